This design comes from an exercise in tuning for small area, a short achievable clock period and few clock cycles per item on the open sky130 flow, not from production work. RTL that was checked went through simulation tests only; none was proved equivalent to the original. Runs are listed by start time; runs that overlapped did not see each other's results, and the first one shown may already differ from the original design. Not every run is shown, and edits may drop behaviour that the tests do not exercise. Function not checked in run 2: the RTL went through the layout flow alone. Power is estimated from default activity; no workload was simulated.

File: flow/run.sh
#!/bin/bash
# synth_recipe.tcl (not shown) runs the flow's synth.tcl, then flattens the netlist and writes it again
# the make line also repeats each setting of config.mk as NAME=value (left out here)
make -C /OpenROAD-flow-scripts/flow DESIGN_CONFIG=/design/flow/config.mk WORK_HOME=/design/flow/orfs CLKGATE_MAP_FILE= SYNTH_SCRIPT=/design/flow/synth_recipe.tcl finish
File: flow/config.mk
export PLATFORM = sky130hd
export DESIGN_NAME = stitch_weight
export DESIGN_NICKNAME = stitch_weight
export VERILOG_FILES = /design/flow/design.v
export SDC_FILE = /design/flow/constraint.sdc
export NUM_CORES = 4
export LEC_CHECK = 0
export CAP_MARGIN = 20
export CORE_MARGIN = 2
export CORE_UTILIZATION = 40
export PLACE_DENSITY = 0.6
export SLEW_MARGIN = 20
File: flow/constraint.sdc
create_clock -name core_clock -period 25.0 [get_ports {clk}]
set_input_delay 5.0000 -clock core_clock [delete_from_list [all_inputs] [get_ports {clk}]]
set_output_delay 5.0000 -clock core_clock [all_outputs]
set_load 0.01 [all_outputs]
File: flow/design.v
module stitch_weight (
    input  wire        clk,
    input  wire        rst,
    input  wire        start,
    output wire        ready,
    input  wire [20:0] in_cx,         
    input  wire [18:0] in_cy,         
    input  wire [12:0] in_x0,         
    input  wire [10:0] in_y0,         
    input  wire [13:0] in_w,          
    input  wire [11:0] in_h,          
    input  wire [7:0]  in_ramp_l,
    input  wire [7:0]  in_ramp_r,
    input  wire [7:0]  in_ramp_t,
    input  wire [7:0]  in_ramp_b,
    input  wire        in_profile,
    output reg         done,
    output reg  [16:0] wn
);
    localparam [1:0] S_IDLE = 2'd0, S_SETUP = 2'd1, S_DIV = 2'd2, S_FIN = 2'd3;
    reg [1:0]  state;
    reg        axis;                  
    reg [4:0]  bitn;                  
    reg [20:0] r_cx;
    reg [18:0] r_cy;
    reg [12:0] r_x0;
    reg [10:0] r_y0;
    reg [13:0] r_w;
    reg [11:0] r_h;
    reg [7:0]  r_l, r_r, r_t, r_b;
    reg        r_prof;
    assign ready = (state == S_IDLE);
    wire [21:0] c    = axis ? {3'd0, r_cy} : {1'b0, r_cx};
    wire [22:0] lo0  = axis ? {r_y0, 8'd0} : {2'b0, r_x0, 8'd0};         
    wire [22:0] hi1  = axis ? ({r_y0, 8'd0} + {r_h, 8'd0})
                            : ({2'b0, r_x0, 8'd0} + {1'b0, r_w, 8'd0});  
    wire [7:0]  lo_w = axis ? r_t : r_l;
    wire [7:0]  hi_w = axis ? r_b : r_r;
    wire [22:0] lo1  = lo0 + {lo_w, 8'd0};
    wire [22:0] hi0  = hi1 - {hi_w, 8'd0};
    wire in_lo = (lo_w != 8'd0) && ({1'b0, c} >= lo0) && ({1'b0, c} < lo1);
    wire in_hi = (hi_w != 8'd0) && ({1'b0, c} >= hi0) && ({1'b0, c} < hi1);
    wire [15:0] n = in_lo ? (c - lo0) : (c - hi0);
    wire [15:0] d = in_lo ? {lo_w, 8'd0} : {hi_w, 8'd0};
    wire [31:0] n2   = n * n;
    wire [31:0] d2   = d * d;
    wire [47:0] d3   = d2 * d;
    wire [17:0] cub  = 3 * d - 2 * n;
    wire [49:0] num  = r_prof ? n2 * cub : n * d2;
    wire [67:0] dividend = {num, 17'd0} + d3;
    wire [67:0] divisor  = {d3, 1'b0};
    reg [67:0] rem;
    reg [83:0] den;                   
    reg [16:0] q;
    reg        ramp, comp;
    reg [16:0] wx, wy;
    wire        fits  = {16'd0, rem} >= den;
    wire [16:0] q_nxt = q | (fits ? (17'd1 << bitn) : 17'd0);
    wire [16:0] w_ax  = !ramp ? 17'd65536 : comp ? (17'd65536 - q_nxt) : q_nxt;
    wire [33:0] wprod = wx * wy + 34'd32768;
    always @(posedge clk) begin
        if (rst) begin
            state <= S_IDLE;
            done  <= 1'b0;
        end else begin
            done <= 1'b0;
            case (state)
                S_IDLE: begin
                    if (start) begin
                        r_cx <= in_cx;  r_cy <= in_cy;
                        r_x0 <= in_x0;  r_y0 <= in_y0;
                        r_w  <= in_w;   r_h  <= in_h;
                        r_l  <= in_ramp_l;  r_r <= in_ramp_r;
                        r_t  <= in_ramp_t;  r_b <= in_ramp_b;
                        r_prof <= in_profile;
                        axis  <= 1'b0;
                        state <= S_SETUP;
                    end
                end
                S_SETUP: begin
                    rem   <= dividend;
                    den   <= {divisor, 16'd0};
                    q     <= 17'd0;
                    bitn  <= 5'd16;
                    ramp  <= in_lo | in_hi;
                    comp  <= !in_lo & in_hi;
                    state <= S_DIV;
                end
                S_DIV: begin
                    if (fits)
                        rem <= rem - den[67:0];
                    q    <= q_nxt;
                    den  <= den >> 1;
                    bitn <= bitn - 5'd1;
                    if (bitn == 5'd0) begin
                        if (axis == 1'b0) begin
                            wx    <= w_ax;
                            axis  <= 1'b1;
                            state <= S_SETUP;
                        end else begin
                            wy    <= w_ax;
                            state <= S_FIN;
                        end
                    end
                end
                S_FIN: begin
                    wn    <= wprod[32:16];
                    done  <= 1'b1;
                    state <= S_IDLE;
                end
            endcase
        end
    end
endmodule
==> impl_metrics.env, run 1 <==
export IMPL_core_mm2=0.174
export IMPL_first_pass_iters=6
export IMPL_synth_area_mm2=0.0699
export IMPL_insertion_delay_ns=0.65
export IMPL_tightestPinTransition_ns=1.14
export IMPL_r2r_start="axis"
export IMPL_final_nets=9819
export IMPL_antenna_found_initial=3
export IMPL_place_hpwl_um=163000
export IMPL_routed_wl_um=203000
export IMPL_final_setup_skew_ns=0.0585
export IMPL_synth_cell_type_count=116
export IMPL_final_hold_violation_count=0
export IMPL_clkTransAtPathRegs_ns=0.06
export IMPL_maxCapViolations=0
export IMPL_grt_first_pass_wirelength_um=322000
export IMPL_required_ns=25.45
export IMPL_start_util_pct=40.2
export IMPL_seq_area_frac_synth_pct=14.4
export IMPL_globalRouteTotalUtil_pct=23.1
export IMPL_die_h_um=422
export IMPL_h_tree_depth=2
export IMPL_io_pins=145
export IMPL_cts_path_max_buffers=3
export IMPL_placement_io_buffers=144
export IMPL_path_max_fanout=31
export IMPL_synth_edf_count=332
export IMPL_die_area_mm2=0.178
export IMPL_syn_to_final_growth_pct=8.33
export IMPL_n_fill_cell=17100
export IMPL_detail_route_antenna_nets=0
export IMPL_first_global_vias=56500
export IMPL_grt_ovfl_total=0
export IMPL_drc_errors=0
export IMPL_post_place_ws_ns=3.76
export IMPL_cts_root_buf="clkbuf_16"
export IMPL_critPathArrivalTime_ns=21.95
export IMPL_vias=53600
export IMPL_yosysWarnings=1
export IMPL_syn_inst=7733
export IMPL_startpoint="axis"
export IMPL_holdWs_ns=0.543
export IMPL_numCtsBuffers=42
export IMPL_diodes=0
export IMPL_start_kind="flip-flop"
export IMPL_wl_per_cell_um=20.1
export IMPL_async_flop_share_pct=0
export IMPL_finalSetupViolCount=0
export IMPL_hp_class="flip-flop to flip-flop"
export IMPL_drive_above_1_share_pct=4.33
export IMPL_fp_row_count=153
export IMPL_place_congestion=0.934
export IMPL_fin_crit_ns=21.50
export IMPL_dpl_cell_area_mm2=0.0742
export IMPL_final_area_mm2=0.0757
export IMPL_drv_slew=0
export IMPL_max_slew_margin_pct=23.3
export IMPL_fin_ws_ns=3.50
export IMPL_drt_iter0_drc=3914
export IMPL_vias_per_cell=5.30
export IMPL_clock_fmax_mhz=46.5
export IMPL_fin_tns_setup_ns=0
export IMPL_min_from="den[62]"
export IMPL_synth_seq_cells=335
export IMPL_die_x_um=422
export IMPL_hold_buffers=0
export IMPL_syn_nets=9796
export IMPL_slowest_delay_ns=0.73
export IMPL_grt_max_degree=75
export IMPL_tritoncts="built"
export IMPL_status="complete, no violations"
export IMPL_slowest_stage="xor2_1"
export IMPL_cp_end_kind="flip-flop"
export IMPL_grt_setup_unrepaired="false"
export IMPL_syn_mean_instance_area_um2=9.04
export IMPL_ys_flop_type="edfxtp_1"
export IMPL_post_cts_resized=0
export IMPL_finalCritPeriodShare_pct=86.0
export IMPL_cts_sinks=335
export IMPL_path_class="flip-flop to flip-flop"
export IMPL_cts_setup_buffers=0
[final timing paths]
kind	end	slack, ns	cells past startpoint
setup / recovery	rem[67]	3.50	82
hold / removal	den[61]	0.54	1
setup reg to reg	rem[67]	3.50	82
hold reg to reg	den[61]	0.54	1
[cell usage in the layout, fill, tap and decap left out, types with 144 or more instances in the layout]
cell	n
inv_1	1513
nand2_1	911
fa_1	1112
and2_1	222
xnor2_1	201
o21ai_0	179
nor2_1	699
a21oi_1	275
clkdlybuf4s50_1	144
ha_1	824
edfxtp_1	332
[layer usage]
layer  up-vias  routed length (um)  global-route usage (%)
li1      24500                   -                       -
met5         -                   0                       0
met4         0                8570                    8.35
met2      1878               93600                    37.9
met3       355               13800                    3.05
met1     26900               87400                    31.1
[synth_stat cells, drive strengths merged, types with 44 or more instances]
library cell,instances,area (um^2)
o21a,45,338
nor3,74,382
nor2b,48,308
edfxtp,332,9970
inv,1523,5720
nand2b,65,407
nand4,44,282
xor2,122,1090
a21oi,279,1410
fa,1112,22300
and2,222,1390
nand2,913,3430
a21o,119,895
xnor2,215,1880
nand3,56,280
o21ai,198,998
mux2,44,503
mux2i,47,490
ha,825,10300
clkbuf,247,927
nor2,700,2640
[layout make-up]
cell class | count | area [um^2] | share of cell area, %
repair buffers | 267 | 2380 | 3.15
inverters | 1531 | 5750 | 7.60
multi-input cells | 5579 | 53200 | 70.3
clock buffers | 53 | 1090 | 1.44
well taps | 2325 | 2910 | 3.84
flip-flops and latches | 335 | 10000 | 13.3
clock inverters | 25 | 339 | 0.448
[worst max-delay path: cells and delay by family, from the launching register on]
family	cells	cell delay (ns)
flip-flops	1	0.60
XOR/XNOR	6	1.96
multiplexers	2	0.82
adder cells (fa/ha/maj)	18	7.85
AND/OR/NAND/NOR	19	3.90
AO/OA/AOI/OAI	24	4.66
buffers and inverters	13	1.48
[logic make-up after synthesis]
kind of cell             count (synthesis)  synth area share, %
multiplexers                            91                 1.42
AND/OR/NAND/NOR                       2262                 14.5
buffers and inverters                 1819                 9.85
AO/OA/AOI/OAI                          949                 8.87
XOR/XNOR                               339                 4.32
other                                    1              0.00537
adder cells (fa/ha/maj)               1937                 46.6
flip-flops                             335                 14.4
[stage by stage]
stage | instances | util, %
after floorplan | 7733 | -
after global routing | 10100 | 43.6
final | 10100 | 43.6
after CTS | 10100 | 43.6
after detailed placement | 10000 | 42.7
after global placement | 10000 | 42.7
[state kept, by name (all words and copies together), names as in the netlist, 14 cells and up]
| name | count |
|---|---|
| den | 65 |
| q | 17 |
| r_cx | 21 |
| r_cy | 19 |
| r_w | 14 |
| rem | 68 |
| wn | 17 |
| wx | 17 |
| wy | 17 |
Testbench counts, summed over its fixed seeds: cycles 121,600, points 3,200.
Power of run 1 is not shown: default switching activity piles up to over one toggle a cycle in this logic, so the estimate is an artifact.
==> run 2: changes to the inputs <==
==> flow/design.v (replaced) <==
module stitch_weight (
    input  wire        clk,
    input  wire        rst,
    input  wire        start,
    output wire        ready,
    input  wire [20:0] in_cx,
    input  wire [18:0] in_cy,
    input  wire [12:0] in_x0,
    input  wire [10:0] in_y0,
    input  wire [13:0] in_w,
    input  wire [11:0] in_h,
    input  wire [7:0]  in_ramp_l,
    input  wire [7:0]  in_ramp_r,
    input  wire [7:0]  in_ramp_t,
    input  wire [7:0]  in_ramp_b,
    input  wire        in_profile,
    output reg         done,
    output reg  [16:0] wn
);
    reg        va;
    reg [20:0] a_cx;
    reg [18:0] a_cy;
    reg [12:0] a_x0;
    reg [10:0] a_y0;
    reg [13:0] a_w;
    reg [11:0] a_h;
    reg [7:0]  a_l, a_r, a_t, a_b;
    reg        a_prof;
    wire [13:0] dx  = {1'b0, a_cx[20:8]} - {1'b0, a_x0};       
    wire [13:0] wrx = a_w - {6'd0, a_r};                       
    wire [14:0] hx  = {dx[13], dx} - {1'b0, wrx};              
    wire        lo_x = !dx[13] && (dx[12:0] < {5'd0, a_l});
    wire        hi_x = !hx[14] && (hx[13:0] < {6'd0, a_r});
    wire [14:0] n_x  = lo_x ? {dx[6:0], a_cx[7:0]} : {hx[6:0], a_cx[7:0]};
    wire [7:0]  w_x  = lo_x ? a_l : a_r;
    wire        s_x  = lo_x | hi_x;
    wire [11:0] dy  = {1'b0, a_cy[18:8]} - {1'b0, a_y0};
    wire [11:0] wry = a_h - {4'd0, a_b};
    wire [12:0] hy  = {dy[11], dy} - {1'b0, wry};
    wire        lo_y = !dy[11] && (dy[10:0] < {3'd0, a_t});
    wire        hi_y = !hy[12] && (hy[11:0] < {4'd0, a_b});
    wire [14:0] n_y  = lo_y ? {dy[6:0], a_cy[7:0]} : {hy[6:0], a_cy[7:0]};
    wire [7:0]  w_y  = lo_y ? a_t : a_b;
    wire        s_y  = lo_y | hi_y;
    wire        slow_a = s_x | s_y;
    reg        vb;
    reg [14:0] b_fn;                  
    reg [7:0]  b_fw;
    reg        b_fc;
    reg [14:0] b_on;                  
    reg [7:0]  b_ow;
    reg        b_oc, b_ov;
    reg        b_prof;
    localparam [2:0] E_IDLE = 3'd0, E_MUL1 = 3'd1, E_MUL2 = 3'd2, E_DIV = 3'd3,
                     E_FIN  = 3'd4, E_FMUL = 3'd5, E_DONE = 3'd6;
    reg [2:0]  ph;
    reg [3:0]  cnt;
    reg        prof;
    reg [7:0]  wc;                    
    reg        cc;                    
    reg [14:0] no;                    
    reg [7:0]  wo;
    reg        co, ho;                
    reg        second;                
    reg        fm;                    
    reg [30:0] xm;                    
    reg [16:0] bm;                    
    reg [30:0] acc;                   
    reg [23:0] lo;                    
    reg [5:0]  c0, c1, c2;
    reg        t1, t2;
    wire e_done   = (ph == E_DONE);
    wire out_fast = (c0 != 6'd0);
    wire out_slow = (c0 == 6'd0) & t1 & e_done;
    wire eng_free = (ph == E_IDLE) | out_slow;
    wire b_go     = vb & eng_free;
    wire take     = va & (!slow_a | !vb | b_go);
    wire arr_fast = take & !slow_a;
    wire arr_slow = take & slow_a;
    wire lagfull  = c0[5] | c1[5] | c2[5];
    assign ready = !(va & vb) & !lagfull;
    wire [5:0] c0a = out_slow ? c1 : out_fast ? (c0 - 6'd1) : c0;
    wire [5:0] c1a = out_slow ? c2 : c1;
    wire [5:0] c2a = out_slow ? 6'd0 : c2;
    wire       t1a = out_slow ? t2 : t1;
    wire       t2a = out_slow ? 1'b0 : t2;
    function [21:0] cube(input [6:0] w);       
        case (w)
            7'd1: cube = 22'd1;
            7'd2: cube = 22'd8;
            7'd3: cube = 22'd27;
            7'd4: cube = 22'd64;
            7'd5: cube = 22'd125;
            7'd6: cube = 22'd216;
            7'd7: cube = 22'd343;
            7'd8: cube = 22'd512;
            7'd9: cube = 22'd729;
            7'd10: cube = 22'd1000;
            7'd11: cube = 22'd1331;
            7'd12: cube = 22'd1728;
            7'd13: cube = 22'd2197;
            7'd14: cube = 22'd2744;
            7'd15: cube = 22'd3375;
            7'd16: cube = 22'd4096;
            7'd17: cube = 22'd4913;
            7'd18: cube = 22'd5832;
            7'd19: cube = 22'd6859;
            7'd20: cube = 22'd8000;
            7'd21: cube = 22'd9261;
            7'd22: cube = 22'd10648;
            7'd23: cube = 22'd12167;
            7'd24: cube = 22'd13824;
            7'd25: cube = 22'd15625;
            7'd26: cube = 22'd17576;
            7'd27: cube = 22'd19683;
            7'd28: cube = 22'd21952;
            7'd29: cube = 22'd24389;
            7'd30: cube = 22'd27000;
            7'd31: cube = 22'd29791;
            7'd32: cube = 22'd32768;
            7'd33: cube = 22'd35937;
            7'd34: cube = 22'd39304;
            7'd35: cube = 22'd42875;
            7'd36: cube = 22'd46656;
            7'd37: cube = 22'd50653;
            7'd38: cube = 22'd54872;
            7'd39: cube = 22'd59319;
            7'd40: cube = 22'd64000;
            7'd41: cube = 22'd68921;
            7'd42: cube = 22'd74088;
            7'd43: cube = 22'd79507;
            7'd44: cube = 22'd85184;
            7'd45: cube = 22'd91125;
            7'd46: cube = 22'd97336;
            7'd47: cube = 22'd103823;
            7'd48: cube = 22'd110592;
            7'd49: cube = 22'd117649;
            7'd50: cube = 22'd125000;
            7'd51: cube = 22'd132651;
            7'd52: cube = 22'd140608;
            7'd53: cube = 22'd148877;
            7'd54: cube = 22'd157464;
            7'd55: cube = 22'd166375;
            7'd56: cube = 22'd175616;
            7'd57: cube = 22'd185193;
            7'd58: cube = 22'd195112;
            7'd59: cube = 22'd205379;
            7'd60: cube = 22'd216000;
            7'd61: cube = 22'd226981;
            7'd62: cube = 22'd238328;
            7'd63: cube = 22'd250047;
            7'd64: cube = 22'd262144;
            7'd65: cube = 22'd274625;
            7'd66: cube = 22'd287496;
            7'd67: cube = 22'd300763;
            7'd68: cube = 22'd314432;
            7'd69: cube = 22'd328509;
            7'd70: cube = 22'd343000;
            7'd71: cube = 22'd357911;
            7'd72: cube = 22'd373248;
            7'd73: cube = 22'd389017;
            7'd74: cube = 22'd405224;
            7'd75: cube = 22'd421875;
            7'd76: cube = 22'd438976;
            7'd77: cube = 22'd456533;
            7'd78: cube = 22'd474552;
            7'd79: cube = 22'd493039;
            7'd80: cube = 22'd512000;
            7'd81: cube = 22'd531441;
            7'd82: cube = 22'd551368;
            7'd83: cube = 22'd571787;
            7'd84: cube = 22'd592704;
            7'd85: cube = 22'd614125;
            7'd86: cube = 22'd636056;
            7'd87: cube = 22'd658503;
            7'd88: cube = 22'd681472;
            7'd89: cube = 22'd704969;
            7'd90: cube = 22'd729000;
            7'd91: cube = 22'd753571;
            7'd92: cube = 22'd778688;
            7'd93: cube = 22'd804357;
            7'd94: cube = 22'd830584;
            7'd95: cube = 22'd857375;
            7'd96: cube = 22'd884736;
            7'd97: cube = 22'd912673;
            7'd98: cube = 22'd941192;
            7'd99: cube = 22'd970299;
            7'd100: cube = 22'd1000000;
            7'd101: cube = 22'd1030301;
            7'd102: cube = 22'd1061208;
            7'd103: cube = 22'd1092727;
            7'd104: cube = 22'd1124864;
            7'd105: cube = 22'd1157625;
            7'd106: cube = 22'd1191016;
            7'd107: cube = 22'd1225043;
            7'd108: cube = 22'd1259712;
            7'd109: cube = 22'd1295029;
            7'd110: cube = 22'd1331000;
            7'd111: cube = 22'd1367631;
            7'd112: cube = 22'd1404928;
            7'd113: cube = 22'd1442897;
            7'd114: cube = 22'd1481544;
            7'd115: cube = 22'd1520875;
            7'd116: cube = 22'd1560896;
            7'd117: cube = 22'd1601613;
            7'd118: cube = 22'd1643032;
            7'd119: cube = 22'd1685159;
            7'd120: cube = 22'd1728000;
            7'd121: cube = 22'd1771561;
            7'd122: cube = 22'd1815848;
            7'd123: cube = 22'd1860867;
            7'd124: cube = 22'd1906624;
            7'd125: cube = 22'd1953125;
            7'd126: cube = 22'd2000376;
            7'd127: cube = 22'd2048383;
            7'd0: cube = 22'd2097152;
        endcase
    endfunction
    wire [17:0] fz  = fm ? lo[17:0] : {1'b0, lo[17:1]};
    wire [18:0] fr  = {1'b0, fz} + 19'd1;
    wire [16:0] fu  = fr[17:1];
    wire [16:0] fw  = cc ? (17'h10000 - fu) : fu;
    wire [38:0] ms   = {8'd0, acc} + xm * bm[7:0];
    wire [30:0] macc = ms[38:8];
    wire [23:0] mlo  = {ms[7:0], lo[23:8]};
    wire [21:0] dv = xm[21:0];
    wire [22:0] r0 = acc[22:0];
    wire [17:0] yb = lo[17:0];
    wire [22:0] q1 = {r0[21:0], yb[17]};
    wire [23:0] d1 = {1'b0, q1} - {2'b0, dv};
    wire [22:0] r1 = d1[23] ? q1 : d1[22:0];
    wire [22:0] q2 = {r1[21:0], yb[16]};
    wire [23:0] d2 = {1'b0, q2} - {2'b0, dv};
    wire [22:0] r2 = d2[23] ? q2 : d2[22:0];
    wire [17:0] yq = {yb[15:0], !d1[23], !d2[23]};
    wire        ld_o = (ph == E_FIN) & ho & !second;
    wire [14:0] ln = b_go ? b_fn : no;
    wire [7:0]  lw = b_go ? b_fw : wo;
    wire        lc = b_go ? b_fc : co;
    wire        lp = b_go ? b_prof : prof;
    wire [16:0] lm = {1'b0, lw, 8'd0} + {2'b0, lw, 7'd0} - {2'd0, ln};    
    always @(posedge clk) begin
        if (rst) begin
            va <= 1'b0;
            vb <= 1'b0;
            ph <= E_IDLE;
            c0 <= 6'd0;  c1 <= 6'd0;  c2 <= 6'd0;
            t1 <= 1'b0;  t2 <= 1'b0;
            done <= 1'b0;
        end else begin
            if (ready)     va <= start;
            else if (take) va <= 1'b0;
            if (arr_slow)  vb <= 1'b1;
            else if (b_go) vb <= 1'b0;
            c0 <= c0a + {5'd0, arr_fast & !t1a};
            c1 <= c1a + {5'd0, arr_fast & t1a & !t2a};
            c2 <= c2a + {5'd0, arr_fast & t2a};
            t1 <= t1a | arr_slow;
            t2 <= t2a | (arr_slow & t1a);
            done <= out_fast | out_slow;
            if (b_go || ld_o)
                ph <= lp ? E_MUL1 : E_DIV;
            else case (ph)
                E_MUL1: if (cnt[0]) ph <= E_MUL2;
                E_MUL2: if (cnt[0]) ph <= E_DIV;
                E_DIV:  if (cnt == 4'd8) ph <= (ho | second) ? E_FIN : E_DONE;
                E_FIN:  ph <= E_FMUL;                   
                E_FMUL: if (cnt == 4'd2) ph <= E_DONE;
                E_DONE: if (out_slow) ph <= E_IDLE;
                default: ph <= E_IDLE;
            endcase
        end
        wn <= out_slow ? fw : 17'h10000;
        if (ready) begin
            a_cx <= in_cx;  a_cy <= in_cy;
            a_x0 <= in_x0;  a_y0 <= in_y0;
            a_w  <= in_w;   a_h  <= in_h;
            a_l  <= in_ramp_l;  a_r <= in_ramp_r;
            a_t  <= in_ramp_t;  a_b <= in_ramp_b;
            a_prof <= in_profile;
        end
        if (arr_slow) begin
            b_fn <= s_x ? n_x : n_y;
            b_fw <= s_x ? w_x : w_y;
            b_fc <= s_x ? !lo_x : !lo_y;
            b_on <= n_y;
            b_ow <= w_y;
            b_oc <= !lo_y;
            b_ov <= s_x & s_y;
            b_prof <= a_prof;
        end
        if (b_go || ld_o) begin
            wc  <= lw;
            cc  <= lc;
            cnt <= 4'd0;
            fm  <= 1'b0;
            if (b_go) begin
                prof   <= b_prof;
                second <= 1'b0;
                ho     <= b_ov;
                no     <= b_on;
                wo     <= b_ow;
                co     <= b_oc;
            end else begin
                second <= 1'b1;
                ho     <= 1'b0;
                no     <= fw[14:0];
                wo     <= {6'd0, fw[16:15]};
            end
            if (lp) begin
                xm  <= {14'd0, lm};
                bm  <= {2'd0, ln};
                acc <= 31'd0;
            end else begin
                xm  <= {23'd0, lw};
                acc <= {24'd0, ln[14:8]};
                lo  <= {6'd0, ln[7:0], 10'd0};
            end
        end else begin
            cnt <= cnt + 4'd1;
            case (ph)
                E_MUL1, E_MUL2, E_FMUL: begin
                    acc <= macc;
                    lo  <= mlo;
                    if (ph == E_FMUL) bm <= {8'd0, bm[16:8]};
                    else              bm <= {1'b0, bm[7:0], bm[15:8]};
                    if (ph == E_MUL1 && cnt[0]) begin
                        cnt <= 4'd0;
                        xm  <= {macc[14:0], mlo[23:8]};           
                        acc <= 31'd0;
                    end
                    if (ph == E_MUL2 && cnt[0]) begin
                        cnt <= 4'd0;
                        xm  <= {9'd0, cube(wc[6:0])};
                        acc <= {8'd0, macc[29:7]};                 
                        lo  <= {6'd0, macc[6:0], mlo[23:13]};      
                    end
                    if (ph == E_FMUL && cnt == 4'd2) begin
                        lo  <= {6'd0, macc[8:0], mlo[23:15]};      
                        fm  <= 1'b1;
                        cc  <= 1'b0;
                    end
                end
                E_DIV: begin
                    acc <= {8'd0, r2};
                    lo  <= {6'd0, yq};
                end
                E_FIN: begin                                       
                    cnt <= 4'd0;
                    xm  <= {14'd0, wo[1:0], no};
                    bm  <= fw;
                    acc <= 31'd0;
                end
                default: ;
            endcase
        end
    end
endmodule
==> impl_metrics.env, run 2 <==
export IMPL_insertion_delay_ns=0.60
export IMPL_synth_edf_count=311
export IMPL_async_flop_share_pct=0
export IMPL_cts_root_buf="clkbuf_16"
export IMPL_synth_common_cells="nand2_1, inv_1, edfxtp_1"
export IMPL_status="complete, no violations"
export IMPL_drv_slew=0
export IMPL_post_cts_resized=0
export IMPL_grt_max_degree=76
export IMPL_seq_area_frac_synth_pct=31.9
export IMPL_detail_route_antenna_nets=0
export IMPL_finish_utilization_pct=45.2
export IMPL_grt_ovfl_total=0
export IMPL_clock_fmax_mhz=132
export IMPL_tritoncts="built"
export IMPL_yosysWarnings=1
export IMPL_n_fill_cell=8195
export IMPL_syn_to_final_growth_pct=12.1
export IMPL_hp_class="flip-flop to flip-flop"
export IMPL_final_setup_skew_ns=0.0320
export IMPL_max_slew_margin_pct=35.9
export IMPL_vias=27100
export IMPL_synth_top_area_share_pct=27.7
export IMPL_clkTransAtPathRegs_ns=0.06
export IMPL_start_kind="flip-flop"
export IMPL_cts_sinks=381
export IMPL_wl_per_cell_um=20.5
export IMPL_synth_area_mm2=0.0337
export IMPL_largestRegisters="acc (31), xm (31), lo (24)"
export IMPL_cp_end_kind="output port"
export IMPL_syn_mean_instance_area_um2=9.16
export IMPL_drive_above_1_share_pct=5.46
export IMPL_die_x_um=294
export IMPL_maxCapViolations=0
export IMPL_finalSetupViolCount=0
export IMPL_finalCritPeriodShare_pct=30.3
export IMPL_final_nets=4322
export IMPL_h_tree_depth=2
export IMPL_fp_row_count=106
export IMPL_syn_nets=4261
export IMPL_critPathArrivalTime_ns=2.57
export IMPL_fin_tns_setup_ns=0
export IMPL_synth_seq_cells=381
export IMPL_final_common_cell="nand2_1"
export IMPL_first_global_vias=26800
export IMPL_die_area_mm2=0.0865
export IMPL_grt_setup_unrepaired="false"
export IMPL_vias_per_cell=5.59
export IMPL_cts_setup_buffers=0
export IMPL_drt_iter0_drc=2681
export IMPL_place_congestion=0.916
export IMPL_fin_ws_ns=17.43
export IMPL_placement_io_buffers=144
export IMPL_final_hold_violation_count=0
export IMPL_numCtsBuffers=45
export IMPL_core_mm2=0.0836
export IMPL_path_class="flip-flop to output port"
export IMPL_start_util_pct=40.3
export IMPL_post_place_ws_ns=17.92
export IMPL_hold_buffers=0
export IMPL_grt_first_pass_wirelength_um=155000
export IMPL_yosysMostFrequentCell="nand2_1"
export IMPL_syn_inst=3677
export IMPL_routed_wl_um=99300
export IMPL_path_max_fanout=51
export IMPL_antenna_found_initial=0
export IMPL_yosys_area_top_type="edfxtp_1"
export IMPL_globalRouteTotalUtil_pct=22.9
export IMPL_drc_errors=0
export IMPL_io_pins=145
export IMPL_ys_flop_type="edfxtp_1"
export IMPL_final_cell_mix="nand2_1, inv_1, edfxtp_1"
export IMPL_first_pass_iters=6
export IMPL_diodes=0
export IMPL_required_ns=20.00
export IMPL_die_h_um=294
export IMPL_tightestPinTransition_ns=0.935
export IMPL_fin_crit_ns=7.57
export IMPL_synth_cell_type_count=95
export IMPL_synth_area_leaders="edfxtp_1, fa_1, ha_1"
export IMPL_place_hpwl_um=74900
export IMPL_cts_path_max_buffers=3
==> run 2: metrics by stage <==
step / cells / hold slack (ns) / area [um^2]
floorplan: 3677 / 0.400 / 33700
global placement: 4771 / 0.403 / 36200
detailed placement: 4771 / 0.407 / 36200
CTS: 4854 / 0.421 / 37800
global route: 4854 / 0.426 / 37800
finish: 4854 / 0.422 / 37800
==> run 2: kinds of logic after synthesis <==
logic type                 after synthesis  synth area share (%)
and+or+nand+nor                       1118                  15.2
muxes                                   91                  2.93
AOI/OAI and AO/OA                      885                  17.0
xor gates and xnor gates               174                  4.52
adders and majority gates              458                  21.9
DFF                                    381                  31.9
buffers and inverters                  570                  6.53
==> run 2: area by class of cell <==
class	count	area, um^2	share of cell area, %
multi-input cells	2726	20800	55.2
flip-flops and latches	381	10700	28.4
repair buffers	196	1830	4.85
inverters	388	1460	3.86
well taps	1080	1350	3.58
clock buffers	54	1270	3.38
clock inverters	29	272	0.719
==> run 2: metal layers <==
layer,GRT usage (%),routed length (um),up-vias,share of wire (%)
li1,-,-,12900,-
met1,30.2,42000,13100,42
met2,38.8,47500,1003,48
met3,3.13,6380,175,6.4
met4,7.45,3460,0,3.5
met5,0,0,-,0
==> run 2: critical path, stage by stage (launching register included) <==
cell	delay, ns
dfxtp_1	0.35
a2111oi_2	0.36
buf_4	0.58
clkdlybuf4s50_1	0.66
==> run 2: path summary, 6_finish.rpt <==
kind	depth (start not counted)	from	endpoint	slack, ns
max reg2reg	26	xm[1]	acc[8]	17.76
min	0	b_oc	co	0.42
max	3	va	ready	17.43
min reg2reg	0	b_oc	co	0.42
Power of run 2 is left out for the same reason.
==> run 3: changes to the inputs <==
==> flow/design.v (replaced) <==
module stitch_weight (
    input  wire        clk,
    input  wire        rst,
    input  wire        start,
    output wire        ready,
    input  wire [20:0] in_cx,
    input  wire [18:0] in_cy,
    input  wire [12:0] in_x0,
    input  wire [10:0] in_y0,
    input  wire [13:0] in_w,
    input  wire [11:0] in_h,
    input  wire [7:0]  in_ramp_l,
    input  wire [7:0]  in_ramp_r,
    input  wire [7:0]  in_ramp_t,
    input  wire [7:0]  in_ramp_b,
    input  wire        in_profile,
    output reg         done,
    output reg  [16:0] wn
);
    reg        va;
    reg [20:0] a_cx;
    reg [18:0] a_cy;
    reg [12:0] a_x0;
    reg [10:0] a_y0;
    reg [13:0] a_w;
    reg [11:0] a_h;
    reg [7:0]  a_l, a_r, a_t, a_b;
    reg        a_prof;
    wire [13:0] dx  = {1'b0, a_cx[20:8]} - {1'b0, a_x0};            
    wire [14:0] hx  = {dx[13], dx} - {1'b0, a_w} + {7'd0, a_r};     
    wire        lo_x = !dx[13] && (dx[12:7] == 6'd0) && ({1'b0, dx[6:0]} < a_l);
    wire        hi_x = !hx[14] && (hx[13:7] == 7'd0) && ({1'b0, hx[6:0]} < a_r);
    wire [14:0] n_x  = lo_x ? {dx[6:0], a_cx[7:0]} : {hx[6:0], a_cx[7:0]};
    wire [7:0]  w_x  = lo_x ? a_l : a_r;
    wire        s_x  = lo_x | hi_x;
    wire [11:0] dy  = {1'b0, a_cy[18:8]} - {1'b0, a_y0};
    wire [12:0] hy  = {dy[11], dy} - {1'b0, a_h} + {5'd0, a_b};
    wire        lo_y = !dy[11] && (dy[10:7] == 4'd0) && ({1'b0, dy[6:0]} < a_t);
    wire        hi_y = !hy[12] && (hy[11:7] == 5'd0) && ({1'b0, hy[6:0]} < a_b);
    wire [14:0] n_y  = lo_y ? {dy[6:0], a_cy[7:0]} : {hy[6:0], a_cy[7:0]};
    wire [7:0]  w_y  = lo_y ? a_t : a_b;
    wire        s_y  = lo_y | hi_y;
    wire        slow_a = s_x | s_y;
    reg        vb;
    reg [14:0] b_fn;                  
    reg [7:0]  b_fw;
    reg        b_fc;
    reg [14:0] b_on;                  
    reg [7:0]  b_ow;
    reg        b_oc, b_both;
    reg        b_prof;
    localparam [2:0] M_IDLE = 3'd0, M_MUL1 = 3'd1, M_MUL2 = 3'd2, M_WAITD = 3'd3,
                     M_FMUL = 3'd4, M_FWB  = 3'd5;
    localparam [1:0] D_IDLE = 2'd0, D_DIV  = 2'd1, D_DIV0 = 2'd2, D_WB = 2'd3;
    reg [2:0]  ms;                    
    reg [2:0]  mcnt;
    reg [7:0]  wc;                    
    reg        mcc;                   
    reg [1:0]  max_;                  
    reg [29:0] xm;                    
    reg [16:0] bm;                    
    reg [29:0] macc;                  
    reg [19:0] mlo;                   
    reg [14:0] ono;                   
    reg [7:0]  owo;
    reg        oco;
    reg        excl;                  
    reg [1:0]  ds;                    
    reg [3:0]  dcnt;
    reg [22:0] dr;                    
    reg [19:0] dq;                    
    reg [21:0] dv;                    
    reg        dcc;                   
    reg        dp;                    
    reg [1:0]  dax;                   
    reg        res_v;                 
    reg [16:0] res;
    reg [5:0]  c0, c1, c2, c3;
    reg        t1, t2, t3;
    reg [5:0]  tot;                   
    wire out_fast = (c0 != 6'd0);
    wire out_slow = (c0 == 6'd0) & t1 & res_v;
    wire res_free = !res_v | out_slow;
    wire d_wb_go  = (ds == D_WB) & ((dax != 2'd0) | res_free);
    wire d_free   = (ds == D_IDLE) | (d_wb_go & (dax == 2'd0));
    wire m_to_d   = (ms == M_WAITD) & d_free;
    wire m_free   = (ms == M_IDLE) | m_to_d;
    wire m_fwb_go = (ms == M_FWB) & res_free;
    wire b_go_m = vb & b_prof & !b_both & m_free & !excl;
    wire b_go_d = vb & !b_prof & !b_both & (ms == M_IDLE) & d_free & !excl;
    wire b_go_x = vb & b_both & (ms == M_IDLE) & (ds == D_IDLE) & !excl;
    wire b_go   = b_go_m | b_go_d | b_go_x;
    wire       t1a = out_slow ? t2 : t1;
    wire       t2a = out_slow ? t3 : t2;
    wire       t3a = out_slow ? 1'b0 : t3;
    wire [5:0] c0a = out_slow ? c1 : out_fast ? (c0 - 6'd1) : c0;
    wire [5:0] c1a = out_slow ? c2 : c1;
    wire [5:0] c2a = out_slow ? c3 : c2;
    wire [5:0] c3a = out_slow ? 6'd0 : c3;
    wire take     = va & (!slow_a | ((!vb | b_go) & !t3a));
    wire arr_fast = take & !slow_a;
    wire arr_slow = take & slow_a;
    wire rdy = !(va & (vb | t3)) & (tot < 6'd40);    
    reg  ready_q;                                     
    assign ready = ready_q;
    wire       va_n  = rdy ? start : (va & !take);
    wire       vb_n  = arr_slow | (vb & !b_go);
    wire       t3_n  = t3a | (arr_slow & t2a);
    wire [5:0] tot_n = tot + {5'd0, take} - {5'd0, out_fast | out_slow};
    reg [21:0] cube_w;                
    always @* begin
        case (wc[6:0])
            7'd1: cube_w = 22'd1;
            7'd2: cube_w = 22'd8;
            7'd3: cube_w = 22'd27;
            7'd4: cube_w = 22'd64;
            7'd5: cube_w = 22'd125;
            7'd6: cube_w = 22'd216;
            7'd7: cube_w = 22'd343;
            7'd8: cube_w = 22'd512;
            7'd9: cube_w = 22'd729;
            7'd10: cube_w = 22'd1000;
            7'd11: cube_w = 22'd1331;
            7'd12: cube_w = 22'd1728;
            7'd13: cube_w = 22'd2197;
            7'd14: cube_w = 22'd2744;
            7'd15: cube_w = 22'd3375;
            7'd16: cube_w = 22'd4096;
            7'd17: cube_w = 22'd4913;
            7'd18: cube_w = 22'd5832;
            7'd19: cube_w = 22'd6859;
            7'd20: cube_w = 22'd8000;
            7'd21: cube_w = 22'd9261;
            7'd22: cube_w = 22'd10648;
            7'd23: cube_w = 22'd12167;
            7'd24: cube_w = 22'd13824;
            7'd25: cube_w = 22'd15625;
            7'd26: cube_w = 22'd17576;
            7'd27: cube_w = 22'd19683;
            7'd28: cube_w = 22'd21952;
            7'd29: cube_w = 22'd24389;
            7'd30: cube_w = 22'd27000;
            7'd31: cube_w = 22'd29791;
            7'd32: cube_w = 22'd32768;
            7'd33: cube_w = 22'd35937;
            7'd34: cube_w = 22'd39304;
            7'd35: cube_w = 22'd42875;
            7'd36: cube_w = 22'd46656;
            7'd37: cube_w = 22'd50653;
            7'd38: cube_w = 22'd54872;
            7'd39: cube_w = 22'd59319;
            7'd40: cube_w = 22'd64000;
            7'd41: cube_w = 22'd68921;
            7'd42: cube_w = 22'd74088;
            7'd43: cube_w = 22'd79507;
            7'd44: cube_w = 22'd85184;
            7'd45: cube_w = 22'd91125;
            7'd46: cube_w = 22'd97336;
            7'd47: cube_w = 22'd103823;
            7'd48: cube_w = 22'd110592;
            7'd49: cube_w = 22'd117649;
            7'd50: cube_w = 22'd125000;
            7'd51: cube_w = 22'd132651;
            7'd52: cube_w = 22'd140608;
            7'd53: cube_w = 22'd148877;
            7'd54: cube_w = 22'd157464;
            7'd55: cube_w = 22'd166375;
            7'd56: cube_w = 22'd175616;
            7'd57: cube_w = 22'd185193;
            7'd58: cube_w = 22'd195112;
            7'd59: cube_w = 22'd205379;
            7'd60: cube_w = 22'd216000;
            7'd61: cube_w = 22'd226981;
            7'd62: cube_w = 22'd238328;
            7'd63: cube_w = 22'd250047;
            7'd64: cube_w = 22'd262144;
            7'd65: cube_w = 22'd274625;
            7'd66: cube_w = 22'd287496;
            7'd67: cube_w = 22'd300763;
            7'd68: cube_w = 22'd314432;
            7'd69: cube_w = 22'd328509;
            7'd70: cube_w = 22'd343000;
            7'd71: cube_w = 22'd357911;
            7'd72: cube_w = 22'd373248;
            7'd73: cube_w = 22'd389017;
            7'd74: cube_w = 22'd405224;
            7'd75: cube_w = 22'd421875;
            7'd76: cube_w = 22'd438976;
            7'd77: cube_w = 22'd456533;
            7'd78: cube_w = 22'd474552;
            7'd79: cube_w = 22'd493039;
            7'd80: cube_w = 22'd512000;
            7'd81: cube_w = 22'd531441;
            7'd82: cube_w = 22'd551368;
            7'd83: cube_w = 22'd571787;
            7'd84: cube_w = 22'd592704;
            7'd85: cube_w = 22'd614125;
            7'd86: cube_w = 22'd636056;
            7'd87: cube_w = 22'd658503;
            7'd88: cube_w = 22'd681472;
            7'd89: cube_w = 22'd704969;
            7'd90: cube_w = 22'd729000;
            7'd91: cube_w = 22'd753571;
            7'd92: cube_w = 22'd778688;
            7'd93: cube_w = 22'd804357;
            7'd94: cube_w = 22'd830584;
            7'd95: cube_w = 22'd857375;
            7'd96: cube_w = 22'd884736;
            7'd97: cube_w = 22'd912673;
            7'd98: cube_w = 22'd941192;
            7'd99: cube_w = 22'd970299;
            7'd100: cube_w = 22'd1000000;
            7'd101: cube_w = 22'd1030301;
            7'd102: cube_w = 22'd1061208;
            7'd103: cube_w = 22'd1092727;
            7'd104: cube_w = 22'd1124864;
            7'd105: cube_w = 22'd1157625;
            7'd106: cube_w = 22'd1191016;
            7'd107: cube_w = 22'd1225043;
            7'd108: cube_w = 22'd1259712;
            7'd109: cube_w = 22'd1295029;
            7'd110: cube_w = 22'd1331000;
            7'd111: cube_w = 22'd1367631;
            7'd112: cube_w = 22'd1404928;
            7'd113: cube_w = 22'd1442897;
            7'd114: cube_w = 22'd1481544;
            7'd115: cube_w = 22'd1520875;
            7'd116: cube_w = 22'd1560896;
            7'd117: cube_w = 22'd1601613;
            7'd118: cube_w = 22'd1643032;
            7'd119: cube_w = 22'd1685159;
            7'd120: cube_w = 22'd1728000;
            7'd121: cube_w = 22'd1771561;
            7'd122: cube_w = 22'd1815848;
            7'd123: cube_w = 22'd1860867;
            7'd124: cube_w = 22'd1906624;
            7'd125: cube_w = 22'd1953125;
            7'd126: cube_w = 22'd2000376;
            7'd127: cube_w = 22'd2048383;
            7'd0: cube_w = 22'd2097152;
        endcase
    end
    wire [33:0] ms4  = {4'd0, macc} + xm * bm[3:0];
    wire [29:0] macn = ms4[33:4];
    wire [19:0] mlon = {ms4[3:0], mlo[19:4]};
    wire [15:0] nb   = {bm[3:0], bm[15:4]};                                  
    wire [16:0] mm   = {1'b0, wc, 8'd0} + {2'b0, wc, 7'd0} - {2'd0, nb[14:0]};    
    wire [17:0] pz   = {macc[12:0], mlo[19:15]};                             
    wire [18:0] pr   = {1'b0, pz} + 19'd1;
    wire [22:0] q1 = {dr[21:0], dq[17]};
    wire [23:0] d1 = {1'b0, q1} - {2'b0, dv};
    wire [22:0] r1 = d1[23] ? q1 : d1[22:0];
    wire [22:0] q2 = {r1[21:0], dq[16]};
    wire [23:0] d2 = {1'b0, q2} - {2'b0, dv};
    wire [22:0] r2 = d2[23] ? q2 : d2[22:0];
    wire [17:0] yq = {dq[15:0], !d1[23], !d2[23]};
    wire [7:0]  sw = dv[7:0];
    wire [7:0]  p1 = {dr[6:0], dq[19]};
    wire [8:0]  e1 = {1'b0, p1} - {1'b0, sw};
    wire [6:0]  s1 = e1[8] ? p1[6:0] : e1[6:0];
    wire [7:0]  p2 = {s1, dq[18]};
    wire [8:0]  e2 = {1'b0, p2} - {1'b0, sw};
    wire [6:0]  s2 = e2[8] ? p2[6:0] : e2[6:0];
    wire [7:0]  p3 = {s2, dq[17]};
    wire [8:0]  e3 = {1'b0, p3} - {1'b0, sw};
    wire [6:0]  s3 = e3[8] ? p3[6:0] : e3[6:0];
    wire [7:0]  p4 = {s3, dq[16]};
    wire [8:0]  e4 = {1'b0, p4} - {1'b0, sw};
    wire [6:0]  s4 = e4[8] ? p4[6:0] : e4[6:0];
    wire [19:0] zq = {dq[15:0], !e1[8], !e2[8], !e3[8], !e4[8]};
    wire [17:0] fz = dp ? {1'b0, dq[17:1]} : {1'b0, dq[19:3]};
    wire [18:0] fr = {1'b0, fz} + 19'd1;
    wire [16:0] fu = fr[17:1];
    wire [16:0] fw = dcc ? (17'h10000 - fu) : fu;
    wire y_go   = (ds == D_WB) & (dax == 2'd1);
    wire fm_go  = (ds == D_WB) & (dax == 2'd2);
    wire m_ld   = b_go_m | (b_go_x & b_prof) | (y_go & dp);
    wire [14:0] mln = (b_go_m | b_go_x) ? b_fn : ono;
    wire [7:0]  mlw = (b_go_m | b_go_x) ? b_fw : owo;
    wire        mlc = (b_go_m | b_go_x) ? b_fc : oco;
    wire [1:0]  mla = b_go_m ? 2'd0 : b_go_x ? 2'd1 : 2'd2;
    wire d_ld0  = b_go_d | (b_go_x & !b_prof) | (y_go & !dp);
    wire [14:0] dln = (b_go_d | b_go_x) ? b_fn : ono;
    wire [7:0]  dlw = (b_go_d | b_go_x) ? b_fw : owo;
    wire        dlc = (b_go_d | b_go_x) ? b_fc : oco;
    wire [1:0]  dla = b_go_d ? 2'd0 : b_go_x ? 2'd1 : 2'd2;
    always @(posedge clk) begin
        if (rst) begin
            va    <= 1'b0;
            vb    <= 1'b0;
            ms    <= M_IDLE;
            ds    <= D_IDLE;
            excl  <= 1'b0;
            res_v <= 1'b0;
            c0 <= 6'd0;  c1 <= 6'd0;  c2 <= 6'd0;  c3 <= 6'd0;
            t1 <= 1'b0;  t2 <= 1'b0;  t3 <= 1'b0;
            tot  <= 6'd0;
            ready_q <= 1'b1;
            done <= 1'b0;
        end else begin
            va <= va_n;
            vb <= vb_n;
            ready_q <= !(va_n & (vb_n | t3_n)) & (tot_n < 6'd40);
            c0 <= c0a + {5'd0, arr_fast & !t1a};
            c1 <= c1a + {5'd0, arr_fast & t1a & !t2a};
            c2 <= c2a + {5'd0, arr_fast & t2a & !t3a};
            c3 <= c3a + {5'd0, arr_fast & t3a};
            t1 <= t1a | arr_slow;
            t2 <= t2a | (arr_slow & t1a);
            t3 <= t3_n;
            tot <= tot_n;
            done <= out_fast | out_slow;
            if ((d_wb_go & (dax == 2'd0)) | m_fwb_go) res_v <= 1'b1;
            else if (out_slow)                         res_v <= 1'b0;
            if (b_go_x)        excl <= 1'b1;
            else if (m_fwb_go) excl <= 1'b0;
            if (m_ld)
                ms <= M_MUL1;
            else if (fm_go)
                ms <= M_FMUL;
            else case (ms)
                M_MUL1:  if (mcnt == 3'd3) ms <= M_MUL2;
                M_MUL2:  if (mcnt == 3'd3) ms <= M_WAITD;
                M_WAITD: if (m_to_d) ms <= M_IDLE;
                M_FMUL:  if (mcnt == 3'd4) ms <= M_FWB;
                M_FWB:   if (res_free) ms <= M_IDLE;
                default: ms <= M_IDLE;
            endcase
            if (m_to_d)
                ds <= D_DIV;
            else if (d_ld0)
                ds <= D_DIV0;
            else case (ds)
                D_DIV:  if (dcnt == 4'd8) ds <= D_WB;
                D_DIV0: if (dcnt == 4'd4) ds <= D_WB;
                D_WB:   if (d_wb_go) ds <= D_IDLE;
                default: ds <= D_IDLE;
            endcase
        end
        wn <= out_slow ? res : 17'h10000;
        if (d_wb_go & (dax == 2'd0)) res <= fw;
        else if (m_fwb_go)           res <= pr[17:1];
        if (rdy) begin
            a_cx <= in_cx;  a_cy <= in_cy;
            a_x0 <= in_x0;  a_y0 <= in_y0;
            a_w  <= in_w;   a_h  <= in_h;
            a_l  <= in_ramp_l;  a_r <= in_ramp_r;
            a_t  <= in_ramp_t;  a_b <= in_ramp_b;
            a_prof <= in_profile;
        end
        if (arr_slow) begin
            b_fn <= s_x ? n_x : n_y;
            b_fw <= s_x ? w_x : w_y;
            b_fc <= s_x ? !lo_x : !lo_y;
            b_on <= n_y;
            b_ow <= w_y;
            b_oc <= !lo_y;
            b_both <= s_x & s_y;
            b_prof <= a_prof;
        end
        if (b_go_x) begin
            ono <= b_on;
            owo <= b_ow;
            oco <= b_oc;
        end else if (y_go) begin                           
            ono <= fw[14:0];
            owo <= {6'd0, fw[16:15]};
        end
        if (m_ld) begin
            wc   <= mlw;
            mcc  <= mlc;
            max_ <= mla;
            mcnt <= 3'd0;
            xm   <= {15'd0, mln};
            bm   <= {2'd0, mln};
            macc <= 30'd0;
        end else if (fm_go) begin
            mcnt <= 3'd0;
            xm   <= {13'd0, owo[1:0], ono};
            bm   <= fw;
            macc <= 30'd0;
        end else if (ms == M_MUL1 || ms == M_MUL2 || ms == M_FMUL) begin
            mcnt <= mcnt + 3'd1;
            macc <= macn;
            mlo  <= mlon;
            if (ms == M_FMUL) bm <= {4'd0, bm[16:4]};
            else              bm <= {1'b0, bm[3:0], bm[15:4]};
            if (ms == M_MUL1 && mcnt == 3'd3) begin
                mcnt <= 3'd0;
                xm   <= {macn[13:0], mlon[19:4]};             
                bm   <= mm;
                macc <= 30'd0;
            end
        end
        if (m_to_d) begin
            dcnt <= 4'd0;
            dr   <= macc[29:7];                              
            dq   <= {2'd0, macc[6:0], mlo[19:9]};            
            dv   <= cube_w;
            dcc  <= mcc;
            dp   <= 1'b1;
            dax  <= max_;
        end else if (d_ld0) begin
            dcnt <= 4'd0;
            dr   <= {16'd0, dln[14:8]};
            dq   <= {dln[7:0], 12'd0};
            dv   <= {14'd0, dlw};
            dcc  <= dlc;
            dp   <= 1'b0;
            dax  <= dla;
        end else if (ds == D_DIV) begin
            dcnt <= dcnt + 4'd1;
            dr   <= r2;
            dq   <= {2'd0, yq};
        end else if (ds == D_DIV0) begin
            dcnt <= dcnt + 4'd1;
            dr   <= {16'd0, s4};
            dq   <= zq;
        end
    end
endmodule
==> impl_metrics.env, run 3 <==
export IMPL_status="complete, no violations"
export IMPL_synth_cell_type_count=103
export IMPL_path_max_fanout=12
export IMPL_synth_top_area_share_pct=28.5
export IMPL_die_h_um=300
export IMPL_finalCritPeriodShare_pct=36.9
export IMPL_numCtsBuffers=57
export IMPL_grt_setup_unrepaired="false"
export IMPL_final_common_cell="nand2_1"
export IMPL_drv_slew=0
export IMPL_synth_area_leaders="edfxtp_1, ha_1, dfxtp_1"
export IMPL_grt_ovfl_total=0
export IMPL_yosysWarnings=1
export IMPL_grt_max_degree=67
export IMPL_drt_iter0_drc=2399
export IMPL_tightestPinTransition_ns=1.00
export IMPL_fp_row_count=108
export IMPL_synth_common_cells="nand2_1, edfxtp_1, inv_1"
export IMPL_top_usage_layer="met2"
export IMPL_synth_edf_count=332
export IMPL_path_class="flip-flop to flip-flop"
export IMPL_syn_inst=3724
export IMPL_insertion_delay_ns=0.67
export IMPL_final_nets=4285
export IMPL_start_kind="flip-flop"
export IMPL_detail_route_antenna_nets=0
export IMPL_diodes=0
export IMPL_seq_area_frac_synth_pct=36.5
export IMPL_h_tree_depth=2
export IMPL_core_mm2=0.0868
export IMPL_place_congestion=0.933
export IMPL_antenna_found_initial=4
export IMPL_placement_io_buffers=144
export IMPL_final_hold_violation_count=0
export IMPL_syn_to_final_growth_pct=13.1
export IMPL_async_flop_share_pct=0
export IMPL_die_x_um=300
export IMPL_vias_per_cell=5.66
export IMPL_syn_nets=4218
export IMPL_io_pins=145
export IMPL_timing_critical_path_mode_cell="a21oi_1"
export IMPL_ys_flop_type="edfxtp_1"
export IMPL_wl_per_cell_um=20.2
export IMPL_reg2reg_depth=33
export IMPL_whs_path_depth=0
export IMPL_cp_top_family="compound AO/OA/AOI/OAI gates"
export IMPL_hp_class="flip-flop to flip-flop"
export IMPL_path_depth=33
export IMPL_grt_use_met1_pct=29.6
export IMPL_place_hpwl_um=74900
export IMPL_clock_fmax_mhz=108
export IMPL_cp_end_kind="flip-flop"
export IMPL_critPathArrivalTime_ns=9.58
export IMPL_yosysMostFrequentCell="nand2_1"
export IMPL_largestRegisters="macc (30), xm (30)"
export IMPL_finalSetupViolCount=0
export IMPL_maxCapViolations=0
export IMPL_final_setup_skew_ns=0.0435
export IMPL_final_cell_mix="nand2_1, edfxtp_1, inv_1"
export IMPL_tritoncts="built"
export IMPL_grt_first_pass_wirelength_um=157000
export IMPL_cts_sinks=472
export IMPL_grt_use_met3_pct=3.74
export IMPL_cts_root_buf="clkbuf_16"
export IMPL_post_cts_resized=0
export IMPL_vias=28300
export IMPL_fin_crit_ns=9.23
export IMPL_slowest_stage="a21oi_1"
export IMPL_gr_usage_met2_pct=36.0
export IMPL_die_area_mm2=0.0898
export IMPL_cts_setup_buffers=0
export IMPL_cp_num_buf_inv=2
export IMPL_yosys_area_top_type="edfxtp_1"
export IMPL_routed_wl_um=101000
export IMPL_required_ns=25.35
export IMPL_synth_area_mm2=0.0350
export IMPL_first_global_vias=27500
export IMPL_slowest_delay_ns=0.69
export IMPL_fin_tns_setup_ns=0
export IMPL_globalRouteTotalUtil_pct=22.1
export IMPL_hold_buffers=0
export IMPL_cts_path_max_buffers=3
export IMPL_synth_seq_cells=472
export IMPL_drc_errors=0
export IMPL_syn_mean_instance_area_um2=9.39
export IMPL_first_pass_iters=9
export IMPL_start_util_pct=40.3
export IMPL_drive_above_1_share_pct=6.64
export IMPL_clkTransAtPathRegs_ns=0.06
export IMPL_max_slew_margin_pct=32.9
==> run 3: cell types whose count changed in the layout (fill, tap and decap cells not counted), sizes merged, moves of 20 or more <==
cell	delta
and3	+28
a221oi	-22
inv	-97
o31ai	+26
mux2i	+27
nand2	-30
fa	-103
xnor2	+20
a22o	+25
nand3	+38
dfxtp	+70
edfxtp	+21
and2	-25
mux2	+25
==> run 3: layer usage <==
metal  up-vias  share of wire, %
li1      13500                 -
met1     13600                43
met2      1039                46
met3       206               7.3
met4         4               3.5
met5         -             0.027
==> run 3: path summary, 6_finish.rpt <==
| check | from | to | slack (ns) |
|---|---|---|---|
| setup / recovery | dv[1] | dr[4] | 15.77 |
| hold / removal | b_oc | oco | 0.43 |
| hold reg to reg | b_oc | oco | 0.43 |
| setup reg to reg | dv[1] | dr[4] | 15.77 |
==> run 3: per-stage QoR <==
stage	std cells	setup WS, ns	hold WS, ns	area [um^2]	util, %
after floorplan	3724	14.08	0.400	35000	-
after global placement	4886	15.64	0.402	37500	43.2
after detailed placement	4887	15.44	0.405	37500	43.2
after CTS	4995	15.38	0.432	39500	45.6
after global routing	4995	14.79	0.440	39600	45.6
final	4995	15.77	0.433	39600	45.6
==> run 3: cells by family after synthesis <==
logic type	share of synthesized area (%)
and+or+nand+nor	15.8
AOI/OAI and AO/OA	17.6
DFF	36.5
buffers and inverters	5.38
adders and majority gates	15.7
xor gates and xnor gates	4.76
muxes	4.25
==> run 3: area by class of cell <==
cell class / count / area [um^2]
clock buffers: 73 / 1570
clock inverters: 35 / 502
flip-flops and latches: 472 / 12800
well taps: 1155 / 1450
multi-input cells: 2781 / 20400
fillers: 8400 / 47200
inverters: 291 / 1090
repair buffers: 188 / 1770
Testbench counts for the RTL of run 3, summed over its fixed seeds: cycles 4,595, points 3,200.
Power of run 3 is not shown: the default activity estimate is doubtful for this run.
==> run 4: changes to the inputs <==
--- a/flow/design.v
+++ b/flow/design.v
@@ -27,14 +27,14 @@
     reg [7:0]  a_l, a_r, a_t, a_b;
     reg        a_prof;
     wire [13:0] dx  = {1'b0, a_cx[20:8]} - {1'b0, a_x0};            
-    wire [14:0] hx  = {dx[13], dx} - {1'b0, a_w} + {7'd0, a_r};     
+    wire [14:0] hx  = {2'b0, a_cx[20:8]} - {2'b0, a_x0} - {1'b0, a_w} + {7'd0, a_r};   
     wire        lo_x = !dx[13] && (dx[12:7] == 6'd0) && ({1'b0, dx[6:0]} < a_l);
     wire        hi_x = !hx[14] && (hx[13:7] == 7'd0) && ({1'b0, hx[6:0]} < a_r);
     wire [14:0] n_x  = lo_x ? {dx[6:0], a_cx[7:0]} : {hx[6:0], a_cx[7:0]};
     wire [7:0]  w_x  = lo_x ? a_l : a_r;
     wire        s_x  = lo_x | hi_x;
     wire [11:0] dy  = {1'b0, a_cy[18:8]} - {1'b0, a_y0};
-    wire [12:0] hy  = {dy[11], dy} - {1'b0, a_h} + {5'd0, a_b};
+    wire [12:0] hy  = {2'b0, a_cy[18:8]} - {2'b0, a_y0} - {1'b0, a_h} + {5'd0, a_b};
     wire        lo_y = !dy[11] && (dy[10:7] == 4'd0) && ({1'b0, dy[6:0]} < a_t);
     wire        hi_y = !hy[12] && (hy[11:7] == 5'd0) && ({1'b0, hy[6:0]} < a_b);
     wire [14:0] n_y  = lo_y ? {dy[6:0], a_cy[7:0]} : {hy[6:0], a_cy[7:0]};
@@ -104,6 +104,7 @@
     reg  ready_q;                                     
     assign ready = ready_q;
     wire       va_n  = rdy ? start : (va & !take);
+    wire       va_c  = rdy | (va & !take);               
     wire       vb_n  = arr_slow | (vb & !b_go);
     wire       t3_n  = t3a | (arr_slow & t2a);
     wire [5:0] tot_n = tot + {5'd0, take} - {5'd0, out_fast | out_slow};
@@ -255,20 +256,17 @@
     wire [22:0] r2 = d2[23] ? q2 : d2[22:0];
     wire [17:0] yq = {dq[15:0], !d1[23], !d2[23]};
     wire [7:0]  sw = dv[7:0];
-    wire [7:0]  p1 = {dr[6:0], dq[19]};
+    wire [7:0]  p1 = {dr[6:0], dq[17]};
     wire [8:0]  e1 = {1'b0, p1} - {1'b0, sw};
     wire [6:0]  s1 = e1[8] ? p1[6:0] : e1[6:0];
-    wire [7:0]  p2 = {s1, dq[18]};
+    wire [7:0]  p2 = {s1, dq[16]};
     wire [8:0]  e2 = {1'b0, p2} - {1'b0, sw};
     wire [6:0]  s2 = e2[8] ? p2[6:0] : e2[6:0];
-    wire [7:0]  p3 = {s2, dq[17]};
+    wire [7:0]  p3 = {s2, dq[15]};
     wire [8:0]  e3 = {1'b0, p3} - {1'b0, sw};
     wire [6:0]  s3 = e3[8] ? p3[6:0] : e3[6:0];
-    wire [7:0]  p4 = {s3, dq[16]};
-    wire [8:0]  e4 = {1'b0, p4} - {1'b0, sw};
-    wire [6:0]  s4 = e4[8] ? p4[6:0] : e4[6:0];
-    wire [19:0] zq = {dq[15:0], !e1[8], !e2[8], !e3[8], !e4[8]};
-    wire [17:0] fz = dp ? {1'b0, dq[17:1]} : {1'b0, dq[19:3]};
+    wire [17:0] zq = {dq[14:0], !e1[8], !e2[8], !e3[8]};
+    wire [17:0] fz = {1'b0, dq[17:1]};
     wire [18:0] fr = {1'b0, fz} + 19'd1;
     wire [16:0] fu = fr[17:1];
     wire [16:0] fw = dcc ? (17'h10000 - fu) : fu;
@@ -300,7 +298,7 @@
         end else begin
             va <= va_n;
             vb <= vb_n;
-            ready_q <= !(va_n & (vb_n | t3_n)) & (tot_n < 6'd40);
+            ready_q <= !(va_c & (vb_n | t3_n)) & (tot_n < 6'd40);
             c0 <= c0a + {5'd0, arr_fast & !t1a};
             c1 <= c1a + {5'd0, arr_fast & t1a & !t2a};
             c2 <= c2a + {5'd0, arr_fast & t2a & !t3a};
@@ -332,7 +330,7 @@
                 ds <= D_DIV0;
             else case (ds)
                 D_DIV:  if (dcnt == 4'd8) ds <= D_WB;
-                D_DIV0: if (dcnt == 4'd4) ds <= D_WB;
+                D_DIV0: if (dcnt == 4'd5) ds <= D_WB;
                 D_WB:   if (d_wb_go) ds <= D_IDLE;
                 default: ds <= D_IDLE;
             endcase
@@ -403,7 +401,7 @@
         end else if (d_ld0) begin
             dcnt <= 4'd0;
             dr   <= {16'd0, dln[14:8]};
-            dq   <= {dln[7:0], 12'd0};
+            dq   <= {2'd0, dln[7:0], 10'd0};
             dv   <= {14'd0, dlw};
             dcc  <= dlc;
             dp   <= 1'b0;
@@ -414,8 +412,8 @@
             dq   <= {2'd0, yq};
         end else if (ds == D_DIV0) begin
             dcnt <= dcnt + 4'd1;
-            dr   <= {16'd0, s4};
-            dq   <= zq;
+            dr   <= {16'd0, s3};
+            dq   <= {2'd0, zq};
         end
     end
 endmodule
--- a/flow/config.mk
+++ b/flow/config.mk
@@ -7,6 +7,6 @@
 export LEC_CHECK = 0
 export CAP_MARGIN = 20
 export CORE_MARGIN = 2
-export CORE_UTILIZATION = 40
-export PLACE_DENSITY = 0.6
+export CORE_UTILIZATION = 60
+export PLACE_DENSITY = 0.75
 export SLEW_MARGIN = 20
==> impl_metrics.env, run 4 <==
export IMPL_timing_critical_path_mode_cell="o21ai_0"
export IMPL_slowest_delay_ns=0.80
export IMPL_tritoncts="built"
export IMPL_synth_top_area_share_pct=29.3
export IMPL_place_congestion=0.947
export IMPL_synth_area_leaders="edfxtp_1, ha_1, dfxtp_1"
export IMPL_final_hold_violation_count=0
export IMPL_fin_crit_ns=7.96
export IMPL_maxCapViolations=0
export IMPL_synth_seq_cells=470
export IMPL_cp_top_family="compound AO/OA/AOI/OAI gates"
export IMPL_vdd_ir_drop_max_v=0.000129
export IMPL_vias_per_cell=6.18
export IMPL_power_density_mw_per_mm2=139
export IMPL_synth_common_cells="nand2_1, edfxtp_1, inv_1"
export IMPL_antenna_found_initial=0
export IMPL_core_mm2=0.0562
export IMPL_yosysMostFrequentCell="nand2_1"
export IMPL_globalRouteTotalUtil_pct=31.7
export IMPL_vias=27800
export IMPL_tightestPinTransition_ns=1.11
export IMPL_start_kind="flip-flop"
export IMPL_die_area_mm2=0.0586
export IMPL_slowest_stage="a31oi_1"
export IMPL_yosysWarnings=1
export IMPL_syn_mean_instance_area_um2=9.42
export IMPL_synth_area_mm2=0.0340
export IMPL_synth_edf_count=332
export IMPL_clock_fmax_mhz=126
export IMPL_grt_setup_unrepaired="false"
export IMPL_p_leak_nw=15.8
export IMPL_seq_area_frac_synth_pct=37.4
export IMPL_wl_per_cell_um=20.8
export IMPL_dpl_cell_area_mm2=0.0361
export IMPL_hp_class="flip-flop to flip-flop"
export IMPL_drive_above_1_share_pct=7.01
export IMPL_dpl_cell_count=4391
export IMPL_finalSetupViolCount=0
export IMPL_routed_wl_um=93500
export IMPL_path_class="flip-flop to flip-flop"
export IMPL_final_nets=4176
export IMPL_ys_flop_type="edfxtp_1"
export IMPL_post_cts_resized=0
export IMPL_syn_nets=4096
export IMPL_fin_tns_setup_ns=0
export IMPL_detail_route_antenna_nets=0
export IMPL_grt_ovfl_total=0
export IMPL_grt_max_degree=73
export IMPL_final_area_mm2=0.0379
export IMPL_cp_num_buf_inv=2
export IMPL_drv_slew=0
export IMPL_synth_cell_type_count=90
export IMPL_yosys_area_top_type="edfxtp_1"
export IMPL_final_cell_count_no_fill=4491
export IMPL_insertion_delay_ns=0.61
export IMPL_cts_root_buf="clkbuf_16"
export IMPL_numCtsBuffers=54
export IMPL_largestRegisters="macc (30), xm (30)"
export IMPL_status="complete, no violations"
export IMPL_die_h_um=242
export IMPL_h_tree_depth=2
export IMPL_first_pass_iters=7
export IMPL_final_cell_mix="nand2_1, edfxtp_1, inv_1"
export IMPL_syn_inst=3611
export IMPL_first_global_vias=27700
export IMPL_max_slew_margin_pct=25.7
export IMPL_path_max_fanout=10
export IMPL_fp_row_count=87
export IMPL_clkTransAtPathRegs_ns=0.06
export IMPL_required_ns=25.32
export IMPL_n_fill_cell=4408
export IMPL_critPathArrivalTime_ns=8.28
export IMPL_cts_path_max_buffers=3
export IMPL_placement_io_buffers=144
export IMPL_final_common_cell="nand2_1"
export IMPL_hold_buffers=0
export IMPL_cts_setup_buffers=0
export IMPL_finalCritPeriodShare_pct=31.8
export IMPL_final_setup_skew_ns=0.0282
export IMPL_drt_iter0_drc=2328
export IMPL_cp_end_kind="flip-flop"
export IMPL_place_hpwl_um=68300
export IMPL_cts_sinks=470
export IMPL_io_pins=145
export IMPL_syn_to_final_growth_pct=11.6
export IMPL_start_util_pct=60.5
export IMPL_drc_errors=0
export IMPL_die_x_um=242
export IMPL_diodes=0
export IMPL_async_flop_share_pct=0
export IMPL_grt_first_pass_wirelength_um=149000
[run 4: cell types whose count changed in the layout (fill, tap and decap cells not counted), sizes merged, moves of 14 or more]
cell and change:
and3 -14, a211oi +24, mux2 +25, and2 -15
a21o -19, nand2 +36, nor2 -15, a21oi -23
[run 4: kinds of logic after synthesis]
kind of cell             synth area share, %
AND/OR/NAND/NOR                         15.7
adder cells (fa/ha/maj)                 15.7
multiplexers                            5.10
XOR/XNOR                                4.68
AO/OA/AOI/OAI                           16.0
flip-flops                              37.4
buffers and inverters                   5.31
[run 4: cell type report]
type | instances | area (um^2) | area share (%)
multi-input combinational | 2688 | 19600 | 51.5
sequential | 470 | 12700 | 33.6
timing repair buffer | 193 | 1810 | 4.77
clock buffer | 66 | 1450 | 3.83
inverter | 284 | 1080 | 2.84
tap | 756 | 946 | 2.49
clock inverter | 34 | 377 | 0.993
[run 4: through the flow]
stage / worst slack (ns) / hold WS, ns / utilization [%] / total power [W]
after floorplan: 18.14 / 0.400 / - / 0.00361
final: 17.04 / 0.430 / 67.5 / 0.00526
after global placement: 17.02 / 0.403 / 64.3 / 0.00429
after detailed placement: 16.81 / 0.408 / 64.3 / 0.00438
after global routing: 16.40 / 0.445 / 67.5 / 0.00566
after CTS: 16.78 / 0.427 / 67.5 / 0.00522
[run 4: final timing paths]
kind | from | end | slack [ns] | cells after the start
hold / removal | b_oc | oco | 0.43 | 0
hold reg to reg | b_oc | oco | 0.43 | 0
setup reg to reg | dq[17] | dr[2] | 17.04 | 26
setup / recovery | dq[17] | dr[2] | 17.04 | 26
[run 4: per-layer routing]
layer  track usage [%]  part of all wire (%)  vias up
met3              5.08                   7.9      239
met1              41.6                    41    13300
li1                  -                     -    13000
met5                 0                     0        -
met4              13.9                   4.2        0
met2              52.0                    47     1204
[run 4: report_power, final]
part           total (W)  switching, W  internal [W]  leakage [nW]
Combinational    0.00319       0.00186       0.00133          10.6
Sequential       0.00125      0.000141       0.00111          4.29
Clock           0.000812      0.000334      0.000478         0.884
Total            0.00526       0.00234       0.00292          15.8
Testbench counts for the RTL of run 4, summed over its fixed seeds: cycles 4,615, points 3,200.
==> run 5: changes to the inputs <==
==> flow/flow/run.sh (new file) <==
#!/bin/bash
# Layout flow: the standard ORFS flow, with timing repair aiming for a
# setup slack of SETUP_MARGIN ns at the design's clock period (the
# constraints are the design's; only how hard repair works changes).
set -e
SETUP_MARGIN=${SETUP_MARGIN:-18.2}
cp standard.sh standard_sh.txt
cp config.mk config_orig.mk.txt
echo "export SETUP_SLACK_MARGIN = $SETUP_MARGIN" >> config.mk
bash standard.sh > standard.log 2>&1
==> flow/standard.sh (new file) <==
#!/bin/bash
# synth_recipe.tcl (not shown) runs the flow's synth.tcl, then flattens the netlist and writes it again
# the make line also repeats each setting of config.mk as NAME=value (left out here)
make -C /OpenROAD-flow-scripts/flow DESIGN_CONFIG=/design/flow/config.mk WORK_HOME=/design/flow/orfs CLKGATE_MAP_FILE= SYNTH_SCRIPT=/design/flow/synth_recipe.tcl "${@:-finish}"
--- a/flow/config.mk
+++ b/flow/config.mk
@@ -10,3 +10,4 @@
 export CORE_UTILIZATION = 60
 export PLACE_DENSITY = 0.75
 export SLEW_MARGIN = 20
+export SETUP_SLACK_MARGIN = 18.2
removed: flow/run.sh
==> impl_metrics.env, run 5 <==
export IMPL_place_hpwl_um=69200
export IMPL_tritoncts="built"
export IMPL_placement_io_buffers=144
export IMPL_reg2reg_depth=26
export IMPL_grt_setup_unrepaired="true"
export IMPL_h_tree_depth=2
export IMPL_final_hold_violation_count=0
export IMPL_synth_area_mm2=0.0340
export IMPL_insertion_delay_ns=0.64
export IMPL_slowest_delay_ns=0.50
export IMPL_start_kind="flip-flop"
export IMPL_status="complete, no violations"
export IMPL_drive_above_1_share_pct=8.74
export IMPL_numCtsBuffers=54
export IMPL_ff_latch_area_mm2=0.0127
export IMPL_fin_crit_ns=6.54
export IMPL_syn_mean_instance_area_um2=9.42
export IMPL_hold_buffers=0
export IMPL_n_fill_cell=4417
export IMPL_finalSetupViolCount=0
export IMPL_fp_row_count=87
export IMPL_synth_cell_type_count=90
export IMPL_cts_root_buf="clkbuf_16"
export IMPL_detail_route_antenna_nets=0
export IMPL_synthAdderAreaFrac_pct=15.7
export IMPL_grt_max_degree=70
export IMPL_cp_num_buf_inv=3
export IMPL_r2r_start="dq[17]"
export IMPL_final_setup_skew_ns=0.0406
export IMPL_largestRegisters="macc (30), xm (30)"
export IMPL_maxCapViolations=0
export IMPL_first_global_vias=28000
export IMPL_synth_common_cells="nand2_1, edfxtp_1, inv_1"
export IMPL_clock_fmax_mhz=153
export IMPL_max_slew_margin_pct=31.4
export IMPL_globalRouteTotalUtil_pct=32.2
export IMPL_holdWs_ns=0.419
export IMPL_synth_top_area_share_pct=29.3
export IMPL_async_flop_share_pct=0
export IMPL_syn_to_final_growth_pct=13.0
export IMPL_vias_per_cell=6.23
export IMPL_hp_class="flip-flop to flip-flop"
export IMPL_die_h_um=242
export IMPL_synth_edf_count=332
export IMPL_min_from="a_prof"
export IMPL_syn_inst=3611
export IMPL_r2r_slack_ns=18.46
export IMPL_timing_critical_path_mode_cell="ha_1"
export IMPL_grt_ovfl_total=0
export IMPL_antenna_found_initial=0
export IMPL_cp_end_kind="flip-flop"
export IMPL_first_pass_iters=8
export IMPL_drv_slew=0
export IMPL_wl_per_cell_um=21.2
export IMPL_final_nets=4193
export IMPL_seq_area_frac_synth_pct=37.4
export IMPL_path_class="flip-flop to flip-flop"
export IMPL_die_x_um=242
export IMPL_startpoint="dq[17]"
export IMPL_ys_flop_type="edfxtp_1"
export IMPL_r2r_end="dr[2]"
export IMPL_critPathArrivalTime_ns=6.94
export IMPL_cts_path_max_buffers=3
export IMPL_slowest_stage="a2111oi_2"
export IMPL_cp_top_family="compound AO/OA/AOI/OAI gates"
export IMPL_vias=28100
export IMPL_path_max_fanout=6
export IMPL_start_util_pct=60.5
export IMPL_required_ns=25.40
export IMPL_synth_seq_cells=470
export IMPL_cts_sinks=470
export IMPL_fin_tns_setup_ns=0
export IMPL_synth_simple_gate_area_share_pct=15.7
export IMPL_place_congestion=0.959
export IMPL_die_area_mm2=0.0586
export IMPL_yosysMostFrequentCell="nand2_1"
export IMPL_io_pins=145
export IMPL_synth_xor_area_share_pct=4.68
export IMPL_multi_input_area_mm2=0.0198
export IMPL_hold_path_endpoint="b_prof"
export IMPL_routed_wl_um=95500
export IMPL_synth_comb_area_leader="compound AO/OA/AOI/OAI gates"
export IMPL_yosysWarnings=1
export IMPL_final_cell_mix="nand2_1, edfxtp_1, inv_1"
export IMPL_muxShareOfSynthArea_pct=5.10
export IMPL_final_common_cell="nand2_1"
export IMPL_finalCritPeriodShare_pct=26.1
export IMPL_synth_compound_area_share_pct=16.0
export IMPL_core_mm2=0.0562
export IMPL_clkTransAtPathRegs_ns=0.06
export IMPL_whs_path_depth=0
export IMPL_drc_errors=0
export IMPL_tightestPinTransition_ns=1.03
export IMPL_grt_first_pass_wirelength_um=152000
export IMPL_syn_nets=4096
export IMPL_diodes=0
export IMPL_drt_iter0_drc=2739
export IMPL_synth_area_leaders="edfxtp_1, ha_1, dfxtp_1"
export IMPL_yosys_area_top_type="edfxtp_1"
run 5: kinds of logic (layout without fill, tap and decap cells):
| logic type | Yosys count | in the layout |
|---|---|---|
| AOI/OAI and AO/OA | 838 | 838 |
| buffers and inverters | 453 | 595 |
| DFF | 470 | 470 |
| xor gates and xnor gates | 181 | 181 |
| adders and majority gates | 359 | 359 |
| muxes | 161 | 161 |
| and+or+nand+nor | 1149 | 1149 |
run 5: worst max path at each step:
stage	depth (start not counted)	to	slack, ns
finish	26	dr[2]	18.46
global route	32	ready_q	18.10
CTS	22	dr[3]	18.21
detailed placement	26	dr[2]	17.16
global placement	26	dr[2]	17.30
floorplan	26	dr[2]	18.33
run 5: per-layer routing:
layer / vias up / part of all wire, % / wire [um] / GRT usage (%)
met3: 249 / 7.9 / 7500 / 4.02
met4: 0 / 4.1 / 3940 / 12.8
li1: 13100 / - / - / -
met2: 1295 / 47 / 45100 / 53.8
met5: - / 0 / 0 / 0
met1: 13500 / 41 / 38900 / 42.7
run 5: area by class of cell:
class,instances,share of cell area (%)
clock buffers,70,3.92
clock inverters,31,1.05
inverters,284,2.81
well taps,756,2.46
flip-flops and latches,470,33.1
multi-input cells,2688,51.5
repair buffers,210,5.08
run 5: repair_timing:
action / CTS / global route
setup endpoints to repair: 9 / 26
resized for setup: 11 / 54
pin swaps: 3 / 14
setup buffers: 7 / 11
run 5: per-stage QoR:
stage / std cells / utilization (%) / setup WS [ns] / instance area, um^2
after CTS: 4498 / 67.9 / 18.21 / 38100
after floorplan: 3611 / - / 18.33 / 34000
after global placement: 4390 / 64.3 / 17.30 / 36100
after global routing: 4509 / 68.4 / 18.10 / 38400
after detailed placement: 4390 / 64.3 / 17.16 / 36100
final: 4509 / 68.4 / 18.46 / 38400
Power of run 5 is not shown: the default activity estimate is doubtful for this run.
==> run 6: changes to the inputs <==
==> flow/run.sh (new file) <==
#!/bin/bash
# synth_recipe.tcl (not shown) runs the flow's synth.tcl, then flattens the netlist and writes it again
# the make line also repeats each setting of config.mk as NAME=value (left out here)
make -C /OpenROAD-flow-scripts/flow DESIGN_CONFIG=/design/flow/config.mk WORK_HOME=/design/flow/orfs CLKGATE_MAP_FILE= SYNTH_SCRIPT=/design/flow/synth_recipe.tcl finish
--- a/flow/config.mk
+++ b/flow/config.mk
@@ -8,6 +8,6 @@
 export CAP_MARGIN = 20
 export CORE_MARGIN = 2
 export CORE_UTILIZATION = 60
+export CTS_BUF_LIST = sky130_fd_sc_hd__clkbuf_4 sky130_fd_sc_hd__clkbuf_8
 export PLACE_DENSITY = 0.75
 export SLEW_MARGIN = 20
-export SETUP_SLACK_MARGIN = 18.2
removed: flow/flow/run.sh
removed: flow/standard.sh
==> impl_metrics.env, run 6 <==
export IMPL_status="complete, no violations"
export IMPL_final_cell_mix="nand2_1, edfxtp_1, inv_1"
export IMPL_syn_to_final_growth_pct=11.2
export IMPL_synth_edf_count=332
export IMPL_finalSetupViolCount=0
export IMPL_antenna_found_initial=1
export IMPL_die_area_mm2=0.0586
export IMPL_first_global_vias=27700
export IMPL_core_mm2=0.0562
export IMPL_grt_setup_unrepaired="false"
export IMPL_final_nets=4205
export IMPL_max_slew_margin_pct=27.3
export IMPL_yosysMostFrequentCell="nand2_1"
export IMPL_h_tree_depth=3
export IMPL_die_x_um=242
export IMPL_cts_setup_buffers=0
export IMPL_synth_cell_type_count=90
export IMPL_fp_row_count=87
export IMPL_ys_flop_type="edfxtp_1"
export IMPL_required_ns=25.39
export IMPL_final_hold_violation_count=0
export IMPL_first_pass_iters=6
export IMPL_drv_slew=0
export IMPL_maxCapViolations=0
export IMPL_start_util_pct=60.5
export IMPL_syn_nets=4096
export IMPL_seq_area_frac_synth_pct=37.4
export IMPL_holdWs_ns=0.427
export IMPL_critPathArrivalTime_ns=8.36
export IMPL_drc_errors=0
export IMPL_final_cell_count_no_fill=4541
export IMPL_fin_crit_ns=7.97
export IMPL_tightestPinTransition_ns=1.09
export IMPL_clkTransAtPathRegs_ns=0.07
export IMPL_grt_max_degree=73
export IMPL_synth_area_mm2=0.0340
export IMPL_wl_per_cell_um=20.5
export IMPL_grt_ovfl_total=0
export IMPL_power_density_mw_per_mm2=137
export IMPL_start_kind="flip-flop"
export IMPL_drive_above_1_share_pct=8.32
export IMPL_yosysWarnings=1
export IMPL_place_hpwl_um=68300
export IMPL_vias_per_cell=6.14
export IMPL_synth_common_cells="nand2_1, edfxtp_1, inv_1"
export IMPL_cts_sinks=470
export IMPL_post_cts_resized=0
export IMPL_fin_tns_setup_ns=0
export IMPL_synth_top_area_share_pct=29.3
export IMPL_globalRouteTotalUtil_pct=31.6
export IMPL_routed_wl_um=93200
export IMPL_hp_class="flip-flop to flip-flop"
export IMPL_path_class="flip-flop to flip-flop"
export IMPL_r2r_slack_ns=17.03
export IMPL_cts_path_max_buffers=3
export IMPL_clock_fmax_mhz=125
export IMPL_finalCritPeriodShare_pct=31.9
export IMPL_final_common_cell="nand2_1"
export IMPL_grt_first_pass_wirelength_um=148000
export IMPL_placement_io_buffers=144
export IMPL_detail_route_antenna_nets=0
export IMPL_async_flop_share_pct=0
export IMPL_cp_end_kind="flip-flop"
export IMPL_numCtsBuffers=83
export IMPL_synth_seq_cells=470
export IMPL_final_setup_skew_ns=0.0388
export IMPL_syn_inst=3611
export IMPL_cts_root_buf="clkbuf_8"
export IMPL_path_max_fanout=10
export IMPL_vias=27900
export IMPL_synth_area_leaders="edfxtp_1, ha_1, dfxtp_1"
export IMPL_insertion_delay_ns=0.68
export IMPL_tritoncts="built"
export IMPL_io_pins=145
export IMPL_yosys_area_top_type="edfxtp_1"
export IMPL_vdd_ir_drop_max_v=0.000125
export IMPL_largestRegisters="macc (30), xm (30)"
export IMPL_die_h_um=242
export IMPL_place_congestion=0.947
export IMPL_syn_mean_instance_area_um2=9.42
export IMPL_drt_iter0_drc=2436
export IMPL_dpl_cell_count=4391
export IMPL_p_leak_nw=15.8
export IMPL_hold_buffers=0
run 6: cell counts after synthesis:
Identical to the previous run, type by type.
run 6: per-stage QoR:
step                worst slack (ns)  power, W  cell area [um^2]  utilization [%]
detailed placement             16.81   0.00438             36100             64.3
global route                   16.41   0.00559             37800             67.3
floorplan                      18.14   0.00361             34000                -
finish                         17.03   0.00518             37800             67.3
global placement               17.02   0.00429             36100             64.3
CTS                            16.79   0.00515             37800             67.3
run 6: final timing paths:
check / start / endpoint / cells after the start
max reg2reg: dq[17] / dr[2] / 26
min reg2reg: b_oc / oco / 0
min: b_oc / oco / 0
max: dq[17] / dr[2] / 26
run 6: per-layer routing:
metal,vias up,GRT usage (%),routed length (um)
met2,1249,51.5,43400
met4,0,13.5,3980
li1,13100,-,-
met5,-,0,0
met3,268,5.96,7490
met1,13300,41.3,38300
run 6: kinds of logic (layout without fill, tap and decap cells):
logic type,after synthesis,count (layout),synth area share [%]
simple gates,1149,1149,15.7
compound gates,838,838,16.0
flops,470,470,37.4
buf+inv,453,626,5.31
fa+ha+maj,359,359,15.7
xor+xnor,181,181,4.68
mux,161,161,5.10
other cells,0,1,0
run 6: report_power, final:
part | switching [W] | total [W] | internal [W] | leakage [nW]
Combinational | 0.00185 | 0.00318 | 0.00133 | 10.6
Sequential | 0.000140 | 0.00125 | 0.00111 | 4.29
Clock | 0.000331 | 0.000744 | 0.000412 | 0.917
run 6: area by class of cell:
type	instances	area [um^2]
clock inverter	36	287
multi-input combinational	2688	19600
sequential	470	12700
inverter	284	1080
timing repair buffer	193	1810
tap	756	946
clock buffer	113	1420
antenna	1	2.50
fill	4505	18300
run 6: critical path: stages (launching register included):
cell,delay (ns)
edfxtp_1,0.40
inv_1,0.16
ha_1,0.20
inv_1,0.06
fa_1,0.42
a211oi_1,0.33
o21bai_1,0.14
a31oi_1,0.81
mux2i_1,0.31
fa_1,0.47
a21o_1,0.20
a21oi_1,0.24
o21ai_0,0.15
a2111oi_0,0.63
nor2_1,0.32
o21ai_0,0.46
fa_1,0.27
nor2b_1,0.06
o21ai_0,0.22
a21boi_0,0.16
o21ai_0,0.17
nand2b_1,0.11
a31oi_2,0.57
nor3_1,0.10
a2111oi_0,0.47
a31o_2,0.19
a221oi_1,0.07
==> run 7: changes to the inputs <==
==> flow/flow/run.sh (new file) <==
#!/bin/bash
# Layout flow: the standard ORFS flow, with timing repair aiming for a
# setup slack of SETUP_MARGIN ns at the design's clock period (the
# constraints are the design's; only how hard repair works changes).
set -e
SETUP_MARGIN=${SETUP_MARGIN:-18.75}
cp standard.sh standard_sh.txt
cp config.mk config_orig.mk.txt
echo "export SETUP_SLACK_MARGIN = $SETUP_MARGIN" >> config.mk
bash standard.sh > standard.log 2>&1
==> flow/standard.sh (new file) <==
#!/bin/bash
# synth_recipe.tcl (not shown) runs the flow's synth.tcl, then flattens the netlist and writes it again
# the make line also repeats each setting of config.mk as NAME=value (left out here)
make -C /OpenROAD-flow-scripts/flow DESIGN_CONFIG=/design/flow/config.mk WORK_HOME=/design/flow/orfs CLKGATE_MAP_FILE= SYNTH_SCRIPT=/design/flow/synth_recipe.tcl "${@:-finish}"
--- a/flow/config.mk
+++ b/flow/config.mk
@@ -8,6 +8,6 @@
 export CAP_MARGIN = 20
 export CORE_MARGIN = 2
 export CORE_UTILIZATION = 60
-export CTS_BUF_LIST = sky130_fd_sc_hd__clkbuf_4 sky130_fd_sc_hd__clkbuf_8
 export PLACE_DENSITY = 0.75
 export SLEW_MARGIN = 20
+export SETUP_SLACK_MARGIN = 18.75
removed: flow/run.sh
==> impl_metrics.env, run 7 <==
export IMPL_whs_path_depth=0
export IMPL_r2r_end="ready_q"
export IMPL_core_mm2=0.0562
export IMPL_yosys_area_top_type="edfxtp_1"
export IMPL_cp_num_buf_inv=1
export IMPL_min_from="a_prof"
export IMPL_globalRouteTotalUtil_pct=31.9
export IMPL_final_common_cell="nand2_1"
export IMPL_cp_end_kind="output port"
export IMPL_yosysWarnings=1
export IMPL_finalSetupViolCount=0
export IMPL_async_flop_share_pct=0
export IMPL_tightestPinTransition_ns=1.16
export IMPL_tritoncts="built"
export IMPL_path_class="flip-flop to output port"
export IMPL_syn_mean_instance_area_um2=9.42
export IMPL_syn_nets=4096
export IMPL_detail_route_antenna_nets=0
export IMPL_drive_above_1_share_pct=10.5
export IMPL_largestRegisters="macc (30), xm (30)"
export IMPL_critPathArrivalTime_ns=1.21
export IMPL_start_util_pct=60.5
export IMPL_antenna_found_initial=0
export IMPL_drc_errors=0
export IMPL_max_slew_margin_pct=22.2
export IMPL_final_area_mm2=0.0390
export IMPL_fin_tns_setup_ns=0
export IMPL_cts_root_buf="clkbuf_16"
export IMPL_synth_cell_type_count=90
export IMPL_seq_area_frac_synth_pct=37.4
export IMPL_insertion_delay_ns=0.64
export IMPL_final_nets=4222
export IMPL_grt_use_met1_pct=41.4
export IMPL_r2r_slack_ns=18.84
export IMPL_clkTransAtPathRegs_ns=0.06
export IMPL_final_setup_skew_ns=0.0730
export IMPL_reg2reg_depth=33
export IMPL_io_pins=145
export IMPL_slowest_delay_ns=0.32
export IMPL_die_x_um=242
export IMPL_slowest_stage="dfxtp_1"
export IMPL_first_global_vias=28200
export IMPL_required_ns=20.00
export IMPL_hold_path_endpoint="b_prof"
export IMPL_r2r_start="a_x0[1]"
export IMPL_numCtsBuffers=53
export IMPL_fp_row_count=87
export IMPL_dpl_cell_area_mm2=0.0361
export IMPL_ys_flop_type="edfxtp_1"
export IMPL_place_congestion=0.944
export IMPL_gr_usage_met2_pct=53.6
export IMPL_place_hpwl_um=68400
export IMPL_cp_top_family="flip-flops"
export IMPL_cts_sinks=470
export IMPL_synth_area_mm2=0.0340
export IMPL_final_cell_mix="nand2_1, edfxtp_1, inv_1"
export IMPL_synth_edf_count=332
export IMPL_path_cells="clkdlybuf4s15_1"
export IMPL_clock_fmax_mhz=161
export IMPL_vias_per_cell=6.20
export IMPL_synth_area_leaders="edfxtp_1, ha_1, dfxtp_1"
export IMPL_path_max_fanout=1
export IMPL_grt_first_pass_wirelength_um=151000
export IMPL_top_usage_layer="met2"
export IMPL_vias=28100
export IMPL_final_hold_violation_count=0
export IMPL_fin_crit_ns=6.21
export IMPL_grt_setup_unrepaired="true"
export IMPL_n_fill_cell=4331
export IMPL_drt_iter0_drc=2473
export IMPL_synth_seq_cells=470
export IMPL_grt_ovfl_total=0
export IMPL_first_pass_iters=6
export IMPL_hp_class="flip-flop to flip-flop"
export IMPL_routed_wl_um=95000
export IMPL_drv_slew=0
export IMPL_placement_io_buffers=144
export IMPL_hold_buffers=0
export IMPL_grt_max_degree=82
export IMPL_maxCapViolations=0
export IMPL_h_tree_depth=2
export IMPL_cts_path_max_buffers=3
export IMPL_die_area_mm2=0.0586
export IMPL_status="complete, no violations"
export IMPL_syn_inst=3611
export IMPL_wl_per_cell_um=20.9
export IMPL_synth_common_cells="nand2_1, edfxtp_1, inv_1"
export IMPL_start_kind="flip-flop"
export IMPL_diodes=0
export IMPL_yosysMostFrequentCell="nand2_1"
export IMPL_synth_top_area_share_pct=29.3
export IMPL_syn_to_final_growth_pct=14.7
export IMPL_die_h_um=242
export IMPL_finalCritPeriodShare_pct=24.8
export IMPL_grt_use_met3_pct=4.66
## run 7: layer usage
metal / vias up / part of all wire, %
met5: - / 0
met4: 0 / 4.2
met3: 263 / 7.2
met2: 1213 / 48
met1: 13500 / 41
li1: 13100 / -
## run 7: logic make-up after synthesis
group	count (synthesis)	share of synthesized area [%]
and+or+nand+nor	1149	15.7
xor gates and xnor gates	181	4.68
AOI/OAI and AO/OA	838	16.0
adders and majority gates	359	15.7
buffers and inverters	453	5.31
muxes	161	5.10
DFF	470	37.4
## run 7: what timing repair did
item | 4_1_cts | 5_1_grt
gates resized for setup | 91 | 67
setup buffers | 20 | 30
pin swaps | 29 | 49
endpoints found under the setup margin | 46 | 26
cloned | 1 | 0
## run 7: area by class of cell
class	count	area, um^2	area share (%)
multi-input combinational	2688	20100	51.6
sequential	470	12700	32.6
timing repair buffer	240	2210	5.67
clock buffer	61	1380	3.53
inverter	284	1080	2.76
tap	756	946	2.42
clock inverter	37	553	1.42
## run 7: worst max path at each step
stage	slack [ns]	startpoint	cells after the start	end
2_1_floorplan	18.69	dq[17]	26	dr[2]
3_3_place_gp	17.91	dq[17]	26	dr[2]
3_5_place_dp	17.81	dq[17]	26	dr[2]
4_1_cts	18.75	dv[1]	23	dr[2]
5_1_grt	18.58	a_cy[8]	32	ready_q
6_report	18.79	wn[11]	1	wn[11]
## run 7: through the flow
stage,instances,setup slack [ns],hold slack (ns),util (%)
2_1_floorplan,3611,18.69,0.400,-
3_3_place_gp,4387,17.91,0.402,64.3
3_5_place_dp,4387,17.81,0.405,64.3
4_1_cts,4506,18.75,0.418,68.5
5_1_grt,4536,18.58,0.438,69.4
6_report,4536,18.79,0.419,69.4
Power of run 7 is not shown: the default activity estimate is doubtful for this run.
==> run 8: changes to the inputs <==
--- a/flow/design.v
+++ b/flow/design.v
@@ -68,21 +68,25 @@
     reg [1:0]  ds;                    
     reg [3:0]  dcnt;
     reg [22:0] dr;                    
-    reg [19:0] dq;                    
+    reg [17:0] dq;                    
     reg [21:0] dv;                    
     reg        dcc;                   
     reg        dp;                    
     reg [1:0]  dax;                   
     reg        res_v;                 
-    reg [16:0] res;
+    reg [17:0] res_z;                 
+    reg        res_c;                 
     reg [5:0]  c0, c1, c2, c3;
     reg        t1, t2, t3;
     reg [5:0]  tot;                   
     wire out_fast = (c0 != 6'd0);
     wire out_slow = (c0 == 6'd0) & t1 & res_v;
     wire res_free = !res_v | out_slow;
-    wire d_wb_go  = (ds == D_WB) & ((dax != 2'd0) | res_free);
-    wire d_free   = (ds == D_IDLE) | (d_wb_go & (dax == 2'd0));
+    wire d_last   = (ds == D_DIV && dcnt == 4'd8) || (ds == D_DIV0 && dcnt == 4'd5);
+    wire d_fin    = d_last & (dax == 2'd0) & res_free;              
+    wire d_wb1    = (ds == D_WB) & (dax == 2'd0) & res_free;        
+    wire d_wbx    = (ds == D_WB) & (dax != 2'd0) & !out_slow;       
+    wire d_free   = (ds == D_IDLE) | d_fin | d_wb1;
     wire m_to_d   = (ms == M_WAITD) & d_free;
     wire m_free   = (ms == M_IDLE) | m_to_d;
     wire m_fwb_go = (ms == M_FWB) & res_free;
@@ -107,7 +111,11 @@
     wire       va_c  = rdy | (va & !take);               
     wire       vb_n  = arr_slow | (vb & !b_go);
     wire       t3_n  = t3a | (arr_slow & t2a);
-    wire [5:0] tot_n = tot + {5'd0, take} - {5'd0, out_fast | out_slow};
+    wire       outp  = out_fast | out_slow;
+    wire [5:0] tot_p = tot + 6'd1;
+    wire [5:0] tot_m = tot - 6'd1;
+    wire [5:0] tot_n = (take & !outp) ? tot_p : (!take & outp) ? tot_m : tot;
+    wire       lt_n  = (take & !outp) ? (tot < 6'd39) : (!take & outp) ? (tot < 6'd41) : (tot < 6'd40);
     reg [21:0] cube_w;                
     always @* begin
         case (wc[6:0])
@@ -247,7 +255,6 @@
     wire [15:0] nb   = {bm[3:0], bm[15:4]};                                  
     wire [16:0] mm   = {1'b0, wc, 8'd0} + {2'b0, wc, 7'd0} - {2'd0, nb[14:0]};    
     wire [17:0] pz   = {macc[12:0], mlo[19:15]};                             
-    wire [18:0] pr   = {1'b0, pz} + 19'd1;
     wire [22:0] q1 = {dr[21:0], dq[17]};
     wire [23:0] d1 = {1'b0, q1} - {2'b0, dv};
     wire [22:0] r1 = d1[23] ? q1 : d1[22:0];
@@ -266,12 +273,14 @@
     wire [8:0]  e3 = {1'b0, p3} - {1'b0, sw};
     wire [6:0]  s3 = e3[8] ? p3[6:0] : e3[6:0];
     wire [17:0] zq = {dq[14:0], !e1[8], !e2[8], !e3[8]};
-    wire [17:0] fz = {1'b0, dq[17:1]};
+    wire [17:0] dqn = (ds == D_DIV) ? yq : zq;                      
+    wire [17:0] fz = out_slow ? res_z : {1'b0, dq[17:1]};
+    wire        fc = out_slow ? res_c : dcc;
     wire [18:0] fr = {1'b0, fz} + 19'd1;
     wire [16:0] fu = fr[17:1];
-    wire [16:0] fw = dcc ? (17'h10000 - fu) : fu;
-    wire y_go   = (ds == D_WB) & (dax == 2'd1);
-    wire fm_go  = (ds == D_WB) & (dax == 2'd2);
+    wire [16:0] fw = fc ? (17'h10000 - fu) : fu;
+    wire y_go   = d_wbx & (dax == 2'd1);
+    wire fm_go  = d_wbx & (dax == 2'd2);
     wire m_ld   = b_go_m | (b_go_x & b_prof) | (y_go & dp);
     wire [14:0] mln = (b_go_m | b_go_x) ? b_fn : ono;
     wire [7:0]  mlw = (b_go_m | b_go_x) ? b_fw : owo;
@@ -298,7 +307,7 @@
         end else begin
             va <= va_n;
             vb <= vb_n;
-            ready_q <= !(va_c & (vb_n | t3_n)) & (tot_n < 6'd40);
+            ready_q <= !(va_c & (vb_n | t3_n)) & lt_n;
             c0 <= c0a + {5'd0, arr_fast & !t1a};
             c1 <= c1a + {5'd0, arr_fast & t1a & !t2a};
             c2 <= c2a + {5'd0, arr_fast & t2a & !t3a};
@@ -308,7 +317,7 @@
             t3 <= t3_n;
             tot <= tot_n;
             done <= out_fast | out_slow;
-            if ((d_wb_go & (dax == 2'd0)) | m_fwb_go) res_v <= 1'b1;
+            if (d_fin | d_wb1 | m_fwb_go) res_v <= 1'b1;
             else if (out_slow)                         res_v <= 1'b0;
             if (b_go_x)        excl <= 1'b1;
             else if (m_fwb_go) excl <= 1'b0;
@@ -329,15 +338,23 @@
             else if (d_ld0)
                 ds <= D_DIV0;
             else case (ds)
-                D_DIV:  if (dcnt == 4'd8) ds <= D_WB;
-                D_DIV0: if (dcnt == 4'd5) ds <= D_WB;
-                D_WB:   if (d_wb_go) ds <= D_IDLE;
+                D_DIV,
+                D_DIV0: if (d_last) ds <= d_fin ? D_IDLE : D_WB;
+                D_WB:   if (d_wb1 | d_wbx) ds <= D_IDLE;
                 default: ds <= D_IDLE;
             endcase
         end
-        wn <= out_slow ? res : 17'h10000;
-        if (d_wb_go & (dax == 2'd0)) res <= fw;
-        else if (m_fwb_go)           res <= pr[17:1];
+        wn <= out_slow ? fw : 17'h10000;
+        if (d_fin) begin
+            res_z <= {1'b0, dqn[17:1]};
+            res_c <= dcc;
+        end else if (d_wb1) begin
+            res_z <= {1'b0, dq[17:1]};
+            res_c <= dcc;
+        end else if (m_fwb_go) begin
+            res_z <= pz;
+            res_c <= 1'b0;
+        end
         if (rdy) begin
             a_cx <= in_cx;  a_cy <= in_cy;
             a_x0 <= in_x0;  a_y0 <= in_y0;
@@ -393,7 +410,7 @@
         if (m_to_d) begin
             dcnt <= 4'd0;
             dr   <= macc[29:7];                              
-            dq   <= {2'd0, macc[6:0], mlo[19:9]};            
+            dq   <= {macc[6:0], mlo[19:9]};                  
             dv   <= cube_w;
             dcc  <= mcc;
             dp   <= 1'b1;
@@ -401,7 +418,7 @@
         end else if (d_ld0) begin
             dcnt <= 4'd0;
             dr   <= {16'd0, dln[14:8]};
-            dq   <= {2'd0, dln[7:0], 10'd0};
+            dq   <= {dln[7:0], 10'd0};
             dv   <= {14'd0, dlw};
             dcc  <= dlc;
             dp   <= 1'b0;
@@ -409,11 +426,11 @@
         end else if (ds == D_DIV) begin
             dcnt <= dcnt + 4'd1;
             dr   <= r2;
-            dq   <= {2'd0, yq};
+            dq   <= yq;
         end else if (ds == D_DIV0) begin
             dcnt <= dcnt + 4'd1;
             dr   <= {16'd0, s3};
-            dq   <= {2'd0, zq};
+            dq   <= zq;
         end
     end
 endmodule
--- a/flow/flow/run.sh
+++ b/flow/flow/run.sh
@@ -3,7 +3,7 @@
 # setup slack of SETUP_MARGIN ns at the design's clock period (the
 # constraints are the design's; only how hard repair works changes).
 set -e
-SETUP_MARGIN=${SETUP_MARGIN:-18.75}
+SETUP_MARGIN=${SETUP_MARGIN:-18.5}
 cp standard.sh standard_sh.txt
 cp config.mk config_orig.mk.txt
 echo "export SETUP_SLACK_MARGIN = $SETUP_MARGIN" >> config.mk
--- a/flow/config.mk
+++ b/flow/config.mk
@@ -7,7 +7,8 @@
 export LEC_CHECK = 0
 export CAP_MARGIN = 20
 export CORE_MARGIN = 2
-export CORE_UTILIZATION = 60
+export CORE_UTILIZATION = 65
+export CTS_CLUSTER_SIZE = 30
 export PLACE_DENSITY = 0.75
 export SLEW_MARGIN = 20
-export SETUP_SLACK_MARGIN = 18.75
+export SETUP_SLACK_MARGIN = 18.5
==> impl_metrics.env, run 8 <==
export IMPL_placement_io_buffers=144
export IMPL_ys_flop_type="edfxtp_1"
export IMPL_core_mm2=0.0516
export IMPL_max_slew_margin_pct=24.5
export IMPL_grt_ovfl_total=0
export IMPL_clock_fmax_mhz=149
export IMPL_die_area_mm2=0.0544
export IMPL_insertion_delay_ns=0.63
export IMPL_diodes=0
export IMPL_final_setup_skew_ns=0.0259
export IMPL_clkPwrFrac_pct=15.7
export IMPL_start_kind="flip-flop"
export IMPL_hold_path_endpoint="oco"
export IMPL_vias=29500
export IMPL_r2r_slack_ns=18.28
export IMPL_switchingPower_w=0.00223
export IMPL_post_place_ws_ns=17.44
export IMPL_slowest_delay_ns=0.51
export IMPL_syn_nets=4173
export IMPL_first_global_vias=29600
export IMPL_cp_end_kind="flip-flop"
export IMPL_intPower_w=0.00275
export IMPL_r2r_start="a_x0[0]"
export IMPL_cp_num_buf_inv=3
export IMPL_syn_inst=3691
export IMPL_min_from="b_oc"
export IMPL_finalSetupViolCount=0
export IMPL_vdd_ir_drop_max_v=0.000119
export IMPL_cts_root_buf="clkbuf_16"
export IMPL_drc_errors=0
export IMPL_path_max_fanout=6
export IMPL_die_h_um=233
export IMPL_clkTransAtPathRegs_ns=0.06
export IMPL_yosys_area_top_type="edfxtp_1"
export IMPL_power_density_mw_per_mm2=130
export IMPL_maxCapViolations=0
export IMPL_numCtsBuffers=50
export IMPL_tritoncts="built"
export IMPL_grt_max_degree=89
export IMPL_io_pins=145
export IMPL_grt_first_pass_wirelength_um=158000
export IMPL_final_cell_mix="nand2_1, edfxtp_1, nor2_1"
export IMPL_grt_setup_unrepaired="true"
export IMPL_tightestPinTransition_ns=1.13
export IMPL_critPathArrivalTime_ns=7.28
export IMPL_vias_per_cell=6.55
export IMPL_start_util_pct=66.1
export IMPL_combPwrFrac_pct=60.4
export IMPL_routed_wl_um=102000
export IMPL_drive_above_1_share_pct=7.71
export IMPL_status="complete, no violations"
export IMPL_p_leak_nw=16.0
export IMPL_final_common_cell="nand2_1"
export IMPL_synth_top_area_share_pct=29.3
export IMPL_whs_path_depth=0
export IMPL_seq_power_share_pct=23.9
export IMPL_h_tree_depth=2
export IMPL_synth_edf_count=333
export IMPL_synth_seq_cells=472
export IMPL_final_hold_violation_count=0
export IMPL_first_pass_iters=6
export IMPL_yosysMostFrequentCell="nand2_1"
export IMPL_async_flop_share_pct=0
export IMPL_yosysWarnings=1
export IMPL_synth_area_leaders="edfxtp_1, ha_1, dfxtp_1"
export IMPL_fp_row_count=83
export IMPL_syn_mean_instance_area_um2=9.25
export IMPL_fin_ws_ns=18.28
export IMPL_wl_per_cell_um=22.7
export IMPL_required_ns=25.55
export IMPL_path_class="flip-flop to flip-flop"
export IMPL_place_congestion=0.976
export IMPL_drt_iter0_drc=3311
export IMPL_cts_sinks=472
export IMPL_synth_area_mm2=0.0341
export IMPL_synth_cell_type_count=86
export IMPL_r2r_end="tot[5]"
export IMPL_seq_area_frac_synth_pct=37.4
export IMPL_switching_share_pct=44.8
export IMPL_fin_tns_setup_ns=0
export IMPL_antenna_found_initial=1
export IMPL_syn_to_final_growth_pct=12.2
export IMPL_cts_path_max_buffers=3
export IMPL_finalCritPeriodShare_pct=26.9
export IMPL_synth_common_cells="nand2_1, edfxtp_1, nor2_1"
export IMPL_cp_top_family="compound AO/OA/AOI/OAI gates"
export IMPL_slowest_stage="or4_4"
export IMPL_die_x_um=233
export IMPL_final_nets=4265
export IMPL_hp_class="flip-flop to flip-flop"
export IMPL_largestRegisters="macc (30), xm (30)"
export IMPL_globalRouteTotalUtil_pct=37.0
export IMPL_drv_slew=0
export IMPL_detail_route_antenna_nets=0
export IMPL_fin_crit_ns=6.72
export IMPL_hold_buffers=0
export IMPL_reg2reg_depth=29
export IMPL_place_hpwl_um=72100
==> run 8: changes by cell type after synthesis, sizes merged, moves of 11 or more <==
| cell | delta |
|---|---|
| nor3 | -13 |
| mux2 | -14 |
| nor2 | +69 |
| a21oi | +53 |
| nand2 | -16 |
| o21ai | +42 |
| o211ai | -11 |
==> run 8: area by class of cell <==
type,count,area [um^2]
inverter,286,1080
multi-input combinational,2770,20000
clock inverter,26,269
clock buffer,67,1440
fill,3521,13300
tap,680,851
sequential,472,12800
timing repair buffer,203,1880
==> run 8: worst reg2reg max path, delay by kind of cell, from the launching register on <==
family	cells	cell delay, ns
and+or+nand+nor	7	1.55
xor gates and xnor gates	1	0.11
buffers and inverters	3	0.19
adders and majority gates	6	1.82
AOI/OAI and AO/OA	12	2.53
DFF	1	0.45
==> run 8: worst max-delay path by stage <==
stage	from	to	slack, ns	cells past startpoint
after floorplan	dq[17]	dr[6]	18.55	27
after global placement	a_cx[8]	tot[5]	17.70	31
after detailed placement	a_cx[8]	tot[5]	17.44	31
after CTS	a_x0[0]	tot[5]	18.43	30
after global routing	a_x0[0]	tot[5]	18.09	30
final	a_x0[0]	tot[5]	18.28	29
==> run 8: logic make-up (layout without fill, tap and decap cells) <==
logic type | Yosys count | after routing | share of synthesized area (%)
AND/OR/NAND/NOR | 1170 | 1170 | 15.7
AO/OA/AOI/OAI | 909 | 909 | 16.8
flip-flops | 472 | 472 | 37.4
buffers and inverters | 449 | 582 | 5.04
adder cells (fa/ha/maj) | 357 | 357 | 15.6
XOR/XNOR | 177 | 177 | 4.54
multiplexers | 157 | 157 | 4.83
==> run 8: metrics by stage <==
stage / util [%] / hold WS, ns / cells / instance area (um^2) / total power, W
global route: 74.2 / 0.423 / 4504 / 38300 / 0.00531
global placement: 70.1 / 0.403 / 4394 / 36200 / 0.00381
finish: 74.2 / 0.421 / 4504 / 38300 / 0.00498
detailed placement: 70.1 / 0.406 / 4395 / 36200 / 0.00393
CTS: 73.6 / 0.421 / 4495 / 38000 / 0.00477
floorplan: - / 0.400 / 3691 / 34100 / 0.00325
==> run 8: repair_timing <==
item	4_1_cts	5_1_grt
pin swaps	7	16
setup buffers	7	9
setup endpoints to repair	95	80
endpoints found under the hold margin	0	0
gates resized for setup	37	56
==> run 8: per-layer routing <==
layer | wire [um] | track usage (%) | up-vias
li1 | - | - | 13300
met1 | 37900 | 44.9 | 14100
met2 | 49600 | 62.6 | 1620
met3 | 8900 | 6.36 | 421
met4 | 6040 | 20.1 | 2
met5 | 14 | 0 | -
==> run 8: power groups by stage <==
stage / Sequential [W] / Combinational, W / Clock [W]
after floorplan: 0.00113 / 0.00212 / 0
after global placement: 0.00119 / 0.00262 / 0
after detailed placement: 0.00120 / 0.00273 / 0
after CTS: 0.00118 / 0.00280 / 0.000784
after global routing: 0.00120 / 0.00329 / 0.000810
final: 0.00119 / 0.00301 / 0.000780
Testbench counts for the RTL of run 8, summed over its fixed seeds: cycles 4,510, points 3,200.
==> run 9: changes to the inputs <==
--- a/flow/design.v
+++ b/flow/design.v
@@ -51,7 +51,7 @@
     reg        b_prof;
     localparam [2:0] M_IDLE = 3'd0, M_MUL1 = 3'd1, M_MUL2 = 3'd2, M_WAITD = 3'd3,
                      M_FMUL = 3'd4, M_FWB  = 3'd5;
-    localparam [1:0] D_IDLE = 2'd0, D_DIV  = 2'd1, D_DIV0 = 2'd2, D_WB = 2'd3;
+    localparam [1:0] D_IDLE = 2'd0, D_DIV  = 2'd1, D_WB = 2'd3;
     reg [2:0]  ms;                    
     reg [2:0]  mcnt;
     reg [7:0]  wc;                    
@@ -82,7 +82,7 @@
     wire out_fast = (c0 != 6'd0);
     wire out_slow = (c0 == 6'd0) & t1 & res_v;
     wire res_free = !res_v | out_slow;
-    wire d_last   = (ds == D_DIV && dcnt == 4'd8) || (ds == D_DIV0 && dcnt == 4'd5);
+    wire d_last   = (ds == D_DIV && dcnt == 4'd8);
     wire d_fin    = d_last & (dax == 2'd0) & res_free;              
     wire d_wb1    = (ds == D_WB) & (dax == 2'd0) & res_free;        
     wire d_wbx    = (ds == D_WB) & (dax != 2'd0) & !out_slow;       
@@ -262,18 +262,7 @@
     wire [23:0] d2 = {1'b0, q2} - {2'b0, dv};
     wire [22:0] r2 = d2[23] ? q2 : d2[22:0];
     wire [17:0] yq = {dq[15:0], !d1[23], !d2[23]};
-    wire [7:0]  sw = dv[7:0];
-    wire [7:0]  p1 = {dr[6:0], dq[17]};
-    wire [8:0]  e1 = {1'b0, p1} - {1'b0, sw};
-    wire [6:0]  s1 = e1[8] ? p1[6:0] : e1[6:0];
-    wire [7:0]  p2 = {s1, dq[16]};
-    wire [8:0]  e2 = {1'b0, p2} - {1'b0, sw};
-    wire [6:0]  s2 = e2[8] ? p2[6:0] : e2[6:0];
-    wire [7:0]  p3 = {s2, dq[15]};
-    wire [8:0]  e3 = {1'b0, p3} - {1'b0, sw};
-    wire [6:0]  s3 = e3[8] ? p3[6:0] : e3[6:0];
-    wire [17:0] zq = {dq[14:0], !e1[8], !e2[8], !e3[8]};
-    wire [17:0] dqn = (ds == D_DIV) ? yq : zq;                      
+    wire [17:0] dqn = yq;                                           
     wire [17:0] fz = out_slow ? res_z : {1'b0, dq[17:1]};
     wire        fc = out_slow ? res_c : dcc;
     wire [18:0] fr = {1'b0, fz} + 19'd1;
@@ -336,10 +325,9 @@
             if (m_to_d)
                 ds <= D_DIV;
             else if (d_ld0)
-                ds <= D_DIV0;
+                ds <= D_DIV;
             else case (ds)
-                D_DIV,
-                D_DIV0: if (d_last) ds <= d_fin ? D_IDLE : D_WB;
+                D_DIV:  if (d_last) ds <= d_fin ? D_IDLE : D_WB;
                 D_WB:   if (d_wb1 | d_wbx) ds <= D_IDLE;
                 default: ds <= D_IDLE;
             endcase
@@ -427,10 +415,6 @@
             dcnt <= dcnt + 4'd1;
             dr   <= r2;
             dq   <= yq;
-        end else if (ds == D_DIV0) begin
-            dcnt <= dcnt + 4'd1;
-            dr   <= {16'd0, s3};
-            dq   <= zq;
         end
     end
 endmodule
--- a/flow/flow/run.sh
+++ b/flow/flow/run.sh
@@ -3,7 +3,7 @@
 # setup slack of SETUP_MARGIN ns at the design's clock period (the
 # constraints are the design's; only how hard repair works changes).
 set -e
-SETUP_MARGIN=${SETUP_MARGIN:-18.5}
+SETUP_MARGIN=${SETUP_MARGIN:-19.0}
 cp standard.sh standard_sh.txt
 cp config.mk config_orig.mk.txt
 echo "export SETUP_SLACK_MARGIN = $SETUP_MARGIN" >> config.mk
--- a/flow/config.mk
+++ b/flow/config.mk
@@ -8,7 +8,6 @@
 export CAP_MARGIN = 20
 export CORE_MARGIN = 2
 export CORE_UTILIZATION = 65
-export CTS_CLUSTER_SIZE = 30
 export PLACE_DENSITY = 0.75
 export SLEW_MARGIN = 20
-export SETUP_SLACK_MARGIN = 18.5
+export SETUP_SLACK_MARGIN = 19.0
==> impl_metrics.env, run 9 <==
export IMPL_p_leak_nw=15.8
export IMPL_tightestPinTransition_ns=1.19
export IMPL_die_h_um=230
export IMPL_vdd_ir_drop_max_v=0.0000894
export IMPL_grt_max_degree=85
export IMPL_placement_io_buffers=144
export IMPL_async_flop_share_pct=0
export IMPL_core_mm2=0.0504
export IMPL_syn_to_final_growth_pct=15.0
export IMPL_syn_nets=4032
export IMPL_synth_top_area_share_pct=30.0
export IMPL_drc_errors=0
export IMPL_final_cell_mix="nand2_1, edfxtp_1, nor2_1"
export IMPL_vias_per_cell=6.50
export IMPL_hold_buffers=0
export IMPL_first_global_vias=28500
export IMPL_fin_crit_ns=6.47
export IMPL_yosysWarnings=1
export IMPL_final_nets=4162
export IMPL_slowest_stage="fa_1"
export IMPL_yosys_area_top_type="edfxtp_1"
export IMPL_cts_sinks=472
export IMPL_antenna_found_initial=0
export IMPL_synth_cell_type_count=101
export IMPL_final_hold_violation_count=0
export IMPL_grt_ovfl_total=0
export IMPL_tritoncts="built"
export IMPL_hp_class="flip-flop to flip-flop"
export IMPL_cp_end_kind="flip-flop"
export IMPL_fin_tns_setup_ns=0
export IMPL_final_cell_count_no_fill=4418
export IMPL_start_kind="flip-flop"
export IMPL_syn_inst=3572
export IMPL_synth_area_mm2=0.0333
export IMPL_cts_root_buf="clkbuf_16"
export IMPL_h_tree_depth=2
export IMPL_place_congestion=0.985
export IMPL_path_max_fanout=3
export IMPL_wl_per_cell_um=22.4
export IMPL_io_pins=145
export IMPL_die_x_um=230
export IMPL_detail_route_antenna_nets=0
export IMPL_drv_slew=0
export IMPL_globalRouteTotalUtil_pct=36.4
export IMPL_synth_common_cells="nand2_1, edfxtp_1, nor2_1"
export IMPL_seq_area_frac_synth_pct=38.4
export IMPL_grt_setup_unrepaired="true"
export IMPL_vias=28700
export IMPL_required_ns=25.56
export IMPL_cts_path_max_buffers=3
export IMPL_ys_flop_type="edfxtp_1"
export IMPL_status="complete, no violations"
export IMPL_fp_row_count=82
export IMPL_die_area_mm2=0.0530
export IMPL_critPathArrivalTime_ns=7.03
export IMPL_largestRegisters="macc (30), xm (30)"
export IMPL_power_density_mw_per_mm2=104
export IMPL_r2r_slack_ns=18.53
export IMPL_finalCritPeriodShare_pct=25.9
export IMPL_place_hpwl_um=69600
export IMPL_final_area_mm2=0.0383
export IMPL_final_setup_skew_ns=0.0619
export IMPL_grt_first_pass_wirelength_um=153000
export IMPL_final_common_cell="nand2_1"
export IMPL_path_class="flip-flop to flip-flop"
export IMPL_synth_seq_cells=472
export IMPL_syn_mean_instance_area_um2=9.32
export IMPL_numCtsBuffers=52
export IMPL_insertion_delay_ns=0.64
export IMPL_clkTransAtPathRegs_ns=0.06
export IMPL_clock_fmax_mhz=155
export IMPL_maxCapViolations=0
export IMPL_drive_above_1_share_pct=10.8
export IMPL_dpl_cell_area_mm2=0.0353
export IMPL_routed_wl_um=98900
export IMPL_holdWs_ns=0.418
export IMPL_finalSetupViolCount=0
export IMPL_synth_edf_count=333
export IMPL_start_util_pct=66.1
export IMPL_dpl_cell_count=4263
export IMPL_drt_iter0_drc=3231
export IMPL_synth_area_leaders="edfxtp_1, dfxtp_1, ha_1"
export IMPL_diodes=0
export IMPL_yosysMostFrequentCell="nand2_1"
export IMPL_max_slew_margin_pct=18.4
export IMPL_slowest_delay_ns=0.51
export IMPL_first_pass_iters=7
## run 9: metrics by stage
step	setup slack (ns)	power (W)	util (%)
floorplan	18.80	0.00238	-
global placement	18.19	0.00278	70.0
finish	18.53	0.00399	76.0
CTS	18.62	0.00378	74.7
detailed placement	18.03	0.00284	70.0
global route	18.28	0.00422	76.0
## run 9: kinds of logic after synthesis
group                    count (synthesis)  share of synthesized area (%)
flip-flops                             472                           38.4
AND/OR/NAND/NOR                       1169                           16.2
buffers and inverters                  444                           5.26
AO/OA/AOI/OAI                          878                           17.2
XOR/XNOR                               160                           4.23
multiplexers                           114                           3.57
adder cells (fa/ha/maj)                335                           15.1
## run 9: repair_timing
action / 4_1_cts / 5_1_grt
setup endpoints to repair: 126 / 131
gates cloned: 0 / 2
setup buffers: 33 / 20
resized for setup: 163 / 83
pin swaps: 37 / 48
hold endpoints to repair: 0 / 0
## run 9: worst max-delay path, delay by kind of cell, from the launching register on
kind	cells	cell delay (ns)
fa+ha+maj	6	1.76
buf+inv	3	0.27
flops	1	0.40
simple gates	7	1.55
compound gates	13	1.78
xor+xnor	3	0.62
## run 9: layout make-up
cell class	count	area, um^2
clock buffers	62	1420
clock inverters	36	417
fillers	3415	12100
inverters	279	1070
multi-input cells	2656	19400
flip-flops and latches	472	12800
well taps	672	841
repair buffers	241	2290
## run 9: layer usage
metal	global-route usage (%)	vias to the layer above	part of all wire (%)
li1	-	13000	-
met1	45.8	13600	38
met2	60.6	1665	47
met3	5.79	391	9.1
met4	19.4	0	5.9
met5	0	-	0
## run 9: report_power, final
| part | leakage, nW | switching (W) | internal [W] |
|---|---|---|---|
| clock | 0.873 | 0.000344 | 0.000474 |
| sequential | 4.35 | 0.000106 | 0.000990 |
| combinational | 10.5 | 0.00118 | 0.000896 |
| total | 15.8 | 0.00163 | 0.00236 |
## run 9: path summary, 6_finish.rpt
kind	start	to	depth (start not counted)
max	a_cx[9]	tot[5]	32
min	b_oc	oco	0
max reg2reg	a_cx[9]	tot[5]	32
min reg2reg	b_oc	oco	0
Testbench counts for the RTL of run 9, summed over its fixed seeds: cycles 4,607, points 3,200.
==> run 10: changes to the inputs <==
--- a/flow/design.v
+++ b/flow/design.v
@@ -79,6 +79,7 @@
     reg [5:0]  c0, c1, c2, c3;
     reg        t1, t2, t3;
     reg [5:0]  tot;                   
+    reg        a_new;                 
     wire out_fast = (c0 != 6'd0);
     wire out_slow = (c0 == 6'd0) & t1 & res_v;
     wire res_free = !res_v | out_slow;
@@ -104,7 +105,7 @@
     wire take     = va & (!slow_a | ((!vb | b_go) & !t3a));
     wire arr_fast = take & !slow_a;
     wire arr_slow = take & slow_a;
-    wire rdy = !(va & (vb | t3)) & (tot < 6'd40);    
+    wire rdy = !(va & (vb | t3)) & (tot < 6'd39);    
     reg  ready_q;                                     
     assign ready = ready_q;
     wire       va_n  = rdy ? start : (va & !take);
@@ -112,10 +113,8 @@
     wire       vb_n  = arr_slow | (vb & !b_go);
     wire       t3_n  = t3a | (arr_slow & t2a);
     wire       outp  = out_fast | out_slow;
-    wire [5:0] tot_p = tot + 6'd1;
-    wire [5:0] tot_m = tot - 6'd1;
-    wire [5:0] tot_n = (take & !outp) ? tot_p : (!take & outp) ? tot_m : tot;
-    wire       lt_n  = (take & !outp) ? (tot < 6'd39) : (!take & outp) ? (tot < 6'd41) : (tot < 6'd40);
+    wire [5:0] tot_n = tot + {5'd0, a_new} - {5'd0, outp};
+    wire       lt_n  = (tot_n < 6'd39);
     reg [21:0] cube_w;                
     always @* begin
         case (wc[6:0])
@@ -291,6 +290,7 @@
             c0 <= 6'd0;  c1 <= 6'd0;  c2 <= 6'd0;  c3 <= 6'd0;
             t1 <= 1'b0;  t2 <= 1'b0;  t3 <= 1'b0;
             tot  <= 6'd0;
+            a_new <= 1'b0;
             ready_q <= 1'b1;
             done <= 1'b0;
         end else begin
@@ -305,6 +305,7 @@
             t2 <= t2a | (arr_slow & t1a);
             t3 <= t3_n;
             tot <= tot_n;
+            a_new <= rdy & start;
             done <= out_fast | out_slow;
             if (d_fin | d_wb1 | m_fwb_go) res_v <= 1'b1;
             else if (out_slow)                         res_v <= 1'b0;
==> impl_metrics.env, run 10 <==
export IMPL_status="complete, no violations"
export IMPL_grt_setup_unrepaired="true"
export IMPL_final_common_cell="nand2_1"
export IMPL_cts_path_max_buffers=3
export IMPL_synth_xor_area_share_pct=4.26
export IMPL_hold_buffers=0
export IMPL_drc_errors=0
export IMPL_clkPwrFrac_pct=19.3
export IMPL_maxCapViolations=0
export IMPL_slowest_delay_ns=0.33
export IMPL_detail_route_antenna_nets=0
export IMPL_r2r_slack_ns=19.11
export IMPL_place_congestion=0.976
export IMPL_path_max_fanout=1
export IMPL_wl_per_cell_um=22.4
export IMPL_fin_tns_setup_ns=0
export IMPL_synth_cell_type_count=90
export IMPL_critPathArrivalTime_ns=1.07
export IMPL_antenna_found_initial=0
export IMPL_vdd_ir_drop_max_v=0.000148
export IMPL_min_from="b_oc"
export IMPL_synth_area_mm2=0.0331
export IMPL_grt_ovfl_total=0
export IMPL_synth_top_area_share_pct=30.2
export IMPL_ys_flop_type="edfxtp_1"
export IMPL_power_density_mw_per_mm2=108
export IMPL_globalRouteTotalUtil_pct=36.0
export IMPL_placement_io_buffers=144
export IMPL_finalCritPeriodShare_pct=24.3
export IMPL_seq_power_share_pct=27.7
export IMPL_insertion_delay_ns=0.62
export IMPL_yosysWarnings=1
export IMPL_die_h_um=230
export IMPL_final_cell_count_no_fill=4312
export IMPL_path_class="flip-flop to output port"
export IMPL_synth_simple_gate_area_share_pct=15.1
export IMPL_p_leak_nw=15.8
export IMPL_syn_inst=3502
export IMPL_diodes=0
export IMPL_final_area_mm2=0.0372
export IMPL_dpl_cell_count=4204
export IMPL_clkTransAtPathRegs_ns=0.06
export IMPL_cts_sinks=473
export IMPL_io_pins=145
export IMPL_fin_crit_ns=6.07
export IMPL_slowest_stage="dfxtp_2"
export IMPL_fin_ws_ns=18.93
export IMPL_synth_common_cells="nand2_1, edfxtp_1, nor2_1"
export IMPL_r2r_start="c0[0]"
export IMPL_required_ns=20.00
export IMPL_synth_seq_cells=473
export IMPL_synth_area_leaders="edfxtp_1, dfxtp_1, ha_1"
export IMPL_holdWs_ns=0.434
export IMPL_numCtsBuffers=51
export IMPL_post_place_ws_ns=18.38
export IMPL_muxShareOfSynthArea_pct=5.05
export IMPL_grt_first_pass_wirelength_um=150000
export IMPL_max_slew_margin_pct=22.5
export IMPL_fp_row_count=82
export IMPL_switchingPower_w=0.00167
export IMPL_die_x_um=230
export IMPL_yosys_area_top_type="edfxtp_1"
export IMPL_hp_class="flip-flop to flip-flop"
export IMPL_first_global_vias=27800
export IMPL_r2r_end="cube_w[9]"
export IMPL_synth_comb_area_leader="compound AO/OA/AOI/OAI gates"
export IMPL_dpl_cell_area_mm2=0.0352
export IMPL_final_cell_mix="nand2_1, edfxtp_1, nor2_1"
export IMPL_vias_per_cell=6.46
export IMPL_cts_root_buf="clkbuf_16"
export IMPL_synth_edf_count=333
export IMPL_drv_slew=0
export IMPL_hold_path_endpoint="oco"
export IMPL_final_hold_violation_count=0
export IMPL_yosysMostFrequentCell="nand2_1"
export IMPL_async_flop_share_pct=0
export IMPL_clock_fmax_mhz=165
export IMPL_tritoncts="built"
export IMPL_intPower_w=0.00235
export IMPL_vias=27900
export IMPL_whs_path_depth=0
export IMPL_die_area_mm2=0.0527
export IMPL_h_tree_depth=2
export IMPL_first_pass_iters=7
export IMPL_core_mm2=0.0502
export IMPL_start_util_pct=65.9
export IMPL_cp_num_buf_inv=1
export IMPL_cp_top_family="flip-flops"
export IMPL_switching_share_pct=41.5
export IMPL_synth_compound_area_share_pct=16.7
export IMPL_tightestPinTransition_ns=1.16
export IMPL_seq_area_frac_synth_pct=38.7
export IMPL_grt_max_degree=91
export IMPL_drt_iter0_drc=3103
export IMPL_syn_to_final_growth_pct=12.5
export IMPL_cp_end_kind="output port"
export IMPL_start_kind="flip-flop"
export IMPL_reg2reg_depth=16
export IMPL_largestRegisters="macc (30), xm (30)"
export IMPL_drive_above_1_share_pct=7.97
export IMPL_combPwrFrac_pct=53.1
export IMPL_routed_wl_um=96700
export IMPL_finalSetupViolCount=0
export IMPL_final_nets=4059
export IMPL_place_hpwl_um=69100
export IMPL_path_cells="buf_6"
export IMPL_syn_nets=3964
export IMPL_syn_mean_instance_area_um2=9.45
export IMPL_synthAdderAreaFrac_pct=15.3
export IMPL_final_setup_skew_ns=0.0286
==> run 10: changes by cell type after synthesis, sizes merged, moves of 14 or more <==
| cell | previous run | this run |
|---|---|---|
| a22o | 13 | 27 |
| a31oi | 48 | 33 |
| buf | 58 | 29 |
| clkbuf | 107 | 127 |
| mux2i | 77 | 118 |
| nand2 | 451 | 396 |
| nand3 | 96 | 75 |
| o211ai | 48 | 33 |
==> run 10: layer usage <==
metal  track usage, %  vias to the layer above  part of all wire [%]
li1                 -                    12700                     -
met4             17.7                        0                   5.4
met5                0                        -                     0
met1             45.9                    13300                    38
met2             59.6                     1555                    47
met3             6.09                      354                   9.1
==> run 10: how the worst max path moves through the flow <==
stage / cells after the start / slack (ns) / from / to
2_1_floorplan: 21 / 19.09 / a_cy[8] / b_both
3_3_place_gp: 22 / 18.51 / dv[1] / dr[1]
3_5_place_dp: 22 / 18.38 / dv[1] / dr[1]
4_1_cts: 1 / 18.91 / ready_q / ready
5_1_grt: 27 / 18.90 / a_cy[8] / c0[4]
6_report: 1 / 18.93 / ready_q / ready
==> run 10: layout make-up <==
class	instances	area, um^2
inverters	274	1040
fillers	3404	13000
clock buffers	70	1420
repair buffers	196	1850
multi-input cells	2599	18900
clock inverters	26	294
flip-flops and latches	473	12800
repair inverters	2	20.0
well taps	672	841
==> run 10: cell families after synthesis <==
group	after synthesis
AOI/OAI and AO/OA	861
xor gates and xnor gates	161
adders and majority gates	337
buffers and inverters	430
DFF	473
muxes	161
and+or+nand+nor	1079
==> run 10: power groups by stage <==
stage	Clock (W)	Sequential [W]	Combinational (W)
final	0.000776	0.00111	0.00214
after global routing	0.000814	0.00113	0.00237
after CTS	0.000782	0.00111	0.00203
after detailed placement	0	0.00113	0.00200
after global placement	0	0.00112	0.00192
after floorplan	0	0.00109	0.00151
==> run 10: through the flow <==
step	utilization, %	power (W)
after floorplan	-	0.00260
after global placement	70.1	0.00304
after detailed placement	70.1	0.00312
after CTS	73.5	0.00392
after global routing	74.2	0.00430
final	74.2	0.00403
==> run 10: timing repair <==
action	4_1_cts	5_1_grt
pin swaps	1	19
setup buffers	1	9
setup endpoints to repair	107	122
resized for setup	101	71
gates cloned	0	2
Testbench counts for the RTL of run 10, summed over its fixed seeds: cycles 4,607, points 3,200.
==> run 11: changes to the inputs <==
--- a/flow/design.v
+++ b/flow/design.v
@@ -264,9 +264,18 @@
     wire [17:0] dqn = yq;                                           
     wire [17:0] fz = out_slow ? res_z : {1'b0, dq[17:1]};
     wire        fc = out_slow ? res_c : dcc;
-    wire [18:0] fr = {1'b0, fz} + 19'd1;
-    wire [16:0] fu = fr[17:1];
-    wire [16:0] fw = fc ? (17'h10000 - fu) : fu;
+    wire [17:0] fzz = fc ? {1'b0, ~fz[16:0]} : fz;
+    wire [18:0] fcy;
+    wire [17:0] fsm;
+    assign fcy[0] = 1'b1;
+    genvar gi;
+    generate
+        for (gi = 0; gi < 18; gi = gi + 1) begin : g_finc
+            assign fsm[gi]    = fzz[gi] ^ fcy[gi];
+            assign fcy[gi+1]  = fzz[gi] & fcy[gi];
+        end
+    endgenerate
+    wire [16:0] fw = fsm[17:1];
     wire y_go   = d_wbx & (dax == 2'd1);
     wire fm_go  = d_wbx & (dax == 2'd2);
     wire m_ld   = b_go_m | (b_go_x & b_prof) | (y_go & dp);
==> flow/flow/run.sh (replaced) <==
#!/bin/bash
# Layout flow: the standard ORFS flow (standard.sh), with two changes to
# how the layout is made, none to what it is made against (the design's
# clock period and constraints, in constraint.sdc and config.mk):
#  - timing repair aims for a setup slack of SETUP_MARGIN ns, so that it
#    also sizes up paths that already meet the clock;
#  - every port still gets its own buffer, but a plain buf_1 rather than
#    the clock delay buffer the standard flow picks (repair resizes it).
set -e
SETUP_MARGIN=${SETUP_MARGIN:-19.0}
cp standard.sh standard_sh.txt
cp config.mk config_orig.mk.txt
echo "export SETUP_SLACK_MARGIN = $SETUP_MARGIN" >> config.mk
echo "export BUFFER_PORTS_ARGS = -buffer_cell sky130_fd_sc_hd__buf_1" >> config.mk
bash standard.sh > standard.log 2>&1
--- a/flow/config.mk
+++ b/flow/config.mk
@@ -11,3 +11,4 @@
 export PLACE_DENSITY = 0.75
 export SLEW_MARGIN = 20
 export SETUP_SLACK_MARGIN = 19.0
+export BUFFER_PORTS_ARGS = -buffer_cell sky130_fd_sc_hd__buf_1
==> impl_metrics.env, run 11 <==
export IMPL_cts_root_buf="clkbuf_16"
export IMPL_grt_max_degree=84
export IMPL_cts_sinks=473
export IMPL_tritoncts="built"
export IMPL_grt_first_pass_wirelength_um=146000
export IMPL_placement_io_buffers=144
export IMPL_synth_top_area_share_pct=30.3
export IMPL_synth_common_cells="nand2_1, edfxtp_1, inv_1"
export IMPL_synth_edf_count=333
export IMPL_syn_nets=3918
export IMPL_clkTransAtPathRegs_ns=0.06
export IMPL_drc_errors=0
export IMPL_yosys_area_top_type="edfxtp_1"
export IMPL_fin_tns_setup_ns=0
export IMPL_grt_ovfl_total=0
export IMPL_vdd_ir_drop_max_v=0.000152
export IMPL_numCtsBuffers=51
export IMPL_vias=27300
export IMPL_place_congestion=0.943
export IMPL_ys_flop_type="edfxtp_1"
export IMPL_hp_class="flip-flop to flip-flop"
export IMPL_report_power_total_w=0.00438
export IMPL_insertion_delay_ns=0.61
export IMPL_p_leak_nw=15.3
export IMPL_critPathArrivalTime_ns=1.08
export IMPL_yosysWarnings=1
export IMPL_wl_per_cell_um=21.7
export IMPL_start_util_pct=65.9
export IMPL_h_tree_depth=2
export IMPL_path_max_fanout=1
export IMPL_reg2reg_depth=22
export IMPL_first_global_vias=27500
export IMPL_globalRouteTotalUtil_pct=34.9
export IMPL_slowest_delay_ns=0.36
export IMPL_hold_buffers=0
export IMPL_path_class="flip-flop to output port"
export IMPL_start_kind="flip-flop"
export IMPL_synth_area_leaders="edfxtp_1, ha_1, dfxtp_1"
export IMPL_cp_num_buf_inv=1
export IMPL_r2r_end="dr[0]"
export IMPL_finalSetupViolCount=0
export IMPL_die_x_um=229
export IMPL_detail_route_antenna_nets=0
export IMPL_yosysMostFrequentCell="nand2_1"
export IMPL_path_cells="buf_6"
export IMPL_path_depth=1
export IMPL_syn_mean_instance_area_um2=9.58
export IMPL_place_hpwl_um=66200
export IMPL_tightestPinTransition_ns=1.22
export IMPL_maxCapViolations=0
export IMPL_finish_utilization_pct=73.3
export IMPL_worstSetupEndpoint="wn[15]"
export IMPL_final_setup_skew_ns=0.0135
export IMPL_synth_area_mm2=0.0330
export IMPL_vias_per_cell=6.38
export IMPL_first_pass_iters=6
export IMPL_seq_area_frac_synth_pct=38.8
export IMPL_slowest_stage="dfxtp_4"
export IMPL_die_area_mm2=0.0525
export IMPL_diodes=0
export IMPL_routed_wl_um=93100
export IMPL_final_cell_mix="nand2_1, edfxtp_1, inv_1"
export IMPL_io_pins=145
export IMPL_required_ns=20.00
export IMPL_r2r_slack_ns=19.19
export IMPL_r2r_start="dr[7]"
export IMPL_synth_seq_cells=473
export IMPL_grt_setup_unrepaired="true"
export IMPL_core_mm2=0.0501
export IMPL_cts_path_max_buffers=3
export IMPL_finalCritPeriodShare_pct=24.3
export IMPL_syn_inst=3442
export IMPL_fin_crit_ns=6.08
export IMPL_syn_to_final_growth_pct=11.4
export IMPL_max_slew_margin_pct=17.9
export IMPL_fp_row_count=82
export IMPL_status="complete, no violations"
export IMPL_startpoint="wn[15]"
export IMPL_drv_slew=0
export IMPL_holdWs_ns=0.420
export IMPL_drt_iter0_drc=2418
export IMPL_clock_fmax_mhz=164
export IMPL_final_hold_violation_count=0
export IMPL_power_density_mw_per_mm2=119
export IMPL_final_common_cell="nand2_1"
export IMPL_final_nets=4046
export IMPL_antenna_found_initial=0
export IMPL_cp_top_family="flip-flops"
export IMPL_die_h_um=229
export IMPL_cp_end_kind="output port"
export IMPL_largestRegisters="macc (30), xm (30)"
export IMPL_drive_above_1_share_pct=9.91
export IMPL_synth_cell_type_count=93
export IMPL_async_flop_share_pct=0
==> run 11: what timing repair did <==
item | CTS | global route
pin swaps | 4 | 23
gates cloned | 4 | 3
setup endpoints to repair | 130 | 130
setup buffers | 17 | 21
gates resized for setup | 59 | 57
==> run 11: cell families (layout without fill, tap and decap cells) <==
group	Yosys count	in the layout	synth area share [%]
AOI/OAI and AO/OA	810	811	16.0
xor gates and xnor gates	142	142	3.77
adders and majority gates	351	351	15.9
buffers and inverters	440	610	5.21
DFF	473	473	38.8
muxes	168	168	5.30
and+or+nand+nor	1058	1058	15.0
==> run 11: power by group <==
group	leakage, nW	internal, W	switching [W]	total (W)
clock network	0.859	0.000463	0.000331	0.000794
registers	4.38	0.00105	0.000108	0.00116
logic	10.1	0.00100	0.00142	0.00242
==> run 11: stage by stage <==
step	setup slack, ns	area (um^2)	cells
floorplan	19.03	33000	3442
global placement	17.98	34100	4143
detailed placement	17.82	34100	4143
CTS	18.89	36300	4260
global route	18.89	36700	4285
finish	18.92	36700	4285
==> run 11: worst register-to-register path: cells and delay by family (launching register included) <==
family | cells | cell delay, ns
AND/OR/NAND/NOR | 3 | 0.49
multiplexers | 2 | 0.67
adder cells (fa/ha/maj) | 2 | 0.51
AO/OA/AOI/OAI | 13 | 3.29
flip-flops | 1 | 0.45
buffers and inverters | 2 | 0.24
==> run 11: layout make-up <==
| cell class | instances | area, um^2 |
|---|---|---|
| Clock buffer | 68 | 1490 |
| Clock inverter | 28 | 285 |
| Fill cell | 3626 | 13300 |
| Inverter | 281 | 1060 |
| Multi-Input combinational cell | 2530 | 18800 |
| Sequential cell | 473 | 12800 |
| Tap cell | 672 | 841 |
| Timing Repair Buffer | 230 | 1370 |
| Timing Repair inverter | 3 | 22.5 |
==> run 11: how the worst min path moves through the flow <==
| stage | depth (start not counted) | slack, ns | from | end |
|---|---|---|---|---|
| 5_1_grt | 0 | 0.43 | a_prof | b_prof |
| 3_3_place_gp | 0 | 0.40 | b_oc | oco |
| 6_report | 0 | 0.42 | a_prof | b_prof |
| 3_5_place_dp | 0 | 0.41 | a_prof | b_prof |
| 2_1_floorplan | 0 | 0.40 | a_prof | b_prof |
| 4_1_cts | 0 | 0.42 | a_prof | b_prof |
==> run 11: layer usage <==
layer | wire, um | GRT usage (%) | up-vias | share of wire, %
met5 | 0 | 0 | - | 0
met4 | 5020 | 17.6 | 0 | 5.4
met3 | 7670 | 5.20 | 333 | 8.2
met2 | 44500 | 58.6 | 1403 | 48
met1 | 36000 | 44.2 | 13100 | 39
li1 | - | - | 12500 | -
Testbench counts for the RTL of run 11, summed over its fixed seeds: cycles 4,607, points 3,200.
==> run 12: changes to the inputs <==
--- a/flow/flow/run.sh
+++ b/flow/flow/run.sh
@@ -7,7 +7,7 @@
 #  - every port still gets its own buffer, but a plain buf_1 rather than
 #    the clock delay buffer the standard flow picks (repair resizes it).
 set -e
-SETUP_MARGIN=${SETUP_MARGIN:-19.0}
+SETUP_MARGIN=${SETUP_MARGIN:-19.3}
 cp standard.sh standard_sh.txt
 cp config.mk config_orig.mk.txt
 echo "export SETUP_SLACK_MARGIN = $SETUP_MARGIN" >> config.mk
--- a/flow/config.mk
+++ b/flow/config.mk
@@ -10,5 +10,5 @@
 export CORE_UTILIZATION = 65
 export PLACE_DENSITY = 0.75
 export SLEW_MARGIN = 20
-export SETUP_SLACK_MARGIN = 19.0
+export SETUP_SLACK_MARGIN = 19.3
 export BUFFER_PORTS_ARGS = -buffer_cell sky130_fd_sc_hd__buf_1
==> impl_metrics.env, run 12 <==
export IMPL_status="complete, no violations"
export IMPL_placement_io_buffers=144
export IMPL_detail_route_antenna_nets=0
export IMPL_routed_wl_um=94600
export IMPL_synth_seq_cells=473
export IMPL_hold_buffers=0
export IMPL_start_kind="flip-flop"
export IMPL_yosysWarnings=1
export IMPL_finalSetupViolCount=0
export IMPL_place_congestion=0.936
export IMPL_vdd_ir_drop_max_v=0.000153
export IMPL_grt_ovfl_total=0
export IMPL_power_density_mw_per_mm2=121
export IMPL_first_pass_iters=8
export IMPL_syn_mean_instance_area_um2=9.58
export IMPL_io_pins=145
export IMPL_max_slew_margin_pct=25.6
export IMPL_antenna_found_initial=2
export IMPL_final_common_cell="nand2_1"
export IMPL_cts_path_max_buffers=3
export IMPL_largestRegisters="macc (30), xm (30)"
export IMPL_cts_sinks=473
export IMPL_critPathArrivalTime_ns=1.07
export IMPL_synth_edf_count=333
export IMPL_seq_area_frac_synth_pct=38.8
export IMPL_syn_to_final_growth_pct=13.8
export IMPL_startpoint="wn[16]"
export IMPL_slowest_stage="dfxtp_2"
export IMPL_path_class="flip-flop to output port"
export IMPL_syn_inst=3442
export IMPL_drive_above_1_share_pct=12.5
export IMPL_r2r_start="dv[1]"
export IMPL_dpl_cell_count=4141
export IMPL_cp_num_buf_inv=1
export IMPL_fin_crit_ns=6.07
export IMPL_min_from="b_oc"
export IMPL_h_tree_depth=2
export IMPL_start_util_pct=65.9
export IMPL_clock_fmax_mhz=165
export IMPL_die_h_um=229
export IMPL_p_leak_nw=15.5
export IMPL_gr_usage_met2_pct=58.7
export IMPL_top_usage_layer="met2"
export IMPL_first_global_vias=27100
export IMPL_path_max_fanout=1
export IMPL_drv_slew=0
export IMPL_yosys_area_top_type="edfxtp_1"
export IMPL_grt_max_degree=89
export IMPL_tightestPinTransition_ns=1.11
export IMPL_drc_errors=0
export IMPL_die_area_mm2=0.0525
export IMPL_synth_area_leaders="edfxtp_1, ha_1, dfxtp_1"
export IMPL_vias_per_cell=6.42
export IMPL_ys_flop_type="edfxtp_1"
export IMPL_final_cell_count_no_fill=4298
export IMPL_cp_end_kind="output port"
export IMPL_globalRouteTotalUtil_pct=34.9
export IMPL_cts_root_buf="clkbuf_16"
export IMPL_yosysMostFrequentCell="nand2_1"
export IMPL_finalCritPeriodShare_pct=24.3
export IMPL_async_flop_share_pct=0
export IMPL_clkTransAtPathRegs_ns=0.07
export IMPL_final_hold_violation_count=0
export IMPL_path_cells="buf_6"
export IMPL_cp_top_family="flip-flops"
export IMPL_grt_first_pass_wirelength_um=146000
export IMPL_tritoncts="built"
export IMPL_place_hpwl_um=65400
export IMPL_synth_common_cells="nand2_1, edfxtp_1, inv_1"
export IMPL_synth_area_mm2=0.0330
export IMPL_fin_tns_setup_ns=0
export IMPL_final_setup_skew_ns=0.0406
export IMPL_core_mm2=0.0501
export IMPL_slowest_delay_ns=0.33
export IMPL_final_cell_mix="nand2_1, edfxtp_1, inv_1"
export IMPL_drt_iter0_drc=3216
export IMPL_grt_use_met1_pct=45.0
export IMPL_synth_top_area_share_pct=30.3
export IMPL_vias=27600
export IMPL_required_ns=20.00
export IMPL_insertion_delay_ns=0.63
export IMPL_fp_row_count=82
export IMPL_synth_cell_type_count=93
export IMPL_maxCapViolations=0
export IMPL_final_nets=4059
export IMPL_hp_class="flip-flop to flip-flop"
export IMPL_numCtsBuffers=50
export IMPL_grt_setup_unrepaired="true"
export IMPL_die_x_um=229
export IMPL_grt_use_met3_pct=4.63
export IMPL_wl_per_cell_um=22.0
export IMPL_syn_nets=3918
==> run 12: cell count changes in the layout (fill, tap and decap cells not counted), sizes merged <==
cell      before  now
clkbuf        72   67
clkinvlp       9    7
clkinv        14   15
buf          226  242
diode          0    1
bufinv         4    5
inv          285  286
==> run 12: report_power, final <==
| part | switching (W) | internal, W |
|---|---|---|
| registers | 0.000110 | 0.00105 |
| logic | 0.00150 | 0.00110 |
| clock network | 0.000338 | 0.000449 |
==> run 12: final cells by class <==
| type | count | area [um^2] |
|---|---|---|
| antenna | 1 | 2.50 |
| clock buffer | 65 | 1380 |
| clock inverter | 29 | 367 |
| fill | 3449 | 12500 |
| inverter | 281 | 1060 |
| multi-input combinational | 2530 | 19500 |
| sequential | 473 | 12800 |
| tap | 672 | 841 |
| timing repair buffer | 244 | 1570 |
| timing repair inverter | 3 | 22.5 |
==> run 12: final timing paths <==
check                           depth (start not counted)  slack [ns]  endpoint
worst max register to register                         24       19.17    dr[13]
worst max-delay path                                    1       18.93    wn[16]
worst min-delay path                                    0        0.43       oco
worst min register to register                          0        0.43       oco
==> run 12: worst reg2reg max path, delay by kind of cell (launching register included) <==
family                   cells  cell delay [ns]
adder cells (fa/ha/maj)      2             0.38
flip-flops                   1             0.40
multiplexers                 1             0.35
buffers and inverters        4             0.47
AND/OR/NAND/NOR              5             0.97
AO/OA/AOI/OAI               12             2.98
==> run 12: cell families after synthesis <==
family,count (synthesis),synth area share (%)
AOI/OAI and AO/OA,810,16.0
xor gates and xnor gates,142,3.77
adders and majority gates,351,15.9
buffers and inverters,440,5.21
DFF,473,38.8
muxes,168,5.30
and+or+nand+nor,1058,15.0
==> run 12: per-stage QoR <==
| stage | area [um^2] | utilization [%] | power, W | worst slack, ns | hold WS (ns) |
|---|---|---|---|---|---|
| floorplan | 33000 | - | 0.00286 | 19.30 | 0.400 |
| global placement | 34100 | 68.1 | 0.00335 | 17.98 | 0.402 |
| detailed placement | 34100 | 68.2 | 0.00344 | 17.89 | 0.406 |
| CTS | 36500 | 72.9 | 0.00431 | 18.90 | 0.434 |
| global route | 37500 | 74.9 | 0.00486 | 18.90 | 0.443 |
| finish | 37500 | 74.9 | 0.00455 | 18.93 | 0.432 |
==> run 12: what timing repair did <==
item | in CTS | in global routing
endpoints found under the setup margin | 148 | 136
cloned | 5 | 1
setup buffers | 31 | 24
pin swaps | 20 | 65
gates resized for setup | 89 | 166
==> run 12: metal layers <==
metal,share of wire [%],up-vias,wire [um]
met1,39,13200,36500
met5,0.014,-,13
li1,-,12600,-
met4,5.1,2,4800
met2,48,1488,45500
met3,8.2,336,7720
==> run 13: changes to the inputs <==
--- a/flow/design.v
+++ b/flow/design.v
@@ -41,14 +41,14 @@
     wire [7:0]  w_y  = lo_y ? a_t : a_b;
     wire        s_y  = lo_y | hi_y;
     wire        slow_a = s_x | s_y;
-    reg        vb;
+    reg        vb, vb2;
     reg [14:0] b_fn;                  
     reg [7:0]  b_fw;
-    reg        b_fc;
-    reg [14:0] b_on;                  
-    reg [7:0]  b_ow;
-    reg        b_oc, b_both;
-    reg        b_prof;
+    reg        b_fc, b_both, b_prof;
+    reg [14:0] b2_fn;
+    reg [7:0]  b2_fw;
+    reg        b2_fc, b2_both, b2_prof;
+    reg        yv;                    
     localparam [2:0] M_IDLE = 3'd0, M_MUL1 = 3'd1, M_MUL2 = 3'd2, M_WAITD = 3'd3,
                      M_FMUL = 3'd4, M_FWB  = 3'd5;
     localparam [1:0] D_IDLE = 2'd0, D_DIV  = 2'd1, D_WB = 2'd3;
@@ -76,8 +76,8 @@
     reg        res_v;                 
     reg [17:0] res_z;                 
     reg        res_c;                 
-    reg [5:0]  c0, c1, c2, c3;
-    reg        t1, t2, t3;
+    reg [5:0]  c0, c1, c2, c3, c4, c5;
+    reg        t1, t2, t3, t4, t5;
     reg [5:0]  tot;                   
     reg        a_new;                 
     wire out_fast = (c0 != 6'd0);
@@ -97,21 +97,30 @@
     wire b_go   = b_go_m | b_go_d | b_go_x;
     wire       t1a = out_slow ? t2 : t1;
     wire       t2a = out_slow ? t3 : t2;
-    wire       t3a = out_slow ? 1'b0 : t3;
+    wire       t3a = out_slow ? t4 : t3;
+    wire       t4a = out_slow ? t5 : t4;
+    wire       t5a = out_slow ? 1'b0 : t5;
     wire [5:0] c0a = out_slow ? c1 : out_fast ? (c0 - 6'd1) : c0;
     wire [5:0] c1a = out_slow ? c2 : c1;
     wire [5:0] c2a = out_slow ? c3 : c2;
-    wire [5:0] c3a = out_slow ? 6'd0 : c3;
-    wire take     = va & (!slow_a | ((!vb | b_go) & !t3a));
+    wire [5:0] c3a = out_slow ? c4 : c3;
+    wire [5:0] c4a = out_slow ? c5 : c4;
+    wire [5:0] c5a = out_slow ? 6'd0 : c5;
+    wire both_a   = s_x & s_y;
+    wire take     = va & (!slow_a | ((!vb2 | b_go) & !t5a & !(both_a & yv)));
     wire arr_fast = take & !slow_a;
     wire arr_slow = take & slow_a;
-    wire rdy = !(va & (vb | t3)) & (tot < 6'd39);    
+    wire rdy = !(va & (vb2 | t5 | yv)) & (tot < 6'd39);    
     reg  ready_q;                                     
     assign ready = ready_q;
     wire       va_n  = rdy ? start : (va & !take);
     wire       va_c  = rdy | (va & !take);               
-    wire       vb_n  = arr_slow | (vb & !b_go);
-    wire       t3_n  = t3a | (arr_slow & t2a);
+    wire       b_in1 = arr_slow & (!vb | (b_go & !vb2));       
+    wire       b_in2 = arr_slow & !b_in1;                      
+    wire       vb_n  = arr_slow | (vb & !b_go) | vb2;
+    wire       vb2_n = b_in2 | (vb2 & !b_go);
+    wire       t5_n  = t5a | (arr_slow & t4a);
+    wire       yv_n  = (arr_slow & both_a) | (yv & !m_fwb_go);
     wire       outp  = out_fast | out_slow;
     wire [5:0] tot_n = tot + {5'd0, a_new} - {5'd0, outp};
     wire       lt_n  = (tot_n < 6'd39);
@@ -292,12 +301,14 @@
         if (rst) begin
             va    <= 1'b0;
             vb    <= 1'b0;
+            vb2   <= 1'b0;
+            yv    <= 1'b0;
             ms    <= M_IDLE;
             ds    <= D_IDLE;
             excl  <= 1'b0;
             res_v <= 1'b0;
-            c0 <= 6'd0;  c1 <= 6'd0;  c2 <= 6'd0;  c3 <= 6'd0;
-            t1 <= 1'b0;  t2 <= 1'b0;  t3 <= 1'b0;
+            c0 <= 6'd0;  c1 <= 6'd0;  c2 <= 6'd0;  c3 <= 6'd0;  c4 <= 6'd0;  c5 <= 6'd0;
+            t1 <= 1'b0;  t2 <= 1'b0;  t3 <= 1'b0;  t4 <= 1'b0;  t5 <= 1'b0;
             tot  <= 6'd0;
             a_new <= 1'b0;
             ready_q <= 1'b1;
@@ -305,14 +316,20 @@
         end else begin
             va <= va_n;
             vb <= vb_n;
-            ready_q <= !(va_c & (vb_n | t3_n)) & lt_n;
+            vb2 <= vb2_n;
+            yv <= yv_n;
+            ready_q <= !(va_c & (vb2_n | t5_n | yv_n)) & lt_n;
             c0 <= c0a + {5'd0, arr_fast & !t1a};
             c1 <= c1a + {5'd0, arr_fast & t1a & !t2a};
             c2 <= c2a + {5'd0, arr_fast & t2a & !t3a};
-            c3 <= c3a + {5'd0, arr_fast & t3a};
+            c3 <= c3a + {5'd0, arr_fast & t3a & !t4a};
+            c4 <= c4a + {5'd0, arr_fast & t4a & !t5a};
+            c5 <= c5a + {5'd0, arr_fast & t5a};
             t1 <= t1a | arr_slow;
             t2 <= t2a | (arr_slow & t1a);
-            t3 <= t3_n;
+            t3 <= t3a | (arr_slow & t2a);
+            t4 <= t4a | (arr_slow & t3a);
+            t5 <= t5_n;
             tot <= tot_n;
             a_new <= rdy & start;
             done <= out_fast | out_slow;
@@ -361,20 +378,27 @@
             a_t  <= in_ramp_t;  a_b <= in_ramp_b;
             a_prof <= in_profile;
         end
-        if (arr_slow) begin
+        if (b_go & vb2) begin
+            b_fn <= b2_fn;  b_fw <= b2_fw;  b_fc <= b2_fc;
+            b_both <= b2_both;  b_prof <= b2_prof;
+        end else if (b_in1) begin
             b_fn <= s_x ? n_x : n_y;
             b_fw <= s_x ? w_x : w_y;
             b_fc <= s_x ? !lo_x : !lo_y;
-            b_on <= n_y;
-            b_ow <= w_y;
-            b_oc <= !lo_y;
-            b_both <= s_x & s_y;
+            b_both <= both_a;
             b_prof <= a_prof;
         end
-        if (b_go_x) begin
-            ono <= b_on;
-            owo <= b_ow;
-            oco <= b_oc;
+        if (b_in2) begin
+            b2_fn <= s_x ? n_x : n_y;
+            b2_fw <= s_x ? w_x : w_y;
+            b2_fc <= s_x ? !lo_x : !lo_y;
+            b2_both <= both_a;
+            b2_prof <= a_prof;
+        end
+        if (arr_slow & both_a) begin                       
+            ono <= n_y;
+            owo <= w_y;
+            oco <= !lo_y;
         end else if (y_go) begin                           
             ono <= fw[14:0];
             owo <= {6'd0, fw[16:15]};
--- a/flow/flow/run.sh
+++ b/flow/flow/run.sh
@@ -7,7 +7,7 @@
 #  - every port still gets its own buffer, but a plain buf_1 rather than
 #    the clock delay buffer the standard flow picks (repair resizes it).
 set -e
-SETUP_MARGIN=${SETUP_MARGIN:-19.3}
+SETUP_MARGIN=${SETUP_MARGIN:-19.0}
 cp standard.sh standard_sh.txt
 cp config.mk config_orig.mk.txt
 echo "export SETUP_SLACK_MARGIN = $SETUP_MARGIN" >> config.mk
--- a/flow/config.mk
+++ b/flow/config.mk
@@ -10,5 +10,5 @@
 export CORE_UTILIZATION = 65
 export PLACE_DENSITY = 0.75
 export SLEW_MARGIN = 20
-export SETUP_SLACK_MARGIN = 19.3
+export SETUP_SLACK_MARGIN = 19.0
 export BUFFER_PORTS_ARGS = -buffer_cell sky130_fd_sc_hd__buf_1
==> impl_metrics.env, run 13 <==
export IMPL_hold_buffers=0
export IMPL_drt_iter0_drc=2805
export IMPL_fin_crit_ns=6.08
export IMPL_synth_area_leaders="edfxtp_1, dfxtp_1, ha_1"
export IMPL_diodes=0
export IMPL_cts_path_max_buffers=3
export IMPL_detail_route_antenna_nets=0
export IMPL_die_area_mm2=0.0546
export IMPL_tightestPinTransition_ns=1.06
export IMPL_vias_per_cell=6.39
export IMPL_fin_tns_setup_ns=0
export IMPL_die_x_um=234
export IMPL_die_h_um=234
export IMPL_synth_seq_cells=491
export IMPL_final_nets=4156
export IMPL_status="complete, no violations"
export IMPL_grt_first_pass_wirelength_um=150000
export IMPL_switching_share_pct=43.8
export IMPL_synth_edf_count=335
export IMPL_start_util_pct=65.5
export IMPL_first_global_vias=27800
export IMPL_syn_nets=4054
export IMPL_synth_area_mm2=0.0343
export IMPL_fp_row_count=84
export IMPL_place_congestion=0.979
export IMPL_yosysWarnings=1
export IMPL_yosysMostFrequentCell="nand2_1"
export IMPL_hp_class="flip-flop to flip-flop"
export IMPL_syn_to_final_growth_pct=10.7
export IMPL_final_hold_violation_count=0
export IMPL_synth_top_area_share_pct=29.4
export IMPL_vdd_ir_drop_max_v=0.000139
export IMPL_final_common_cell="nand2_1"
export IMPL_drv_slew=0
export IMPL_async_flop_share_pct=0
export IMPL_n_fill_cell=3736
export IMPL_grt_setup_unrepaired="true"
export IMPL_clkPwrFrac_pct=17.6
export IMPL_wl_per_cell_um=22.1
export IMPL_holdWs_ns=0.480
export IMPL_combPwrFrac_pct=56.6
export IMPL_largestRegisters="macc (30), xm (30)"
export IMPL_antenna_found_initial=1
export IMPL_path_class="flip-flop to output port"
export IMPL_switchingPower_w=0.00199
export IMPL_path_cells="buf_6"
export IMPL_cts_sinks=491
export IMPL_syn_mean_instance_area_um2=9.59
export IMPL_io_pins=145
export IMPL_h_tree_depth=2
export IMPL_slowest_stage="dfxtp_2"
export IMPL_routed_wl_um=97300
export IMPL_placement_io_buffers=144
export IMPL_cp_num_buf_inv=1
export IMPL_globalRouteTotalUtil_pct=35.2
export IMPL_grt_ovfl_total=0
export IMPL_tritoncts="built"
export IMPL_synth_cell_type_count=92
export IMPL_yosys_area_top_type="edfxtp_1"
export IMPL_power_density_mw_per_mm2=120
export IMPL_final_setup_skew_ns=0.0298
export IMPL_numCtsBuffers=52
export IMPL_start_kind="flip-flop"
export IMPL_insertion_delay_ns=0.63
export IMPL_cts_root_buf="clkbuf_16"
export IMPL_cp_end_kind="output port"
export IMPL_drc_errors=0
export IMPL_vias=28200
export IMPL_intPower_w=0.00256
export IMPL_grt_max_degree=89
export IMPL_clkTransAtPathRegs_ns=0.06
export IMPL_seq_area_frac_synth_pct=38.5
export IMPL_clock_fmax_mhz=165
export IMPL_finalSetupViolCount=0
export IMPL_max_slew_margin_pct=29.2
export IMPL_final_cell_mix="nand2_1, edfxtp_1, inv_1"
export IMPL_required_ns=20.00
export IMPL_seq_power_share_pct=25.8
export IMPL_slowest_delay_ns=0.35
export IMPL_first_pass_iters=8
export IMPL_place_hpwl_um=69900
export IMPL_critPathArrivalTime_ns=1.08
export IMPL_drive_above_1_share_pct=9.55
export IMPL_cp_top_family="flip-flops"
export IMPL_finalCritPeriodShare_pct=24.3
export IMPL_ys_flop_type="edfxtp_1"
export IMPL_maxCapViolations=0
export IMPL_path_max_fanout=1
export IMPL_core_mm2=0.0523
export IMPL_synth_common_cells="nand2_1, edfxtp_1, inv_1"
export IMPL_p_leak_nw=16.2
export IMPL_syn_inst=3574
[run 13: cell types whose count changed in the layout (fill, tap and decap cells not counted), moves of 16 or more]
cell      previous run  this run
o21ai_0            183       230
nand2_1            412       444
a211oi_1            27        55
ha_1               208       236
mux2i_1            109       136
ha_4                23         0
mux2_2              49        71
o22ai_1             34        12
o211ai_1            44        24
buf_6               28         9
dfxtp_1            131       148
nor3_1              44        60
[run 13: worst paths after layout]
kind | startpoint | endpoint | slack [ns] | depth (start not counted)
worst max register to register | dv[1] | dr[16] | 19.09 | 23
worst max-delay path | ready_q | ready | 18.92 | 1
worst min register to register | a_prof | b2_prof | 0.48 | 0
worst min-delay path | a_prof | b2_prof | 0.48 | 0
[run 13: power by group through the flow]
| stage | sequential, W | clock, W | combinational (W) |
|---|---|---|---|
| detailed placement | 0.00119 | 0 | 0.00244 |
| global route | 0.00119 | 0.000836 | 0.00285 |
| global placement | 0.00119 | 0 | 0.00237 |
| floorplan | 0.00114 | 0 | 0.00185 |
| CTS | 0.00118 | 0.000805 | 0.00248 |
| finish | 0.00118 | 0.000799 | 0.00257 |
[run 13: logic make-up after synthesis]
group | synth area share (%)
compound gates | 16.0
simple gates | 14.6
xor+xnor | 3.76
mux | 6.68
buf+inv | 5.12
fa+ha+maj | 15.4
flops | 38.5
[run 13: cell type report]
type	instances	area [um^2]	area share (%)
inverters	280	1060	2.80
clock buffers	70	1490	3.94
well taps	688	861	2.27
flip-flops and latches	491	13200	34.8
multi-input cells	2633	19700	52.0
repair buffers	217	1320	3.49
clock inverters	27	279	0.736
repair inverters	1	7.51	0.0198
[run 13: timing repair]
action	4_1_cts	5_1_grt
cloned	3	3
setup buffers	7	21
hold endpoints to repair	0	0
pin swaps	3	15
setup endpoints to repair	164	230
resized for setup	55	63
[run 13: through the flow]
| step | area [um^2] | util, % | power [W] | setup WS (ns) | std cells |
|---|---|---|---|---|---|
| 6_report | 37900 | 72.4 | 0.00455 | 18.92 | 4407 |
| 5_1_grt | 37900 | 72.4 | 0.00487 | 18.91 | 4407 |
| 4_1_cts | 37400 | 71.5 | 0.00446 | 18.90 | 4382 |
| 3_5_place_dp | 35400 | 67.6 | 0.00363 | 18.29 | 4275 |
| 3_3_place_gp | 35400 | 67.6 | 0.00356 | 18.54 | 4275 |
| 2_1_floorplan | 34300 | - | 0.00299 | 19.02 | 3574 |
[run 13: per-layer routing]
layer,up-vias,routed length [um],track usage [%]
li1,13000,-,-
met1,13400,37500,43.7
met2,1453,46500,59.3
met3,337,8050,5.80
met4,2,5270,18.1
met5,-,18,0
Testbench counts for the RTL of run 13, summed over its fixed seeds: cycles 4,165, points 3,200.
==> run 14: changes to the inputs <==
--- a/flow/design.v
+++ b/flow/design.v
@@ -57,9 +57,9 @@
     reg [7:0]  wc;                    
     reg        mcc;                   
     reg [1:0]  max_;                  
-    reg [29:0] xm;                    
+    reg [30:0] xm;                    
     reg [16:0] bm;                    
-    reg [29:0] macc;                  
+    reg [30:0] macc;                  
     reg [19:0] mlo;                   
     reg [14:0] ono;                   
     reg [7:0]  owo;
@@ -110,11 +110,10 @@
     wire take     = va & (!slow_a | ((!vb2 | b_go) & !t5a & !(both_a & yv)));
     wire arr_fast = take & !slow_a;
     wire arr_slow = take & slow_a;
-    wire rdy = !(va & (vb2 | t5 | yv)) & (tot < 6'd39);    
-    reg  ready_q;                                     
+    reg  ready_q;
     assign ready = ready_q;
-    wire       va_n  = rdy ? start : (va & !take);
-    wire       va_c  = rdy | (va & !take);               
+    wire       va_n  = ready_q ? start : (va & !take);
+    wire       va_c  = ready_q | (va & !take);           
     wire       b_in1 = arr_slow & (!vb | (b_go & !vb2));       
     wire       b_in2 = arr_slow & !b_in1;                      
     wire       vb_n  = arr_slow | (vb & !b_go) | vb2;
@@ -257,11 +256,9 @@
             7'd0: cube_w = 22'd2097152;
         endcase
     end
-    wire [33:0] ms4  = {4'd0, macc} + xm * bm[3:0];
-    wire [29:0] macn = ms4[33:4];
-    wire [19:0] mlon = {ms4[3:0], mlo[19:4]};
-    wire [15:0] nb   = {bm[3:0], bm[15:4]};                                  
-    wire [16:0] mm   = {1'b0, wc, 8'd0} + {2'b0, wc, 7'd0} - {2'd0, nb[14:0]};    
+    wire [35:0] ms5  = {5'd0, macc} + xm * bm[4:0];
+    wire [30:0] macn = ms5[35:5];
+    wire [19:0] mlon = {ms5[4:0], mlo[19:5]};
     wire [17:0] pz   = {macc[12:0], mlo[19:15]};                             
     wire [22:0] q1 = {dr[21:0], dq[17]};
     wire [23:0] d1 = {1'b0, q1} - {2'b0, dv};
@@ -291,6 +288,7 @@
     wire [14:0] mln = (b_go_m | b_go_x) ? b_fn : ono;
     wire [7:0]  mlw = (b_go_m | b_go_x) ? b_fw : owo;
     wire        mlc = (b_go_m | b_go_x) ? b_fc : oco;
+    wire [16:0] mlm = {1'b0, mlw, 8'd0} + {2'b0, mlw, 7'd0} - {2'd0, mln};    
     wire [1:0]  mla = b_go_m ? 2'd0 : b_go_x ? 2'd1 : 2'd2;
     wire d_ld0  = b_go_d | (b_go_x & !b_prof) | (y_go & !dp);
     wire [14:0] dln = (b_go_d | b_go_x) ? b_fn : ono;
@@ -331,7 +329,7 @@
             t4 <= t4a | (arr_slow & t3a);
             t5 <= t5_n;
             tot <= tot_n;
-            a_new <= rdy & start;
+            a_new <= ready_q & start;
             done <= out_fast | out_slow;
             if (d_fin | d_wb1 | m_fwb_go) res_v <= 1'b1;
             else if (out_slow)                         res_v <= 1'b0;
@@ -342,10 +340,10 @@
             else if (fm_go)
                 ms <= M_FMUL;
             else case (ms)
-                M_MUL1:  if (mcnt == 3'd3) ms <= M_MUL2;
-                M_MUL2:  if (mcnt == 3'd3) ms <= M_WAITD;
+                M_MUL1:  if (mcnt == 3'd2) ms <= M_MUL2;
+                M_MUL2:  if (mcnt == 3'd2) ms <= M_WAITD;
                 M_WAITD: if (m_to_d) ms <= M_IDLE;
-                M_FMUL:  if (mcnt == 3'd4) ms <= M_FWB;
+                M_FMUL:  if (mcnt == 3'd3) ms <= M_FWB;
                 M_FWB:   if (res_free) ms <= M_IDLE;
                 default: ms <= M_IDLE;
             endcase
@@ -370,7 +368,7 @@
             res_z <= pz;
             res_c <= 1'b0;
         end
-        if (rdy) begin
+        if (ready_q) begin
             a_cx <= in_cx;  a_cy <= in_cy;
             a_x0 <= in_x0;  a_y0 <= in_y0;
             a_w  <= in_w;   a_h  <= in_h;
@@ -408,31 +406,30 @@
             mcc  <= mlc;
             max_ <= mla;
             mcnt <= 3'd0;
-            xm   <= {15'd0, mln};
+            xm   <= {14'd0, mlm};
             bm   <= {2'd0, mln};
-            macc <= 30'd0;
+            macc <= 31'd0;
         end else if (fm_go) begin
             mcnt <= 3'd0;
-            xm   <= {13'd0, owo[1:0], ono};
+            xm   <= {14'd0, owo[1:0], ono};
             bm   <= fw;
-            macc <= 30'd0;
+            macc <= 31'd0;
         end else if (ms == M_MUL1 || ms == M_MUL2 || ms == M_FMUL) begin
             mcnt <= mcnt + 3'd1;
             macc <= macn;
             mlo  <= mlon;
-            if (ms == M_FMUL) bm <= {4'd0, bm[16:4]};
-            else              bm <= {1'b0, bm[3:0], bm[15:4]};
-            if (ms == M_MUL1 && mcnt == 3'd3) begin
+            if (ms == M_FMUL) bm <= {5'd0, bm[16:5]};
+            else              bm <= {2'b0, bm[4:0], bm[14:5]};     
+            if (ms == M_MUL1 && mcnt == 3'd2) begin
                 mcnt <= 3'd0;
-                xm   <= {macn[13:0], mlon[19:4]};             
-                bm   <= mm;
-                macc <= 30'd0;
+                xm   <= {macn[15:0], mlon[19:5]};             
+                macc <= 31'd0;
             end
         end
         if (m_to_d) begin
             dcnt <= 4'd0;
-            dr   <= macc[29:7];                              
-            dq   <= {macc[6:0], mlo[19:9]};                  
+            dr   <= macc[30:8];                              
+            dq   <= {macc[7:0], mlo[19:10]};                 
             dv   <= cube_w;
             dcc  <= mcc;
             dp   <= 1'b1;
==> impl_metrics.env, run 14 <==
export IMPL_fin_ws_ns=18.83
export IMPL_vias_per_cell=6.49
export IMPL_wl_per_cell_um=22.8
export IMPL_synth_cell_type_count=90
export IMPL_grt_max_degree=64
export IMPL_synth_area_leaders="edfxtp_1, dfxtp_1, ha_1"
export IMPL_largestRegisters="macc (31), xm (31)"
export IMPL_drive_above_1_share_pct=11.4
export IMPL_final_nets=4346
export IMPL_grt_setup_unrepaired="true"
export IMPL_fp_row_count=84
export IMPL_critPathArrivalTime_ns=1.17
export IMPL_finalSetupViolCount=0
export IMPL_r2r_start="a_x0[0]"
export IMPL_cts_root_buf="clkbuf_16"
export IMPL_synth_area_mm2=0.0349
export IMPL_die_area_mm2=0.0556
export IMPL_cts_sinks=490
export IMPL_globalRouteTotalUtil_pct=36.0
export IMPL_syn_inst=3703
export IMPL_synth_seq_cells=490
export IMPL_insertion_delay_ns=0.64
export IMPL_antenna_found_initial=1
export IMPL_vias=29600
export IMPL_cts_path_max_buffers=3
export IMPL_min_from="bm[15]"
export IMPL_routed_wl_um=104000
export IMPL_first_global_vias=28800
export IMPL_grt_ovfl_total=0
export IMPL_first_pass_iters=9
export IMPL_status="complete, no violations"
export IMPL_seq_area_frac_synth_pct=37.7
export IMPL_cp_top_family="flip-flops"
export IMPL_async_flop_share_pct=0
export IMPL_io_pins=145
export IMPL_fin_crit_ns=6.17
export IMPL_path_max_fanout=2
export IMPL_syn_mean_instance_area_um2=9.43
export IMPL_tritoncts="built"
export IMPL_max_slew_margin_pct=24.9
export IMPL_post_place_ws_ns=17.70
export IMPL_drv_slew=0
export IMPL_final_common_cell="nand2_1"
export IMPL_detail_route_antenna_nets=0
export IMPL_clock_fmax_mhz=162
export IMPL_slowest_delay_ns=0.41
export IMPL_hold_buffers=0
export IMPL_finalCritPeriodShare_pct=24.7
export IMPL_ys_flop_type="edfxtp_1"
export IMPL_clkTransAtPathRegs_ns=0.06
export IMPL_synth_edf_count=334
export IMPL_die_h_um=236
export IMPL_slowest_stage="dfxtp_4"
export IMPL_startpoint="ready_q"
export IMPL_place_congestion=0.993
export IMPL_synth_common_cells="nand2_1, edfxtp_1, inv_1"
export IMPL_path_class="flip-flop to output port"
export IMPL_hp_class="flip-flop to flip-flop"
export IMPL_die_x_um=236
export IMPL_path_cells="buf_6"
export IMPL_place_hpwl_um=71300
export IMPL_placement_io_buffers=144
export IMPL_numCtsBuffers=51
export IMPL_drc_errors=0
export IMPL_start_util_pct=66.1
export IMPL_start_kind="flip-flop"
export IMPL_final_setup_skew_ns=0.0282
export IMPL_required_ns=20.00
export IMPL_synth_top_area_share_pct=28.7
export IMPL_final_hold_violation_count=0
export IMPL_h_tree_depth=2
export IMPL_grt_first_pass_wirelength_um=158000
export IMPL_yosysMostFrequentCell="nand2_1"
export IMPL_cp_num_buf_inv=1
export IMPL_p_leak_nw=16.9
export IMPL_drt_iter0_drc=3675
export IMPL_fin_tns_setup_ns=0
export IMPL_syn_nets=4217
export IMPL_final_cell_mix="nand2_1, edfxtp_1, inv_1"
export IMPL_cp_end_kind="output port"
export IMPL_yosysWarnings=1
export IMPL_power_density_mw_per_mm2=114
export IMPL_tightestPinTransition_ns=1.12
export IMPL_core_mm2=0.0529
export IMPL_vdd_ir_drop_max_v=0.000110
export IMPL_syn_to_final_growth_pct=13.1
export IMPL_yosys_area_top_type="edfxtp_1"
export IMPL_maxCapViolations=0
run 14: cell types whose count changed after synthesis, sizes merged, moves of 14 or more:
cell    before  now
a211oi      62   32
a31oi       39   55
and3        23   47
buf         54   34
clkbuf     116  144
fa         113  146
inv        279  293
mux2        79   49
nand2      449  528
nand3       62   86
nor3        63   49
o21ai      239  214
run 14: per-stage QoR:
step / hold slack (ns) / cell area [um^2] / cells / utilization (%) / total power [W]
after floorplan: 0.420 / 35000 / 3703 / - / 0.00284
after global placement: 0.449 / 36000 / 4399 / 68.1 / 0.00339
after detailed placement: 0.461 / 36000 / 4399 / 68.2 / 0.00344
after CTS: 0.476 / 38500 / 4536 / 72.9 / 0.00434
after global routing: 0.500 / 39500 / 4563 / 74.7 / 0.00478
final: 0.482 / 39500 / 4564 / 74.7 / 0.00449
run 14: logic make-up after synthesis:
| kind of cell | count (synthesis) | synth area share (%) |
|---|---|---|
| AO/OA/AOI/OAI | 821 | 15.1 |
| flip-flops | 490 | 37.7 |
| buffers and inverters | 471 | 5.19 |
| adder cells (fa/ha/maj) | 388 | 17.0 |
| AND/OR/NAND/NOR | 1196 | 15.7 |
| multiplexers | 177 | 5.27 |
| XOR/XNOR | 160 | 4.01 |
run 14: path summary, 6_finish.rpt:
kind / end / slack [ns] / cells after the start
setup reg to reg: b_fn[2] / 18.88 / 22
setup / recovery: ready / 18.83 / 1
hold / removal: bm[15] / 0.48 / 2
hold reg to reg: bm[15] / 0.48 / 2
run 14: final cells by class:
class	instances	area (um^2)
inverters	293	1100
clock inverters	20	230
flip-flops and latches	490	13200
multi-input cells	2754	21100
repair buffers	242	1510
well taps	688	861
fillers	3611	13400
clock buffers	76	1480
diodes	1	2.50
run 14: what timing repair did:
action,4_1_cts,5_1_grt
cloned,12,2
setup buffers,29,25
setup endpoints to repair,251,226
pin swaps,26,75
resized for setup,112,161
run 14: metal layers:
layer / up-vias / GRT usage, % / wire length [um] / share of wire, %
li1: 13400 / - / - / -
met4: 0 / 16.4 / 5230 / 5.0
met3: 343 / 6.39 / 10000 / 9.7
met1: 14300 / 47.4 / 39900 / 38
met2: 1685 / 58.4 / 48700 / 47
met5: - / 0 / 0 / 0
run 14: report_power, final:
group / internal, W / switching, W
Sequential: 0.00103 / 0.000107
Combinational: 0.00107 / 0.00150
Clock: 0.000444 / 0.000342
Total: 0.00255 / 0.00195
run 14: worst reg2reg max path, cell delays in order, from the launching register on:
cell       delay [ns]
edfxtp_1         0.37
ha_2             0.21
fa_2             0.55
inv_2            0.06
fa_1             0.49
fa_2             0.41
a211oi_4         0.29
o21bai_2         0.12
a21oi_4          0.18
xnor2_2          0.13
ha_1             0.28
a21oi_2          0.16
o2111a_1         0.20
nand4_1          0.08
or4_4            0.50
or4_4            0.57
a21boi_2         0.19
buf_6            0.14
o32a_4           0.43
nor2_4           0.15
buf_6            0.13
a21oi_4          0.05
clkbuf_16        0.23
Testbench counts for the RTL of run 14, summed over its fixed seeds: cycles 4,066, points 3,200.
==> run 15: changes to the inputs <==
--- a/flow/design.v
+++ b/flow/design.v
@@ -57,9 +57,9 @@
     reg [7:0]  wc;                    
     reg        mcc;                   
     reg [1:0]  max_;                  
-    reg [30:0] xm;                    
+    reg [29:0] xm;                    
     reg [16:0] bm;                    
-    reg [30:0] macc;                  
+    reg [29:0] macc;                  
     reg [19:0] mlo;                   
     reg [14:0] ono;                   
     reg [7:0]  owo;
@@ -256,9 +256,11 @@
             7'd0: cube_w = 22'd2097152;
         endcase
     end
-    wire [35:0] ms5  = {5'd0, macc} + xm * bm[4:0];
-    wire [30:0] macn = ms5[35:5];
-    wire [19:0] mlon = {ms5[4:0], mlo[19:5]};
+    wire [33:0] ms4  = {4'd0, macc} + xm * bm[3:0];
+    wire [29:0] macn = ms4[33:4];
+    wire [19:0] mlon = {ms4[3:0], mlo[19:4]};
+    wire [15:0] nb   = {bm[3:0], bm[15:4]};                                  
+    wire [16:0] mm   = {1'b0, wc, 8'd0} + {2'b0, wc, 7'd0} - {2'd0, nb[14:0]};    
     wire [17:0] pz   = {macc[12:0], mlo[19:15]};                             
     wire [22:0] q1 = {dr[21:0], dq[17]};
     wire [23:0] d1 = {1'b0, q1} - {2'b0, dv};
@@ -288,7 +290,6 @@
     wire [14:0] mln = (b_go_m | b_go_x) ? b_fn : ono;
     wire [7:0]  mlw = (b_go_m | b_go_x) ? b_fw : owo;
     wire        mlc = (b_go_m | b_go_x) ? b_fc : oco;
-    wire [16:0] mlm = {1'b0, mlw, 8'd0} + {2'b0, mlw, 7'd0} - {2'd0, mln};    
     wire [1:0]  mla = b_go_m ? 2'd0 : b_go_x ? 2'd1 : 2'd2;
     wire d_ld0  = b_go_d | (b_go_x & !b_prof) | (y_go & !dp);
     wire [14:0] dln = (b_go_d | b_go_x) ? b_fn : ono;
@@ -340,10 +341,10 @@
             else if (fm_go)
                 ms <= M_FMUL;
             else case (ms)
-                M_MUL1:  if (mcnt == 3'd2) ms <= M_MUL2;
-                M_MUL2:  if (mcnt == 3'd2) ms <= M_WAITD;
+                M_MUL1:  if (mcnt == 3'd3) ms <= M_MUL2;
+                M_MUL2:  if (mcnt == 3'd3) ms <= M_WAITD;
                 M_WAITD: if (m_to_d) ms <= M_IDLE;
-                M_FMUL:  if (mcnt == 3'd3) ms <= M_FWB;
+                M_FMUL:  if (mcnt == 3'd4) ms <= M_FWB;
                 M_FWB:   if (res_free) ms <= M_IDLE;
                 default: ms <= M_IDLE;
             endcase
@@ -406,30 +407,31 @@
             mcc  <= mlc;
             max_ <= mla;
             mcnt <= 3'd0;
-            xm   <= {14'd0, mlm};
+            xm   <= {15'd0, mln};
             bm   <= {2'd0, mln};
-            macc <= 31'd0;
+            macc <= 30'd0;
         end else if (fm_go) begin
             mcnt <= 3'd0;
-            xm   <= {14'd0, owo[1:0], ono};
+            xm   <= {13'd0, owo[1:0], ono};
             bm   <= fw;
-            macc <= 31'd0;
+            macc <= 30'd0;
         end else if (ms == M_MUL1 || ms == M_MUL2 || ms == M_FMUL) begin
             mcnt <= mcnt + 3'd1;
             macc <= macn;
             mlo  <= mlon;
-            if (ms == M_FMUL) bm <= {5'd0, bm[16:5]};
-            else              bm <= {2'b0, bm[4:0], bm[14:5]};     
-            if (ms == M_MUL1 && mcnt == 3'd2) begin
+            if (ms == M_FMUL) bm <= {4'd0, bm[16:4]};
+            else              bm <= {1'b0, bm[3:0], bm[15:4]};
+            if (ms == M_MUL1 && mcnt == 3'd3) begin
                 mcnt <= 3'd0;
-                xm   <= {macn[15:0], mlon[19:5]};             
-                macc <= 31'd0;
+                xm   <= {macn[13:0], mlon[19:4]};             
+                bm   <= mm;
+                macc <= 30'd0;
             end
         end
         if (m_to_d) begin
             dcnt <= 4'd0;
-            dr   <= macc[30:8];                              
-            dq   <= {macc[7:0], mlo[19:10]};                 
+            dr   <= macc[29:7];                              
+            dq   <= {macc[6:0], mlo[19:9]};                  
             dv   <= cube_w;
             dcc  <= mcc;
             dp   <= 1'b1;
==> impl_metrics.env, run 15 <==
export IMPL_status="complete, no violations"
export IMPL_p_leak_nw=16.1
export IMPL_tritoncts="built"
export IMPL_io_pins=145
export IMPL_required_ns=20.00
export IMPL_finalSetupViolCount=0
export IMPL_clkTransAtPathRegs_ns=0.06
export IMPL_cts_sinks=491
export IMPL_tightestPinTransition_ns=1.06
export IMPL_fp_row_count=83
export IMPL_vdd_ir_drop_max_v=0.000109
export IMPL_drive_above_1_share_pct=8.89
export IMPL_critPathArrivalTime_ns=1.15
export IMPL_vias_per_cell=6.34
export IMPL_cts_path_max_buffers=3
export IMPL_synth_common_cells="nand2_1, edfxtp_1, inv_1"
export IMPL_hp_class="flip-flop to flip-flop"
export IMPL_numCtsBuffers=53
export IMPL_reg2reg_depth=26
export IMPL_synth_area_leaders="edfxtp_1, dfxtp_1, ha_1"
export IMPL_synth_top_area_share_pct=29.6
export IMPL_drt_iter0_drc=3180
export IMPL_die_x_um=233
export IMPL_globalRouteTotalUtil_pct=34.0
export IMPL_path_class="flip-flop to output port"
export IMPL_syn_to_final_growth_pct=10.2
export IMPL_async_flop_share_pct=0
export IMPL_start_kind="flip-flop"
export IMPL_cp_end_kind="output port"
export IMPL_final_setup_skew_ns=0.0241
export IMPL_power_density_mw_per_mm2=106
export IMPL_wl_per_cell_um=21.4
export IMPL_path_depth=1
export IMPL_detail_route_antenna_nets=0
export IMPL_grt_first_pass_wirelength_um=144000
export IMPL_grt_max_degree=75
export IMPL_placement_io_buffers=144
export IMPL_fin_tns_setup_ns=0
export IMPL_antenna_found_initial=1
export IMPL_ys_flop_type="edfxtp_1"
export IMPL_first_pass_iters=8
export IMPL_final_cell_mix="nand2_1, edfxtp_1, inv_1"
export IMPL_h_tree_depth=2
export IMPL_clock_fmax_mhz=162
export IMPL_fin_crit_ns=6.15
export IMPL_maxCapViolations=0
export IMPL_syn_nets=4034
export IMPL_grt_ovfl_total=0
export IMPL_cts_root_buf="clkbuf_16"
export IMPL_final_common_cell="nand2_1"
export IMPL_vias=27800
export IMPL_die_h_um=233
export IMPL_syn_mean_instance_area_um2=9.55
export IMPL_place_congestion=0.957
export IMPL_largestRegisters="macc (30), xm (30)"
export IMPL_first_global_vias=26900
export IMPL_path_max_fanout=2
export IMPL_final_hold_violation_count=0
export IMPL_final_nets=4133
export IMPL_routed_wl_um=93600
export IMPL_seq_area_frac_synth_pct=38.8
export IMPL_yosysWarnings=1
export IMPL_holdWs_ns=0.455
export IMPL_max_slew_margin_pct=28.8
export IMPL_cp_top_family="flip-flops"
export IMPL_yosys_area_top_type="edfxtp_1"
export IMPL_insertion_delay_ns=0.63
export IMPL_die_area_mm2=0.0541
export IMPL_start_util_pct=65.9
export IMPL_drv_slew=0
export IMPL_synth_seq_cells=491
export IMPL_yosysMostFrequentCell="nand2_1"
export IMPL_core_mm2=0.0515
export IMPL_synth_area_mm2=0.0340
export IMPL_slowest_delay_ns=0.41
export IMPL_path_cells="buf_6"
export IMPL_drc_errors=0
export IMPL_finalCritPeriodShare_pct=24.6
export IMPL_place_hpwl_um=67200
export IMPL_synth_edf_count=335
export IMPL_grt_setup_unrepaired="true"
export IMPL_cp_num_buf_inv=1
export IMPL_slowest_stage="dfxtp_4"
export IMPL_whs_path_depth=0
export IMPL_synth_cell_type_count=97
export IMPL_syn_inst=3556
[run 15: cell types whose count changed after synthesis, sizes merged, moves of 16 or more]
cell,change
nand3,-16
buf,+33
mux2,+20
nand2,-65
clkbuf,-45
fa,-33
and3,-27
nor2,+26
[run 15: power by group]
| part | internal [W] | switching, W |
|---|---|---|
| registers | 0.00102 | 0.0000912 |
| logic | 0.000830 | 0.00121 |
| clock network | 0.000486 | 0.000342 |
| total | 0.00234 | 0.00164 |
[run 15: per-layer routing]
metal | vias to the layer above | GRT usage, % | wire length, um
met5 | - | 0 | 13
met4 | 2 | 16.4 | 4710
met3 | 264 | 5.34 | 7450
met2 | 1371 | 56.4 | 44500
met1 | 13300 | 43.5 | 37000
li1 | 12800 | - | -
[run 15: repair_timing]
| action | 4_1_cts | 5_1_grt |
|---|---|---|
| setup buffers | 4 | 19 |
| gates cloned | 1 | 2 |
| hold buffers | 0 | 0 |
| setup endpoints to repair | 175 | 200 |
| gates resized for setup | 43 | 62 |
| pin swaps | 4 | 13 |
[run 15: cells by family after synthesis]
kind of cell | Yosys count | share of synthesized area, %
and+or+nand+nor | 1089 | 14.6
AOI/OAI and AO/OA | 820 | 15.7
DFF | 491 | 38.8
buffers and inverters | 452 | 5.36
adders and majority gates | 353 | 15.5
muxes | 192 | 5.91
xor gates and xnor gates | 159 | 4.10
[run 15: per-stage QoR]
| stage | instances | worst slack (ns) | util, % | power (W) | instance area [um^2] |
|---|---|---|---|---|---|
| floorplan | 3556 | 18.85 | - | 0.00254 | 34000 |
| finish | 4380 | 18.85 | 72.7 | 0.00398 | 37400 |
| global route | 4379 | 18.84 | 72.7 | 0.00423 | 37400 |
| global placement | 4252 | 18.04 | 67.8 | 0.00298 | 34900 |
| CTS | 4357 | 18.83 | 71.7 | 0.00390 | 37000 |
| detailed placement | 4253 | 17.77 | 67.8 | 0.00305 | 34900 |
[run 15: final cells by class]
type | instances | area [um^2]
clock inverter | 30 | 348
sequential | 491 | 13200
multi-input combinational | 2615 | 19300
clock buffer | 69 | 1490
timing repair buffer | 208 | 1170
inverter | 286 | 1080
tap | 680 | 851
antenna | 1 | 2.50
fill | 3750 | 14100
[run 15: path summary, 6_finish.rpt]
path           start  endpoint  slack, ns
max          ready_q     ready      18.85
min           a_prof   b2_prof       0.46
max reg2reg  a_cy[8]   b_fn[0]      19.17
min reg2reg   a_prof   b2_prof       0.46
Testbench counts for the RTL of run 15, summed over its fixed seeds: cycles 4,165, points 3,200.

afterwards: timing with drivers on the ports:
How much do the figures lean on ideal ports? The routed layouts below were timed once more, with nothing changed but the port constraints. Step 1 assumes that a clkbuf_16 drives the clock port and a buf_2 every other input. Step 2 moves the port delays by t, midway between the first and last clock arrival at a register: inputs arrive t later, outputs are due t later. That takes back most of the time a late clock gives input paths. Three values: ideal ports, drivers, drivers and shift; two values: the first two.
| run | t (ns) | slack for setup (ns) | latest minus earliest clock arrival (ns) |
|---|---|---|---|
| run 1 | 0.700 | 3.500 / 3.500 / 3.500 | 0.059 / 0.058 |
| run 2 | 0.653 | 17.431 / 17.366 / 17.757 | 0.032 / 0.032 |
| run 3 | 0.712 | 15.769 / 15.769 / 15.769 | 0.047 / 0.047 |
| run 4 | 0.665 | 17.042 / 17.042 / 17.042 | 0.029 / 0.030 |
| run 5 | 0.677 | 18.464 / 18.407 / 18.464 | 0.041 / 0.040 |
| run 6 | 0.727 | 17.031 / 17.031 / 17.031 | 0.046 / 0.046 |
| run 7 | 0.667 | 18.790 / 18.729 / 18.491 | 0.073 / 0.073 |
| run 8 | 0.686 | 18.276 / 18.276 / 18.276 | 0.026 / 0.026 |
| run 9 | 0.671 | 18.528 / 18.528 / 18.528 | 0.062 / 0.062 |
| run 10 | 0.668 | 18.933 / 18.870 / 18.587 | 0.029 / 0.028 |
| run 11 | 0.671 | 18.918 / 18.853 / 18.452 | 0.014 / 0.014 |
| run 12 | 0.669 | 18.926 / 18.866 / 18.806 | 0.040 / 0.041 |
| run 13 | 0.679 | 18.924 / 18.861 / 18.705 | 0.032 / 0.033 |
| run 14 | 0.686 | 18.832 / 18.768 / 18.392 | 0.028 / 0.028 |
| run 15 | 0.678 | 18.845 / 18.783 / 18.611 | 0.026 / 0.026 |
After both steps setup and hold are still met in every run listed. For run 11, which loses most, drivers alone change the setup slack by -0.065 ns; drivers and shift together by -0.466 ns.
